Context: an optimization exercise on an open-source flow, tuned for small area, a short achievable clock period and few clock cycles. The choices shown serve that exercise and are no tape-out recipe. Where RTL was checked, it was by simulation tests only, not by an equivalence proof against the original. Runs are listed by start time; runs that overlapped did not see each other's results, and the first one shown may already differ from the original design. Some runs may be left out. An edit can pass the tests and still lose a function that they never use. Function not checked in run 1: the RTL went through the layout flow alone.

==> design/flow/design.v <==
module mtr_engine (
    input  wire        clk,
    input  wire        rst,
    input  wire        in_valid,
    output wire        in_ready,
    input  wire        in_op,       
    input  wire [2:0]  in_meter,
    input  wire [31:0] in_now,      
    input  wire [13:0] in_len,      
    input  wire [1:0]  in_pre,      
    input  wire [31:0] in_cir,      
    input  wire [31:0] in_pir,      
    input  wire [23:0] in_cbs,      
    input  wire [23:0] in_pbs,      
    input  wire        in_mode,
    input  wire        in_aware,
    input  wire        in_reset,
    input  wire [7:0]  in_ladj,     
    input  wire [5:0]  in_act,      
    input  wire [5:0]  in_ycls,
    input  wire [5:0]  in_rcls,
    output reg         out_valid,
    output reg  [1:0]  out_colour,
    output reg         out_drop,
    output reg         out_reclass,
    output reg  [5:0]  out_class,
    output reg  [46:0] out_tc,
    output reg  [46:0] out_tp
);
    localparam NM = 8;
    assign in_ready = 1'b1;
    function [46:0] scale;
        input [23:0] x;
        begin
            scale = ({23'd0, x} << 23) - ({23'd0, x} << 18) - ({23'd0, x} << 17)
                  + ({23'd0, x} << 12) + ({23'd0, x} << 9);
        end
    endfunction
    function [4:0] msb;
        input [31:0] x;
        integer k;
        begin
            msb = 5'd0;
            for (k = 1; k < 32; k = k + 1)
                if (x[k]) msb = k[4:0];
        end
    endfunction
    integer j;
    reg [NM-1:0] rec_ok;
    reg [NM*32-1:0] cir_f;
    reg [NM*32-1:0] pir_f;
    reg [NM*24-1:0] cbs_f;
    reg [NM*24-1:0] pbs_f;
    reg [NM-1:0]    mode_f;
    reg [NM-1:0]    aware_f;
    reg [NM*8-1:0] ladj_f;
    reg [NM*6-1:0] act_f;
    reg [NM*6-1:0] ycls_f;
    reg [NM*6-1:0] rcls_f;
    reg [NM*47-1:0] tc_f;
    reg [NM*47-1:0] tp_f;
    reg [NM*32-1:0] tlast_f;
    reg        r1_v;
    reg        r1_op;
    reg [2:0]  r1_m;
    reg [NM-1:0] r1_oh;              
    reg [31:0] r1_now;
    reg [13:0] r1_len;
    reg [1:0]  r1_pre;
    reg [31:0] r1_cir, r1_pir;
    reg [23:0] r1_cbs, r1_pbs;
    reg        r1_mode, r1_aware, r1_reset;
    reg [7:0]  r1_ladj;
    reg [5:0]  r1_act, r1_ycls, r1_rcls;
    always @(posedge clk) begin
        r1_v     <= in_valid & ~rst;
        r1_op    <= in_op;
        r1_m     <= in_meter;
        r1_oh    <= 8'd1 << in_meter;
        r1_now   <= in_now;
        r1_len   <= in_len;
        r1_pre   <= in_pre;
        r1_cir   <= in_cir;
        r1_pir   <= in_pir;
        r1_cbs   <= in_cbs;
        r1_pbs   <= in_pbs;
        r1_mode  <= in_mode;
        r1_aware <= in_aware;
        r1_reset <= in_reset;
        r1_ladj  <= in_ladj;
        r1_act   <= in_act;
        r1_ycls  <= in_ycls;
        r1_rcls  <= in_rcls;
    end
    reg         ok, r_mode, r_aw;
    reg  [31:0] s_cir, s_pir, s_tl;
    reg  [23:0] r_cbs, r_pbs;
    reg  [7:0]  r_ladj;
    reg  [5:0]  r_act, r_ycls, r_rcls;
    always @(*) begin
        ok = 1'b0; r_mode = 1'b0; r_aw = 1'b0;
        s_cir = 32'd0; s_pir = 32'd0; s_tl = 32'd0;
        r_cbs = 24'd0; r_pbs = 24'd0; r_ladj = 8'd0;
        r_act = 6'd0; r_ycls = 6'd0; r_rcls = 6'd0;
        for (j = 0; j < NM; j = j + 1) begin
            ok     = ok     | (r1_oh[j] & rec_ok[j]);
            r_mode = r_mode | (r1_oh[j] & mode_f[j]);
            r_aw   = r_aw   | (r1_oh[j] & aware_f[j]);
            s_cir  = s_cir  | ({32{r1_oh[j]}} & cir_f[j*32 +: 32]);
            s_pir  = s_pir  | ({32{r1_oh[j]}} & pir_f[j*32 +: 32]);
            s_tl   = s_tl   | ({32{r1_oh[j]}} & tlast_f[j*32 +: 32]);
            r_cbs  = r_cbs  | ({24{r1_oh[j]}} & cbs_f[j*24 +: 24]);
            r_pbs  = r_pbs  | ({24{r1_oh[j]}} & pbs_f[j*24 +: 24]);
            r_ladj = r_ladj | ({8{r1_oh[j]}}  & ladj_f[j*8 +: 8]);
            r_act  = r_act  | ({6{r1_oh[j]}}  & act_f[j*6 +: 6]);
            r_ycls = r_ycls | ({6{r1_oh[j]}}  & ycls_f[j*6 +: 6]);
            r_rcls = r_rcls | ({6{r1_oh[j]}}  & rcls_f[j*6 +: 6]);
        end
    end
    wire [23:0] s_cbs  = ok ? r_cbs : 24'd0;
    wire [23:0] s_pbs  = ok ? r_pbs : 24'd0;
    wire        s_mode = ok & r_mode;
    wire        s_aw   = ok & r_aw;
    wire [7:0]  s_ladj = ok ? r_ladj : 8'd0;
    wire [5:0]  s_act  = ok ? r_act  : 6'd0;
    wire [5:0]  s_ycls = ok ? r_ycls : 6'd0;
    wire [5:0]  s_rcls = ok ? r_rcls : 6'd0;
    wire [31:0] dt     = r1_now - s_tl;
    wire [4:0]  l_dt   = msb(dt);
    wire [5:0]  l_c    = msb(s_cir) + l_dt;
    wire [5:0]  l_p    = msb(s_pir) + l_dt;
    wire        nz_c   = (|s_cir) & (|dt);
    wire        nz_p   = (|s_pir) & (|dt);
    wire signed [15:0] badj = $signed({2'b00, r1_len}) + $signed({{8{s_ladj[7]}}, s_ladj});
    wire [14:0] b   = badj[15] ? 15'd0 : badj[14:0];
    reg        r2_v, r2_op, r2_mode;
    reg [2:0]  r2_m;
    reg [NM-1:0] r2_oh;
    reg [31:0] r2_dt, r2_cir, r2_pir;
    reg        r2_bigc, r2_midc, r2_bigp, r2_midp;
    reg [23:0] r2_cbs, r2_pbs;
    reg [48:0] r2_u;
    always @(posedge clk) begin
        r2_v    <= r1_v & ~rst;
        r2_op   <= r1_op;
        r2_mode <= s_mode;
        r2_m    <= r1_m;
        r2_oh   <= r1_oh;
        r2_dt   <= dt;
        r2_cir  <= s_cir;
        r2_pir  <= s_pir;
        r2_bigc <= nz_c & (l_c >= 6'd48);
        r2_midc <= nz_c & (l_c == 6'd47);
        r2_bigp <= nz_p & (l_p >= 6'd48);
        r2_midp <= nz_p & (l_p == 6'd47);
        r2_cbs  <= s_cbs;
        r2_pbs  <= s_pbs;
        r2_u    <= r1_op ? {r1_reset, r1_pbs, r1_cbs}
                         : {14'd0, s_rcls, s_ycls, s_act, (s_aw ? r1_pre : 2'd0), b};
    end
    always @(posedge clk) begin
        if (rst)
            rec_ok <= {NM{1'b0}};
        else if (r1_v & r1_op)
            rec_ok[r1_m] <= 1'b1;
    end
    always @(posedge clk) begin
        for (j = 0; j < NM; j = j + 1) begin
            if (r1_v & r1_oh[j]) begin
                tlast_f[j*32 +: 32] <= r1_now;
                if (r1_op) begin
                    cir_f[j*32 +: 32]  <= r1_cir;
                    pir_f[j*32 +: 32]  <= r1_pir;
                    cbs_f[j*24 +: 24]  <= r1_cbs;
                    pbs_f[j*24 +: 24]  <= r1_pbs;
                    mode_f[j]          <= r1_mode;
                    aware_f[j]         <= r1_aware;
                    ladj_f[j*8 +: 8]   <= r1_ladj;
                    act_f[j*6 +: 6]    <= r1_act;
                    ycls_f[j*6 +: 6]   <= r1_ycls;
                    rcls_f[j*6 +: 6]   <= r1_rcls;
                end
            end
        end
    end
    wire [48:0] prod_c, prod_p;
    mtr_mul49 mul_c (.a(r2_cir), .b(r2_dt), .p(prod_c));
    mtr_mul49 mul_p (.a(r2_pir), .b(r2_dt), .p(prod_p));
    wire [23:0] bc_in = r2_op ? r2_u[23:0]  : {9'd0, r2_u[14:0]};
    wire [23:0] bp_in = r2_op ? r2_u[47:24] : {9'd0, r2_u[14:0]};
    wire        fwd = r3_v & (r3_m == r2_m);
    reg  [46:0] rd_tc, rd_tp;
    always @(*) begin
        rd_tc = 47'd0;
        rd_tp = 47'd0;
        for (j = 0; j < NM; j = j + 1) begin
            rd_tc = rd_tc | ({47{r2_oh[j]}} & tc_f[j*47 +: 47]);
            rd_tp = rd_tp | ({47{r2_oh[j]}} & tp_f[j*47 +: 47]);
        end
    end
    wire [46:0] tc_new, tp_new;
    reg        r3_v, r3_op, r3_reset, r3_mode;
    reg [2:0]  r3_m;
    reg [NM-1:0] r3_oh;
    reg [47:0] r3_addc, r3_addp;
    reg        r3_bigc, r3_bigp;
    reg [46:0] r3_cbs_s, r3_pbs_s;
    reg [46:0] r3_bc, r3_bp;         
    reg [1:0]  r3_pre;
    reg [5:0]  r3_act, r3_ycls, r3_rcls;
    reg [46:0] r3_tc, r3_tp;         
    always @(posedge clk) begin
        r3_v     <= r2_v & ~rst;
        r3_op    <= r2_op;
        r3_reset <= r2_u[48];
        r3_mode  <= r2_mode;
        r3_m     <= r2_m;
        r3_oh    <= r2_oh;
        r3_addc  <= prod_c[47:0];
        r3_addp  <= prod_p[47:0];
        r3_bigc  <= r2_bigc | (r2_midc & prod_c[48]);
        r3_bigp  <= r2_bigp | (r2_midp & prod_p[48]);
        r3_cbs_s <= scale(r2_cbs);
        r3_pbs_s <= scale(r2_pbs);
        r3_bc    <= scale(bc_in);
        r3_bp    <= scale(bp_in);
        r3_pre   <= r2_u[16:15];
        r3_act   <= r2_u[22:17];
        r3_ycls  <= r2_u[28:23];
        r3_rcls  <= r2_u[34:29];
        r3_tc    <= fwd ? tc_new : rd_tc;
        r3_tp    <= fwd ? tp_new : rd_tp;
    end
    wire [46:0] c_tc = r3_tc;
    wire [46:0] c_tp = r3_tp;
    wire [48:0] A      = {2'b0, c_tc} + {1'b0, r3_addc};
    wire [49:0] dA     = {3'b0, c_tc} + {2'b0, r3_addc} - {3'b0, r3_cbs_s};
    wire        clipc  = r3_bigc | (dA != 50'd0 && !dA[49]);
    wire [46:0] tc_ref = clipc ? r3_cbs_s : A[46:0];
    wire [49:0] dAb    = {3'b0, c_tc} + {2'b0, r3_addc} - {3'b0, r3_bc};
    wire [47:0] dCb    = {1'b0, r3_cbs_s} - {1'b0, r3_bc};
    wire        tc_ge  = clipc ? !dCb[47] : !dAb[49];
    wire [46:0] tc_sub = clipc ? dCb[46:0] : dAb[46:0];
    wire [49:0] opm    = r3_mode ? {2'b0, r3_addc} : {2'b0, r3_addp};
    wire [49:0] mtc    = r3_mode ? {3'b0, c_tc} : 50'd0;
    wire [49:0] mcb    = r3_mode ? {3'b0, r3_cbs_s} : 50'd0;
    wire [49:0] Ta     = {3'b0, c_tp} + opm + mtc - mcb;
    wire [49:0] dTp    = {3'b0, c_tp} + opm + mtc - mcb - {3'b0, r3_pbs_s};
    wire [49:0] dTb    = {3'b0, c_tp} + opm + mtc - mcb - {3'b0, r3_bp};
    wire [47:0] dtb    = {1'b0, c_tp} - {1'b0, r3_bp};
    wire [47:0] dPb    = {1'b0, r3_pbs_s} - {1'b0, r3_bp};
    wire        keep   = r3_mode & ~clipc;
    wire        clipp  = ~keep & ((r3_mode ? r3_bigc : r3_bigp) | (dTp != 50'd0 && !dTp[49]));
    wire [46:0] tp_ref = clipp ? r3_pbs_s : keep ? c_tp : Ta[46:0];
    wire        tp_ge  = clipp ? !dPb[47] : keep ? !dtb[47] : !dTb[49];
    wire [46:0] tp_sub = clipp ? dPb[46:0] : keep ? dtb[46:0] : dTb[46:0];
    wire pre_r = (r3_pre == 2'd2);
    wire pre_y = (r3_pre == 2'd1);
    reg  [1:0] colour;
    always @(*) begin
        if (r3_mode) begin
            if (!pre_r && !pre_y && tc_ge)  colour = 2'd0;
            else if (!pre_r && tp_ge)       colour = 2'd1;
            else                            colour = 2'd2;
        end else begin
            if (!tp_ge || pre_r)            colour = 2'd2;
            else if (!tc_ge || pre_y)       colour = 2'd1;
            else                            colour = 2'd0;
        end
    end
    wire take_c = (colour == 2'd0);
    wire take_p = r3_mode ? (colour == 2'd1) : (colour != 2'd2);
    assign      tc_new = r3_op ? ((r3_reset | tc_ge) ? r3_bc : tc_ref)
                               : (take_c ? tc_sub : tc_ref);
    assign      tp_new = r3_op ? ((r3_reset | tp_ge) ? r3_bp : tp_ref)
                               : (take_p ? tp_sub : tp_ref);
    wire [1:0] action  = (colour == 2'd0) ? r3_act[1:0] :
                         (colour == 2'd1) ? r3_act[3:2] : r3_act[5:4];
    wire       drop    = (action == 2'd1);
    wire       reclass = (action == 2'd2) && (colour != 2'd0);
    wire [5:0] cls     = (colour == 2'd1) ? r3_ycls : r3_rcls;
    always @(posedge clk) begin
        for (j = 0; j < NM; j = j + 1) begin
            if (r3_v & r3_oh[j]) begin
                tc_f[j*47 +: 47] <= tc_new;
                tp_f[j*47 +: 47] <= tp_new;
            end
        end
    end
    always @(posedge clk) begin
        out_valid   <= r3_v & ~rst;
        out_colour  <= r3_op ? 2'd0 : colour;
        out_drop    <= ~r3_op & drop;
        out_reclass <= ~r3_op & reclass;
        out_class   <= (~r3_op & reclass) ? cls : 6'd0;
        out_tc      <= tc_new;
        out_tp      <= tp_new;
    end
endmodule
module mtr_mul49 (
    input  wire [31:0] a,
    input  wire [31:0] b,
    output wire [48:0] p
);
    function [48:0] cst;
        input integer dummy;
        integer k;
        begin
            cst = 49'd0;
            for (k = 0; k < 17; k = k + 1)
                if (33 + 2*k < 49) cst = cst - (49'd1 << (33 + 2*k));
        end
    endfunction
    localparam [48:0] C = cst(0);
    wire [34:0] bx = {2'b00, b, 1'b0};
    wire [32:0] a1 = {1'b0, a};
    wire [32:0] a2 = {a, 1'b0};
    reg  [48:0] acc;
    reg  [2:0]  g;
    reg         one, two, neg;
    reg  [32:0] m;
    reg  [33:0] row;
    integer i;
    always @(*) begin
        acc = C;
        for (i = 0; i < 17; i = i + 1) begin
            g   = bx[2*i +: 3];
            one = g[0] ^ g[1];
            two = (g == 3'b011) || (g == 3'b100);
            neg = g[2];
            m   = ({33{one}} & a1) | ({33{two}} & a2);
            row = {~neg, m ^ {33{neg}}};
            acc = acc + ({15'd0, row} << (2*i)) + ({48'd0, neg} << (2*i));
        end
    end
    assign p = acc;
endmodule
==> design/flow/run.sh <==
#!/bin/bash
# synth_recipe.tcl (not shown) runs the flow's synth.tcl, then flattens the netlist and writes it again
# the make line also repeats each setting of config.mk as NAME=value (left out here)
make -C /OpenROAD-flow-scripts/flow DESIGN_CONFIG=/design/flow/config.mk WORK_HOME=/design/flow/orfs CLKGATE_MAP_FILE= SYNTH_SCRIPT=/design/flow/synth_recipe.tcl finish
==> design/flow/config.mk <==
export PLATFORM = sky130hd
export DESIGN_NAME = mtr_engine
export DESIGN_NICKNAME = mtr_engine
export VERILOG_FILES = /design/flow/design.v
export SDC_FILE = /design/flow/constraint.sdc
export NUM_CORES = 4
export LEC_CHECK = 0
export CAP_MARGIN = 30
export CORE_MARGIN = 2
export CORE_UTILIZATION = 40
export SLEW_MARGIN = 20
==> design/flow/constraint.sdc <==
create_clock -name core_clock -period 33.0 [get_ports {clk}]
set_input_delay 6.6000 -clock core_clock [delete_from_list [all_inputs] [get_ports {clk}]]
set_output_delay 6.6000 -clock core_clock [all_outputs]
set_load 0.01 [all_outputs]
==> results of run 1 <==
==> worst reg2reg max path: cells and delay by family (launching register included) <==
kind | cells | cell delay (ns)
compound gates | 15 | 4.69
mux | 2 | 0.85
flops | 1 | 0.89
xor+xnor | 1 | 0.37
buf+inv | 4 | 1.20
simple gates | 9 | 1.89
fa+ha+maj | 4 | 1.78
==> flip-flops by register name, indices dropped and copies added, names as in the netlist, 49 cells and up <==
register,count
pbs_f,192
pir_f,256
ladj_f,64
r2_u,49
tlast_f,256
cbs_f,192
tp_f,376
tc_f,376
cir_f,256
==> through the flow <==
| step | worst slack [ns] | instance area [um^2] | utilization |
|---|---|---|---|
| after floorplan | 24.10 | 182000 | - |
| after global placement | 21.59 | 191000 | 0.422 |
| after detailed placement | 21.35 | 192000 | 0.423 |
| after CTS | 21.30 | 203000 | 0.448 |
| after global routing | 20.43 | 203000 | 0.449 |
| final | 20.96 | 203000 | 0.449 |
==> cells in the mapped netlist, drive strengths merged, types with 110 or more instances <==
master and n:
edfxtp 2128, a22oi 1788, inv 1326, xnor2 1191
fa 1094, ha 1092, dfxtp 905, clkbuf 695
a21oi 693, nor2 595, nand2 541, o21ai 376
xor2 279, buf 237, a21o 233, nand4 214
nor3 173, mux2i 157, mux2 156, a31oi 127
and2 115, o21a 110
==> cell families after synthesis <==
family,synth area share
adders and majority gates,0.195
other,0.0000206
muxes,0.0184
buffers and inverters,0.0474
and+or+nand+nor,0.0613
xor gates and xnor gates,0.0707
DFF,0.451
AOI/OAI and AO/OA,0.156
==> final cells by class <==
type / count / area, um^2 / share of cell area
inverters: 1327 / 4980 / 0.0245
clock buffers: 449 / 9260 / 0.0456
flip-flops and latches: 3033 / 82100 / 0.404
diodes: 37 / 92.6 / 0.000456
multi-input cells: 10300 / 91500 / 0.451
repair buffers: 599 / 5570 / 0.0274
clock inverters: 168 / 2090 / 0.0103
well taps: 5976 / 7480 / 0.0368
==> routing by layer <==
layer | vias to the layer above | wire length, um | track usage
met4 | 10 | 32700 | 0.121
met1 | 65400 | 268000 | 0.375
li1 | 56600 | - | -
met3 | 1261 | 62300 | 0.0607
met5 | - | 69 | 0
met2 | 6526 | 271000 | 0.397
==> worst max path at each step <==
stage,from,end,slack [ns],cells past startpoint
5_1_grt,r3_mode,tp_f[259],20.43,34
4_1_cts,r3_mode,tp_f[63],21.30,33
3_5_place_dp,r3_mode,tp_f[157],21.35,33
3_3_place_gp,r3_mode,tp_f[157],21.59,33
2_1_floorplan,r3_mode,tp_f[123],24.10,39
6_report,r3_mode,tp_f[63],20.96,35
==> summary.txt, run 1 <==
----------------------------------------------------
[Outcome]
  Result of the run ... no timing/DRC/antenna violations

[Timing]
  RSZ-0062 raised after global routing ... no
  Transition time at the pin with the least slew margin ... 1.14 ns
  Achievable clock frequency ... 0.0830 GHz
  Share of the clock period used by the worst path ... 0.365
  Layout Skew ... 0.0967 ns
  Slew Limit Fails ... 0
  Setup TNS ... 0 ns
  Worst hold slack ... 0.330 ns
  Number of failing hold endpoints at the final stage ... 0
  Final setup violation count ... 0
  Clock period minus worst slack ... 12.04 ns
  Worst slew margin relative to its limit ... 0.240

[Synth]
  Top FF cell, synth ... edfxtp_1
  Library cells used by synthesis ... 109
  Number of synthesized register bits ... 3033
  Syn_nets ... 17900
  Yosys warning count ... 2
  Fraction of registers with async set/reset ... 0
  Count of mapped cells out of synthesis ... 15600
  Yosys top cell area share ... 0.351
  Leading cell types by total area after synthesis ... edfxtp_1 35%, fa_1 12%, dfxtp_1 10%, ha_1 7.5%, a22oi_1 7.4%
  Mean post-synth cell area ... 11.7 um^2
  Post-synth top area cell ... edfxtp_1
  Proportion of synthesized chip area in sequential cells ... 0.451
  Netlist area before placement ... 182000 um^2
  EDFF count, synth ... 2128

[Worst setup path]
  Endpoint of the worst-slack reg-to-reg timing path ... tp_f[63]
  Required time of the critical path ... 33.66 ns
  Slowest cell on crit path ... dfxtp_4
  Depth of the worst register-to-register path ... 35
  Crit path largest cell delay ... a little under 0.9 ns
  Critical path start-end classification ... reg -> reg
  Flop2flop setup slack ... 20.96 ns
  Critical path data arrival time ... approximately 13 ns
  Maximum fanout along the worst path ... 67
  CP endpoint kind ... flop
  Top delay family on crit path ... compound AO/OA/AOI/OAI gates
  Startpoint of the worst register-to-register path ... r3_mode
  Startpoint type of the worst setup path ... flop
  Buffer and inverter count on the worst path ... 4

[GRT]
  Total routing usage reported by global routing ... 0.268
  Largest net degree at the start of global routing ... 112
  Number of antenna violations at the first check in global routing ... 49
  Remaining Overflow, GRT ... 0
  Global-route wire length before repair ... 912000 um
  Via count of the first global-routing pass ... 128000

[CTS]
  Clock insertion delay at the later pin of the skew report ... 1.03 ns
  Cells resized by post-CTS repair ... 0
  Clk sinks ... 3033
  Clock-pin transition on the worst setup and hold timing paths ... 0.06 ns
  Cts bufs inserted ... 330
  Root Buffer Master ... clkbuf_16
  Bufs on Longest Clock Path ... 4
  Hold Buf Count CTS ... 0
  H-tree Lvls ... 5
  Setup repair bufs after CTS ... 0
  Clock tree from TritonCTS ... done

[Floorplanning]
  Chip width ... 679 um
  Starting Density ... 0.402
  I/O pin count ... around 300
  Floorplan Core Area ... 453000 um^2
  Die Ht ... 679 um
  Die area ... roughly 460000 um^2
  Placement Rows ... ~250

[Worst hold path]
  Hold Path Sink ... r3_act[1]
  Hold Startpoint ... r2_u[18]
  Hold WC Path Type ... reg -> reg
  Hold Crit Depth ... 0

[Layout]
  Proportion of layout cells with a drive suffix above 1 ... 0.0725
  Synth-to-layout area growth ... 11.6%
  Most common cell after layout, fill and taps aside ... edfxtp_1
  Fill cell instance count of the final layout ... 41500
  Highest-count cells in the layout ignoring fill and taps ... 2128 x edfxtp_1, 1788 x a22oi_1, 1312 x inv_1
  Nets ... 17900
  Non-filler cells in the finished layout ... approximately 22000

[Routing]
  DRT Pass-1 Iters ... 9
  Via count of the routed design ... 130000
  Number of violations reported at the end of detailed-routing iteration 0 ... between 15000 and 20000
  DRC violation count after routing ... 0
  Via density ... 5.94
  Remaining antenna violation count after routing ... 0
  Average wire length per cell after detail routing ... 29.0 um
  Final wirelength ... 635000 um

[Place]
  GP Congestion ... 0.997
  Detailed placement HPWL ... 444000 um
  Inst Count DP ... 21200
  Count of input and output buffers ... 300

[Flow run]
  Number of maximum-capacitance constraint violations ... 0

----------------------------------------------------
Power of run 1 is not shown: default switching activity piles up to over one toggle a cycle in this logic, so the estimate is an artifact.
==> run 2, diff against run 1 <==
--- a/design/flow/design.v
+++ b/design/flow/design.v
@@ -92,50 +92,53 @@
         r1_ycls  <= in_ycls;
         r1_rcls  <= in_rcls;
     end
-    reg         ok, r_mode, r_aw;
+    wire [NM-1:0] r1_sel = r1_oh & rec_ok;
+    wire        ok = |r1_sel;
+    reg         r_mode, r_aw;
     reg  [31:0] s_cir, s_pir, s_tl;
     reg  [23:0] r_cbs, r_pbs;
     reg  [7:0]  r_ladj;
     reg  [5:0]  r_act, r_ycls, r_rcls;
     always @(*) begin
-        ok = 1'b0; r_mode = 1'b0; r_aw = 1'b0;
+        r_mode = 1'b0; r_aw = 1'b0;
         s_cir = 32'd0; s_pir = 32'd0; s_tl = 32'd0;
         r_cbs = 24'd0; r_pbs = 24'd0; r_ladj = 8'd0;
         r_act = 6'd0; r_ycls = 6'd0; r_rcls = 6'd0;
         for (j = 0; j < NM; j = j + 1) begin
-            ok     = ok     | (r1_oh[j] & rec_ok[j]);
-            r_mode = r_mode | (r1_oh[j] & mode_f[j]);
-            r_aw   = r_aw   | (r1_oh[j] & aware_f[j]);
-            s_cir  = s_cir  | ({32{r1_oh[j]}} & cir_f[j*32 +: 32]);
-            s_pir  = s_pir  | ({32{r1_oh[j]}} & pir_f[j*32 +: 32]);
-            s_tl   = s_tl   | ({32{r1_oh[j]}} & tlast_f[j*32 +: 32]);
-            r_cbs  = r_cbs  | ({24{r1_oh[j]}} & cbs_f[j*24 +: 24]);
-            r_pbs  = r_pbs  | ({24{r1_oh[j]}} & pbs_f[j*24 +: 24]);
-            r_ladj = r_ladj | ({8{r1_oh[j]}}  & ladj_f[j*8 +: 8]);
-            r_act  = r_act  | ({6{r1_oh[j]}}  & act_f[j*6 +: 6]);
-            r_ycls = r_ycls | ({6{r1_oh[j]}}  & ycls_f[j*6 +: 6]);
-            r_rcls = r_rcls | ({6{r1_oh[j]}}  & rcls_f[j*6 +: 6]);
+            r_mode = r_mode | (r1_sel[j] & mode_f[j]);
+            r_aw   = r_aw   | (r1_sel[j] & aware_f[j]);
+            s_cir  = s_cir  | ({32{r1_sel[j]}} & cir_f[j*32 +: 32]);
+            s_pir  = s_pir  | ({32{r1_sel[j]}} & pir_f[j*32 +: 32]);
+            s_tl   = s_tl   | ({32{r1_sel[j]}} & tlast_f[j*32 +: 32]);
+            r_cbs  = r_cbs  | ({24{r1_sel[j]}} & cbs_f[j*24 +: 24]);
+            r_pbs  = r_pbs  | ({24{r1_sel[j]}} & pbs_f[j*24 +: 24]);
+            r_ladj = r_ladj | ({8{r1_sel[j]}}  & ladj_f[j*8 +: 8]);
+            r_act  = r_act  | ({6{r1_sel[j]}}  & act_f[j*6 +: 6]);
+            r_ycls = r_ycls | ({6{r1_sel[j]}}  & ycls_f[j*6 +: 6]);
+            r_rcls = r_rcls | ({6{r1_sel[j]}}  & rcls_f[j*6 +: 6]);
         end
     end
-    wire [23:0] s_cbs  = ok ? r_cbs : 24'd0;
-    wire [23:0] s_pbs  = ok ? r_pbs : 24'd0;
-    wire        s_mode = ok & r_mode;
-    wire        s_aw   = ok & r_aw;
-    wire [7:0]  s_ladj = ok ? r_ladj : 8'd0;
-    wire [5:0]  s_act  = ok ? r_act  : 6'd0;
-    wire [5:0]  s_ycls = ok ? r_ycls : 6'd0;
-    wire [5:0]  s_rcls = ok ? r_rcls : 6'd0;
+    wire [23:0] s_cbs  = r_cbs;
+    wire [23:0] s_pbs  = r_pbs;
+    wire        s_mode = r_mode;
+    wire        s_aw   = r_aw;
+    wire [7:0]  s_ladj = r_ladj;
+    wire [5:0]  s_act  = r_act;
+    wire [5:0]  s_ycls = r_ycls;
+    wire [5:0]  s_rcls = r_rcls;
     wire [31:0] dt     = r1_now - s_tl;
     wire [4:0]  l_dt   = msb(dt);
     wire [5:0]  l_c    = msb(s_cir) + l_dt;
-    wire [5:0]  l_p    = msb(s_pir) + l_dt;
+    wire [31:0] s_pt   = s_mode ? s_cir : s_pir;
+    wire [5:0]  l_p    = msb(s_pt) + l_dt;
     wire        nz_c   = (|s_cir) & (|dt);
-    wire        nz_p   = (|s_pir) & (|dt);
+    wire        nz_p   = (|s_pt) & (|dt);
     wire signed [15:0] badj = $signed({2'b00, r1_len}) + $signed({{8{s_ladj[7]}}, s_ladj});
     wire [14:0] b   = badj[15] ? 15'd0 : badj[14:0];
     reg        r2_v, r2_op, r2_mode;
     reg [2:0]  r2_m;
     reg [NM-1:0] r2_oh;
+    reg        r2_ok;                
     reg [31:0] r2_dt, r2_cir, r2_pir;
     reg        r2_bigc, r2_midc, r2_bigp, r2_midp;
     reg [23:0] r2_cbs, r2_pbs;
@@ -146,9 +149,10 @@
         r2_mode <= s_mode;
         r2_m    <= r1_m;
         r2_oh   <= r1_oh;
+        r2_ok   <= ok;
         r2_dt   <= dt;
         r2_cir  <= s_cir;
-        r2_pir  <= s_pir;
+        r2_pir  <= s_mode ? s_cir : s_pir;    
         r2_bigc <= nz_c & (l_c >= 6'd48);
         r2_midc <= nz_c & (l_c == 6'd47);
         r2_bigp <= nz_p & (l_p >= 6'd48);
@@ -186,26 +190,33 @@
     wire [48:0] prod_c, prod_p;
     mtr_mul49 mul_c (.a(r2_cir), .b(r2_dt), .p(prod_c));
     mtr_mul49 mul_p (.a(r2_pir), .b(r2_dt), .p(prod_p));
-    wire [23:0] bc_in = r2_op ? r2_u[23:0]  : {9'd0, r2_u[14:0]};
-    wire [23:0] bp_in = r2_op ? r2_u[47:24] : {9'd0, r2_u[14:0]};
-    wire        fwd = r3_v & (r3_m == r2_m);
+    wire [23:0] w_cbs  = r2_u[23:0];
+    wire [23:0] w_pbs  = r2_u[47:24];
+    wire        w_rst  = r2_u[48];
+    wire [23:0] cs_in  = !r2_op ? r2_cbs : (w_rst || w_cbs < r2_cbs) ? w_cbs : r2_cbs;
+    wire [23:0] ps_in  = !r2_op ? r2_pbs : (w_rst || w_pbs < r2_pbs) ? w_pbs : r2_pbs;
+    wire [23:0] xs_in  = r2_op ? r2_cbs : {9'd0, r2_u[14:0]};
+    wire        fwd3 = r3_v & |(r3_oh & r2_oh);
+    wire        fwd4 = out_valid & |(r4_oh & r2_oh);
     reg  [46:0] rd_tc, rd_tp;
     always @(*) begin
         rd_tc = 47'd0;
         rd_tp = 47'd0;
         for (j = 0; j < NM; j = j + 1) begin
-            rd_tc = rd_tc | ({47{r2_oh[j]}} & tc_f[j*47 +: 47]);
-            rd_tp = rd_tp | ({47{r2_oh[j]}} & tp_f[j*47 +: 47]);
+            rd_tc = rd_tc | ({47{r2_oh[j] & r2_ok}} & tc_f[j*47 +: 47]);
+            rd_tp = rd_tp | ({47{r2_oh[j] & r2_ok}} & tp_f[j*47 +: 47]);
         end
     end
     wire [46:0] tc_new, tp_new;
+    reg [NM-1:0] r4_oh;              
     reg        r3_v, r3_op, r3_reset, r3_mode;
     reg [2:0]  r3_m;
     reg [NM-1:0] r3_oh;
     reg [47:0] r3_addc, r3_addp;
     reg        r3_bigc, r3_bigp;
-    reg [46:0] r3_cbs_s, r3_pbs_s;
-    reg [46:0] r3_bc, r3_bp;         
+    reg        r3_cge, r3_pge;       
+    reg [46:0] r3_cs, r3_ps;         
+    reg [46:0] r3_xs;                
     reg [1:0]  r3_pre;
     reg [5:0]  r3_act, r3_ycls, r3_rcls;
     reg [46:0] r3_tc, r3_tp;         
@@ -220,40 +231,42 @@
         r3_addp  <= prod_p[47:0];
         r3_bigc  <= r2_bigc | (r2_midc & prod_c[48]);
         r3_bigp  <= r2_bigp | (r2_midp & prod_p[48]);
-        r3_cbs_s <= scale(r2_cbs);
-        r3_pbs_s <= scale(r2_pbs);
-        r3_bc    <= scale(bc_in);
-        r3_bp    <= scale(bp_in);
+        r3_cs    <= scale(cs_in);
+        r3_ps    <= scale(ps_in);
+        r3_xs    <= scale(xs_in);
+        r3_cge   <= (r2_cbs >= {9'd0, r2_u[14:0]});
+        r3_pge   <= (r2_pbs >= {9'd0, r2_u[14:0]});
         r3_pre   <= r2_u[16:15];
         r3_act   <= r2_u[22:17];
         r3_ycls  <= r2_u[28:23];
         r3_rcls  <= r2_u[34:29];
-        r3_tc    <= fwd ? tc_new : rd_tc;
-        r3_tp    <= fwd ? tp_new : rd_tp;
+        r3_tc    <= fwd3 ? tc_new : fwd4 ? out_tc : rd_tc;
+        r3_tp    <= fwd3 ? tp_new : fwd4 ? out_tp : rd_tp;
     end
     wire [46:0] c_tc = r3_tc;
     wire [46:0] c_tp = r3_tp;
     wire [48:0] A      = {2'b0, c_tc} + {1'b0, r3_addc};
-    wire [49:0] dA     = {3'b0, c_tc} + {2'b0, r3_addc} - {3'b0, r3_cbs_s};
-    wire        clipc  = r3_bigc | (dA != 50'd0 && !dA[49]);
-    wire [46:0] tc_ref = clipc ? r3_cbs_s : A[46:0];
-    wire [49:0] dAb    = {3'b0, c_tc} + {2'b0, r3_addc} - {3'b0, r3_bc};
-    wire [47:0] dCb    = {1'b0, r3_cbs_s} - {1'b0, r3_bc};
-    wire        tc_ge  = clipc ? !dCb[47] : !dAb[49];
-    wire [46:0] tc_sub = clipc ? dCb[46:0] : dAb[46:0];
-    wire [49:0] opm    = r3_mode ? {2'b0, r3_addc} : {2'b0, r3_addp};
-    wire [49:0] mtc    = r3_mode ? {3'b0, c_tc} : 50'd0;
-    wire [49:0] mcb    = r3_mode ? {3'b0, r3_cbs_s} : 50'd0;
-    wire [49:0] Ta     = {3'b0, c_tp} + opm + mtc - mcb;
-    wire [49:0] dTp    = {3'b0, c_tp} + opm + mtc - mcb - {3'b0, r3_pbs_s};
-    wire [49:0] dTb    = {3'b0, c_tp} + opm + mtc - mcb - {3'b0, r3_bp};
-    wire [47:0] dtb    = {1'b0, c_tp} - {1'b0, r3_bp};
-    wire [47:0] dPb    = {1'b0, r3_pbs_s} - {1'b0, r3_bp};
-    wire        keep   = r3_mode & ~clipc;
-    wire        clipp  = ~keep & ((r3_mode ? r3_bigc : r3_bigp) | (dTp != 50'd0 && !dTp[49]));
-    wire [46:0] tp_ref = clipp ? r3_pbs_s : keep ? c_tp : Ta[46:0];
-    wire        tp_ge  = clipp ? !dPb[47] : keep ? !dtb[47] : !dTb[49];
-    wire [46:0] tp_sub = clipp ? dPb[46:0] : keep ? dtb[46:0] : dTb[46:0];
+    wire [50:0] gtA    = {4'b0, c_tc} + {3'b0, r3_addc} + {4'b1111, ~r3_cs};
+    wire [50:0] geA    = {4'b0, c_tc} + {3'b0, r3_addc} - {4'b0, r3_xs};
+    wire        clipc  = r3_bigc | ~gtA[50];
+    wire        geX    = r3_bigc | ~geA[50];
+    wire [46:0] tc_ref = clipc ? r3_cs : A[46:0];
+    wire        tc_ge  = clipc ? r3_cge : geX;
+    wire [46:0] tc_sub = tc_ref - r3_xs;
+    wire        ovf    = r3_op ? geX : clipc;
+    wire [50:0] opm    = {3'b0, r3_addp};    
+    wire [50:0] mtc    = r3_mode ? {4'b0, c_tc} : 51'd0;
+    wire [50:0] mcb    = !r3_mode ? 51'd0 : r3_op ? {4'b0, r3_xs} : {4'b0, r3_cs};
+    wire [50:0] Ta     = {4'b0, c_tp} + opm + mtc - mcb;
+    wire [50:0] gtT    = {4'b0, c_tp} + opm + mtc - mcb + {4'b1111, ~r3_ps};
+    wire [50:0] geT    = {4'b0, c_tp} + opm + mtc - mcb - {4'b0, r3_xs};
+    wire [47:0] gep    = {1'b0, c_tp} - (r3_op ? {1'b0, r3_ps} : {1'b0, r3_xs});
+    wire        keep   = r3_mode & ~ovf;
+    wire        clipp  = keep ? (r3_op & ~gep[47])
+                              : (r3_bigp | ~gtT[50]);
+    wire [46:0] tp_ref = clipp ? r3_ps : keep ? c_tp : Ta[46:0];
+    wire        tp_ge  = clipp ? r3_pge : keep ? ~gep[47] : ~geT[50];
+    wire [46:0] tp_sub = tp_ref - r3_xs;
     wire pre_r = (r3_pre == 2'd2);
     wire pre_y = (r3_pre == 2'd1);
     reg  [1:0] colour;
@@ -270,9 +283,9 @@
     end
     wire take_c = (colour == 2'd0);
     wire take_p = r3_mode ? (colour == 2'd1) : (colour != 2'd2);
-    assign      tc_new = r3_op ? ((r3_reset | tc_ge) ? r3_bc : tc_ref)
+    assign      tc_new = r3_op ? (r3_reset ? r3_cs : tc_ref)
                                : (take_c ? tc_sub : tc_ref);
-    assign      tp_new = r3_op ? ((r3_reset | tp_ge) ? r3_bp : tp_ref)
+    assign      tp_new = r3_op ? (r3_reset ? r3_ps : tp_ref)
                                : (take_p ? tp_sub : tp_ref);
     wire [1:0] action  = (colour == 2'd0) ? r3_act[1:0] :
                          (colour == 2'd1) ? r3_act[3:2] : r3_act[5:4];
@@ -281,9 +294,9 @@
     wire [5:0] cls     = (colour == 2'd1) ? r3_ycls : r3_rcls;
     always @(posedge clk) begin
         for (j = 0; j < NM; j = j + 1) begin
-            if (r3_v & r3_oh[j]) begin
-                tc_f[j*47 +: 47] <= tc_new;
-                tp_f[j*47 +: 47] <= tp_new;
+            if (out_valid & r4_oh[j]) begin
+                tc_f[j*47 +: 47] <= out_tc;
+                tp_f[j*47 +: 47] <= out_tp;
             end
         end
     end
@@ -293,6 +306,7 @@
         out_drop    <= ~r3_op & drop;
         out_reclass <= ~r3_op & reclass;
         out_class   <= (~r3_op & reclass) ? cls : 6'd0;
+        r4_oh       <= r3_oh;
         out_tc      <= tc_new;
         out_tp      <= tp_new;
     end
==> design/flow/flow/run.sh (new file) <==
#!/bin/bash
# The standard layout, with repair_timing asked to leave 24 ns of setup slack
# at the design's own clock period, so that it keeps working on paths that
# already meet the clock. Make's output goes to its own log here; each ORFS
# step keeps its own log under orfs/logs.
set -euo pipefail
bash standard.sh SETUP_SLACK_MARGIN=24 finish > standard_finish.log 2>&1
==> design/flow/standard.sh (new file) <==
#!/bin/bash
# synth_recipe.tcl (not shown) runs the flow's synth.tcl, then flattens the netlist and writes it again
# the make line also repeats each setting of config.mk as NAME=value (left out here)
make -C /OpenROAD-flow-scripts/flow DESIGN_CONFIG=/design/flow/config.mk WORK_HOME=/design/flow/orfs CLKGATE_MAP_FILE= SYNTH_SCRIPT=/design/flow/synth_recipe.tcl "${@:-finish}"
removed: design/flow/run.sh
==> run 2 against run 1 <==
  * Still clean
  * Final cell count down 4.6%
  * Clock skew decreased by 0.0066 ns
  * Sequential share of layout area is 0.39 points higher
  * First-iteration DRC count fell by 11%
  * Sequential cell count is 33 lower
  * Wire length down 7.4%
  * Design area down 1.8%
  * Fmax up 17%
  * Synthesized cell count decreased by 5.8%
  * Worst hold slack better by 0.020 ns
  * Clock-buffer cell count down 20
  * Critical path depth increased by 18
  * Critical path type unchanged
  * Largest cell class unchanged
==> summary.txt, run 2 <==
----------------------------------------------------
[Floorplanning]
  Floorplan Core Area ... 437000 um^2 (-3.4%)
  Die Ht ... 666 um (-1.9%)
  Placement Rows ... 243 (-1.6%)
  I/O pin count ... 302 (unchanged)
  Starting Density ... 0.401 (-0.00125)
  Die area ... 443000 um^2 (-3.7%)
  Chip width ... 666 um (-1.9%)

[Worst setup path]
  CP endpoint kind ... flop
  Critical path data arrival time ... 11.19 ns (-1.51 ns)
  Maximum fanout along the worst path ... 6 (-91%)
  Slowest cell on crit path ... fa_1
  Top delay family on crit path ... compound AO/OA/AOI/OAI gates
  Crit path largest cell delay ... 0.50 ns (-0.39 ns)
  Buffer and inverter count on the worst path ... 7 (+3)
  Startpoint type of the worst setup path ... flop
  Required time of the critical path ... 33.87 ns (+0.21 ns)
  Critical path start-end classification ... reg -> reg

[Timing]
  Worst slew margin relative to its limit ... 0.198 (-0.0429)
  Number of failing hold endpoints at the final stage ... 0 (unchanged)
  Transition time at the pin with the least slew margin ... 1.20 ns (+0.0601 ns)
  Slew Limit Fails ... 0 (unchanged)
  Clock period minus worst slack ... 10.32 ns (-1.72 ns)
  Share of the clock period used by the worst path ... 0.313 (-0.0521)
  Setup TNS ... 0 ns (unchanged)
  Layout Skew ... 0.0901 ns (-0.00663 ns)
  RSZ-0062 raised after global routing ... yes
  Achievable clock frequency ... 0.0969 GHz (+17%)
  Final setup violation count ... 0 (unchanged)

[Synth]
  Mean post-synth cell area ... 12.0 um^2 (+2.2%)
  Number of synthesized register bits ... 3000 (-1.1%)
  Yosys top cell area share ... 0.365 (+0.0136)
  Top FF cell, synth ... edfxtp_1
  Cell with the most instances after synthesis ... edfxtp_1
  Post-synth top area cell ... edfxtp_1
  Count of mapped cells out of synthesis ... 14700 (-5.8%)
  Yosys warning count ... 2 (unchanged)
  Most instantiated cells after synthesis ... 2128 x edfxtp_1, 1680 x a22oi_1, 1352 x inv_1
  Proportion of synthesized chip area in sequential cells ... 0.464 (+0.0137)
  Netlist area before placement ... 175000 um^2 (-3.7%)
  Fraction of registers with async set/reset ... 0 (unchanged)
  EDFF count, synth ... 2128 (unchanged)
  Library cells used by synthesis ... 92 (-16%)
  Syn_nets ... 17000 (-5.4%)
  Leading cell types by total area after synthesis ... edfxtp_1 36%, fa_1 12%, dfxtp_1 10%, ha_1 7.7%, a22oi_1 7.2%

[Routing]
  Via density ... 5.87 (-1.2%)
  Final wirelength ... 588000 um (-7.4%)
  Average wire length per cell after detail routing ... 28.2 um (-3.0%)
  DRT Pass-1 Iters ... 6 (-3)
  Number of violations reported at the end of detailed-routing iteration 0 ... 13300 (-11%)
  Remaining antenna violation count after routing ... 0 (unchanged)
  DRC violation count after routing ... 0 (unchanged)
  Via count of the routed design ... 122000 (-5.7%)

[Layout]
  Nets ... 17100 (-4.5%)
  Most common cell after layout, fill and taps aside ... edfxtp_1
  Fill cell instance count of the final layout ... 39800 (-4.2%)
  Largest registers ... tc_f: 376 flops, tp_f: 376 flops
  Proportion of layout cells with a drive suffix above 1 ... 0.0960 (+0.0236)
  Finished Core Util ... 0.456 (+0.00756)
  Synth-to-layout area growth ... 13.8%
  Highest-count cells in the layout ignoring fill and taps ... 2128 x edfxtp_1, 1680 x a22oi_1, 1345 x inv_1

[CTS]
  Hold Buf Count CTS ... 0 (unchanged)
  Clk sinks ... 3000 (-1.1%)
  Clock tree from TritonCTS ... done
  Bufs on Longest Clock Path ... 4 (unchanged)
  Root Buffer Master ... clkbuf_16
  Clock insertion delay at the later pin of the skew report ... 0.96 ns (-0.07 ns)
  Cts bufs inserted ... 318 (-3.6%)
  Clock-pin transition on the worst setup and hold timing paths ... 0.07 ns (about the same)
  H-tree Lvls ... 5 (unchanged)

[GRT]
  Total routing usage reported by global routing ... 0.257 (-0.0116)
  Number of antenna violations at the first check in global routing ... 45 (-8.2%)
  Remaining Overflow, GRT ... 0 (unchanged)
  Via count of the first global-routing pass ... 120000 (-6.3%)
  Largest net degree at the start of global routing ... 122 (+8.9%)
  Global-route wire length before repair ... 844000 um (-7.5%)

[Place]
  GP Congestion ... 0.965 (-3.1%)
  Detailed placement HPWL ... 398000 um (-10%)
  Count of input and output buffers ... 300 (unchanged)

[Outcome]
  Result of the run ... no timing/DRC/antenna violations

[Flow run]
  Number of maximum-capacitance constraint violations ... 0 (unchanged)

[Worst hold path]
  Hold WC Path Type ... reg -> reg

----------------------------------------------------
run 2: cell type report:
class / count / area (um^2) / share of cell area
Multi-Input combinational cell: 9389 / 87400 / 0.438
Sequential cell: 3000 / 81400 / 0.408
Clock buffer: 429 / 8840 / 0.0443
Timing Repair Buffer: 747 / 7300 / 0.0366
Tap cell: 5757 / 7200 / 0.0361
Inverter: 1367 / 5140 / 0.0258
Clock inverter: 165 / 2120 / 0.0106
Antenna cell: 11 / 27.5 / 0.000138
run 2: worst reg2reg max path, delay by kind of cell, from the launching register on:
family                     cells  cell delay, ns
and+or+nand+nor               17            2.80
buffers and inverters          7            0.79
AOI/OAI and AO/OA             21            3.99
DFF                            1            0.41
xor gates and xnor gates       1            0.15
adders and majority gates      5            1.69
muxes                          2            0.46
run 2: stage by stage:
step	instance area [um^2]	setup slack [ns]	cells	hold WS, ns
final	199000	22.68	20900	0.350
after global routing	199000	22.38	20900	0.354
after CTS	198000	22.83	20800	0.350
after detailed placement	185000	21.00	20100	0.339
after global placement	185000	21.07	20100	0.337
after floorplan	176000	23.32	14700	0.310
run 2: kinds of logic (layout without fill, tap and decap cells):
logic type | Yosys count | in the layout | share of synthesized area
AOI/OAI and AO/OA | 3693 | 3693 | 0.147
xor gates and xnor gates | 1312 | 1312 | 0.0656
DFF | 3000 | 3000 | 0.464
muxes | 409 | 409 | 0.0242
adders and majority gates | 2122 | 2122 | 0.196
and+or+nand+nor | 1851 | 1852 | 0.0533
buffers and inverters | 2272 | 2708 | 0.0491
other | 1 | 12 | 0.0000214
run 2: layer usage:
metal	wire (um)	global-route usage	share of wire
met2	257000	0.391	0.44
met5	145	0.000868	0.00025
met4	25900	0.0995	0.044
met1	249000	0.358	0.42
met3	55600	0.0540	0.095
run 2: timing repair:
| action | in CTS | in global routing |
|---|---|---|
| gates cloned | 7 | 1 |
| resized for setup | 246 | 244 |
| pin swaps | 85 | 106 |
| setup endpoints to repair | 211 | 174 |
| endpoints found under the hold margin | 0 | 0 |
| setup buffers | 82 | 69 |
run 2: worst paths after layout:
path              depth (start not counted)  slack, ns     start        end
setup reg to reg                         53      22.68     r3_op  r3_tp[46]
hold reg to reg                           0       0.35  r3_oh[6]   r4_oh[6]
hold / removal                            0       0.35  r3_oh[6]   r4_oh[6]
setup / recovery                         53      22.68     r3_op  r3_tp[46]
Testbench counts for the RTL of run 2, summed over its fixed seeds: cycles 24,032.
Power of run 2 is left out for the same reason.
==> run 3, diff against run 2 <==
--- a/design/flow/config.mk
+++ b/design/flow/config.mk
@@ -5,7 +5,7 @@
 export SDC_FILE = /design/flow/constraint.sdc
 export NUM_CORES = 4
 export LEC_CHECK = 0
-export CAP_MARGIN = 30
+export CAP_MARGIN = 45
 export CORE_MARGIN = 2
 export CORE_UTILIZATION = 40
-export SLEW_MARGIN = 20
+export SLEW_MARGIN = 40
==> run 3 against run 2 <==
  * Still clean on timing, DRC and antenna
  * Non-clock buffer count increased by 18
  * Fmax increased by 0.12%
  * Worst hold slack improved by 0.00089 ns
  * Wire length about the same
  * Clock-buffer cell count increased by 25
  * Sequential share of layout area about the same
  * Worst setup slack improved by 0.012 ns
  * Final cell count increased by 0.17%
==> summary.txt, run 3 <==
----------------------------------------------------
[Outcome]
  Result of the run ... no timing/DRC/antenna violations

[Synth]
  Leading cell types by total area after synthesis ... edfxtp_1 36%, fa_1 12%, dfxtp_1 10%, ha_1 7.7%, a22oi_1 7.2%
  Proportion of synthesized chip area in sequential cells ... 0.464 (unchanged)
  Syn_nets ... 17000 (unchanged)
  Fraction of registers with async set/reset ... 0 (unchanged)
  Number of synthesized register bits ... 3000 (unchanged)
  Count of mapped cells out of synthesis ... 14700 (unchanged)
  Netlist area before placement ... 175000 um^2 (unchanged)
  Yosys warning count ... 2 (unchanged)
  Yosys top cell area share ... 0.365 (unchanged)
  Most instantiated cells after synthesis ... 2128 x edfxtp_1, 1680 x a22oi_1, 1352 x inv_1
  Mean post-synth cell area ... 12.0 um^2 (unchanged)
  EDFF count, synth ... 2128 (unchanged)
  Top FF cell, synth ... edfxtp_1
  Cell with the most instances after synthesis ... edfxtp_1
  Post-synth top area cell ... edfxtp_1
  Library cells used by synthesis ... 92 (unchanged)

[Worst setup path]
  Flop2flop setup slack ... 22.69 ns (about the same)
  Critical path start-end classification ... reg -> reg
  Maximum fanout along the worst path ... 5 (-1)
  Slowest cell on crit path ... fa_1
  Timing startpoint of the critical path ... r3_op
  Crit path largest cell delay ... 0.49 ns (about the same)
  Depth of the worst register-to-register path ... 50 (-5.7%)
  CP endpoint kind ... flop
  Startpoint of the worst register-to-register path ... r3_op
  Critical path data arrival time ... 11.15 ns (-0.04 ns)
  Startpoint type of the worst setup path ... flop
  Endpoint of the worst-slack reg-to-reg timing path ... r3_tp[46]
  Required time of the critical path ... 33.84 ns (-0.03 ns)

[CTS]
  Cts bufs inserted ... 316 (-0.63%)
  Clk sinks ... 3000 (unchanged)
  Hold Buf Count CTS ... 0 (unchanged)
  Bufs on Longest Clock Path ... 4 (unchanged)
  Clock tree from TritonCTS ... done
  Root Buffer Master ... clkbuf_16
  H-tree Lvls ... 5 (unchanged)
  Clock-pin transition on the worst setup and hold timing paths ... 0.06 ns (about the same)
  Clock insertion delay at the later pin of the skew report ... 0.97 ns (about the same)

[Timing]
  Worst slew margin relative to its limit ... 0.406 (+0.209)
  RSZ-0062 raised after global routing ... yes
  Number of failing hold endpoints at the final stage ... 0 (unchanged)
  Layout Skew ... 0.0778 ns (-0.0123 ns)
  Slew Limit Fails ... 0 (unchanged)
  Share of the clock period used by the worst path ... 0.312 (-0.000373)
  Transition time at the pin with the least slew margin ... 0.891 ns (-0.305 ns)
  Worst hold slack ... 0.350 ns (+0.000894 ns)
  Final setup violation count ... 0 (unchanged)
  Achievable clock frequency ... 0.0970 GHz (+0.12%)
  Setup TNS ... 0 ns (unchanged)
  Clock period minus worst slack ... 10.31 ns (-0.0123 ns)

[Layout]
  Highest-count cells in the layout ignoring fill and taps ... 2128 x edfxtp_1, 1680 x a22oi_1, 1344 x inv_1
  Proportion of layout cells with a drive suffix above 1 ... 0.0956 (-0.000461)
  Nets ... 17200 (+0.093%)
  Largest registers ... tc_f: 376 flops, tp_f: 376 flops
  Most common cell after layout, fill and taps aside ... edfxtp_1
  Synth-to-layout area growth ... 13.9% (about the same)

[Floorplanning]
  Die area ... 443000 um^2 (unchanged)
  Floorplan Core Area ... 437000 um^2 (unchanged)
  Die Ht ... 666 um (unchanged)
  Chip width ... 666 um (unchanged)
  Placement Rows ... 243 (unchanged)
  Starting Density ... 0.401 (unchanged)
  I/O pin count ... 302 (unchanged)

[GRT]
  Number of antenna violations at the first check in global routing ... 58 (+29%)
  Remaining Overflow, GRT ... 0 (unchanged)
  Global-route wire length before repair ... 845000 um (+0.15%)
  Via count of the first global-routing pass ... 120000 (+0.36%)
  Largest net degree at the start of global routing ... 122 (unchanged)
  Total routing usage reported by global routing ... 0.257 (about the same)

[Routing]
  DRT Pass-1 Iters ... 7 (+1)
  Number of violations reported at the end of detailed-routing iteration 0 ... 13600 (+1.7%)
  DRC violation count after routing ... 0 (unchanged)
  Remaining antenna violation count after routing ... 0 (unchanged)
  Average wire length per cell after detail routing ... 28.1 um (-0.20%)
  Via density ... 5.87 (about the same)
  Final wirelength ... 588000 um (about the same)
  Via count of the routed design ... 123000 (+0.14%)

[Flow run]
  Number of maximum-capacitance constraint violations ... 0 (unchanged)

[Place]
  GP Congestion ... 0.965 (unchanged)
  Count of input and output buffers ... 300 (unchanged)
  Detailed placement HPWL ... 401000 um (+0.60%)

[Worst hold path]
  Hold Path Sink ... r4_oh[2]
  Hold Startpoint ... r3_oh[2]
  Hold WC Path Type ... reg -> reg
  Hold Crit Depth ... 0 (unchanged)

----------------------------------------------------
-- run 3: critical path: cells and delay by family, from the launching register on --
kind                     cells  cell delay [ns]
adder cells (fa/ha/maj)      5             1.60
XOR/XNOR                     1             0.15
flip-flops                   1             0.39
multiplexers                 1             0.33
buffers and inverters        6             0.71
AO/OA/AOI/OAI               21             4.13
AND/OR/NAND/NOR             16             2.90
-- run 3: repair_timing --
item | 4_1_cts | 5_1_grt
pin swaps | 80 | 88
endpoints found under the setup margin | 211 | 157
cloned | 12 | 3
gates resized for setup | 248 | 200
setup buffers | 78 | 54
-- run 3: cell type report --
class,instances,area [um^2]
diodes,37,92.6
clock buffers,454,8970
repair buffers,765,7920
multi-input cells,9389,87400
inverters,1367,5140
well taps,5757,7200
fillers,39700,238000
flip-flops and latches,3000,81400
clock inverters,132,1430
-- run 3: worst max path at each step --
stage,to,slack (ns),cells past startpoint
3_3_place_gp,r3_tp[46],21.07,47
6_report,r3_tp[46],22.69,50
2_1_floorplan,r3_tp[46],23.32,52
5_1_grt,r3_tp[46],22.32,50
3_5_place_dp,r3_tp[46],21.06,45
4_1_cts,r3_tp[46],22.79,50
-- run 3: routing by layer --
metal  up-vias  part of all wire  track usage  wire length [um]
met5         -           0.00022            0               128
met4        20             0.046        0.105             27300
met3      1237             0.096       0.0523             56500
met2      6057              0.44        0.389            256000
met1     61800              0.42        0.359            247000
li1      53600                 -            -                 -
-- run 3: metrics by stage --
| stage | worst slack (ns) | instance area, um^2 | util | std cells |
|---|---|---|---|---|
| 3_3_place_gp | 21.07 | 185000 | 0.422 | 20100 |
| 3_5_place_dp | 21.06 | 185000 | 0.424 | 20100 |
| 2_1_floorplan | 23.32 | 176000 | - | 14700 |
| 4_1_cts | 22.79 | 198000 | 0.452 | 20800 |
| 5_1_grt | 22.32 | 199000 | 0.456 | 20900 |
| 6_report | 22.69 | 200000 | 0.456 | 20900 |
-- run 3: logic make-up (layout without fill, tap and decap cells) --
kind of cell	after synthesis	in the layout	share of synthesized area
AOI/OAI and AO/OA	3693	3693	0.147
DFF	3000	3000	0.464
buffers and inverters	2272	2718	0.0491
adders and majority gates	2122	2122	0.196
and+or+nand+nor	1851	1852	0.0533
xor gates and xnor gates	1312	1312	0.0656
muxes	409	409	0.0242
other	1	38	0.0000214
Power of run 3 is left out for the same reason.
==> run 4, diff against run 3 <==
--- a/design/flow/design.v
+++ b/design/flow/design.v
@@ -127,20 +127,26 @@
     wire [5:0]  s_ycls = r_ycls;
     wire [5:0]  s_rcls = r_rcls;
     wire [31:0] dt     = r1_now - s_tl;
-    wire [4:0]  l_dt   = msb(dt);
-    wire [5:0]  l_c    = msb(s_cir) + l_dt;
     wire [31:0] s_pt   = s_mode ? s_cir : s_pir;
-    wire [5:0]  l_p    = msb(s_pt) + l_dt;
-    wire        nz_c   = (|s_cir) & (|dt);
-    wire        nz_p   = (|s_pt) & (|dt);
+    wire [34:0] bx = {2'b00, dt, 1'b0};
+    reg  [16:0] d_one, d_two, d_neg;
+    always @(*) begin
+        for (j = 0; j < 17; j = j + 1) begin
+            d_one[j] = bx[2*j] ^ bx[2*j+1];
+            d_two[j] = (bx[2*j +: 3] == 3'b011) || (bx[2*j +: 3] == 3'b100);
+            d_neg[j] = bx[2*j+2];
+        end
+    end
     wire signed [15:0] badj = $signed({2'b00, r1_len}) + $signed({{8{s_ladj[7]}}, s_ladj});
     wire [14:0] b   = badj[15] ? 15'd0 : badj[14:0];
     reg        r2_v, r2_op, r2_mode;
     reg [2:0]  r2_m;
     reg [NM-1:0] r2_oh;
     reg        r2_ok;                
-    reg [31:0] r2_dt, r2_cir, r2_pir;
-    reg        r2_bigc, r2_midc, r2_bigp, r2_midp;
+    reg [31:0] r2_cir, r2_pir;
+    reg [16:0] r2_one, r2_two, r2_neg;
+    reg [4:0]  r2_ldt, r2_lc, r2_lp;  
+    reg        r2_nzc, r2_nzp;       
     reg [23:0] r2_cbs, r2_pbs;
     reg [48:0] r2_u;
     always @(posedge clk) begin
@@ -150,13 +156,16 @@
         r2_m    <= r1_m;
         r2_oh   <= r1_oh;
         r2_ok   <= ok;
-        r2_dt   <= dt;
+        r2_one  <= d_one;
+        r2_two  <= d_two;
+        r2_neg  <= d_neg;
+        r2_ldt  <= msb(dt);
+        r2_lc   <= msb(s_cir);
+        r2_lp   <= msb(s_pt);
+        r2_nzc  <= (|s_cir) & (|dt);
+        r2_nzp  <= (|s_pt) & (|dt);
         r2_cir  <= s_cir;
         r2_pir  <= s_mode ? s_cir : s_pir;    
-        r2_bigc <= nz_c & (l_c >= 6'd48);
-        r2_midc <= nz_c & (l_c == 6'd47);
-        r2_bigp <= nz_p & (l_p >= 6'd48);
-        r2_midp <= nz_p & (l_p == 6'd47);
         r2_cbs  <= s_cbs;
         r2_pbs  <= s_pbs;
         r2_u    <= r1_op ? {r1_reset, r1_pbs, r1_cbs}
@@ -188,14 +197,18 @@
         end
     end
     wire [48:0] prod_c, prod_p;
-    mtr_mul49 mul_c (.a(r2_cir), .b(r2_dt), .p(prod_c));
-    mtr_mul49 mul_p (.a(r2_pir), .b(r2_dt), .p(prod_p));
+    mtr_mul49 mul_c (.a(r2_cir), .one(r2_one), .two(r2_two), .neg(r2_neg), .p(prod_c));
+    mtr_mul49 mul_p (.a(r2_pir), .one(r2_one), .two(r2_two), .neg(r2_neg), .p(prod_p));
+    wire [5:0]  l_c    = r2_lc + r2_ldt;
+    wire [5:0]  l_p    = r2_lp + r2_ldt;
+    wire        big_c  = r2_nzc & ((l_c >= 6'd48) | ((l_c == 6'd47) & prod_c[48]));
+    wire        big_p  = r2_nzp & ((l_p >= 6'd48) | ((l_p == 6'd47) & prod_p[48]));
     wire [23:0] w_cbs  = r2_u[23:0];
     wire [23:0] w_pbs  = r2_u[47:24];
     wire        w_rst  = r2_u[48];
-    wire [23:0] cs_in  = !r2_op ? r2_cbs : (w_rst || w_cbs < r2_cbs) ? w_cbs : r2_cbs;
-    wire [23:0] ps_in  = !r2_op ? r2_pbs : (w_rst || w_pbs < r2_pbs) ? w_pbs : r2_pbs;
-    wire [23:0] xs_in  = r2_op ? r2_cbs : {9'd0, r2_u[14:0]};
+    wire [23:0] b_in   = {9'd0, r2_u[14:0]};
+    wire [23:0] sb_in  = !r2_op ? b_in   : (w_rst || w_cbs < r2_cbs) ? w_cbs : r2_cbs;
+    wire [23:0] sc_in  = !r2_op ? r2_pbs : (w_rst || w_pbs < r2_pbs) ? w_pbs : r2_pbs;
     wire        fwd3 = r3_v & |(r3_oh & r2_oh);
     wire        fwd4 = out_valid & |(r4_oh & r2_oh);
     reg  [46:0] rd_tc, rd_tp;
@@ -215,8 +228,7 @@
     reg [47:0] r3_addc, r3_addp;
     reg        r3_bigc, r3_bigp;
     reg        r3_cge, r3_pge;       
-    reg [46:0] r3_cs, r3_ps;         
-    reg [46:0] r3_xs;                
+    reg [46:0] r3_ra, r3_rb, r3_rc;
     reg [1:0]  r3_pre;
     reg [5:0]  r3_act, r3_ycls, r3_rcls;
     reg [46:0] r3_tc, r3_tp;         
@@ -229,13 +241,13 @@
         r3_oh    <= r2_oh;
         r3_addc  <= prod_c[47:0];
         r3_addp  <= prod_p[47:0];
-        r3_bigc  <= r2_bigc | (r2_midc & prod_c[48]);
-        r3_bigp  <= r2_bigp | (r2_midp & prod_p[48]);
-        r3_cs    <= scale(cs_in);
-        r3_ps    <= scale(ps_in);
-        r3_xs    <= scale(xs_in);
-        r3_cge   <= (r2_cbs >= {9'd0, r2_u[14:0]});
-        r3_pge   <= (r2_pbs >= {9'd0, r2_u[14:0]});
+        r3_bigc  <= big_c;
+        r3_bigp  <= big_p;
+        r3_ra    <= scale(r2_cbs);
+        r3_rb    <= scale(sb_in);
+        r3_rc    <= scale(sc_in);
+        r3_cge   <= (r2_cbs >= b_in);
+        r3_pge   <= (r2_pbs >= b_in);
         r3_pre   <= r2_u[16:15];
         r3_act   <= r2_u[22:17];
         r3_ycls  <= r2_u[28:23];
@@ -246,27 +258,29 @@
     wire [46:0] c_tc = r3_tc;
     wire [46:0] c_tp = r3_tp;
     wire [48:0] A      = {2'b0, c_tc} + {1'b0, r3_addc};
-    wire [50:0] gtA    = {4'b0, c_tc} + {3'b0, r3_addc} + {4'b1111, ~r3_cs};
-    wire [50:0] geA    = {4'b0, c_tc} + {3'b0, r3_addc} - {4'b0, r3_xs};
-    wire        clipc  = r3_bigc | ~gtA[50];
-    wire        geX    = r3_bigc | ~geA[50];
-    wire [46:0] tc_ref = clipc ? r3_cs : A[46:0];
-    wire        tc_ge  = clipc ? r3_cge : geX;
-    wire [46:0] tc_sub = tc_ref - r3_xs;
-    wire        ovf    = r3_op ? geX : clipc;
+    wire [50:0] dA     = {4'b0, c_tc} + {3'b0, r3_addc} - {4'b0, r3_ra};
+    wire [50:0] dB     = {4'b0, c_tc} + {3'b0, r3_addc} - {4'b0, r3_rb};
+    wire [47:0] dAB    = {1'b0, r3_ra} - {1'b0, r3_rb};
+    wire        geA    = r3_bigc | ~dA[50];
+    wire        geB    = r3_bigc | ~dB[50];
+    wire        clipc  = r3_op ? geB : geA;
+    wire [46:0] tc_ref = ~clipc ? A[46:0] : r3_op ? r3_rb : r3_ra;
+    wire        tc_ge  = geA ? r3_cge : geB;                   
+    wire [46:0] tc_sub = geA ? dAB[46:0] : dB[46:0];           
     wire [50:0] opm    = {3'b0, r3_addp};    
     wire [50:0] mtc    = r3_mode ? {4'b0, c_tc} : 51'd0;
-    wire [50:0] mcb    = !r3_mode ? 51'd0 : r3_op ? {4'b0, r3_xs} : {4'b0, r3_cs};
+    wire [50:0] mcb    = r3_mode ? {4'b0, r3_ra} : 51'd0;
     wire [50:0] Ta     = {4'b0, c_tp} + opm + mtc - mcb;
-    wire [50:0] gtT    = {4'b0, c_tp} + opm + mtc - mcb + {4'b1111, ~r3_ps};
-    wire [50:0] geT    = {4'b0, c_tp} + opm + mtc - mcb - {4'b0, r3_xs};
-    wire [47:0] gep    = {1'b0, c_tp} - (r3_op ? {1'b0, r3_ps} : {1'b0, r3_xs});
-    wire        keep   = r3_mode & ~ovf;
-    wire        clipp  = keep ? (r3_op & ~gep[47])
+    wire [50:0] gtT    = {4'b0, c_tp} + opm + mtc - mcb + {4'b1111, ~r3_rc};
+    wire [50:0] dT     = {4'b0, c_tp} + opm + mtc - mcb - {4'b0, r3_rb};
+    wire [47:0] dP     = {1'b0, c_tp} - (r3_op ? {1'b0, r3_rc} : {1'b0, r3_rb});
+    wire [47:0] dCB    = {1'b0, r3_rc} - {1'b0, r3_rb};
+    wire        keep   = r3_mode & ~geA;
+    wire        clipp  = keep ? (r3_op & ~dP[47])
                               : (r3_bigp | ~gtT[50]);
-    wire [46:0] tp_ref = clipp ? r3_ps : keep ? c_tp : Ta[46:0];
-    wire        tp_ge  = clipp ? r3_pge : keep ? ~gep[47] : ~geT[50];
-    wire [46:0] tp_sub = tp_ref - r3_xs;
+    wire [46:0] tp_ref = clipp ? r3_rc : keep ? c_tp : Ta[46:0];
+    wire        tp_ge  = clipp ? r3_pge : keep ? ~dP[47] : ~dT[50];           
+    wire [46:0] tp_sub = clipp ? dCB[46:0] : keep ? dP[46:0] : dT[46:0];     
     wire pre_r = (r3_pre == 2'd2);
     wire pre_y = (r3_pre == 2'd1);
     reg  [1:0] colour;
@@ -283,9 +297,9 @@
     end
     wire take_c = (colour == 2'd0);
     wire take_p = r3_mode ? (colour == 2'd1) : (colour != 2'd2);
-    assign      tc_new = r3_op ? (r3_reset ? r3_cs : tc_ref)
+    assign      tc_new = r3_op ? (r3_reset ? r3_rb : tc_ref)
                                : (take_c ? tc_sub : tc_ref);
-    assign      tp_new = r3_op ? (r3_reset ? r3_ps : tp_ref)
+    assign      tp_new = r3_op ? (r3_reset ? r3_rc : tp_ref)
                                : (take_p ? tp_sub : tp_ref);
     wire [1:0] action  = (colour == 2'd0) ? r3_act[1:0] :
                          (colour == 2'd1) ? r3_act[3:2] : r3_act[5:4];
@@ -313,7 +327,9 @@
 endmodule
 module mtr_mul49 (
     input  wire [31:0] a,
-    input  wire [31:0] b,
+    input  wire [16:0] one,
+    input  wire [16:0] two,
+    input  wire [16:0] neg,
     output wire [48:0] p
 );
     function [48:0] cst;
@@ -326,25 +342,18 @@
         end
     endfunction
     localparam [48:0] C = cst(0);
-    wire [34:0] bx = {2'b00, b, 1'b0};
     wire [32:0] a1 = {1'b0, a};
     wire [32:0] a2 = {a, 1'b0};
     reg  [48:0] acc;
-    reg  [2:0]  g;
-    reg         one, two, neg;
     reg  [32:0] m;
     reg  [33:0] row;
     integer i;
     always @(*) begin
         acc = C;
         for (i = 0; i < 17; i = i + 1) begin
-            g   = bx[2*i +: 3];
-            one = g[0] ^ g[1];
-            two = (g == 3'b011) || (g == 3'b100);
-            neg = g[2];
-            m   = ({33{one}} & a1) | ({33{two}} & a2);
-            row = {~neg, m ^ {33{neg}}};
-            acc = acc + ({15'd0, row} << (2*i)) + ({48'd0, neg} << (2*i));
+            m   = ({33{one[i]}} & a1) | ({33{two[i]}} & a2);
+            row = {~neg[i], m ^ {33{neg[i]}}};
+            acc = acc + ({15'd0, row} << (2*i)) + ({48'd0, neg[i]} << (2*i));
         end
     end
     assign p = acc;
==> run 4 against run 3 <==
  * Via count increased by 3.7%
  * Synthesized cell count up 3.5%
  * Sequential cell count increased by 29
  * Non-clock buffer count decreased by 96
  * Critical path type is now reg -> out
  * First-iteration DRC count rose by 15%
  * Utilization decreased by 0.57 points
  * Clock skew rose by 0.032 ns
==> summary.txt, run 4 <==
----------------------------------------------------
[Routing]
  Final wirelength ... 614000 um (+4.5%)
  Average wire length per cell after detail routing ... 28.6 um (+1.8%)
  Via density ... 5.93 (+1.1%)
  Number of violations reported at the end of detailed-routing iteration 0 ... 15500 (+15%)
  DRT Pass-1 Iters ... 9 (+2)
  DRC violation count after routing ... 0 (unchanged)
  Remaining antenna violation count after routing ... 0 (unchanged)
  Via count of the routed design ... 127000 (+3.7%)

[Timing]
  Transition time at the pin with the least slew margin ... 0.935 ns (+0.0447 ns)
  Share of the clock period used by the worst path ... 0.272 (-0.0406)
  Slew Limit Fails ... 0 (unchanged)
  RSZ-0062 raised after global routing ... no
  Worst slew margin relative to its limit ... 0.374 (-0.0325)
  Setup TNS ... 0 ns (unchanged)
  Number of failing hold endpoints at the final stage ... 0 (unchanged)
  Clock period minus worst slack ... 8.97 ns (-1.34 ns)
  Achievable clock frequency ... 0.111 GHz (+15%)
  Layout Skew ... 0.110 ns (+0.0319 ns)
  Final setup violation count ... 0 (unchanged)

[CTS]
  Hold Buf Count CTS ... 0 (unchanged)
  Clk sinks ... 3029 (+0.97%)
  Clock insertion delay at the later pin of the skew report ... 1.01 ns (+0.04 ns)
  H-tree Lvls ... 5 (unchanged)
  Root Buffer Master ... clkbuf_16
  Cts bufs inserted ... 327 (+3.5%)
  Bufs on Longest Clock Path ... 4 (unchanged)
  Clock tree from TritonCTS ... done
  Clock-pin transition on the worst setup and hold timing paths ... 0.06 ns (about the same)

[Synth]
  Fraction of registers with async set/reset ... 0 (unchanged)
  Top FF cell, synth ... edfxtp_1
  Number of synthesized register bits ... 3029 (+0.97%)
  Post-synth top area cell ... edfxtp_1
  Cell with the most instances after synthesis ... edfxtp_1
  Library cells used by synthesis ... 105 (+14%)
  Most instantiated cells after synthesis ... 2128 x edfxtp_1, 1729 x a22oi_1, 1306 x inv_1
  Yosys top cell area share ... 0.359 (-0.00602)
  Syn_nets ... 17500 (+3.1%)
  Leading cell types by total area after synthesis ... edfxtp_1 36%, fa_1 12%, dfxtp_1 10%, ha_1 7.6%, a22oi_1 7.3%
  Yosys warning count ... 2 (unchanged)
  Proportion of synthesized chip area in sequential cells ... 0.460 (-0.00441)
  Mean post-synth cell area ... 11.7 um^2 (-1.8%)
  Count of mapped cells out of synthesis ... 15200 (+3.5%)
  Netlist area before placement ... 178000 um^2 (+1.7%)
  EDFF count, synth ... 2128 (unchanged)

[GRT]
  Largest net degree at the start of global routing ... 93 (-24%)
  Global-route wire length before repair ... 882000 um (+4.3%)
  Number of antenna violations at the first check in global routing ... 36 (-38%)
  Total routing usage reported by global routing ... 0.264 (+0.00760)
  Via count of the first global-routing pass ... 124000 (+3.1%)
  Remaining Overflow, GRT ... 0 (unchanged)

[Worst setup path]
  Required time of the critical path ... 26.40 ns (-7.44 ns)
  Crit path largest cell delay ... 0.72 ns (+0.23 ns)
  CP Cell Sequence ... clkdlybuf4s50_1
  CP endpoint kind ... primary output
  Startpoint type of the worst setup path ... flop
  Top delay family on crit path ... flip-flops
  Critical path data arrival time ... 2.37 ns (-8.78 ns)
  Slowest cell on crit path ... dfxtp_1
  Critical path start-end classification ... reg -> out
  Maximum fanout along the worst path ... 10 (+5)
  Buffer and inverter count on the worst path ... 1 (-5)

[Layout]
  Most common cell after layout, fill and taps aside ... edfxtp_1
  Finished Core Util ... 0.451 (-0.00570)
  Proportion of layout cells with a drive suffix above 1 ... 0.0784 (-0.0172)
  Synth-to-layout area growth ... 12.4%
  Area used by multi-input combinational logic ... 88400 um^2 (+1.2%)
  Area occupied by registers ... 82100 um^2 (+0.81%)
  Highest-count cells in the layout ignoring fill and taps ... 2128 x edfxtp_1, 1728 x a22oi_1, 1305 x inv_1
  Fill cell instance count of the final layout ... 40900 (+3.1%)
  Largest registers ... tc_f: 376 flops, tp_f: 376 flops
  Nets ... 17600 (+2.3%)

[Place]
  GP Congestion ... 1.01 (+4.2%)
  Detailed placement HPWL ... 421000 um (+5.1%)
  Count of input and output buffers ... 300 (unchanged)

[Worst hold path]
  Hold WC Path Type ... reg -> reg

[Floorplanning]
  Starting Density ... 0.401 (about the same)
  I/O pin count ... 302 (unchanged)
  Die Ht ... 671 um (+0.83%)
  Placement Rows ... 245 (+0.82%)
  Die area ... 451000 um^2 (+1.7%)
  Chip width ... 671 um (+0.83%)
  Floorplan Core Area ... 444000 um^2 (+1.7%)

[Outcome]
  Result of the run ... no timing/DRC/antenna violations

[Flow run]
  Number of maximum-capacitance constraint violations ... 0 (unchanged)

----------------------------------------------------
## run 4: cell count changes after synthesis, moves of 49 or more
cell / previous run / this run
nor2_1: 393 / 481
nand2_1: 485 / 661
xnor2_1: 1107 / 1050
xor2_1: 205 / 344
mux2_2: 112 / 52
a22oi_1: 1680 / 1729
mux2i_1: 289 / 154
## run 4: cells by family (layout without fill, tap and decap cells)
group           count (synthesis)  in the layout  synth area share
xor+xnor                     1394           1394            0.0685
buf+inv                      2258           2590            0.0479
flops                        3029           3029             0.460
simple gates                 2180           2180            0.0602
fa+ha+maj                    2131           2131             0.194
mux                           207            207            0.0121
compound gates               3974           3974             0.158
other cells                     1              7         0.0000210
## run 4: metrics by stage
stage,setup slack (ns),cells,hold WS [ns],instance area (um^2)
after floorplan,24.40,15200,0.310,178000
after global placement,22.24,20700,0.336,187000
after detailed placement,21.98,20800,0.340,188000
after CTS,24.00,21400,0.350,200000
after global routing,23.89,21400,0.354,200000
final,24.03,21400,0.351,200000
## run 4: path summary, 6_finish.rpt
kind               from            to  slack [ns]  cells after the start
min            r3_oh[7]      r4_oh[7]        0.35                      0
max          out_tc[17]    out_tc[17]       24.03                      1
max reg2reg     r3_mode  out_class[5]       24.13                     33
min reg2reg    r3_oh[7]      r4_oh[7]        0.35                      0
## run 4: layout make-up
type / instances / share of cell area
well taps: 5928 / 0.0370
multi-input cells: 9887 / 0.441
inverters: 1317 / 0.0248
clock inverters: 157 / 0.00939
clock buffers: 447 / 0.0453
repair buffers: 669 / 0.0325
flip-flops and latches: 3029 / 0.410
diodes: 6 / 0.0000750
## run 4: per-layer routing
layer | vias to the layer above | track usage | routed length, um
li1 | 55300 | - | -
met1 | 63700 | 0.372 | 258000
met2 | 6799 | 0.390 | 260000
met3 | 1390 | 0.0629 | 64900
met4 | 26 | 0.113 | 30600
met5 | - | 0 | 168
## run 4: timing repair
action | 4_1_cts | 5_1_grt
pin swaps | 10 | 22
setup buffers | 10 | 16
gates cloned | 2 | 1
setup endpoints to repair | 229 | 179
resized for setup | 107 | 70
Testbench counts for the RTL of run 4, summed over its fixed seeds: cycles 24,032.
Power of run 4 is left out for the same reason.
==> run 5, diff against run 4 <==
==> design/flow/flow/run.sh (replaced) <==
#!/bin/bash
# The standard layout, with repair_timing asked to leave 25 ns of setup slack
# at the design's own clock period, so that it keeps working on paths that
# already meet the clock. Make's output goes to its own log here; each ORFS
# step keeps its own log under orfs/logs.
set -euo pipefail
bash standard.sh SETUP_SLACK_MARGIN=25 finish > standard_finish.log 2>&1
--- a/design/flow/config.mk
+++ b/design/flow/config.mk
@@ -7,5 +7,5 @@
 export LEC_CHECK = 0
 export CAP_MARGIN = 45
 export CORE_MARGIN = 2
-export CORE_UTILIZATION = 40
+export CORE_UTILIZATION = 50
 export SLEW_MARGIN = 40
==> run 5 against run 4 <==
  * Sequential cell count is the same
  * Sequential share of layout area shrank 0.88 points
  * First-iteration DRC count grew 1.4%
  * Highest routed layer unchanged
  * Largest cell class unchanged
  * Via count grew 1.7%
  * Utilization grew 13 points
  * Fmax grew 8.4%
==> summary.txt, run 5 <==
----------------------------------------------------
[CTS]
  Root Buffer Master ... clkbuf_16
  Cts bufs inserted ... 319 (-2.4%)
  Bufs on Longest Clock Path ... 4 (unchanged)
  Clock insertion delay at the later pin of the skew report ... 0.96 ns (-0.05 ns)
  Clk sinks ... 3029 (unchanged)
  Clock tree from TritonCTS ... done
  Clock-pin transition on the worst setup and hold timing paths ... 0.07 ns (about the same)
  H-tree Lvls ... 5 (unchanged)
  Hold Buf Count CTS ... 0 (unchanged)

[Floorplanning]
  Chip width ... 601 um (-10%)
  I/O pin count ... 302 (unchanged)
  Placement Rows ... 219 (-11%)
  Die area ... 361000 um^2 (-20%)
  Floorplan Core Area ... 355000 um^2 (-20%)
  Starting Density ... 0.501 (+0.100)
  Die Ht ... 601 um (-10%)

[Timing]
  Clock period minus worst slack ... 8.28 ns (-0.692 ns)
  Layout Skew ... 0.106 ns (-0.00338 ns)
  Achievable clock frequency ... 0.121 GHz (+8.4%)
  Slew Limit Fails ... 0 (unchanged)
  Transition time at the pin with the least slew margin ... 0.940 ns (+0.00483 ns)
  RSZ-0062 raised after global routing ... yes
  Setup TNS ... 0 ns (unchanged)
  Worst slew margin relative to its limit ... 0.367 (-0.00710)
  Final setup violation count ... 0 (unchanged)
  Share of the clock period used by the worst path ... 0.251 (-0.0210)
  Number of failing hold endpoints at the final stage ... 0 (unchanged)

[Synth]
  Fraction of registers with async set/reset ... 0 (unchanged)
  Leading cell types by total area after synthesis ... edfxtp_1 36%, fa_1 12%, dfxtp_1 10%, ha_1 7.6%, a22oi_1 7.3%
  Yosys warning count ... 2 (unchanged)
  Cell with the most instances after synthesis ... edfxtp_1
  Netlist area before placement ... 178000 um^2 (unchanged)
  Most instantiated cells after synthesis ... 2128 x edfxtp_1, 1729 x a22oi_1, 1306 x inv_1
  Number of synthesized register bits ... 3029 (unchanged)
  Post-synth top area cell ... edfxtp_1
  Library cells used by synthesis ... 105 (unchanged)
  EDFF count, synth ... 2128 (unchanged)
  Syn_nets ... 17500 (unchanged)
  Proportion of synthesized chip area in sequential cells ... 0.460 (unchanged)
  Yosys top cell area share ... 0.359 (unchanged)
  Mean post-synth cell area ... 11.7 um^2 (unchanged)
  Top FF cell, synth ... edfxtp_1
  Count of mapped cells out of synthesis ... 15200 (unchanged)

[Worst hold path]
  Hold Crit Depth ... 0 (unchanged)
  Hold WC Path Type ... reg -> reg

[Routing]
  Final wirelength ... 617000 um (+0.48%)
  Remaining antenna violation count after routing ... 0 (unchanged)
  Average wire length per cell after detail routing ... 30.0 um (+4.8%)
  Via count of the routed design ... 129000 (+1.7%)
  Number of violations reported at the end of detailed-routing iteration 0 ... 15700 (+1.4%)
  Via density ... 6.29 (+6.0%)
  DRT Pass-1 Iters ... 7 (-2)
  DRC violation count after routing ... 0 (unchanged)

[Outcome]
  Result of the run ... no timing/DRC/antenna violations

[Worst setup path]
  Buffer and inverter count on the worst path ... 7 (+6)
  Slowest cell on crit path ... or4_4
  Crit path largest cell delay ... 0.63 ns (-0.09 ns)
  Total stage count of the critical path ... 36 (+35)
  Top delay family on crit path ... simple AND/OR/NAND/NOR gates
  Critical path start-end classification ... reg -> reg
  Depth of the worst register-to-register path ... 36 (+9.1%)
  Maximum fanout along the worst path ... 7 (-3)
  CP endpoint kind ... flop
  Startpoint type of the worst setup path ... flop
  Required time of the critical path ... 33.87 ns (+7.47 ns)
  Critical path data arrival time ... 9.15 ns (+6.78 ns)

[GRT]
  Total routing usage reported by global routing ... 0.328 (+0.0632)
  Via count of the first global-routing pass ... 125000 (+1.0%)
  Largest net degree at the start of global routing ... 112 (+20%)
  Global-route wire length before repair ... 872000 um (-1.1%)
  Number of antenna violations at the first check in global routing ... 28 (-22%)
  Remaining Overflow, GRT ... 0 (unchanged)

[Place]
  GP Congestion ... 0.977 (-2.9%)
  Count of input and output buffers ... 300 (unchanged)
  Detailed placement HPWL ... 405000 um (-3.7%)

[Layout]
  Proportion of layout cells with a drive suffix above 1 ... 0.125 (+0.0467)
  Highest-count cells in the layout ignoring fill and taps ... 2128 x edfxtp_1, 1726 x a22oi_1, 1299 x inv_1
  Nets ... 17900 (+1.7%)
  Finished Core Util ... 0.579 (+0.128)
  Fill cell instance count of the final layout ... 29400 (-28%)
  Largest registers ... tc_f: 376 flops, tp_f: 376 flops
  Synth-to-layout area growth ... 15.4%
  Most common cell after layout, fill and taps aside ... edfxtp_1

[Flow run]
  Number of maximum-capacitance constraint violations ... 0 (unchanged)

----------------------------------------------------
## run 5: changes by cell type in the layout (fill, tap and decap cells not counted), sizes merged
cell and change:
buf +389, clkinv +6, dlymetal6s2s -2, clkdlybuf4s50 -101, bufinv -8, inv -5
clkinvlp -1, dlygate4sd2 -4, clkbuf +24
## run 5: final cells by class
| class | instances | area (um^2) | share of cell area |
|---|---|---|---|
| Multi-Input combinational cell | 9887 | 90400 | 0.439 |
| Sequential cell | 3029 | 82400 | 0.401 |
| Timing Repair Buffer | 981 | 11200 | 0.0546 |
| Clock buffer | 441 | 9100 | 0.0443 |
| Tap cell | 4751 | 5940 | 0.0289 |
| Inverter | 1317 | 4990 | 0.0243 |
| Clock inverter | 149 | 1530 | 0.00745 |
| Antenna cell | 6 | 15.0 | 0.0000730 |
## run 5: metal layers
layer,share of wire,global-route usage
met5,0.000075,0
met4,0.054,0.146
met3,0.10,0.0713
met2,0.43,0.491
met1,0.41,0.457
## run 5: kinds of logic (layout without fill, tap and decap cells)
kind of cell	count (synthesis)	count (layout)	share of synthesized area
buffers and inverters	2258	2888	0.0479
other	1	7	0.0000210
multiplexers	207	207	0.0121
AND/OR/NAND/NOR	2180	2180	0.0602
adder cells (fa/ha/maj)	2131	2131	0.194
flip-flops	3029	3029	0.460
XOR/XNOR	1394	1394	0.0685
AO/OA/AOI/OAI	3974	3974	0.158
## run 5: worst paths after layout
kind	end	start	slack [ns]
hold reg to reg	r4_oh[1]	r3_oh[1]	0.35
setup reg to reg	out_class[3]	r3_mode	24.72
setup / recovery	out_class[3]	r3_mode	24.72
hold / removal	r4_oh[1]	r3_oh[1]	0.35
## run 5: timing repair
action                                  in CTS  in global routing
gates cloned                                12                 36
setup buffers                              194                101
pin swaps                                   66                134
endpoints found under the setup margin     311                297
resized for setup                         1109                536
## run 5: through the flow
stage | std cells | worst slack, ns | cell area [um^2] | hold slack (ns)
2_1_floorplan | 15200 | 24.98 | 178000 | 0.309
3_3_place_gp | 19600 | 22.70 | 186000 | 0.337
3_5_place_dp | 19600 | 22.65 | 187000 | 0.339
4_1_cts | 20400 | 24.77 | 201000 | 0.343
5_1_grt | 20600 | 24.49 | 206000 | 0.351
6_report | 20600 | 24.72 | 206000 | 0.349
Power of run 5 is left out for the same reason.
==> run 6, diff against run 5 <==
==> design/flow/flow/run.sh (replaced) <==
#!/bin/bash
# The standard layout, with repair_timing asked to leave 24 ns of setup slack
# at the design's own clock period, so that it keeps working on paths that
# already meet the clock. Make's output goes to its own log here; each ORFS
# step keeps its own log under orfs/logs.
set -euo pipefail
bash standard.sh SETUP_SLACK_MARGIN=24 finish > standard_finish.log 2>&1
--- a/design/flow/config.mk
+++ b/design/flow/config.mk
@@ -7,5 +7,5 @@
 export LEC_CHECK = 0
 export CAP_MARGIN = 45
 export CORE_MARGIN = 2
-export CORE_UTILIZATION = 50
+export CORE_UTILIZATION = 62
 export SLEW_MARGIN = 40
==> run 6 against run 5 <==
  * Still clean on timing, DRC and antenna
  * Global-route usage up 8.4 points
  * Area after synthesis unchanged
  * Non-clock buffer count down 298
  * Worst hold slack better by 0.0034 ns
  * Final cell count down 6.3%
  * Register-to-register slack worse by 0.50 ns
  * Die area down 19%
  * Via count up 2.3%
  * Sequential share of layout area up 1.3 points
  * Utilization up 12 points
  * Wire length down 0.60%
  * Critical path type is now reg -> out
  * Largest cell class unchanged
  * Highest routed layer unchanged
==> summary.txt, run 6 <==
----------------------------------------------------
[Worst setup path]
  Buffer and inverter count on the worst path ... 1 (-6)
  CP endpoint kind ... primary output
  CP Cell Sequence ... clkdlybuf4s50_1
  Maximum fanout along the worst path ... 10 (+3)
  Critical path start-end classification ... reg -> out
  Slowest cell on crit path ... dfxtp_1
  Startpoint type of the worst setup path ... flop
  Critical path data arrival time ... 2.38 ns (-6.77 ns)
  Crit path largest cell delay ... 0.77 ns (+0.14 ns)
  Top delay family on crit path ... flip-flops
  Required time of the critical path ... 26.40 ns (-7.47 ns)

[Timing]
  Number of failing hold endpoints at the final stage ... 0 (unchanged)
  Slew Limit Fails ... 0 (unchanged)
  Worst hold slack ... 0.353 ns (+0.00345 ns)
  Achievable clock frequency ... 0.111 GHz (-7.8%)
  Setup TNS ... 0 ns (unchanged)
  Clock period minus worst slack ... 8.98 ns (+0.699 ns)
  RSZ-0062 raised after global routing ... no
  Worst slew margin relative to its limit ... 0.311 (-0.0554)
  Final setup violation count ... 0 (unchanged)
  Layout Skew ... 0.0801 ns (-0.0262 ns)
  Share of the clock period used by the worst path ... 0.272 (+0.0212)
  Transition time at the pin with the least slew margin ... 1.03 ns (+0.0869 ns)

[Routing]
  Number of violations reported at the end of detailed-routing iteration 0 ... 19300 (+23%)
  Via count of the routed design ... 132000 (+2.3%)
  Final wirelength ... 613000 um (-0.60%)
  DRC violation count after routing ... 0 (unchanged)
  Remaining antenna violation count after routing ... 0 (unchanged)
  DRT Pass-1 Iters ... 11 (+4)
  Via density ... 6.87 (+9.2%)
  Average wire length per cell after detail routing ... 31.8 um (+6.1%)

[Floorplanning]
  Die area ... 292000 um^2 (-19%)
  I/O pin count ... 302 (unchanged)
  Die Ht ... 540 um (-10%)
  Chip width ... 540 um (-10%)
  Placement Rows ... 196 (-11%)
  Floorplan Core Area ... 285000 um^2 (-20%)
  Starting Density ... 0.624 (+0.123)

[GRT]
  Global-route wire length before repair ... 883000 um (+1.4%)
  Busiest layer in global routing ... met2
  Total routing usage reported by global routing ... 0.412 (+0.0845)
  Met1 layer usage reported by global route ... 0.554 (+0.0976)
  Remaining Overflow, GRT ... 0 (unchanged)
  Via count of the first global-routing pass ... 131000 (+5.2%)
  Grt met2 use ... 0.613 (+0.121)
  Number of antenna violations at the first check in global routing ... 55 (+96%)
  Largest net degree at the start of global routing ... 92 (-18%)
  Met3 Track Usage GR ... 0.113 (+0.0418)

[Layout]
  Most common cell after layout, fill and taps aside ... edfxtp_1
  Fill cell instance count of the final layout ... 20300 (-31%)
  Area occupied by registers ... 82000 um^2 (-0.47%)
  Highest-count cells in the layout ignoring fill and taps ... 2128 x edfxtp_1, 1728 x a22oi_1, 1305 x inv_1
  Largest registers ... tc_f: 376 flops, tp_f: 376 flops
  Finished Core Util ... 0.694 (+0.115)
  Nets ... 17600 (-1.7%)
  Area used by multi-input combinational logic ... 88800 um^2 (-1.7%)
  Synth-to-layout area growth ... 11.1%
  Proportion of layout cells with a drive suffix above 1 ... 0.0800 (-0.0451)

[Place]
  Count of input and output buffers ... 300 (unchanged)
  GP Congestion ... 1.01 (+3.2%)
  Detailed placement HPWL ... 423000 um (+4.3%)

[Synth]
  Top FF cell, synth ... edfxtp_1
  Mean post-synth cell area ... 11.7 um^2 (unchanged)
  Fraction of registers with async set/reset ... 0 (unchanged)
  Leading cell types by total area after synthesis ... edfxtp_1 36%, fa_1 12%, dfxtp_1 10%, ha_1 7.6%, a22oi_1 7.3%
  Post-synth top area cell ... edfxtp_1
  Number of synthesized register bits ... 3029 (unchanged)
  Cell with the most instances after synthesis ... edfxtp_1
  Proportion of synthesized chip area in sequential cells ... 0.460 (unchanged)
  EDFF count, synth ... 2128 (unchanged)
  Syn_nets ... 17500 (unchanged)
  Library cells used by synthesis ... 105 (unchanged)
  Netlist area before placement ... 178000 um^2 (unchanged)
  Count of mapped cells out of synthesis ... 15200 (unchanged)
  Yosys top cell area share ... 0.359 (unchanged)
  Most instantiated cells after synthesis ... 2128 x edfxtp_1, 1729 x a22oi_1, 1306 x inv_1
  Yosys warning count ... 2 (unchanged)

[CTS]
  Clock tree from TritonCTS ... done
  Root Buffer Master ... clkbuf_16
  Clock-pin transition on the worst setup and hold timing paths ... 0.07 ns (about the same)
  Cts bufs inserted ... 307 (-3.8%)
  Clk sinks ... 3029 (unchanged)
  H-tree Lvls ... 5 (unchanged)
  Bufs on Longest Clock Path ... 4 (unchanged)
  Clock insertion delay at the later pin of the skew report ... 0.94 ns (-0.02 ns)

[Outcome]
  Result of the run ... no timing/DRC/antenna violations

[Worst hold path]
  Hold WC Path Type ... reg -> reg

[Flow run]
  Number of maximum-capacitance constraint violations ... 0 (unchanged)

----------------------------------------------------
-- run 6: changes by cell type in the layout (fill, tap and decap cells not counted), moves of 48 or more --
| cell | previous run | this run |
|---|---|---|
| a21oi_1 | 516 | 564 |
| buf_12 | 103 | 44 |
| buf_4 | 407 | 268 |
| buf_6 | 172 | 34 |
| clkdlybuf4s50_1 | 195 | 299 |
| dfxtp_1 | 745 | 841 |
| dfxtp_4 | 120 | 12 |
-- run 6: repair_timing --
item                                    in CTS  in global routing
setup buffers                               15                 22
hold buffers                                 0                  0
gates resized for setup                     94                118
endpoints found under the setup margin     203                185
pin swaps                                   12                 22
gates cloned                                 3                  3
-- run 6: logic make-up (layout without fill, tap and decap cells) --
| kind of cell | count (synthesis) | after routing | synth area share |
|---|---|---|---|
| fa+ha+maj | 2131 | 2131 | 0.194 |
| simple gates | 2180 | 2182 | 0.0602 |
| mux | 207 | 207 | 0.0121 |
| buf+inv | 2258 | 2567 | 0.0479 |
| flops | 3029 | 3029 | 0.460 |
| compound gates | 3974 | 3974 | 0.158 |
| xor+xnor | 1394 | 1394 | 0.0685 |
| other cells | 1 | 13 | 0.0000210 |
-- run 6: area by class of cell --
type	instances	share of cell area
multi-input combinational	9889	0.449
tap	3762	0.0238
sequential	3029	0.414
clock buffer	426	0.0437
inverter	1317	0.0250
antenna	12	0.000152
clock inverter	141	0.0103
timing repair buffer	683	0.0343
-- run 6: per-stage QoR --
| step | setup WS, ns | instance area [um^2] | instances |
|---|---|---|---|
| floorplan | 24.40 | 178000 | 15200 |
| global placement | 21.86 | 185000 | 18600 |
| detailed placement | 21.58 | 186000 | 18600 |
| CTS | 24.00 | 197000 | 19200 |
| global route | 23.99 | 198000 | 19300 |
| finish | 24.02 | 198000 | 19300 |
-- run 6: worst reg2reg max path, stage by stage (launching register included) --
cell and delay [ns]:
dfxtp_2 0.31, buf_4 0.43, buf_4 0.63, a22oi_1 0.21, xnor2_1 0.20, fa_1 0.54, fa_1 0.51, fa_1 0.51
inv_1 0.05, ha_1 0.27, ha_1 0.28, ha_1 0.28, ha_1 0.33, nand3_1 0.08, o21ai_0 0.49, a211oi_2 0.21
o21ai_0 0.45, a311oi_1 0.23, o311ai_1 0.53, o21ai_1 0.24, a21boi_0 0.31, nor4_1 0.09, nor3_1 0.39, a41o_1 0.28
nor2_1 0.07, xnor2_1 0.68
-- run 6: final timing paths --
kind                                     to  slack (ns)  depth (start not counted)        from
worst max-delay path             out_tp[32]       24.02                          1  out_tp[32]
worst min-delay path               r4_oh[3]        0.35                          0    r3_oh[3]
worst max register to register  r3_addc[43]       24.22                         25   r2_two[4]
worst min register to register     r4_oh[3]        0.35                          0    r3_oh[3]
-- run 6: layer usage --
metal | vias to the layer above | part of all wire
met1 | 65400 | 0.37
met2 | 9660 | 0.44
met5 | - | 0.00038
met4 | 36 | 0.061
met3 | 1972 | 0.13
li1 | 55200 | -
Power of run 6 is left out for the same reason.
==> run 7, diff against run 6 <==
==> design/flow/flow/run.sh (replaced) <==
#!/bin/bash
# The standard layout, with repair_timing asked to leave 25 ns of setup slack
# at the design's own clock period, so that it keeps working on paths that
# already meet the clock. Make's output goes to its own log here; each ORFS
# step keeps its own log under orfs/logs.
set -euo pipefail
bash standard.sh SETUP_SLACK_MARGIN=25 finish > standard_finish.log 2>&1
--- a/design/flow/config.mk
+++ b/design/flow/config.mk
@@ -5,7 +5,8 @@
 export SDC_FILE = /design/flow/constraint.sdc
 export NUM_CORES = 4
 export LEC_CHECK = 0
+export ABC_AREA = 1
 export CAP_MARGIN = 45
 export CORE_MARGIN = 2
-export CORE_UTILIZATION = 62
+export CORE_UTILIZATION = 50
 export SLEW_MARGIN = 40
==> run 7 against run 6 <==
  * Worst hold slack lost 0.0089 ns
  * Wire length up 4.9%
  * Via count increased by 5.3%
  * Worst setup slack better by 0.75 ns
  * Design area increased by 3.2%
  * Sequential cell count did not move
  * Area after synthesis up 2.5%
  * Clock-buffer cell count grew 29
  * Critical path depth did not move
  * Utilization down 13 points
  * Global-route usage fell by 7.3 points
==> summary.txt, run 7 <==
----------------------------------------------------
[Floorplanning]
  I/O pin count ... 302 (unchanged)
  Die area ... 370000 um^2 (+27%)
  Chip width ... 608 um (+13%)
  Placement Rows ... 221 (+13%)
  Die Ht ... 608 um (+13%)
  Starting Density ... 0.503 (-0.121)
  Floorplan Core Area ... 363000 um^2 (+27%)

[Routing]
  Remaining antenna violation count after routing ... 0 (unchanged)
  Number of violations reported at the end of detailed-routing iteration 0 ... 15800 (-18%)
  DRC violation count after routing ... 0 (unchanged)
  Final wirelength ... 644000 um (+4.9%)
  DRT Pass-1 Iters ... 8 (-3)
  Average wire length per cell after detail routing ... 27.6 um (-13%)
  Via count of the routed design ... 139000 (+5.3%)
  Via density ... 5.97 (-13%)

[Worst hold path]
  Hold Startpoint ... r2_u[26]
  Hold Path Sink ... r3_ycls[3]
  Hold Crit Depth ... 0 (unchanged)
  Hold WC Path Type ... reg -> reg

[Worst setup path]
  Depth of the worst register-to-register path ... 26 (+4.0%)
  Startpoint of the worst register-to-register path ... r2_two[7]
  Buffer and inverter count on the worst path ... 1 (unchanged)
  Flop2flop setup slack ... 25.10 ns (+0.88 ns)
  CP endpoint kind ... primary output
  Endpoint of the worst-slack reg-to-reg timing path ... r3_bigc
  Top delay family on crit path ... flip-flops
  Slowest cell on crit path ... dfxtp_4
  Critical path data arrival time ... 1.63 ns (-0.75 ns)
  Startpoint type of the worst setup path ... flop
  CP Cell Sequence ... buf_6
  Crit path largest cell delay ... 0.48 ns (-0.29 ns)
  Critical path start-end classification ... reg -> out
  Required time of the critical path ... 26.40 ns (about the same)
  Maximum fanout along the worst path ... 2 (-8)

[Timing]
  Share of the clock period used by the worst path ... 0.249 (-0.0228)
  Layout Skew ... 0.0832 ns (+0.00310 ns)
  Final setup violation count ... 0 (unchanged)
  Setup TNS ... 0 ns (unchanged)
  Worst slew margin relative to its limit ... 0.365 (+0.0540)
  Achievable clock frequency ... 0.122 GHz (+9.1%)
  RSZ-0062 raised after global routing ... yes
  Transition time at the pin with the least slew margin ... 0.948 ns (-0.0789 ns)
  Number of failing hold endpoints at the final stage ... 0 (unchanged)
  Slew Limit Fails ... 0 (unchanged)
  Clock period minus worst slack ... 8.23 ns (-0.751 ns)

[Layout]
  Largest registers ... tc_f: 376 flops, tp_f: 376 flops
  Most common cell after layout, fill and taps aside ... nand2_1
  Proportion of layout cells with a drive suffix above 1 ... 0.0773 (-0.00267)
  Fill cell instance count of the final layout ... 31700 (+56%)
  Highest-count cells in the layout ignoring fill and taps ... 3222 x nand2_1, 2128 x edfxtp_1, 2046 x inv_1
  Synth-to-layout area growth ... 12.0%
  Nets ... 20600 (+17%)

[Synth]
  Library cells used by synthesis ... 74 (-30%)
  Syn_nets ... 20300 (+16%)
  Yosys top cell area share ... 0.350 (-0.00865)
  Proportion of synthesized chip area in sequential cells ... 0.449 (-0.0111)
  Netlist area before placement ... 183000 um^2 (+2.5%)
  Top FF cell, synth ... edfxtp_1
  Fraction of synthesized cell area in xor and xnor cells ... 0.0704 (+0.00190)
  Yosys warning count ... 2 (unchanged)
  Number of synthesized register bits ... 3029 (unchanged)
  Combinational family with the most area after synthesis ... adder cells
  Leading cell types by total area after synthesis ... edfxtp_1 35%, fa_1 11%, dfxtp_1 9.9%, ha_1 7.5%, nand2_1 6.6%
  Multiplexer share of the synthesized area ... 0.000425 (-0.0116)
  Synthesized-area fraction occupied by ao, oa, aoi and oai cells ... 0.120 (-0.0379)
  Fraction of registers with async set/reset ... 0 (unchanged)
  Count of mapped cells out of synthesis ... 18000 (+19%)
  Cell with the most instances after synthesis ... nand2_1
  Mean post-synth cell area ... 10.2 um^2 (-14%)
  Arithmetic-cell share of the synthesized area counting full adders, half adders and majority gates ... 0.189 (-0.00467)
  EDFF count, synth ... 2128 (unchanged)
  Most instantiated cells after synthesis ... 3232 x nand2_1, 2128 x edfxtp_1, 2080 x inv_1
  Simple-gate share of the synthesized area ... 0.109 (+0.0487)
  Post-synth top area cell ... edfxtp_1

[CTS]
  H-tree Lvls ... 5 (unchanged)
  Clock-pin transition on the worst setup and hold timing paths ... 0.06 ns (about the same)
  Clock insertion delay at the later pin of the skew report ... 0.97 ns (+0.03 ns)
  Clk sinks ... 3029 (unchanged)
  Cts bufs inserted ... 327 (+6.5%)
  Clock tree from TritonCTS ... done
  Root Buffer Master ... clkbuf_16
  Bufs on Longest Clock Path ... 4 (unchanged)
  Hold Buf Count CTS ... 0 (unchanged)

[Place]
  Count of input and output buffers ... 300 (unchanged)
  Detailed placement HPWL ... 454000 um (+7.4%)
  GP Congestion ... 1.01 (+0.14%)

[Outcome]
  Result of the run ... no timing/DRC/antenna violations

[GRT]
  Via count of the first global-routing pass ... 133000 (+1.5%)
  Number of antenna violations at the first check in global routing ... 32 (-42%)
  Remaining Overflow, GRT ... 0 (unchanged)
  Largest net degree at the start of global routing ... 110 (+20%)
  Global-route wire length before repair ... 925000 um (+4.7%)
  Total routing usage reported by global routing ... 0.339 (-0.0729)

[Flow run]
  Number of maximum-capacitance constraint violations ... 0 (unchanged)

----------------------------------------------------
==> run 7: cell types whose count changed in the layout (fill, tap and decap cells not counted), sizes merged, moves of 207 or more <==
cell | previous run | this run
a21oi | 578 | 843
a221oi | 124 | 340
a22oi | 1729 | 12
buf | 366 | 573
inv | 1329 | 2144
nand2 | 664 | 3241
nand3 | 135 | 477
nor2 | 487 | 729
o21ai | 437 | 717
o22ai | 11 | 928
xnor2 | 1050 | 219
xor2 | 344 | 1249
==> run 7: routing by layer <==
layer,part of all wire,GRT usage,up-vias
met1,0.41,0.474,68200
li1,-,-,62200
met4,0.051,0.152,4
met5,0.000042,0,-
met3,0.10,0.0676,1404
met2,0.44,0.511,7482
==> run 7: worst register-to-register path, delay by kind of cell (launching register included) <==
family                     cells  cell delay (ns)
DFF                            1             0.41
buffers and inverters          4             1.05
adders and majority gates      7             2.83
xor gates and xnor gates       2             0.49
AOI/OAI and AO/OA             12             2.99
and+or+nand+nor                1             0.11
==> run 7: final cells by class <==
type	instances	area, um^2	area share
clock inverters	151	1780	0.00870
clock buffers	455	9150	0.0448
repair buffers	781	7380	0.0361
diodes	8	20.0	0.0000979
flip-flops and latches	3029	82300	0.403
multi-input cells	11900	89500	0.438
well taps	4794	6000	0.0293
inverters	2151	8240	0.0403
==> run 7: kinds of logic after synthesis <==
| kind of cell | Yosys count |
|---|---|
| adders and majority gates | 2131 |
| buffers and inverters | 3007 |
| xor gates and xnor gates | 1468 |
| and+or+nand+nor | 4838 |
| muxes | 7 |
| other | 1 |
| DFF | 3029 |
| AOI/OAI and AO/OA | 3502 |
==> run 7: repair_timing <==
action                     CTS  global route
cloned                       0             1
resized for setup          814           138
setup buffers              106            22
pin swaps                    0             3
hold endpoints to repair     0             0
setup endpoints to repair  267           293
==> run 7: metrics by stage <==
| stage | hold WS (ns) | cells | instance area, um^2 | setup slack (ns) | utilization |
|---|---|---|---|---|---|
| CTS | 0.340 | 23300 | 204000 | 24.73 | 0.561 |
| global route | 0.354 | 23300 | 204000 | 24.76 | 0.563 |
| finish | 0.344 | 23300 | 204000 | 24.77 | 0.563 |
| floorplan | 0.310 | 18000 | 183000 | 25.74 | - |
| global placement | 0.337 | 22500 | 191000 | 24.39 | 0.525 |
| detailed placement | 0.341 | 22600 | 191000 | 24.36 | 0.527 |
==> run 7: worst max path at each step <==
stage	slack (ns)	startpoint	cells after the start	to
global route	24.76	out_tp[44]	1	out_tp[44]
detailed placement	24.36	r3_mode	35	out_class[5]
CTS	24.73	out_tp[44]	1	out_tp[44]
floorplan	25.74	r1_op	4	act_f[42]
global placement	24.39	r2_cbs[2]	38	r3_rb[45]
finish	24.77	out_tp[44]	1	out_tp[44]
Power of run 7 is left out for the same reason.
==> run 8, diff against run 7 <==
==> design/flow/flow/run.sh (replaced) <==
#!/bin/bash
# The standard layout, with repair_timing asked to leave 24.8 ns of setup slack
# at the design's own clock period, so that it keeps working on paths that
# already meet the clock. Make's output goes to its own log here; each ORFS
# step keeps its own log under orfs/logs.
set -euo pipefail
bash standard.sh SETUP_SLACK_MARGIN=24.8 finish > standard_finish.log 2>&1
==> run 8 against run 7 <==
  * Largest cell class unchanged
  * Register-to-register slack worse by 0.09 ns
  * Via count down 0.31%
  * Critical path type unchanged
  * Clock-buffer cell count stayed put
  * Critical path depth did not move
  * First-iteration DRC count is 0.36% lower
  * Still clean
==> summary.txt, run 8 <==
----------------------------------------------------
[Synth]
  Leading cell types by total area after synthesis ... edfxtp_1 35%, fa_1 11%, dfxtp_1 9.9%, ha_1 7.5%, nand2_1 6.6%
  Top FF cell, synth ... edfxtp_1
  Library cells used by synthesis ... 74 (unchanged)
  Yosys top cell area share ... 0.350 (unchanged)
  Mean post-synth cell area ... 10.2 um^2 (unchanged)
  Syn_nets ... 20300 (unchanged)
  Proportion of synthesized chip area in sequential cells ... 0.449 (unchanged)
  EDFF count, synth ... 2128 (unchanged)
  Netlist area before placement ... 183000 um^2 (unchanged)
  Most instantiated cells after synthesis ... 3232 x nand2_1, 2128 x edfxtp_1, 2080 x inv_1
  Count of mapped cells out of synthesis ... 18000 (unchanged)
  Fraction of registers with async set/reset ... 0 (unchanged)
  Number of synthesized register bits ... 3029 (unchanged)
  Post-synth top area cell ... edfxtp_1
  Yosys warning count ... 2 (unchanged)
  Cell with the most instances after synthesis ... nand2_1

[Timing]
  Share of the clock period used by the worst path ... 0.249 (about the same)
  Number of failing hold endpoints at the final stage ... 0 (unchanged)
  Final worst-path setup slack ... 24.78 ns (+0.00780 ns)
  Slew Limit Fails ... 0 (unchanged)
  Worst slew margin relative to its limit ... 0.364 (-0.00147)
  Clock period minus worst slack ... 8.22 ns (-0.00780 ns)
  RSZ-0062 raised after global routing ... yes
  Layout Skew ... 0.0845 ns (+0.00129 ns)
  Setup TNS ... 0 ns (unchanged)
  Achievable clock frequency ... 0.122 GHz (about the same)
  Final setup violation count ... 0 (unchanged)
  Transition time at the pin with the least slew margin ... 0.950 ns (+0.00220 ns)

[Routing]
  Final wirelength ... 641000 um (-0.38%)
  Remaining antenna violation count after routing ... 0 (unchanged)
  Via count of the routed design ... 139000 (-0.31%)
  DRC violation count after routing ... 0 (unchanged)
  Number of violations reported at the end of detailed-routing iteration 0 ... 15800 (-0.36%)
  Average wire length per cell after detail routing ... 27.6 um (-0.17%)
  Via density ... 5.97 (about the same)
  DRT Pass-1 Iters ... 8 (unchanged)

[Layout]
  Highest-count cells in the layout ignoring fill and taps ... 3226 x nand2_1, 2128 x edfxtp_1, 2047 x inv_1
  Finished Core Util ... 0.561 (-0.00276)
  Nets ... 20500 (-0.24%)
  Synth-to-layout area growth ... 11.4%
  Fill cell instance count of the final layout ... 31800 (+0.36%)
  Proportion of layout cells with a drive suffix above 1 ... 0.0735 (-0.00380)
  Largest registers ... tc_f: 376 flops, tp_f: 376 flops
  Most common cell after layout, fill and taps aside ... nand2_1

[Place]
  Detailed placement HPWL ... 454000 um (unchanged)
  Count of input and output buffers ... 300 (unchanged)
  Post-place setup slack ... 24.36 ns (unchanged)
  GP Congestion ... 1.01 (unchanged)

[GRT]
  Total routing usage reported by global routing ... 0.338 (-0.000984)
  Remaining Overflow, GRT ... 0 (unchanged)
  Largest net degree at the start of global routing ... 110 (unchanged)
  Global-route wire length before repair ... 923000 um (-0.25%)
  Via count of the first global-routing pass ... 133000 (-0.18%)
  Number of antenna violations at the first check in global routing ... 34 (+6.3%)

[Floorplanning]
  Die area ... 370000 um^2 (unchanged)
  Placement Rows ... 221 (unchanged)
  I/O pin count ... 302 (unchanged)
  Starting Density ... 0.503 (unchanged)
  Die Ht ... 608 um (unchanged)
  Chip width ... 608 um (unchanged)
  Floorplan Core Area ... 363000 um^2 (unchanged)

[Worst setup path]
  Crit path largest cell delay ... 0.46 ns (-0.02 ns)
  Critical path start-end classification ... reg -> out
  Maximum fanout along the worst path ... 7 (+5)
  Startpoint type of the worst setup path ... flop
  Flop2flop setup slack ... 25.01 ns (-0.09 ns)
  Timing startpoint of the critical path ... out_tp[46]
  Buffer and inverter count on the worst path ... 1 (unchanged)
  Endpoint of the worst-slack reg-to-reg timing path ... r3_bigc
  Depth of the worst register-to-register path ... 22 (-15%)
  Slowest cell on crit path ... dfxtp_4
  Top delay family on crit path ... flip-flops
  Startpoint of the worst register-to-register path ... r2_neg[14]
  Critical path data arrival time ... 1.62 ns (about the same)
  Required time of the critical path ... 26.40 ns (about the same)
  CP Cell Sequence ... buf_8
  CP endpoint kind ... primary output

[Flow run]
  Number of maximum-capacitance constraint violations ... 0 (unchanged)

[Outcome]
  Result of the run ... no timing/DRC/antenna violations

[CTS]
  Root Buffer Master ... clkbuf_16
  Clock insertion delay at the later pin of the skew report ... 0.97 ns (about the same)
  Clk sinks ... 3029 (unchanged)
  Bufs on Longest Clock Path ... 4 (unchanged)
  H-tree Lvls ... 5 (unchanged)
  Clock-pin transition on the worst setup and hold timing paths ... 0.06 ns (about the same)
  Cts bufs inserted ... 327 (unchanged)
  Clock tree from TritonCTS ... done

[Worst hold path]
  Hold Path Sink ... r3_ycls[3]
  Hold Crit Depth ... 0 (unchanged)
  Hold WC Path Type ... reg -> reg
  Hold Startpoint ... r2_u[26]

----------------------------------------------------
## run 8: cell count changes in the layout (fill, tap and decap cells not counted), sizes merged
cell,previous run,this run
buf,573,501
clkbuf,467,463
clkdlybuf4s15,0,26
diode,8,10
dlygate4sd2,0,1
clkdlybuf4s18,1,0
## run 8: through the flow
stage / hold WS, ns / instances / cell area [um^2]
6_report: 0.340 / 23300 / 203000
5_1_grt: 0.354 / 23300 / 203000
4_1_cts: 0.340 / 23200 / 203000
3_5_place_dp: 0.341 / 22600 / 191000
3_3_place_gp: 0.337 / 22500 / 191000
2_1_floorplan: 0.310 / 18000 / 183000
## run 8: cell type report
cell class / instances / area [um^2] / area share
Multi-Input combinational cell: 11900 / 89500 / 0.440
Sequential cell: 3029 / 82300 / 0.405
Inverter: 2151 / 8220 / 0.0404
Clock buffer: 455 / 9150 / 0.0450
Timing Repair Buffer: 731 / 6480 / 0.0319
Antenna cell: 10 / 25.0 / 0.000123
Tap cell: 4794 / 6000 / 0.0295
Clock inverter: 151 / 1780 / 0.00875
## run 8: worst max-delay path by stage
stage / slack (ns) / end / depth (start not counted)
2_1_floorplan: 25.74 / act_f[42] / 4
3_3_place_gp: 24.39 / r3_rb[45] / 38
3_5_place_dp: 24.36 / out_class[5] / 35
4_1_cts: 24.65 / out_tp[46] / 1
5_1_grt: 24.68 / r3_rb[45] / 38
6_report: 24.78 / out_tp[46] / 1
## run 8: cell families (layout without fill, tap and decap cells)
logic type,Yosys count,in the layout,synth area share
DFF,3029,3029,0.449
other,1,11,0.0000205
and+or+nand+nor,4838,4838,0.109
AOI/OAI and AO/OA,3502,3502,0.120
muxes,7,7,0.000425
adders and majority gates,2131,2131,0.189
buffers and inverters,3007,3488,0.0626
xor gates and xnor gates,1468,1468,0.0704
## run 8: per-layer routing
layer | track usage | wire [um] | vias to the layer above
met4 | 0.151 | 32400 | 12
met3 | 0.0699 | 62900 | 1411
met1 | 0.471 | 266000 | 68100
met2 | 0.510 | 280000 | 7269
met5 | 0 | 83 | -
li1 | - | - | 62100
## run 8: repair_timing
action                     CTS  global route
setup endpoints to repair  230           186
hold buffers                 0             0
hold endpoints to repair     0             0
pin swaps                    0             1
setup buffers               66            11
resized for setup          624            93
Power of run 8 is left out for the same reason.
==> run 9, diff against run 8 <==
--- a/design/flow/config.mk
+++ b/design/flow/config.mk
@@ -9,4 +9,6 @@
 export CAP_MARGIN = 45
 export CORE_MARGIN = 2
 export CORE_UTILIZATION = 50
+export CTS_CLUSTER_DIAMETER = 100
+export CTS_CLUSTER_SIZE = 18
 export SLEW_MARGIN = 40
==> run 9 against run 8 <==
  * Wire length down 0.36%
  * Largest cell class unchanged
  * Global-route usage down 0.15 points
  * Via count down 0.67%
  * Still clean
  * First-iteration DRC count up 3.5%
  * Final cell count down 0.93%
  * Non-clock buffer count up 14
==> summary.txt, run 9 <==
----------------------------------------------------
[Outcome]
  Result of the run ... no timing/DRC/antenna violations

[Timing]
  Final setup violation count ... 0 (unchanged)
  Transition time at the pin with the least slew margin ... 0.946 ns (-0.00482 ns)
  Setup TNS ... 0 ns (unchanged)
  Share of the clock period used by the worst path ... 0.249 (-0.000255)
  RSZ-0062 raised after global routing ... yes
  Worst hold slack ... 0.354 ns (+0.0140 ns)
  Achievable clock frequency ... 0.122 GHz (+0.10%)
  Slew Limit Fails ... 0 (unchanged)
  Worst slew margin relative to its limit ... 0.367 (+0.00323)
  Clock period minus worst slack ... 8.21 ns (-0.00840 ns)
  Number of failing hold endpoints at the final stage ... 0 (unchanged)
  Layout Skew ... 0.0933 ns (+0.00884 ns)

[Synth]
  Library cells used by synthesis ... 74 (unchanged)
  Mean post-synth cell area ... 10.2 um^2 (unchanged)
  Proportion of synthesized chip area in sequential cells ... 0.449 (unchanged)
  Post-synth top area cell ... edfxtp_1
  Count of mapped cells out of synthesis ... 18000 (unchanged)
  Number of synthesized register bits ... 3029 (unchanged)
  Yosys top cell area share ... 0.350 (unchanged)
  Cell with the most instances after synthesis ... nand2_1
  Most instantiated cells after synthesis ... 3232 x nand2_1, 2128 x edfxtp_1, 2080 x inv_1
  Leading cell types by total area after synthesis ... edfxtp_1 35%, fa_1 11%, dfxtp_1 9.9%, ha_1 7.5%, nand2_1 6.6%
  Fraction of registers with async set/reset ... 0 (unchanged)
  Yosys warning count ... 2 (unchanged)
  Syn_nets ... 20300 (unchanged)
  Top FF cell, synth ... edfxtp_1
  EDFF count, synth ... 2128 (unchanged)
  Netlist area before placement ... 183000 um^2 (unchanged)

[GRT]
  Remaining Overflow, GRT ... 0 (unchanged)
  Largest net degree at the start of global routing ... 110 (unchanged)
  Global-route wire length before repair ... 918000 um (-0.48%)
  Number of antenna violations at the first check in global routing ... 34 (unchanged)
  Via count of the first global-routing pass ... 132000 (-1.2%)
  Total routing usage reported by global routing ... 0.337 (-0.00155)

[Worst hold path]
  Hold Crit Depth ... 0 (unchanged)
  Hold WC Path Type ... reg -> reg
  Hold Path Sink ... r4_oh[2]
  Hold Startpoint ... r3_oh[2]

[Floorplanning]
  Starting Density ... 0.503 (unchanged)
  I/O pin count ... 302 (unchanged)
  Placement Rows ... 221 (unchanged)
  Floorplan Core Area ... 363000 um^2 (unchanged)
  Die area ... 370000 um^2 (unchanged)
  Die Ht ... 608 um (unchanged)
  Chip width ... 608 um (unchanged)

[Layout]
  Largest registers ... tc_f: 376 flops, tp_f: 376 flops
  Highest-count cells in the layout ignoring fill and taps ... 3224 x nand2_1, 2128 x edfxtp_1, 2047 x inv_1
  Proportion of layout cells with a drive suffix above 1 ... 0.0608 (-0.0128)
  Synth-to-layout area growth ... 8.86%
  Fill cell instance count of the final layout ... 32300 (+1.4%)
  Most common cell after layout, fill and taps aside ... nand2_1
  Nets ... 20400 (-0.54%)

[Worst setup path]
  Depth of the worst register-to-register path ... 26 (+18%)
  Critical path start-end classification ... reg -> out
  Startpoint of the worst register-to-register path ... r2_two[6]
  Crit path largest cell delay ... 0.49 ns (+0.03 ns)
  Maximum fanout along the worst path ... 2 (-5)
  Buffer and inverter count on the worst path ... 1 (unchanged)
  Flop2flop setup slack ... 24.95 ns (-0.06 ns)
  Endpoint of the worst-slack reg-to-reg timing path ... r3_bigc
  Slowest cell on crit path ... dfxtp_4
  Critical path data arrival time ... 1.61 ns (about the same)
  Required time of the critical path ... 26.40 ns (about the same)
  CP Cell Sequence ... buf_6
  CP endpoint kind ... primary output
  Startpoint type of the worst setup path ... flop
  Top delay family on crit path ... flip-flops

[Routing]
  DRT Pass-1 Iters ... 6 (-2)
  Remaining antenna violation count after routing ... 0 (unchanged)
  Via density ... 5.98 (+0.26%)
  Final wirelength ... 639000 um (-0.36%)
  Number of violations reported at the end of detailed-routing iteration 0 ... 16300 (+3.5%)
  Via count of the routed design ... 138000 (-0.67%)
  Average wire length per cell after detail routing ... 27.7 um (+0.57%)
  DRC violation count after routing ... 0 (unchanged)

[CTS]
  H-tree Lvls ... 4 (-1)
  Hold Buf Count CTS ... 0 (unchanged)
  Clock tree from TritonCTS ... done
  Clk sinks ... 3029 (unchanged)
  Cts bufs inserted ... 203 (-38%)
  Bufs on Longest Clock Path ... 4 (unchanged)
  Clock insertion delay at the later pin of the skew report ... 0.97 ns (about the same)
  Clock-pin transition on the worst setup and hold timing paths ... 0.08 ns (+0.02 ns)
  Root Buffer Master ... clkbuf_16

[Place]
  GP Congestion ... 1.01 (unchanged)
  Detailed placement HPWL ... 454000 um (unchanged)
  Count of input and output buffers ... 300 (unchanged)

[Flow run]
  Number of maximum-capacitance constraint violations ... 0 (unchanged)

----------------------------------------------------
run 9: cell counts after synthesis:
Identical to the previous run, type by type.
run 9: area by class of cell:
class,count,area [um^2],area share
Clock inverter,35,484,0.00244
Timing Repair Buffer,745,6600,0.0332
Multi-Input combinational cell,11900,89500,0.450
Tap cell,4794,6000,0.0302
Inverter,2151,8210,0.0413
Antenna cell,9,22.5,0.000113
Sequential cell,3029,82300,0.414
Clock buffer,341,5640,0.0284
run 9: per-layer routing:
| metal | vias to the layer above | GRT usage | share of wire |
|---|---|---|---|
| li1 | 61800 | - | - |
| met1 | 67700 | 0.473 | 0.42 |
| met2 | 7189 | 0.510 | 0.44 |
| met3 | 1282 | 0.0631 | 0.097 |
| met4 | 8 | 0.144 | 0.049 |
| met5 | - | 0 | 0.000085 |
run 9: worst max-delay path by stage:
stage	startpoint	cells past startpoint	slack, ns	end
final	out_tp[44]	1	24.79	out_tp[44]
after global routing	out_tp[46]	1	24.74	out_tp[46]
after floorplan	r1_op	4	25.74	act_f[42]
after CTS	out_tp[46]	1	24.57	out_tp[46]
after detailed placement	r3_mode	35	24.36	out_class[5]
after global placement	r2_cbs[2]	38	24.39	r3_rb[45]
run 9: logic make-up after synthesis:
group | count (synthesis) | synth area share
flip-flops | 3029 | 0.449
buffers and inverters | 3007 | 0.0626
AO/OA/AOI/OAI | 3502 | 0.120
other | 1 | 0.0000205
adder cells (fa/ha/maj) | 2131 | 0.189
XOR/XNOR | 1468 | 0.0704
multiplexers | 7 | 0.000425
AND/OR/NAND/NOR | 4838 | 0.109
run 9: metrics by stage:
step           setup slack [ns]  instances   util  cell area [um^2]
2_1_floorplan             25.74      18000      -            183000
4_1_cts                   24.57      23000  0.546            198000
3_5_place_dp              24.36      22600  0.527            191000
5_1_grt                   24.74      23000  0.548            199000
3_3_place_gp              24.39      22500  0.525            191000
6_report                  24.79      23100  0.548            199000
run 9: what timing repair did:
item | in CTS | in global routing
setup endpoints to repair | 230 | 198
setup buffers | 71 | 23
pin swaps | 0 | 2
hold endpoints to repair | 0 | 0
gates resized for setup | 603 | 95
Power of run 9 is left out for the same reason.
==> run 10, diff against run 9 <==
--- a/design/flow/config.mk
+++ b/design/flow/config.mk
@@ -9,6 +9,6 @@
 export CAP_MARGIN = 45
 export CORE_MARGIN = 2
 export CORE_UTILIZATION = 50
-export CTS_CLUSTER_DIAMETER = 100
-export CTS_CLUSTER_SIZE = 18
+export CTS_CLUSTER_DIAMETER = 110
+export CTS_CLUSTER_SIZE = 22
 export SLEW_MARGIN = 40
==> run 10 against run 9 <==
  * First-iteration DRC count fell by 1.6%
  * Area after synthesis did not move
  * Highest routed layer unchanged
  * Clock skew rose by 0.0056 ns
  * Via count fell by 0.27%
  * Wire length barely moved
  * Worst setup slack improved by 0.0057 ns
  * Register-to-register slack improved by 0.06 ns
  * Design area fell by 0.44%
  * Still clean
==> summary.txt, run 10 <==
----------------------------------------------------
[Synth]
  Cell with the most instances after synthesis ... nand2_1
  Number of synthesized register bits ... 3029 (unchanged)
  Post-synth top area cell ... edfxtp_1
  Leading cell types by total area after synthesis ... edfxtp_1 35%, fa_1 11%, dfxtp_1 9.9%, ha_1 7.5%, nand2_1 6.6%
  Library cells used by synthesis ... 74 (unchanged)
  Netlist area before placement ... 183000 um^2 (unchanged)
  Syn_nets ... 20300 (unchanged)
  Yosys top cell area share ... 0.350 (unchanged)
  Most instantiated cells after synthesis ... 3232 x nand2_1, 2128 x edfxtp_1, 2080 x inv_1
  Top FF cell, synth ... edfxtp_1
  EDFF count, synth ... 2128 (unchanged)
  Fraction of registers with async set/reset ... 0 (unchanged)
  Proportion of synthesized chip area in sequential cells ... 0.449 (unchanged)
  Mean post-synth cell area ... 10.2 um^2 (unchanged)
  Yosys warning count ... 2 (unchanged)
  Count of mapped cells out of synthesis ... 18000 (unchanged)

[Layout]
  Highest-count cells in the layout ignoring fill and taps ... 3225 x nand2_1, 2128 x edfxtp_1, 2047 x inv_1
  Most common cell after layout, fill and taps aside ... nand2_1
  Synth-to-layout area growth ... 8.39%
  Largest registers ... tc_f: 376 flops, tp_f: 376 flops
  Finished Core Util ... 0.545 (-0.00239)
  Proportion of layout cells with a drive suffix above 1 ... 0.0588 (-0.00198)
  Nets ... 20400 (-0.17%)

[Floorplanning]
  Die Ht ... 608 um (unchanged)
  Starting Density ... 0.503 (unchanged)
  Floorplan Core Area ... 363000 um^2 (unchanged)
  Placement Rows ... 221 (unchanged)
  Chip width ... 608 um (unchanged)
  Die area ... 370000 um^2 (unchanged)
  I/O pin count ... 302 (unchanged)

[CTS]
  Bufs on Longest Clock Path ... 4 (unchanged)
  Clock insertion delay at the later pin of the skew report ... 0.97 ns (about the same)
  Cts bufs inserted ... 172 (-15%)
  Clock-pin transition on the worst setup and hold timing paths ... 0.09 ns (about the same)
  Clk sinks ... 3029 (unchanged)
  H-tree Lvls ... 4 (unchanged)
  Root Buffer Master ... clkbuf_16
  Clock tree from TritonCTS ... done

[Routing]
  Total length of routed met3 wires ... 60500 um (-2.8%)
  Average wire length per cell after detail routing ... 27.8 um (+0.19%)
  DRC violation count after routing ... 0 (unchanged)
  Via count of the routed design ... 138000 (-0.27%)
  Uppermost metal layer occupied by signal nets ... met5
  DRT Pass-1 Iters ... 7 (+1)
  Final wirelength ... 638000 um (about the same)
  Number of violations reported at the end of detailed-routing iteration 0 ... 16100 (-1.6%)
  Remaining antenna violation count after routing ... 0 (unchanged)
  Via density ... 5.98 (about the same)
  Length of routed wiring on met1 ... 267000 um (+0.52%)
  Routed wire length on met2 ... 278000 um (-0.42%)

[Timing]
  Slew Limit Fails ... 0 (unchanged)
  Share of the clock period used by the worst path ... 0.249 (about the same)
  Clock period minus worst slack ... 8.21 ns (-0.00570 ns)
  Achievable clock frequency ... 0.122 GHz (about the same)
  Setup TNS ... 0 ns (unchanged)
  Transition time at the pin with the least slew margin ... 0.897 ns (-0.0488 ns)
  Final setup violation count ... 0 (unchanged)
  Layout Skew ... 0.0989 ns (+0.00557 ns)
  Number of failing hold endpoints at the final stage ... 0 (unchanged)
  Worst slew margin relative to its limit ... 0.399 (+0.0326)
  RSZ-0062 raised after global routing ... yes
  Worst hold slack ... 0.359 ns (+0.00458 ns)

[Worst hold path]
  Hold WC Path Type ... reg -> reg
  Hold Crit Depth ... 0 (unchanged)

[Worst setup path]
  Required time of the critical path ... 26.40 ns (about the same)
  Startpoint type of the worst setup path ... flop
  Total stage count of the critical path ... 1 (unchanged)
  CP Cell Sequence ... buf_6
  Maximum fanout along the worst path ... 2 (unchanged)
  Slowest cell on crit path ... dfxtp_4
  Critical path data arrival time ... 1.61 ns (about the same)
  CP endpoint kind ... primary output
  Depth of the worst register-to-register path ... 22 (-15%)
  Top delay family on crit path ... flip-flops
  Critical path start-end classification ... reg -> out
  Buffer and inverter count on the worst path ... 1 (unchanged)
  Crit path largest cell delay ... 0.50 ns (about the same)

[Place]
  Count of input and output buffers ... 300 (unchanged)
  GP Congestion ... 1.01 (unchanged)
  Detailed placement HPWL ... 454000 um (unchanged)

[GRT]
  Via count of the first global-routing pass ... 131000 (-0.35%)
  Total routing usage reported by global routing ... 0.336 (-0.000345)
  Global-route wire length before repair ... 917000 um (-0.16%)
  Remaining Overflow, GRT ... 0 (unchanged)
  Largest net degree at the start of global routing ... 110 (unchanged)
  Number of antenna violations at the first check in global routing ... 38 (+12%)

[Outcome]
  Result of the run ... no timing/DRC/antenna violations

[Flow run]
  Number of maximum-capacitance constraint violations ... 0 (unchanged)

----------------------------------------------------
[run 10: area by class of cell]
type,instances,area (um^2)
antenna,10,25.0
timing repair buffer,742,6600
tap,4794,6000
inverter,2151,8220
sequential,3029,82300
clock inverter,37,529
fill,32300,165000
clock buffer,277,4720
multi-input combinational,11900,89500
[run 10: path summary, 6_finish.rpt]
kind	from	to	slack, ns
worst max register to register	r2_neg[14]	r3_bigc	25.01
worst max-delay path	out_tp[44]	out_tp[44]	24.79
worst min register to register	r3_oh[0]	r4_oh[0]	0.36
worst min-delay path	r3_oh[0]	r4_oh[0]	0.36
[run 10: kinds of logic after synthesis]
group / after synthesis / synth area share
simple gates: 4838 / 0.109
compound gates: 3502 / 0.120
flops: 3029 / 0.449
buf+inv: 3007 / 0.0626
fa+ha+maj: 2131 / 0.189
xor+xnor: 1468 / 0.0704
mux: 7 / 0.000425
other cells: 1 / 0.0000205
[run 10: routing by layer]
layer	GRT usage	vias to the layer above
met4	0.144	12
met3	0.0624	1334
met5	0	-
met2	0.510	7052
met1	0.473	67500
li1	-	61600
[run 10: repair_timing]
action | 4_1_cts | 5_1_grt
endpoints found under the setup margin | 233 | 186
pin swaps | 0 | 1
gates resized for setup | 596 | 93
hold buffers | 0 | 0
setup buffers | 72 | 17
hold endpoints to repair | 0 | 0
[run 10: metrics by stage]
| stage | instance area [um^2] | std cells | worst slack, ns |
|---|---|---|---|
| floorplan | 183000 | 18000 | 25.74 |
| global placement | 191000 | 22500 | 24.39 |
| detailed placement | 191000 | 22600 | 24.36 |
| CTS | 197000 | 22900 | 24.57 |
| global route | 198000 | 23000 | 24.66 |
| finish | 198000 | 23000 | 24.79 |
Power of run 10 is left out for the same reason.
==> run 11, diff against run 10 <==
--- a/design/flow/design.v
+++ b/design/flow/design.v
@@ -36,6 +36,13 @@
                   + ({23'd0, x} << 12) + ({23'd0, x} << 9);
         end
     endfunction
+    function [6:0] act_code;
+        input [1:0] a;
+        input [5:0] cls;
+        begin
+            act_code = (a == 2'd2) ? {1'b1, cls} : {6'd0, a == 2'd1};
+        end
+    endfunction
     function [4:0] msb;
         input [31:0] x;
         integer k;
@@ -54,9 +61,9 @@
     reg [NM-1:0]    mode_f;
     reg [NM-1:0]    aware_f;
     reg [NM*8-1:0] ladj_f;
-    reg [NM*6-1:0] act_f;
-    reg [NM*6-1:0] ycls_f;
-    reg [NM*6-1:0] rcls_f;
+    reg [NM-1:0]   gdrop_f;
+    reg [NM*7-1:0] yact_f;
+    reg [NM*7-1:0] ract_f;
     reg [NM*47-1:0] tc_f;
     reg [NM*47-1:0] tp_f;
     reg [NM*32-1:0] tlast_f;
@@ -98,12 +105,13 @@
     reg  [31:0] s_cir, s_pir, s_tl;
     reg  [23:0] r_cbs, r_pbs;
     reg  [7:0]  r_ladj;
-    reg  [5:0]  r_act, r_ycls, r_rcls;
+    reg         r_gd;
+    reg  [6:0]  r_ya, r_ra;
     always @(*) begin
         r_mode = 1'b0; r_aw = 1'b0;
         s_cir = 32'd0; s_pir = 32'd0; s_tl = 32'd0;
         r_cbs = 24'd0; r_pbs = 24'd0; r_ladj = 8'd0;
-        r_act = 6'd0; r_ycls = 6'd0; r_rcls = 6'd0;
+        r_gd = 1'b0; r_ya = 7'd0; r_ra = 7'd0;
         for (j = 0; j < NM; j = j + 1) begin
             r_mode = r_mode | (r1_sel[j] & mode_f[j]);
             r_aw   = r_aw   | (r1_sel[j] & aware_f[j]);
@@ -113,9 +121,9 @@
             r_cbs  = r_cbs  | ({24{r1_sel[j]}} & cbs_f[j*24 +: 24]);
             r_pbs  = r_pbs  | ({24{r1_sel[j]}} & pbs_f[j*24 +: 24]);
             r_ladj = r_ladj | ({8{r1_sel[j]}}  & ladj_f[j*8 +: 8]);
-            r_act  = r_act  | ({6{r1_sel[j]}}  & act_f[j*6 +: 6]);
-            r_ycls = r_ycls | ({6{r1_sel[j]}}  & ycls_f[j*6 +: 6]);
-            r_rcls = r_rcls | ({6{r1_sel[j]}}  & rcls_f[j*6 +: 6]);
+            r_gd   = r_gd   | (r1_sel[j] & gdrop_f[j]);
+            r_ya   = r_ya   | ({7{r1_sel[j]}}  & yact_f[j*7 +: 7]);
+            r_ra   = r_ra   | ({7{r1_sel[j]}}  & ract_f[j*7 +: 7]);
         end
     end
     wire [23:0] s_cbs  = r_cbs;
@@ -123,9 +131,6 @@
     wire        s_mode = r_mode;
     wire        s_aw   = r_aw;
     wire [7:0]  s_ladj = r_ladj;
-    wire [5:0]  s_act  = r_act;
-    wire [5:0]  s_ycls = r_ycls;
-    wire [5:0]  s_rcls = r_rcls;
     wire [31:0] dt     = r1_now - s_tl;
     wire [31:0] s_pt   = s_mode ? s_cir : s_pir;
     wire [34:0] bx = {2'b00, dt, 1'b0};
@@ -169,7 +174,7 @@
         r2_cbs  <= s_cbs;
         r2_pbs  <= s_pbs;
         r2_u    <= r1_op ? {r1_reset, r1_pbs, r1_cbs}
-                         : {14'd0, s_rcls, s_ycls, s_act, (s_aw ? r1_pre : 2'd0), b};
+                         : {17'd0, r_ra, r_ya, r_gd, (s_aw ? r1_pre : 2'd0), b};
     end
     always @(posedge clk) begin
         if (rst)
@@ -189,9 +194,9 @@
                     mode_f[j]          <= r1_mode;
                     aware_f[j]         <= r1_aware;
                     ladj_f[j*8 +: 8]   <= r1_ladj;
-                    act_f[j*6 +: 6]    <= r1_act;
-                    ycls_f[j*6 +: 6]   <= r1_ycls;
-                    rcls_f[j*6 +: 6]   <= r1_rcls;
+                    gdrop_f[j]         <= (r1_act[1:0] == 2'd1);
+                    yact_f[j*7 +: 7]   <= act_code(r1_act[3:2], r1_ycls);
+                    ract_f[j*7 +: 7]   <= act_code(r1_act[5:4], r1_rcls);
                 end
             end
         end
@@ -230,7 +235,8 @@
     reg        r3_cge, r3_pge;       
     reg [46:0] r3_ra, r3_rb, r3_rc;
     reg [1:0]  r3_pre;
-    reg [5:0]  r3_act, r3_ycls, r3_rcls;
+    reg        r3_gd;
+    reg [6:0]  r3_yac, r3_rac;
     reg [46:0] r3_tc, r3_tp;         
     always @(posedge clk) begin
         r3_v     <= r2_v & ~rst;
@@ -249,9 +255,9 @@
         r3_cge   <= (r2_cbs >= b_in);
         r3_pge   <= (r2_pbs >= b_in);
         r3_pre   <= r2_u[16:15];
-        r3_act   <= r2_u[22:17];
-        r3_ycls  <= r2_u[28:23];
-        r3_rcls  <= r2_u[34:29];
+        r3_gd    <= r2_u[17];
+        r3_yac   <= r2_u[24:18];
+        r3_rac   <= r2_u[31:25];
         r3_tc    <= fwd3 ? tc_new : fwd4 ? out_tc : rd_tc;
         r3_tp    <= fwd3 ? tp_new : fwd4 ? out_tp : rd_tp;
     end
@@ -301,11 +307,10 @@
                                : (take_c ? tc_sub : tc_ref);
     assign      tp_new = r3_op ? (r3_reset ? r3_rc : tp_ref)
                                : (take_p ? tp_sub : tp_ref);
-    wire [1:0] action  = (colour == 2'd0) ? r3_act[1:0] :
-                         (colour == 2'd1) ? r3_act[3:2] : r3_act[5:4];
-    wire       drop    = (action == 2'd1);
-    wire       reclass = (action == 2'd2) && (colour != 2'd0);
-    wire [5:0] cls     = (colour == 2'd1) ? r3_ycls : r3_rcls;
+    wire [6:0] acode   = (colour == 2'd1) ? r3_yac : r3_rac;
+    wire       drop    = (colour == 2'd0) ? r3_gd : (~acode[6] & acode[0]);
+    wire       reclass = (colour != 2'd0) & acode[6];
+    wire [5:0] cls     = acode[5:0];
     always @(posedge clk) begin
         for (j = 0; j < NM; j = j + 1) begin
             if (out_valid & r4_oh[j]) begin
--- a/design/flow/config.mk
+++ b/design/flow/config.mk
@@ -9,6 +9,6 @@
 export CAP_MARGIN = 45
 export CORE_MARGIN = 2
 export CORE_UTILIZATION = 50
-export CTS_CLUSTER_DIAMETER = 110
-export CTS_CLUSTER_SIZE = 22
+export CTS_CLUSTER_DIAMETER = 100
+export CTS_CLUSTER_SIZE = 18
 export SLEW_MARGIN = 40
==> run 11 against run 10 <==
  * Still clean on timing, DRC and antenna
  * Critical path type unchanged
  * Worst hold slack lost 0.0056 ns
  * Global-route usage grew 1.1 points
  * Final cell count shrank 0.53%
  * Highest routed layer unchanged
==> summary.txt, run 11 <==
----------------------------------------------------
[Floorplanning]
  Die area ... 368000 um^2 (-0.58%)
  I/O pin count ... 302 (unchanged)
  Die Ht ... 606 um (-0.29%)
  Floorplan Core Area ... 362000 um^2 (-0.23%)
  Chip width ... 606 um (-0.29%)
  Placement Rows ... 221 (unchanged)
  Starting Density ... 0.501 (-0.00181)

[Routing]
  DRC violation count after routing ... 0 (unchanged)
  Final wirelength ... 652000 um (+2.1%)
  Via count of the routed design ... 138000 (+0.49%)
  Remaining antenna violation count after routing ... 0 (unchanged)
  Via density ... 6.05 (+1.0%)
  Number of violations reported at the end of detailed-routing iteration 0 ... 17000 (+5.7%)
  Average wire length per cell after detail routing ... 28.5 um (+2.6%)
  DRT Pass-1 Iters ... 6 (-1)

[CTS]
  Clock tree from TritonCTS ... done
  H-tree Lvls ... 4 (unchanged)
  Cts bufs inserted ... 204 (+19%)
  Bufs on Longest Clock Path ... 4 (unchanged)
  Clock-pin transition on the worst setup and hold timing paths ... 0.09 ns (about the same)
  Clk sinks ... 3002 (-0.89%)
  Clock insertion delay at the later pin of the skew report ... 0.98 ns (about the same)
  Hold Buf Count CTS ... 0 (unchanged)
  Root Buffer Master ... clkbuf_16

[Flow run]
  Number of maximum-capacitance constraint violations ... 0 (unchanged)

[Timing]
  Slew Limit Fails ... 0 (unchanged)
  Number of failing hold endpoints at the final stage ... 0 (unchanged)
  Achievable clock frequency ... 0.122 GHz (about the same)
  Worst slew margin relative to its limit ... 0.367 (-0.0324)
  Share of the clock period used by the worst path ... 0.249 (about the same)
  Clock period minus worst slack ... 8.21 ns (+0.00810 ns)
  Final worst-path setup slack ... 24.79 ns (-0.00810 ns)
  RSZ-0062 raised after global routing ... yes
  Transition time at the pin with the least slew margin ... 0.945 ns (+0.0483 ns)
  Layout Skew ... 0.108 ns (+0.00897 ns)
  Setup TNS ... 0 ns (unchanged)
  Final setup violation count ... 0 (unchanged)

[Synth]
  Mean post-synth cell area ... 10.2 um^2 (+0.29%)
  Library cells used by synthesis ... 74 (unchanged)
  Proportion of synthesized chip area in sequential cells ... 0.447 (-0.00165)
  Fraction of registers with async set/reset ... 0 (unchanged)
  Yosys top cell area share ... 0.348 (-0.00190)
  Yosys warning count ... 2 (unchanged)
  EDFF count, synth ... 2104 (-1.1%)
  Top FF cell, synth ... edfxtp_1
  Most instantiated cells after synthesis ... 3276 x nand2_1, 2104 x edfxtp_1, 1980 x inv_1
  Syn_nets ... 20100 (-0.80%)
  Number of synthesized register bits ... 3002 (-0.89%)
  Count of mapped cells out of synthesis ... 17800 (-0.88%)
  Netlist area before placement ... 181000 um^2 (-0.59%)
  Leading cell types by total area after synthesis ... edfxtp_1 35%, fa_1 11%, dfxtp_1 9.9%, ha_1 7.5%, nand2_1 6.8%
  Cell with the most instances after synthesis ... nand2_1
  Post-synth top area cell ... edfxtp_1

[Worst setup path]
  CP Cell Sequence ... buf_6
  Required time of the critical path ... 26.40 ns (about the same)
  Critical path data arrival time ... 1.61 ns (about the same)
  Buffer and inverter count on the worst path ... 1 (unchanged)
  Maximum fanout along the worst path ... 2 (unchanged)
  Slowest cell on crit path ... dfxtp_4
  Top delay family on crit path ... flip-flops
  CP endpoint kind ... primary output
  Crit path largest cell delay ... 0.50 ns (about the same)
  Critical path start-end classification ... reg -> out
  Startpoint type of the worst setup path ... flop

[Outcome]
  Result of the run ... no timing/DRC/antenna violations

[Place]
  Count of input and output buffers ... 300 (unchanged)
  Post-place setup slack ... 23.53 ns (-0.834 ns)
  GP Congestion ... 1.07 (+6.1%)
  Detailed placement HPWL ... 463000 um (+2.1%)

[GRT]
  Remaining Overflow, GRT ... 0 (unchanged)
  Total routing usage reported by global routing ... 0.348 (+0.0113)
  Global-route wire length before repair ... 935000 um (+2.0%)
  Largest net degree at the start of global routing ... 91 (-17%)
  Via count of the first global-routing pass ... 132000 (+0.55%)
  Number of antenna violations at the first check in global routing ... 32 (-16%)

[Layout]
  Highest-count cells in the layout ignoring fill and taps ... 3274 x nand2_1, 2104 x edfxtp_1, 1942 x inv_1
  Nets ... 20200 (-0.80%)
  Proportion of layout cells with a drive suffix above 1 ... 0.0634 (+0.00463)
  Largest registers ... tc_f: 376 flops, tp_f: 376 flops
  Most common cell after layout, fill and taps aside ... nand2_1
  Fill cell instance count of the final layout ... 32100 (-0.55%)
  Synth-to-layout area growth ... 8.98%

[Worst hold path]
  Hold WC Path Type ... reg -> reg

----------------------------------------------------
==> run 11: cell count changes in the layout (fill, tap and decap cells not counted), sizes merged, moves of 25 or more <==
cell	before	now
inv	2145	2050
nor2	729	648
nand2	3241	3310
clkbuf	285	340
a21oi	843	793
a22o	179	225
buf	502	474
o21ai	717	689
and2	3	28
==> run 11: final timing paths <==
path | cells after the start | start | slack [ns] | endpoint
min reg2reg | 0 | r3_oh[4] | 0.35 | r4_oh[4]
max | 1 | out_tc[42] | 24.79 | out_tc[42]
max reg2reg | 22 | r2_neg[5] | 25.03 | r3_bigp
min | 0 | r3_oh[4] | 0.35 | r4_oh[4]
==> run 11: logic make-up (layout without fill, tap and decap cells) <==
| group | Yosys count | in the layout | synth area share |
|---|---|---|---|
| xor gates and xnor gates | 1460 | 1460 | 0.0705 |
| muxes | 22 | 22 | 0.00129 |
| DFF | 3002 | 3002 | 0.447 |
| AOI/OAI and AO/OA | 3432 | 3432 | 0.119 |
| adders and majority gates | 2126 | 2126 | 0.189 |
| and+or+nand+nor | 4861 | 4864 | 0.111 |
| buffers and inverters | 2921 | 3148 | 0.0614 |
| other | 1 | 17 | 0.0000207 |
==> run 11: repair_timing <==
item                                   CTS  global route
resized for setup                      659            56
setup endpoints to repair              290           179
gates cloned                             1             2
pin swaps                                0             4
setup buffers                           75             6
endpoints found under the hold margin    0             0
==> run 11: stage by stage <==
step                      utilization  area [um^2]  hold WS, ns  instances
final                           0.546       198000        0.353      22900
after global placement          0.523       189000        0.333      22300
after CTS                       0.545       197000        0.351      22800
after global routing            0.546       198000        0.356      22900
after floorplan                     -       181000        0.310      17800
after detailed placement        0.525       190000        0.337      22400
==> run 11: area by class of cell <==
type,instances,area (um^2),share of cell area
Multi-Input combinational cell,11900,89700,0.453
Sequential cell,3002,81500,0.412
Inverter,2068,7910,0.0400
Timing Repair Buffer,704,6420,0.0325
Tap cell,4794,6000,0.0303
Clock buffer,336,5660,0.0286
Clock inverter,40,553,0.00280
Antenna cell,16,40.0,0.000202
==> run 11: layer usage <==
metal | vias to the layer above | GRT usage | wire length (um)
li1 | 61200 | - | -
met1 | 67900 | 0.482 | 264000
met2 | 7539 | 0.515 | 278000
met3 | 1533 | 0.0723 | 68600
met4 | 22 | 0.179 | 40300
met5 | - | 0 | 149
Testbench counts for the RTL of run 11, summed over its fixed seeds: cycles 24,032.
Power of run 11 is left out for the same reason.
==> run 12, diff against run 11 <==
--- a/design/flow/config.mk
+++ b/design/flow/config.mk
@@ -9,6 +9,6 @@
 export CAP_MARGIN = 45
 export CORE_MARGIN = 2
 export CORE_UTILIZATION = 50
-export CTS_CLUSTER_DIAMETER = 100
-export CTS_CLUSTER_SIZE = 18
+export CTS_CLUSTER_DIAMETER = 110
+export CTS_CLUSTER_SIZE = 22
 export SLEW_MARGIN = 40
==> run 12 against run 11 <==
  * Largest cell class unchanged
  * Wire length shrank 0.11%
  * Still clean
  * Non-clock buffer count decreased by 2
  * Synthesized cell count unchanged
  * Clock skew fell by 0.051 ns
  * Critical path type unchanged
  * First-iteration DRC count decreased by 0.40%
  * Worst setup slack improved by 0.019 ns
  * Via count about the same
  * Register-to-register slack worse by 0.04 ns
  * Die area is the same
==> summary.txt, run 12 <==
----------------------------------------------------
[CTS]
  Clock-pin transition on the worst setup and hold timing paths ... 0.09 ns (about the same)
  Clk sinks ... 3002 (unchanged)
  Hold Buf Count CTS ... 0 (unchanged)
  Clock insertion delay at the later pin of the skew report ... 0.95 ns (-0.03 ns)
  Cts bufs inserted ... 172 (-16%)
  H-tree Lvls ... 4 (unchanged)
  Root Buffer Master ... clkbuf_16
  Bufs on Longest Clock Path ... 4 (unchanged)
  Clock tree from TritonCTS ... done

[Floorplanning]
  I/O pin count ... 302 (unchanged)
  Chip width ... 606 um (unchanged)
  Starting Density ... 0.501 (unchanged)
  Die Ht ... 606 um (unchanged)
  Placement Rows ... 221 (unchanged)
  Floorplan Core Area ... 362000 um^2 (unchanged)
  Die area ... 368000 um^2 (unchanged)

[Routing]
  Via density ... 6.06 (+0.27%)
  DRT Pass-1 Iters ... 10 (+4)
  DRC violation count after routing ... 0 (unchanged)
  Average wire length per cell after detail routing ... 28.5 um (+0.15%)
  Via count of the routed design ... 138000 (+0.0058%)
  Number of violations reported at the end of detailed-routing iteration 0 ... 16900 (-0.40%)
  Remaining antenna violation count after routing ... 0 (unchanged)
  Final wirelength ... 651000 um (-0.11%)

[Outcome]
  Result of the run ... no timing/DRC/antenna violations

[GRT]
  Remaining Overflow, GRT ... 0 (unchanged)
  Number of antenna violations at the first check in global routing ... 35 (+9.4%)
  Via count of the first global-routing pass ... 131000 (-0.36%)
  Total routing usage reported by global routing ... 0.347 (-0.000579)
  Largest net degree at the start of global routing ... 91 (unchanged)
  Global-route wire length before repair ... 933000 um (-0.24%)

[Worst setup path]
  Buffer and inverter count on the worst path ... 1 (unchanged)
  Startpoint type of the worst setup path ... flop
  CP Cell Sequence ... buf_6
  Flop2flop setup slack ... 24.99 ns (-0.04 ns)
  CP endpoint kind ... primary output
  Critical path start-end classification ... reg -> out
  Crit path largest cell delay ... 0.48 ns (-0.02 ns)
  Maximum fanout along the worst path ... 3 (+1)
  Critical path data arrival time ... 1.60 ns (about the same)
  Required time of the critical path ... 26.40 ns (about the same)
  Slowest cell on crit path ... dfxtp_4
  Top delay family on crit path ... flip-flops

[Synth]
  Proportion of synthesized chip area in sequential cells ... 0.447 (unchanged)
  Count of mapped cells out of synthesis ... 17800 (unchanged)
  Post-synth top area cell ... edfxtp_1
  Syn_nets ... 20100 (unchanged)
  Most instantiated cells after synthesis ... 3276 x nand2_1, 2104 x edfxtp_1, 1980 x inv_1
  Yosys top cell area share ... 0.348 (unchanged)
  Netlist area before placement ... 181000 um^2 (unchanged)
  EDFF count, synth ... 2104 (unchanged)
  Top FF cell, synth ... edfxtp_1
  Library cells used by synthesis ... 74 (unchanged)
  Fraction of registers with async set/reset ... 0 (unchanged)
  Yosys warning count ... 2 (unchanged)
  Number of synthesized register bits ... 3002 (unchanged)
  Leading cell types by total area after synthesis ... edfxtp_1 35%, fa_1 11%, dfxtp_1 9.9%, ha_1 7.5%, nand2_1 6.8%
  Mean post-synth cell area ... 10.2 um^2 (unchanged)
  Cell with the most instances after synthesis ... nand2_1

[Timing]
  Setup TNS ... 0 ns (unchanged)
  Layout Skew ... 0.0569 ns (-0.0509 ns)
  Achievable clock frequency ... 0.122 GHz (+0.23%)
  Slew Limit Fails ... 0 (unchanged)
  Worst slew margin relative to its limit ... 0.359 (-0.00803)
  Share of the clock period used by the worst path ... 0.248 (-0.000576)
  Final setup violation count ... 0 (unchanged)
  RSZ-0062 raised after global routing ... yes
  Transition time at the pin with the least slew margin ... 0.960 ns (+0.0149 ns)
  Number of failing hold endpoints at the final stage ... 0 (unchanged)
  Clock period minus worst slack ... 8.20 ns (-0.0190 ns)

[Layout]
  Largest registers ... tc_f: 376 flops, tp_f: 376 flops
  Synth-to-layout area growth ... 8.44%
  Most common cell after layout, fill and taps aside ... nand2_1
  Proportion of layout cells with a drive suffix above 1 ... 0.0615 (-0.00194)
  Highest-count cells in the layout ignoring fill and taps ... 3274 x nand2_1, 2104 x edfxtp_1, 1942 x inv_1
  Nets ... 20200 (-0.17%)

[Flow run]
  Number of maximum-capacitance constraint violations ... 0 (unchanged)

[Place]
  Detailed placement HPWL ... 463000 um (unchanged)
  GP Congestion ... 1.07 (unchanged)
  Count of input and output buffers ... 300 (unchanged)

[Worst hold path]
  Hold WC Path Type ... reg -> reg

----------------------------------------------------
## run 12: metal layers
| metal | global-route usage | up-vias | share of wire |
|---|---|---|---|
| met5 | 0 | - | 0.00025 |
| met3 | 0.0725 | 1535 | 0.10 |
| met1 | 0.482 | 68000 | 0.41 |
| met4 | 0.173 | 24 | 0.061 |
| met2 | 0.516 | 7530 | 0.43 |
| li1 | - | 61100 | - |
## run 12: kinds of logic after synthesis
| logic type | after synthesis | synth area share |
|---|---|---|
| xor+xnor | 1460 | 0.0705 |
| mux | 22 | 0.00129 |
| buf+inv | 2921 | 0.0614 |
| flops | 3002 | 0.447 |
| fa+ha+maj | 2126 | 0.189 |
| other cells | 1 | 0.0000207 |
| simple gates | 4861 | 0.111 |
| compound gates | 3432 | 0.119 |
## run 12: cell type report
cell class,instances,area [um^2]
diodes,19,47.5
clock buffers,279,4740
clock inverters,35,541
fillers,32200,165000
inverters,2068,7910
multi-input cells,11900,89700
flip-flops and latches,3002,81500
well taps,4794,6000
repair buffers,702,6370
## run 12: path summary, 6_finish.rpt
kind | endpoint | cells past startpoint | from
setup / recovery | out_tc[41] | 1 | out_tc[41]
hold / removal | r4_oh[1] | 0 | r3_oh[1]
setup reg to reg | r3_bigp | 22 | r2_neg[5]
hold reg to reg | r4_oh[1] | 0 | r3_oh[1]
## run 12: metrics by stage
step,hold WS [ns],util,instances,setup WS [ns],instance area (um^2)
after CTS,0.350,0.542,22800,24.77,196000
final,0.352,0.544,22800,24.80,197000
after global routing,0.357,0.544,22800,24.77,197000
after floorplan,0.310,-,17800,25.96,181000
after global placement,0.333,0.523,22300,23.19,189000
after detailed placement,0.337,0.525,22400,23.53,190000
## run 12: timing repair
item,in CTS,in global routing
endpoints found under the setup margin,287,180
pin swaps,0,2
cloned,1,2
gates resized for setup,638,72
setup buffers,71,5
Power of run 12 is left out for the same reason.

static timing again, ports no longer ideal:
The results above use ideal ports. As a check the final layouts listed here were re-extracted and re-timed, cells and wires unchanged. Step 1: set_driving_cell puts a clkbuf_16 on clk and a buf_2 on each other input, an assumption about the parent block. Step 2 also shifts input and output timing later by t, the mid clock arrival at the registers, as if the neighbouring blocks saw the same clock. Three values: ideal, step 1, step 2; two values: the first two.
run	t (ns)	slack for setup (ns)	hold WS [ns]	clock arrival spread, ns	worst register clock-pin slew, ns
run 1	1.084	20.959 / 20.959 / 20.959	0.330 / 0.330 / 0.330	0.103 / 0.102	0.08 / 0.08
run 2	1.040	22.677 / 22.677 / 22.677	0.350 / 0.350 / 0.350	0.100 / 0.100	0.08 / 0.08
run 3	1.051	22.689 / 22.689 / 22.689	0.350 / 0.350 / 0.350	0.081 / 0.082	0.08 / 0.08
run 4	1.078	24.028 / 23.905 / 24.131	0.351 / 0.351 / 0.351	0.111 / 0.112	0.08 / 0.08
run 5	1.010	24.720 / 24.707 / 24.720	0.349 / 0.349 / 0.349	0.106 / 0.106	0.07 / 0.07
run 6	1.013	24.021 / 23.917 / 24.217	0.353 / 0.353 / 0.353	0.093 / 0.094	0.08 / 0.08
run 7	1.044	24.772 / 24.661 / 24.795	0.344 / 0.344 / 0.344	0.093 / 0.092	0.07 / 0.07
run 8	1.045	24.780 / 24.668 / 24.796	0.340 / 0.340 / 0.340	0.095 / 0.094	0.07 / 0.07
run 9	1.034	24.788 / 24.677 / 24.867	0.354 / 0.354 / 0.354	0.101 / 0.101	0.09 / 0.09
run 10	1.031	24.794 / 24.684 / 24.873	0.359 / 0.359 / 0.359	0.099 / 0.100	0.10 / 0.10
run 11	1.052	24.786 / 24.661 / 24.803	0.353 / 0.353 / 0.353	0.108 / 0.108	0.09 / 0.09
run 12	1.038	24.805 / 24.692 / 24.801	0.352 / 0.352 / 0.352	0.059 / 0.059	0.10 / 0.10
After both steps setup and hold are still met in every run listed. The setup slack of run 12, which loses most, moves by -0.113 ns with the drivers and by -0.004 ns with both steps.
